Context: an optimization exercise on an open-source flow, tuned for small area. The choices shown serve that exercise and are no tape-out recipe.
RTL that was checked went through simulation tests only; none was proved equivalent to the original.
The runs stand in the order in which they began. Some may have run side by side, so a run need not build on the results above it, and the first need not be the original design.
Some runs may be left out. An edit can pass the tests and still lose a function that they never use.
No functional check of the RTL was part of runs 1 to 7.

File: flow/design.v
module sird_dec (
    input  wire [9:0] code,
    input  wire       rd_in,     
    output reg        valid,     
    output reg        is_k,      
    output reg  [7:0] data,      
    output wire       rd_out
);
    function [5:0] enc6_neg(input [4:0] x);
        case (x)
            5'd0:  enc6_neg = 6'b100111;
            5'd1:  enc6_neg = 6'b011101;
            5'd2:  enc6_neg = 6'b101101;
            5'd3:  enc6_neg = 6'b110001;
            5'd4:  enc6_neg = 6'b110101;
            5'd5:  enc6_neg = 6'b101001;
            5'd6:  enc6_neg = 6'b011001;
            5'd7:  enc6_neg = 6'b111000;
            5'd8:  enc6_neg = 6'b111001;
            5'd9:  enc6_neg = 6'b100101;
            5'd10: enc6_neg = 6'b010101;
            5'd11: enc6_neg = 6'b110100;
            5'd12: enc6_neg = 6'b001101;
            5'd13: enc6_neg = 6'b101100;
            5'd14: enc6_neg = 6'b011100;
            5'd15: enc6_neg = 6'b010111;
            5'd16: enc6_neg = 6'b011011;
            5'd17: enc6_neg = 6'b100011;
            5'd18: enc6_neg = 6'b010011;
            5'd19: enc6_neg = 6'b110010;
            5'd20: enc6_neg = 6'b001011;
            5'd21: enc6_neg = 6'b101010;
            5'd22: enc6_neg = 6'b011010;
            5'd23: enc6_neg = 6'b111010;
            5'd24: enc6_neg = 6'b110011;
            5'd25: enc6_neg = 6'b100110;
            5'd26: enc6_neg = 6'b010110;
            5'd27: enc6_neg = 6'b110110;
            5'd28: enc6_neg = 6'b001110;
            5'd29: enc6_neg = 6'b101110;
            5'd30: enc6_neg = 6'b011110;
            default: enc6_neg = 6'b101011;
        endcase
    endfunction
    function [2:0] ones6(input [5:0] c);
        ones6 = c[0] + c[1] + c[2] + c[3] + c[4] + c[5];
    endfunction
    function [2:0] ones4(input [3:0] c);
        ones4 = c[0] + c[1] + c[2] + c[3];
    endfunction
    function [5:0] enc6(input [4:0] x, input rd);
        reg [5:0] c;
        begin
            c = enc6_neg(x);
            if (rd && (ones6(c) != 3'd3 || c == 6'b111000))
                enc6 = ~c;
            else
                enc6 = c;
        end
    endfunction
    function [3:0] enc4d(input [2:0] y, input [4:0] x, input rd);
        reg [3:0] c;
        begin
            case (y)
                3'd0: c = 4'b1011;
                3'd1: c = 4'b1001;
                3'd2: c = 4'b0101;
                3'd3: c = 4'b1100;
                3'd4: c = 4'b1101;
                3'd5: c = 4'b1010;
                3'd6: c = 4'b0110;
                default: begin
                    if ((!rd && (x == 5'd17 || x == 5'd18 || x == 5'd20)) ||
                        ( rd && (x == 5'd11 || x == 5'd13 || x == 5'd14)))
                        c = 4'b0111;    
                    else
                        c = 4'b1110;    
                end
            endcase
            if (rd && (ones4(c) != 3'd2 || c == 4'b1100))
                enc4d = ~c;
            else
                enc4d = c;
        end
    endfunction
    function [3:0] enc4k(input [2:0] y, input rd);
        reg [3:0] c;
        begin
            case (y)
                3'd0: c = 4'b1011;
                3'd1: c = 4'b0110;
                3'd2: c = 4'b1010;
                3'd3: c = 4'b1100;
                3'd4: c = 4'b1101;
                3'd5: c = 4'b0101;
                3'd6: c = 4'b1001;
                default: c = 4'b0111;
            endcase
            enc4k = rd ? ~c : c;
        end
    endfunction
    function rd6(input [5:0] c, input rd);
        if (ones6(c) > 3'd3 || c == 6'b000111)      rd6 = 1'b1;
        else if (ones6(c) < 3'd3 || c == 6'b111000) rd6 = 1'b0;
        else                                        rd6 = rd;
    endfunction
    function rd4(input [3:0] c, input rd);
        if (ones4(c) > 3'd2 || c == 4'b0011)      rd4 = 1'b1;
        else if (ones4(c) < 3'd2 || c == 4'b1100) rd4 = 1'b0;
        else                                      rd4 = rd;
    endfunction
    wire [5:0] six  = code[9:4];
    wire [3:0] four = code[3:0];
    wire       rd_mid = rd6(six, rd_in);
    assign rd_out = rd4(four, rd_mid);
    integer i;
    reg       ok6, ok4d, ok4k, k28;
    reg [4:0] x;
    reg [2:0] yd, yk;
    always @* begin
        ok6 = 1'b0;
        x   = 5'd0;
        for (i = 0; i < 32; i = i + 1)
            if (enc6(i[4:0], rd_in) == six) begin
                ok6 = 1'b1;
                x   = i[4:0];
            end
        k28 = (six == (rd_in ? 6'b110000 : 6'b001111));
        ok4d = 1'b0;
        yd   = 3'd0;
        for (i = 0; i < 8; i = i + 1)
            if (enc4d(i[2:0], x, rd_mid) == four) begin
                ok4d = 1'b1;
                yd   = i[2:0];
            end
        ok4k = 1'b0;
        yk   = 3'd0;
        for (i = 0; i < 8; i = i + 1)
            if (enc4k(i[2:0], rd_mid) == four) begin
                ok4k = 1'b1;
                yk   = i[2:0];
            end
        valid = 1'b0;
        is_k  = 1'b0;
        data  = 8'h00;
        if (ok6 && ok4d) begin
            valid = 1'b1;
            data  = {yd, x};
        end else if (k28 && ok4k) begin
            valid = 1'b1;
            is_k  = 1'b1;
            data  = {yk, 5'd28};
        end else if (ok6 && ok4k && yk == 3'd7 &&
                     (x == 5'd23 || x == 5'd27 || x == 5'd29 || x == 5'd30)) begin
            valid = 1'b1;
            is_k  = 1'b1;
            data  = {3'd7, x};
        end
    end
endmodule
module sird_rx (
    input  wire        clk,
    input  wire        rst,           
    input  wire        in_valid,
    input  wire [9:0]  in_code,       
    output reg         mk_valid,
    output reg         mk_capt,       
    output reg         mk_ok,
    output reg  [7:0]  mk_num,
    output reg         hdr_valid,
    output reg         hdr_ok,
    output reg  [1:0]  hdr_mode,
    output reg         hdr_latch,
    output reg  [1:0]  hdr_rdiv,
    output reg  [9:0]  hdr_mf,
    output reg  [7:0]  hdr_quota,
    output reg  [7:0]  hdr_cmd_len,
    output reg  [7:0]  hdr_cycle,
    output reg         cmd_valid,
    output reg         cmd_ok,
    output reg         body_valid,
    output reg  [7:0]  body_data,
    output reg         seg_valid,
    output reg         seg_ok,
    output reg         seg_bad,       
    output reg  [7:0]  seg_pos,
    output reg  [7:0]  seg_nstat,
    output reg  [10:0] seg_len,
    output reg         seg_fmt_ok,    
    output reg  [5:0]  seg_nsb,       
    output reg  [4:0]  seg_kinds,     
    output reg         pi_valid,
    output reg  [4:0]  pi_pos,
    output reg  [23:0] pi_sample,
    output reg  [7:0]  pi_cnt,
    output reg         trn_valid,
    output reg  [5:0]  trn_nseg,
    output reg         trn_abort,
    output reg         trn_trunc,
    output reg         trn_stray,
    output reg         trn_hdr_bad,
    output reg  [15:0] code_errs,
    output reg  [15:0] crc_errs,
    output reg  [15:0] trains_lost
);
    localparam [2:0] C_DATA = 3'd0,
                     C_SOT  = 3'd1,
                     C_EOT  = 3'd2,
                     C_SOS  = 3'd3,
                     C_SYNC = 3'd4,
                     C_CAPT = 3'd5,
                     C_IDLE = 3'd6,
                     C_BAD  = 3'd7;
    reg        rd;
    wire       dec_valid, dec_k, dec_rd;
    wire [7:0] dec_data;
    sird_dec u_dec (
        .code   (in_code),
        .rd_in  (rd),
        .valid  (dec_valid),
        .is_k   (dec_k),
        .data   (dec_data),
        .rd_out (dec_rd)
    );
    reg [2:0] dec_cls;
    always @* begin
        if (!dec_valid)
            dec_cls = C_BAD;
        else if (!dec_k)
            dec_cls = C_DATA;
        else begin
            case (dec_data)
                8'hFB:   dec_cls = C_SOT;    
                8'hFD:   dec_cls = C_EOT;    
                8'h5C:   dec_cls = C_SOS;    
                8'h3C:   dec_cls = C_SYNC;   
                8'h1C:   dec_cls = C_CAPT;   
                8'hBC:   dec_cls = C_IDLE;   
                default: dec_cls = C_BAD;    
            endcase
        end
    end
    reg       ch_valid;
    reg [2:0] ch_cls;
    reg [7:0] ch_byte;
    always @(posedge clk) begin
        if (rst) begin
            rd       <= 1'b0;
            ch_valid <= 1'b0;
            ch_cls   <= C_DATA;
            ch_byte  <= 8'h00;
            code_errs <= 16'd0;
        end else begin
            ch_valid <= in_valid;
            if (in_valid) begin
                if (dec_cls == C_BAD && code_errs != 16'hFFFF)
                    code_errs <= code_errs + 16'd1;
                rd      <= dec_rd;
                ch_cls  <= dec_cls;
                ch_byte <= (dec_cls == C_DATA) ? dec_data : 8'h00;
            end
        end
    end
    function [15:0] crc_byte(input [15:0] c, input [7:0] b);
        integer k;
        reg [15:0] r;
        begin
            r = c;
            for (k = 7; k >= 0; k = k - 1) begin
                if (r[15] ^ b[k])
                    r = {r[14:0], 1'b0} ^ 16'h1021;
                else
                    r = {r[14:0], 1'b0};
            end
            crc_byte = r;
        end
    endfunction
    localparam [2:0] S_OUT  = 3'd0,
                     S_HDR  = 3'd1,
                     S_CMD  = 3'd2,
                     S_GAP  = 3'd3,
                     S_SEG  = 3'd4,
                     S_SKIP = 3'd5;
    localparam [1:0] B_KIND = 2'd0,
                     B_LEN  = 2'd1,
                     B_DATA = 2'd2,
                     B_DEAD = 2'd3;
    reg [1:0] mk_cnt;           
    reg       mk_kind;
    reg       mk_p1_data;
    reg [7:0] mk_p1;
    reg [2:0]  state;
    reg [7:0]  hbuf [0:5];      
    reg [3:0]  hcnt;            
    reg        unit_bad;        
    reg [7:0]  ucnt;            
    reg [7:0]  cmd_len;
    reg [10:0] slen;            
    reg [2:0]  sidx;            
    reg [7:0]  d1, d2;          
    reg [15:0] crc;
    reg [7:0]  spos, snstat;
    reg [5:0]  nseg;
    reg        f_trunc, f_stray, f_hdr_bad;
    reg [1:0]  bstate;
    reg [3:0]  bkind;
    reg [7:0]  brem;            
    reg [1:0]  bidx;            
    reg        bpi;             
    reg [5:0]  nsb;
    reg [4:0]  kinds;
    reg        pi_have;
    reg [31:0] pi_buf;
    wire is_data = (ch_cls == C_DATA) || (ch_cls == C_BAD);
    wire is_end  = (ch_cls == C_EOT) || (ch_cls == C_SOT) || (ch_cls == C_IDLE);
    wire [15:0] crc_next  = crc_byte(crc, d2);
    wire        last_good = !unit_bad && (ch_cls != C_BAD);
    wire        last_crc  = (crc_next == {ch_byte, d1});
    wire        seg_long  = (sidx >= 3'd4);
    wire        seg_crc   = (crc == {d1, d2});
    wire        seg_good  = seg_long && !unit_bad && seg_crc;
    wire        seg_fmt   = (bstate == B_KIND);
    reg close_seg;              
    reg end_train;              
    reg crc_fail;               
    integer j;
    always @(posedge clk) begin
        if (rst) begin
            mk_cnt      <= 2'd0;
            mk_kind     <= 1'b0;
            mk_p1_data  <= 1'b0;
            mk_p1       <= 8'h00;
            state       <= S_OUT;
            for (j = 0; j < 6; j = j + 1)
                hbuf[j] <= 8'h00;
            hcnt        <= 4'd0;
            unit_bad    <= 1'b0;
            ucnt        <= 8'd0;
            cmd_len     <= 8'd0;
            slen        <= 11'd0;
            sidx        <= 3'd0;
            d1          <= 8'h00;
            d2          <= 8'h00;
            crc         <= 16'hFFFF;
            spos        <= 8'h00;
            snstat      <= 8'h00;
            nseg        <= 6'd0;
            f_trunc     <= 1'b0;
            f_stray     <= 1'b0;
            f_hdr_bad   <= 1'b0;
            bstate      <= B_KIND;
            bkind       <= 4'd0;
            brem        <= 8'd0;
            bidx        <= 2'd0;
            bpi         <= 1'b0;
            nsb         <= 6'd0;
            kinds       <= 5'd0;
            pi_have     <= 1'b0;
            pi_buf      <= 32'd0;
            mk_valid    <= 1'b0;
            mk_capt     <= 1'b0;
            mk_ok       <= 1'b0;
            mk_num      <= 8'h00;
            hdr_valid   <= 1'b0;
            hdr_ok      <= 1'b0;
            hdr_mode    <= 2'd0;
            hdr_latch   <= 1'b0;
            hdr_rdiv    <= 2'd0;
            hdr_mf      <= 10'd0;
            hdr_quota   <= 8'd0;
            hdr_cmd_len <= 8'd0;
            hdr_cycle   <= 8'd0;
            cmd_valid   <= 1'b0;
            cmd_ok      <= 1'b0;
            body_valid  <= 1'b0;
            body_data   <= 8'h00;
            seg_valid   <= 1'b0;
            seg_ok      <= 1'b0;
            seg_bad     <= 1'b0;
            seg_pos     <= 8'h00;
            seg_nstat   <= 8'h00;
            seg_len     <= 11'd0;
            seg_fmt_ok  <= 1'b0;
            seg_nsb     <= 6'd0;
            seg_kinds   <= 5'd0;
            pi_valid    <= 1'b0;
            pi_pos      <= 5'd0;
            pi_sample   <= 24'd0;
            pi_cnt      <= 8'd0;
            trn_valid   <= 1'b0;
            trn_nseg    <= 6'd0;
            trn_abort   <= 1'b0;
            trn_trunc   <= 1'b0;
            trn_stray   <= 1'b0;
            trn_hdr_bad <= 1'b0;
            crc_errs    <= 16'd0;
            trains_lost <= 16'd0;
        end else begin
            mk_valid   <= 1'b0;
            hdr_valid  <= 1'b0;
            cmd_valid  <= 1'b0;
            body_valid <= 1'b0;
            seg_valid  <= 1'b0;
            pi_valid   <= 1'b0;
            trn_valid  <= 1'b0;
            close_seg = 1'b0;
            end_train = 1'b0;
            crc_fail  = 1'b0;
            if (ch_valid) begin
                if (mk_cnt == 2'd2) begin
                    mk_cnt     <= 2'd1;
                    mk_p1_data <= (ch_cls == C_DATA);
                    mk_p1      <= ch_byte;
                end else if (mk_cnt == 2'd1) begin
                    mk_cnt   <= 2'd0;
                    mk_valid <= 1'b1;
                    mk_capt  <= mk_kind;
                    mk_num   <= mk_p1;
                    mk_ok    <= mk_p1_data && (ch_cls == C_DATA) && (ch_byte == ~mk_p1);
                end else if (ch_cls == C_SYNC || ch_cls == C_CAPT) begin
                    mk_cnt  <= 2'd2;
                    mk_kind <= (ch_cls == C_CAPT);
                end else begin
                    if (state != S_OUT && is_end) begin
                        close_seg = (state == S_SEG);
                        end_train = 1'b1;
                        state    <= S_OUT;
                    end
                    if (ch_cls == C_SOT) begin
                        state     <= S_HDR;
                        hcnt      <= 4'd0;
                        unit_bad  <= 1'b0;
                        sidx      <= 3'd0;
                        crc       <= 16'hFFFF;
                        nseg      <= 6'd0;
                        f_trunc   <= 1'b0;
                        f_stray   <= 1'b0;
                        f_hdr_bad <= 1'b0;
                    end else if (!is_end) begin
                        case (state)
                            S_HDR: begin
                                if (is_data) begin
                                    d1   <= ch_byte;
                                    d2   <= d1;
                                    hcnt <= hcnt + 4'd1;
                                    if (ch_cls == C_BAD)
                                        unit_bad <= 1'b1;
                                    if (hcnt < 4'd6)
                                        hbuf[hcnt[2:0]] <= ch_byte;
                                    if (hcnt >= 4'd2)
                                        crc <= crc_next;
                                    if (hcnt == 4'd7) begin
                                        hdr_valid   <= 1'b1;
                                        hdr_mode    <= hbuf[0][1:0];
                                        hdr_latch   <= hbuf[0][2];
                                        hdr_rdiv    <= hbuf[0][4:3];
                                        hdr_mf      <= {hbuf[2][1:0], hbuf[1]};
                                        hdr_quota   <= hbuf[3];
                                        hdr_cmd_len <= hbuf[4];
                                        hdr_cycle   <= hbuf[5];
                                        cmd_len     <= hbuf[4];
                                        ucnt        <= 8'd0;
                                        sidx        <= 3'd0;
                                        unit_bad    <= 1'b0;
                                        crc_fail     = last_good && !last_crc;
                                        if (last_good && last_crc &&
                                            (hbuf[4] == 8'd0 ||
                                             (hbuf[4] >= 8'd6 && hbuf[4] <= 8'd70))) begin
                                            hdr_ok <= 1'b1;
                                            crc    <= 16'hFFFF;
                                            state  <= (hbuf[4] == 8'd0) ? S_GAP : S_CMD;
                                        end else begin
                                            hdr_ok    <= 1'b0;
                                            f_hdr_bad <= 1'b1;
                                            state     <= S_SKIP;
                                        end
                                    end
                                end else begin
                                    f_trunc <= 1'b1;
                                    state   <= S_SKIP;
                                end
                            end
                            S_CMD: begin
                                if (is_data) begin
                                    d1   <= ch_byte;
                                    d2   <= d1;
                                    ucnt <= ucnt + 8'd1;
                                    if (ch_cls == C_BAD)
                                        unit_bad <= 1'b1;
                                    if (ucnt >= 8'd2)
                                        crc <= crc_next;
                                    if (ucnt == cmd_len - 8'd1) begin
                                        cmd_valid <= 1'b1;
                                        cmd_ok    <= last_good && last_crc;
                                        crc_fail   = last_good && !last_crc;
                                        state     <= S_GAP;
                                    end
                                end else begin
                                    f_trunc <= 1'b1;
                                    state   <= S_SKIP;
                                end
                            end
                            S_GAP, S_SEG: begin
                                if (ch_cls == C_SOS) begin
                                    if (state == S_SEG) begin
                                        close_seg = 1'b1;
                                        if (nseg != 6'd63)
                                            nseg <= nseg + 6'd1;
                                    end
                                    state    <= S_SEG;
                                    slen     <= 11'd0;
                                    sidx     <= 3'd0;
                                    unit_bad <= 1'b0;
                                    crc      <= 16'hFFFF;
                                    spos     <= 8'h00;
                                    snstat   <= 8'h00;
                                    bstate   <= B_KIND;
                                    nsb      <= 6'd0;
                                    kinds    <= 5'd0;
                                    pi_have  <= 1'b0;
                                    bpi      <= 1'b0;
                                end else if (state == S_GAP) begin
                                    f_stray <= 1'b1;
                                end else begin
                                    d1 <= ch_byte;
                                    d2 <= d1;
                                    if (slen != 11'd2047)
                                        slen <= slen + 11'd1;
                                    if (sidx != 3'd4)
                                        sidx <= sidx + 3'd1;
                                    if (ch_cls == C_BAD)
                                        unit_bad <= 1'b1;
                                    if (sidx == 3'd0)
                                        spos <= ch_byte;
                                    if (sidx == 3'd1)
                                        snstat <= ch_byte;
                                    if (sidx >= 3'd2)
                                        crc <= crc_next;
                                    if (sidx >= 3'd4) begin
                                        body_valid <= 1'b1;
                                        body_data  <= d2;
                                        case (bstate)
                                            B_KIND: begin
                                                if (d2[7:4] != 4'd0 || d2[3:0] == 4'd0 || d2[3:0] > 4'd5) begin
                                                    bstate <= B_DEAD;
                                                end else begin
                                                    bstate <= B_LEN;
                                                    bkind  <= d2[3:0];
                                                    if (nsb != 6'd63)
                                                        nsb <= nsb + 6'd1;
                                                    kinds[d2[2:0] - 3'd1] <= 1'b1;
                                                end
                                            end
                                            B_LEN: begin
                                                brem <= d2;
                                                bidx <= 2'd0;
                                                bpi  <= (bkind == 4'd1) && !pi_have;
                                                if (bkind == 4'd1 && d2 != 8'd4)
                                                    bstate <= B_DEAD;
                                                else if (d2 == 8'd0)
                                                    bstate <= B_KIND;
                                                else
                                                    bstate <= B_DATA;
                                            end
                                            B_DATA: begin
                                                brem <= brem - 8'd1;
                                                if (bpi) begin
                                                    pi_buf[8*bidx +: 8] <= d2;
                                                    bidx <= bidx + 2'd1;
                                                end
                                                if (brem == 8'd1) begin
                                                    bstate <= B_KIND;
                                                    if (bpi)
                                                        pi_have <= 1'b1;
                                                    bpi <= 1'b0;
                                                end
                                            end
                                            default: ;  
                                        endcase
                                    end
                                end
                            end
                            default: ;  
                        endcase
                    end
                    if (close_seg) begin
                        seg_valid  <= 1'b1;
                        seg_bad    <= unit_bad;
                        seg_ok     <= seg_good;
                        seg_pos    <= spos;
                        seg_nstat  <= snstat;
                        seg_len    <= slen;
                        seg_fmt_ok <= seg_fmt;
                        seg_nsb    <= nsb;
                        seg_kinds  <= kinds;
                        crc_fail    = seg_long && !unit_bad && !seg_crc;
                        if (seg_good && seg_fmt && pi_have) begin
                            pi_valid  <= 1'b1;
                            pi_pos    <= spos[4:0];
                            pi_sample <= pi_buf[23:0];
                            pi_cnt    <= pi_buf[31:24];
                        end
                    end
                    if (end_train) begin
                        trn_valid   <= 1'b1;
                        trn_nseg    <= (close_seg && nseg != 6'd63) ? nseg + 6'd1 : nseg;
                        trn_abort   <= (ch_cls != C_EOT);
                        trn_trunc   <= f_trunc || state == S_HDR || state == S_CMD;
                        trn_stray   <= f_stray;
                        trn_hdr_bad <= f_hdr_bad;
                        if ((ch_cls != C_EOT || f_trunc || state == S_HDR || state == S_CMD ||
                             f_hdr_bad) && trains_lost != 16'hFFFF)
                            trains_lost <= trains_lost + 16'd1;
                    end
                    if (crc_fail && crc_errs != 16'hFFFF)
                        crc_errs <= crc_errs + 16'd1;
                end
            end
        end
    end
endmodule
File: flow/run.sh
#!/bin/bash
# synth_recipe.tcl (not shown) runs the flow's synth.tcl, then flattens the netlist and writes it again
# the make line also repeats each setting of config.mk as NAME=value (left out here)
make -C /OpenROAD-flow-scripts/flow DESIGN_CONFIG=/design/flow/config.mk WORK_HOME=/design/flow/orfs CLKGATE_MAP_FILE= SYNTH_SCRIPT=/design/flow/synth_recipe.tcl finish
File: flow/config.mk
export PLATFORM = sky130hd
export DESIGN_NAME = sird_rx
export DESIGN_NICKNAME = sird_rx
export VERILOG_FILES = /design/flow/design.v
export SDC_FILE = /design/flow/constraint.sdc
export NUM_CORES = 4
export LEC_CHECK = 0
export CAP_MARGIN = 20
export CORE_MARGIN = 2
export CORE_UTILIZATION = 40
export SLEW_MARGIN = 20
File: flow/constraint.sdc
create_clock -name core_clock -period 10.0 [get_ports {clk}]
set_input_delay 2.0000 -clock core_clock [delete_from_list [all_inputs] [get_ports {clk}]]
set_output_delay 2.0000 -clock core_clock [all_outputs]
set_load 0.01 [all_outputs]
==> flow_metrics.py, run 1 <==
metrics = {
    "cts": {
        "cts_tree": "done",
        "cts_hold_buffers": 0,
        "cts.sinks": 414,
        "clock_path_buffers": 3,
        "htree_levels": 2,
        "cts_setup_buffers": 0,
        "cts-buffers-inserted": 45,
        "clk_transition_reported_paths_ns": 0.06,
        "ctsResizeCount": 0,
        "clock-root-buffer": "clkbuf_16",
        "clk_latency_ns": 0.58,
    },
    "critical_path": {
        "worst_setup_path_start_kind": "input pin",
        "crit_path_cell_trace": "clkdlybuf4s50_1 -> inv_1 -> fa_1 -> fa_1 -> inv_1 -> fa_1 -> nand3b_1 -> a41o_1 -> a21oi_1 -> a221oi_1 -> o21ai_0 -> o21ai_0 -> a32oi_1 -> a21boi_0 -> nand3_1 -> a211oi_1 -> and3b_1 -> nor3_1 -> mux2_1",
        "cp_slowest_cell": "clkdlybuf4s50_1",
        "r2r_slack_ns": 4.51,
        "cp-end-kind": "register",
        "crit_fanout": 25,
        "critical_path_class": "in -> reg",
        "ff2ff_path_depth": 13,
        "worstReg2RegStart": "rd$_SDFFE_PP0P_",
        "startpoint": "in_code[6]",
        "cp_common_cell": "fa_1",
        "arrival_ns": 8.13,
        "worstPathRequired_ns": 10.45,
        "slowest_delay_ns": 0.93,
    },
    "synthesis": {
        "avgSynthCellArea_sq_um": 8.22,
        "synth_cell_types": 99,
        "async_reset_ff_share_pct": 0,
        "synth_ff_type": "dfxtp_1",
        "synth_top_cells_by_area": "dfxtp_1 37%, nand2_1 7.9%, a21oi_1 6.2%",
        "ys_seq_elements": 414,
        "syn_area_sq_um": 20400,
        "syn_nets": 2539,
        "synth.yosys.seq_area_share_pct": 42.6,
        "synth-edff-count": 39,
        "synth_top_area_share_pct": 36.8,
        "ys_warn_count": 2,
        "synth_top_area_cell": "dfxtp_1",
        "synthCells": 2481,
    },
    "route": {
        "viasPerCell": 5.45,
        "drt-initial-drc-count": 1436,
        "wl_per_cell_um": 17.4,
        "wl_mm": 57.6,
        "ant_nets": 0,
        "num_vias": 18100,
        "drc_errors": 0,
        "first_pass_iters": 9,
    },
    "grt": {
        "overflow": 0,
        "antenna_found_initial": 1,
        "grt_pass1_vias": 17100,
        "grt_use_total_pct": 21.3,
        "busiest_layer": "met2",
        "met1_usage_pct": 29.6,
        "met3_usage_pct": 4.55,
        "grt_max_degree": 205,
        "grt_util_met2_pct": 33.6,
        "grt_pass1_wl_mm": 92.4,
    },
    "sta": {
        "tns_ns": 0,
        "final.period_utilization_pct": 76.8,
        "relSlewSlack_pct": 24.0,
        "rsz0062_at_grt": "no",
        "worstMarginPinSlew_ns": 1.14,
        "slew_violations": 0,
        "fmax_mhz": 130,
        "setup_viol": 0,
        "clock-skew-final_ns": 0.0217,
        "min_period_ns": 7.68,
        "hold_viol_final": 0,
    },
    "finish": {
        "final_cell_mix": "428 x nand2_1, 375 x dfxtp_1, 254 x nor2_1, 254 x a21oi_1, 213 x clkdlybuf4s50_1",
        "final_nets": 2670,
        "syn_to_final_growth_pct": 19.3,
        "fin_cells": 3318,
        "diodes": 0,
        "final_common_cell": "nand2_1",
        "drive_gt1_share_pct": 5.10,
    },
    "hold_path": {
        "holdPathStages": 2,
        "min_from": "hdr_quota[3]$_SDFFE_PP0P_",
        "min_path_type": "reg -> reg",
    },
    "floorplan": {
        "core-area_sq_um": 50300,
        "ioPinCount": 215,
        "fp-row-count": 82,
        "start_util_pct": 40.6,
        "die_y_um": 230,
        "die_w_um": 230,
        "die-area_sq_um": 52800,
    },
    "place": {
        "globalplace.congestion": 0.880,
        "dp_cells": 3237,
        "hpwl_mm": 39.2,
        "portBuffers": 214,
    },
    "flow_run": {
        "maxCapViolations": 0,
    },
    "outcome": {
        "outcome": "complete, no violations",
    },
}
## synth_stat cells, types with 32 or more instances
cell type and count:
and3_1 42, ha_1 41, o21ai_0 65, a22oi_1 34, dfxtp_1 375, mux2i_1 43, nand3_1 95, xnor2_1 55
xor2_1 68, nor2_1 255, a211oi_1 32, nand2_1 428, and2_1 45, inv_1 47, clkbuf_1 123, a21oi_1 254
nor3_1 45, edfxtp_1 39
## per-stage QoR
stage | util, % | hold WS [ns] | area [sq um] | setup slack [ns]
floorplan | - | 0.431 | 20400 | 3.12
global placement | 45.6 | 0.442 | 22900 | 1.93
detailed placement | 45.6 | 0.444 | 22900 | 1.84
CTS | 48.4 | 0.452 | 24300 | 2.43
global route | 48.4 | 0.471 | 24300 | 1.65
finish | 48.4 | 0.448 | 24300 | 2.32
## path summary, 6_finish.rpt
path	endpoint
worst max-delay path	code_errs[11]$_SDFFE_PP0P_
worst min register to register	hdr_quota[3]$_SDFFE_PP0P_
worst min-delay path	hdr_quota[3]$_SDFFE_PP0P_
worst max register to register	code_errs[11]$_SDFFE_PP0P_
## critical path, delay by kind of cell
kind	cells	cell delay (ns)
simple gates	4	1.20
fa+ha+maj	3	1.25
compound gates	8	2.11
buf+inv	3	1.19
mux	1	0.34
## sequential cells by signal, indices dropped and copies added, names as in the netlist, 10 cells and up
signal	count
pi_sample	24
slen	11
hbuf	39
hdr_mf	10
seg_len	11
trains_lost	16
crc_errs	16
code_errs	16
pi_buf	32
crc	16
## cells by family after synthesis
kind of cell,Yosys count,share of synthesized area (%)
xor+xnor,124,5.36
compound gates,546,16.8
fa+ha+maj,45,2.91
simple gates,1101,25.7
buf+inv,199,4.05
flops,414,42.6
mux,52,2.65
## final cells by class
type | count | area (sq um)
Multi-Input combinational cell | 1868 | 10900
Clock buffer | 61 | 1270
Clock inverter | 20 | 134
Sequential cell | 414 | 8680
Timing Repair Buffer | 234 | 2310
Fill cell | 4915 | 25900
Inverter | 49 | 184
Tap cell | 672 | 841
## per-layer routing
metal / vias up / share of wire (%)
li1: 8919 / -
met1: 8570 / 47
met2: 514 / 45
met3: 89 / 6.2
met4: 0 / 2.1
met5: - / 0
Power of run 1 is not shown: the default activity estimate is doubtful for this run.
==> inputs of run 2 (changes only) <==
==> flow/design.v (replaced) <==
module sird_dec (
    input  wire [9:0] code,
    input  wire       rd_in,     
    output wire       dat,
    output wire [7:0] data,
    output wire       sot,
    output wire       eot,
    output wire       sos,
    output wire       syn,
    output wire       cap,
    output wire       idl,
    output wire       rd_out
);
    wire [5:0] six  = code[9:4];
    wire [3:0] four = code[3:0];
    function [6:0] t6(input [5:0] c);
        case (c)
            6'b000101: t6 = {1'b0, 1'b1, 5'd23};
            6'b000110: t6 = {1'b0, 1'b1, 5'd8};
            6'b000111: t6 = {1'b0, 1'b1, 5'd7};
            6'b001001: t6 = {1'b0, 1'b1, 5'd27};
            6'b001010: t6 = {1'b0, 1'b1, 5'd4};
            6'b001011: t6 = {1'b1, 1'b1, 5'd20};
            6'b001100: t6 = {1'b0, 1'b1, 5'd24};
            6'b001101: t6 = {1'b1, 1'b1, 5'd12};
            6'b001110: t6 = {1'b1, 1'b1, 5'd28};
            6'b010001: t6 = {1'b0, 1'b1, 5'd29};
            6'b010010: t6 = {1'b0, 1'b1, 5'd2};
            6'b010011: t6 = {1'b1, 1'b1, 5'd18};
            6'b010100: t6 = {1'b0, 1'b1, 5'd31};
            6'b010101: t6 = {1'b1, 1'b1, 5'd10};
            6'b010110: t6 = {1'b1, 1'b1, 5'd26};
            6'b010111: t6 = {1'b1, 1'b0, 5'd15};
            6'b011000: t6 = {1'b0, 1'b1, 5'd0};
            6'b011001: t6 = {1'b1, 1'b1, 5'd6};
            6'b011010: t6 = {1'b1, 1'b1, 5'd22};
            6'b011011: t6 = {1'b1, 1'b0, 5'd16};
            6'b011100: t6 = {1'b1, 1'b1, 5'd14};
            6'b011101: t6 = {1'b1, 1'b0, 5'd1};
            6'b011110: t6 = {1'b1, 1'b0, 5'd30};
            6'b100001: t6 = {1'b0, 1'b1, 5'd30};
            6'b100010: t6 = {1'b0, 1'b1, 5'd1};
            6'b100011: t6 = {1'b1, 1'b1, 5'd17};
            6'b100100: t6 = {1'b0, 1'b1, 5'd16};
            6'b100101: t6 = {1'b1, 1'b1, 5'd9};
            6'b100110: t6 = {1'b1, 1'b1, 5'd25};
            6'b100111: t6 = {1'b1, 1'b0, 5'd0};
            6'b101000: t6 = {1'b0, 1'b1, 5'd15};
            6'b101001: t6 = {1'b1, 1'b1, 5'd5};
            6'b101010: t6 = {1'b1, 1'b1, 5'd21};
            6'b101011: t6 = {1'b1, 1'b0, 5'd31};
            6'b101100: t6 = {1'b1, 1'b1, 5'd13};
            6'b101101: t6 = {1'b1, 1'b0, 5'd2};
            6'b101110: t6 = {1'b1, 1'b0, 5'd29};
            6'b110001: t6 = {1'b1, 1'b1, 5'd3};
            6'b110010: t6 = {1'b1, 1'b1, 5'd19};
            6'b110011: t6 = {1'b1, 1'b0, 5'd24};
            6'b110100: t6 = {1'b1, 1'b1, 5'd11};
            6'b110101: t6 = {1'b1, 1'b0, 5'd4};
            6'b110110: t6 = {1'b1, 1'b0, 5'd27};
            6'b111000: t6 = {1'b1, 1'b0, 5'd7};
            6'b111001: t6 = {1'b1, 1'b0, 5'd8};
            6'b111010: t6 = {1'b1, 1'b0, 5'd23};
            default: t6 = 7'd0;
        endcase
    endfunction
    wire [6:0] e6  = t6(six);
    wire       ok6 = rd_in ? e6[5] : e6[6];
    wire [4:0] x   = e6[4:0];
    wire [2:0] n6 = six[0] + six[1] + six[2] + six[3] + six[4] + six[5];
    wire [2:0] n4 = four[0] + four[1] + four[2] + four[3];
    wire rd_mid = (n6 > 3'd3 || six == 6'b000111) ? 1'b1 :
                  (n6 < 3'd3 || six == 6'b111000) ? 1'b0 : rd_in;
    assign rd_out = (n4 > 3'd2 || four == 4'b0011) ? 1'b1 :
                    (n4 < 3'd2 || four == 4'b1100) ? 1'b0 : rd_mid;
    wire a7 = rd_mid ? (x == 5'd11 || x == 5'd13 || x == 5'd14)
                     : (x == 5'd17 || x == 5'd18 || x == 5'd20);
    reg       ok4;
    reg [2:0] y;
    always @* begin
        ok4 = 1'b1;
        y   = 3'd0;
        case ({rd_mid, four})
            5'b0_1011, 5'b1_0100: y = 3'd0;
            5'b0_1001, 5'b1_1001: y = 3'd1;
            5'b0_0101, 5'b1_0101: y = 3'd2;
            5'b0_1100, 5'b1_0011: y = 3'd3;
            5'b0_1101, 5'b1_0010: y = 3'd4;
            5'b0_1010, 5'b1_1010: y = 3'd5;
            5'b0_0110, 5'b1_0110: y = 3'd6;
            5'b0_1110, 5'b1_0001: begin y = 3'd7; ok4 = !a7; end
            5'b0_0111, 5'b1_1000: begin y = 3'd7; ok4 = a7; end
            default: ok4 = 1'b0;
        endcase
    end
    assign dat  = ok6 && ok4;
    assign data = dat ? {y, x} : 8'h00;
    wire k28 = rd_in ? (six == 6'b110000) : (six == 6'b001111);
    assign cap = k28 && (four == (rd_in ? 4'b1011 : 4'b0100));
    assign syn = k28 && (four == (rd_in ? 4'b0110 : 4'b1001));
    assign sos = k28 && (four == (rd_in ? 4'b1010 : 4'b0101));
    assign idl = k28 && (four == (rd_in ? 4'b0101 : 4'b1010));
    assign sot = rd_in ? (code == 10'b001001_0111) : (code == 10'b110110_1000);
    assign eot = rd_in ? (code == 10'b010001_0111) : (code == 10'b101110_1000);
endmodule
module sird_rx (
    input  wire        clk,
    input  wire        rst,           
    input  wire        in_valid,
    input  wire [9:0]  in_code,       
    output wire        mk_valid,
    output wire        mk_capt,       
    output wire        mk_ok,
    output wire [7:0]  mk_num,
    output wire        hdr_valid,
    output wire        hdr_ok,
    output wire [1:0]  hdr_mode,
    output wire        hdr_latch,
    output wire [1:0]  hdr_rdiv,
    output wire [9:0]  hdr_mf,
    output wire [7:0]  hdr_quota,
    output wire [7:0]  hdr_cmd_len,
    output wire [7:0]  hdr_cycle,
    output wire        cmd_valid,
    output wire        cmd_ok,
    output wire        body_valid,
    output wire [7:0]  body_data,
    output wire        seg_valid,
    output wire        seg_ok,
    output wire        seg_bad,       
    output wire [7:0]  seg_pos,
    output wire [7:0]  seg_nstat,
    output wire [10:0] seg_len,
    output wire        seg_fmt_ok,    
    output wire [5:0]  seg_nsb,       
    output wire [4:0]  seg_kinds,     
    output wire        pi_valid,
    output wire [4:0]  pi_pos,
    output wire [23:0] pi_sample,
    output wire [7:0]  pi_cnt,
    output wire        trn_valid,
    output wire [5:0]  trn_nseg,
    output wire        trn_abort,
    output wire        trn_trunc,
    output wire        trn_stray,
    output wire        trn_hdr_bad,
    output reg  [15:0] code_errs,
    output reg  [15:0] crc_errs,
    output reg  [15:0] trains_lost
);
    reg        v;               
    reg  [9:0] code_r;
    reg        rd;              
    always @(posedge clk) begin
        v      <= in_valid && !rst;
        code_r <= in_code;
    end
    wire       dat, sot, eot, sos, syn, cap, idl, rd_nx;
    wire [7:0] byte_;           
    sird_dec u_dec (
        .code   (code_r),
        .rd_in  (rd),
        .dat    (dat),
        .data   (byte_),
        .sot    (sot),
        .eot    (eot),
        .sos    (sos),
        .syn    (syn),
        .cap    (cap),
        .idl    (idl),
        .rd_out (rd_nx)
    );
    wire bad    = !(dat || sot || eot || sos || syn || cap || idl);
    wire unit   = dat || bad;               
    wire is_end = sot || eot || idl;
    function [15:0] crc_byte(input [15:0] c, input [7:0] b);
        integer k;
        reg [15:0] r;
        begin
            r = c;
            for (k = 7; k >= 0; k = k - 1) begin
                if (r[15] ^ b[k])
                    r = {r[14:0], 1'b0} ^ 16'h1021;
                else
                    r = {r[14:0], 1'b0};
            end
            crc_byte = r;
        end
    endfunction
    reg [2:0] mst;
    reg [7:0] mk_p1;
    wire mk_p1_due = mst[2] && !mst[1];
    wire fa        = v && !mst[2] && !mst[1] && !syn && !cap;    
    localparam [2:0] S_OUT = 3'd0,
                     S_HDR = 3'd1,
                     S_CMD = 3'd2,
                     S_GAP = 3'd3,
                     S_SEG = 3'd4,
                     S_SKT = 3'd5,      
                     S_SKH = 3'd6;      
    localparam [2:0] B_KIND = 3'd0,
                     B_LENP = 3'd1,     
                     B_LENO = 3'd2,     
                     B_DCAP = 3'd3,     
                     B_DATA = 3'd4,     
                     B_DEAD = 3'd5;
    reg [2:0]  state;
    reg [10:0] cnt;             
    reg        ub;              
    reg [7:0]  d1, d2;          
    reg [15:0] crc;             
    reg        lok;             
    reg [7:0]  h3, h4, h5, h6;
    reg [4:0]  h7;
    reg [7:0]  spos, snstat;
    reg [5:0]  nseg;            
    reg        stray;
    reg [2:0]  bst;
    reg [7:0]  brem;            
    reg [5:0]  nsb;
    reg [4:0]  kinds;
    reg        pi_have;
    wire in_hdr = (state == S_HDR);
    wire in_cmd = (state == S_CMD);
    wire in_seg = (state == S_SEG);
    wire in_gap = (state == S_GAP);
    wire shift    = fa && unit && (in_hdr || in_cmd || in_seg);
    wire [15:0] crc_next = crc_byte(crc, d2);
    wire crc_eq   = (crc_next == {byte_, d1});
    wire lastgood = !ub && !bad;
    wire [10:0] cnt_inc = cnt + 11'd1;
    wire hdr_end  = fa && unit && in_hdr && (cnt[2:0] == 3'd7);
    wire len_ok   = (h3 == 8'd0) || (h3 >= 8'd6 && h3 <= 8'd70);
    wire hok      = lastgood && crc_eq && len_ok;
    wire cmd_end  = fa && unit && in_cmd && (cnt_inc[6:0] == h3[6:0]);
    wire seg_long = (cnt[10:2] != 9'd0);
    wire close    = fa && in_seg && (sos || is_end);
    wire sgood    = seg_long && !ub && lok;
    wire pstep    = fa && unit && in_seg && seg_long;    
    wire uclr     = (fa && (sot || sos)) || hdr_end;     
    wire tend     = fa && is_end && (state != S_OUT);
    wire trunc    = in_hdr || in_cmd || (state == S_SKT);
    wire hbad     = (state == S_SKH);
    wire crc_fail = ((hdr_end || cmd_end) && lastgood && !crc_eq) ||
                    (close && seg_long && !ub && !lok);
    wire kind_ok  = (d2[7:4] == 4'd0) && (d2[3:0] != 4'd0) && (d2[3:0] <= 4'd5);
    wire chsh     = (fa && unit && in_hdr && (cnt[2:0] != 3'd7)) ||
                    (pstep && bst == B_DCAP);
    always @(posedge clk) begin
        if (rst) begin
            rd    <= 1'b0;
            mst   <= 3'd0;
            state <= S_OUT;
        end else if (v) begin
            rd <= rd_nx;
            if (mk_p1_due)
                mst[2:1] <= dat ? 2'b01 : 2'b11;
            else if (mst[1])
                mst[2:1] <= 2'b00;
            else if (syn || cap)
                mst <= {2'b10, cap};
            if (fa) begin
                if (sot)
                    state <= S_HDR;
                else if (is_end)
                    state <= S_OUT;
                else case (state)
                    S_HDR:
                        if (!unit)
                            state <= S_SKT;
                        else if (cnt[2:0] == 3'd7)
                            state <= !hok ? S_SKH : (h3 == 8'd0) ? S_GAP : S_CMD;
                    S_CMD:
                        if (!unit)
                            state <= S_SKT;
                        else if (cnt_inc[6:0] == h3[6:0])
                            state <= S_GAP;
                    S_GAP:
                        if (sos)
                            state <= S_SEG;
                    default: ;
                endcase
            end
        end
    end
    always @(posedge clk) begin
        if (mk_p1_due && v)
            mk_p1 <= byte_;
        if (shift) begin
            d1  <= byte_;
            d2  <= d1;
            lok <= crc_eq;
        end
        if (uclr)
            crc <= 16'hFFFF;
        else if (shift && cnt[10:1] != 10'd0)
            crc <= crc_next;
        if (uclr)
            cnt <= 11'd0;
        else if (shift && cnt != 11'h7FF)
            cnt <= cnt_inc;
        if (uclr)
            ub <= 1'b0;
        else if (shift && bad)
            ub <= 1'b1;
        if (chsh) begin
            h3 <= d2;
            h4 <= h3;
            h5 <= h4;
            h6 <= h5;
            h7 <= h6[4:0];
        end
        if (uclr) begin
            spos   <= 8'h00;
            snstat <= 8'h00;
        end else if (shift && cnt == 11'd0)
            spos   <= byte_;
        else if (shift && cnt == 11'd1)
            snstat <= byte_;
        if (fa && sot) begin
            nseg  <= 6'd0;
            stray <= 1'b0;
        end else if (fa && sos && (in_gap || in_seg)) begin
            if (nseg != 6'd63)
                nseg <= nseg + 6'd1;
        end else if (fa && unit && in_gap)
            stray <= 1'b1;
        if (uclr) begin
            bst     <= B_KIND;
            nsb     <= 6'd0;
            kinds   <= 5'd0;
            pi_have <= 1'b0;
        end else if (pstep) begin
            case (bst)
                B_KIND:
                    if (!kind_ok)
                        bst <= B_DEAD;
                    else begin
                        bst <= (d2[3:0] == 4'd1) ? B_LENP : B_LENO;
                        if (nsb != 6'd63)
                            nsb <= nsb + 6'd1;
                        kinds[d2[2:0] - 3'd1] <= 1'b1;
                    end
                B_LENP: begin
                    brem <= d2;
                    bst  <= (d2 != 8'd4) ? B_DEAD : pi_have ? B_DATA : B_DCAP;
                end
                B_LENO: begin
                    brem <= d2;
                    bst  <= (d2 == 8'd0) ? B_KIND : B_DATA;
                end
                B_DCAP, B_DATA: begin
                    brem <= brem - 8'd1;
                    if (brem == 8'd1) begin
                        bst <= B_KIND;
                        if (bst == B_DCAP)
                            pi_have <= 1'b1;
                    end
                end
                default: ;
            endcase
        end
    end
    always @(posedge clk) begin
        if (rst) begin
            code_errs   <= 16'd0;
            crc_errs    <= 16'd0;
            trains_lost <= 16'd0;
        end else begin
            if (v && bad && code_errs != 16'hFFFF)
                code_errs <= code_errs + 16'd1;
            if (crc_fail && crc_errs != 16'hFFFF)
                crc_errs <= crc_errs + 16'd1;
            if (tend && (!eot || trunc || hbad) && trains_lost != 16'hFFFF)
                trains_lost <= trains_lost + 16'd1;
        end
    end
    assign mk_valid    = v && mst[1];
    assign mk_capt     = mst[0];
    assign mk_ok       = !mst[2] && dat && (byte_ == ~mk_p1);
    assign mk_num      = mk_p1;
    assign hdr_valid   = hdr_end;
    assign hdr_ok      = hok;
    assign hdr_mode    = h7[1:0];
    assign hdr_latch   = h7[2];
    assign hdr_rdiv    = h7[4:3];
    assign hdr_mf      = {h5[1:0], h6};
    assign hdr_quota   = h4;
    assign hdr_cmd_len = h3;
    assign hdr_cycle   = d2;
    assign cmd_valid   = cmd_end;
    assign cmd_ok      = lastgood && crc_eq;
    assign body_valid  = pstep;
    assign body_data   = d2;
    assign seg_valid   = close;
    assign seg_ok      = sgood;
    assign seg_bad     = ub;
    assign seg_pos     = spos;
    assign seg_nstat   = snstat;
    assign seg_len     = cnt;
    assign seg_fmt_ok  = (bst == B_KIND);
    assign seg_nsb     = nsb;
    assign seg_kinds   = kinds;
    assign pi_valid    = close && sgood && (bst == B_KIND) && pi_have;
    assign pi_pos      = spos[4:0];
    assign pi_sample   = {h4, h5, h6};
    assign pi_cnt      = h3;
    assign trn_valid   = tend;
    assign trn_nseg    = nseg;
    assign trn_abort   = !eot;
    assign trn_trunc   = trunc;
    assign trn_stray   = stray;
    assign trn_hdr_bad = hbad;
endmodule
==> run 2 against run 1 <==
Net effect:
- still clean
- area after synthesis down 43%
- largest cell class unchanged
- wire length down 47%
- final area down 40%
- non-clock buffer count down 13
==> flow_metrics.py, run 2 <==
metrics = {
    "place": {
        "dp_cells": 1737,
        "portBuffers": 214,
        "hpwl_mm": 22.2,
        "globalplace.congestion": 0.883,
    },
    "route": {
        "first_pass_iters": 5,
        "drt-initial-drc-count": 612,
        "ant_nets": 0,
        "num_vias": 9482,
        "drc_errors": 0,
        "wl_per_cell_um": 17.2,
        "wl_mm": 30.7,
        "viasPerCell": 5.32,
    },
    "floorplan": {
        "die-area_sq_um": 30600,
        "core-area_sq_um": 28700,
        "fp-row-count": 62,
        "die_w_um": 175,
        "die_y_um": 175,
        "start_util_pct": 40.7,
        "ioPinCount": 215,
    },
    "critical_path": {
        "timing.rr.end": "snstat[2]$_SDFFE_PP0P_",
        "cp-end-kind": "output pin",
        "worst_setup_path_start_kind": "register",
        "worstReg2RegStart": "code_r[4]$_DFF_P_",
        "r2r_slack_ns": 3.95,
        "crit_fanout": 8,
        "critical_path_class": "reg -> out",
        "crit_path_cell_trace": "inv_1 -> ha_1 -> inv_1 -> fa_1 -> fa_1 -> inv_1 -> fa_1 -> nand3b_1 -> o211ai_1 -> nand2_1 -> o32a_1 -> o21ai_1 -> a31oi_1 -> xnor2_1 -> nor4_1 -> clkdlybuf4s50_1",
        "cp_slowest_cell": "clkdlybuf4s50_1",
        "ff2ff_path_depth": 17,
        "worstPathRequired_ns": 8.00,
        "arrival_ns": 5.52,
        "slowest_delay_ns": 0.64,
    },
    "sta": {
        "min_period_ns": 7.52,
        "tns_ns": 0,
        "slew_violations": 0,
        "fmax_mhz": 133,
        "rsz0062_at_grt": "no",
        "setup_viol": 0,
        "final.period_utilization_pct": 75.2,
        "clock-skew-final_ns": 0.0167,
        "worstMarginPinSlew_ns": 1.08,
        "hold_viol_final": 0,
        "relSlewSlack_pct": 27.8,
    },
    "finish": {
        "fin_util_pct": 50.8,
        "final_cell_mix": "213 x clkdlybuf4s50_1, 148 x nor2_1, 139 x dfxtp_1",
        "final_common_cell": "clkdlybuf4s50_1",
        "nFillCells": 2669,
        "final_nets": 1428,
        "diodes": 0,
        "fin_cells": 1781,
        "syn_to_final_growth_pct": 24.9,
        "drive_gt1_share_pct": 7.66,
    },
    "cts": {
        "cts_hold_buffers": 0,
        "cts-buffers-inserted": 24,
        "clock_path_buffers": 3,
        "cts.sinks": 209,
        "clk_transition_reported_paths_ns": 0.06,
        "cts_setup_buffers": 0,
        "cts_tree": "done",
        "ctsResizeCount": 0,
        "clk_latency_ns": 0.52,
        "clock-root-buffer": "clkbuf_16",
        "htree_levels": 1,
    },
    "synthesis": {
        "ys_seq_elements": 209,
        "synth_cell_types": 100,
        "synth_top_area_share_pct": 23.8,
        "syn_area_sq_um": 11700,
        "ys_warn_count": 2,
        "synthCells": 1234,
        "async_reset_ff_share_pct": 0,
        "syn_nets": 1283,
        "synth_top_area_cell": "dfxtp_1",
        "synth_ff_type": "dfxtp_1",
        "avgSynthCellArea_sq_um": 9.46,
        "synth_top_cells_by_area": "dfxtp_1 24%, edfxtp_1 18%, nor2_1 4.8%",
        "synth_common_cells": "148 x nor2_1, 139 x dfxtp_1, 93 x nand2_1, 70 x edfxtp_1, 67 x a21oi_1",
        "synth-edff-count": 70,
        "synth_most_common_cell": "nor2_1",
        "synth.yosys.seq_area_share_pct": 41.8,
    },
    "outcome": {
        "outcome": "complete, no violations",
    },
    "grt": {
        "overflow": 0,
        "antenna_found_initial": 0,
        "grt_pass1_vias": 8749,
        "grt_max_degree": 58,
        "grt_use_total_pct": 19.5,
        "grt_pass1_wl_mm": 48.2,
    },
    "hold_path": {
        "min_to": "kinds[4]$_SDFFE_PP0P_",
        "min_path_type": "reg -> reg",
        "holdPathStages": 2,
        "min_from": "kinds[4]$_SDFFE_PP0P_",
    },
    "flow_run": {
        "maxCapViolations": 0,
    },
}
[run 2: cell types whose count changed after synthesis, moves of 56 or more]
cell	before	now
nand2_1	428	93
dfxtp_1	375	139
nor2_1	255	148
a21oi_1	254	67
clkbuf_1	123	42
nand3_1	95	39
[run 2: logic make-up after synthesis]
| family | share of synthesized area (%) |
|---|---|
| multiplexers | 3.63 |
| AND/OR/NAND/NOR | 20.2 |
| AO/OA/AOI/OAI | 14.1 |
| XOR/XNOR | 9.61 |
| adder cells (fa/ha/maj) | 4.20 |
| buffers and inverters | 6.49 |
| flip-flops | 41.8 |
[run 2: cell type report]
class                   instances  area (sq um)  area share [%]
multi-input cells             878          6060            41.6
flip-flops and latches        209          4880            33.5
repair buffers                221          2190            15.0
clock buffers                  30           654            4.49
well taps                     384           480            3.29
inverters                      45           169            1.16
clock inverters                14           149            1.02
[run 2: metal layers]
| metal | global-route usage, % | vias up | routed length [um] |
|---|---|---|---|
| met1 | 26.4 | 4522 | 14000 |
| met2 | 33.2 | 255 | 14700 |
| met3 | 2.46 | 44 | 1440 |
| met5 | 0 | - | 0 |
| li1 | - | 4661 | - |
| met4 | 4.41 | 0 | 571 |
[run 2: critical path: cells and delay by family, from the launching register on]
kind / cells / cell delay (ns)
XOR/XNOR: 1 / 0.19
flip-flops: 1 / 0.39
adder cells (fa/ha/maj): 4 / 1.40
buffers and inverters: 4 / 0.80
AO/OA/AOI/OAI: 4 / 1.41
AND/OR/NAND/NOR: 3 / 0.81
[run 2: how the worst max path moves through the flow]
stage / slack (ns) / end / from / cells past startpoint
global route: 2.17 / hdr_ok / code_r[5]$_DFF_P_ / 16
detailed placement: 3.04 / mk_ok / code_r[4]$_DFF_P_ / 16
global placement: 3.13 / mk_ok / code_r[4]$_DFF_P_ / 16
CTS: 2.48 / mk_ok / code_r[4]$_DFF_P_ / 16
floorplan: 2.58 / h3[0]$_DFFE_PP_ / code_r[4]$_DFF_P_ / 15
finish: 2.48 / mk_ok / code_r[4]$_DFF_P_ / 16
[run 2: metrics by stage]
stage / cell area [sq um] / hold slack, ns / setup WS, ns
global placement: 13800 / 0.431 / 3.13
finish: 14600 / 0.450 / 2.48
CTS: 14600 / 0.452 / 2.48
global route: 14600 / 0.464 / 2.17
detailed placement: 13800 / 0.441 / 3.04
floorplan: 11700 / 0.428 / 2.58
Power of run 2 is not shown: the default activity estimate is doubtful for this run.
==> inputs of run 3 (changes only) <==
--- a/flow/config.mk
+++ b/flow/config.mk
@@ -5,6 +5,7 @@
 export SDC_FILE = /design/flow/constraint.sdc
 export NUM_CORES = 4
 export LEC_CHECK = 0
+export ABC_AREA = 1
 export CAP_MARGIN = 20
 export CORE_MARGIN = 2
 export CORE_UTILIZATION = 40
==> run 3 against run 2 <==
Net effect:
- still clean on timing, DRC and antenna
- area after synthesis up 0.53%
- core utilization up 0.32 points
- setup slack improved by 0.58 ns
- first-iteration DRC count shrank 27%
- non-clock buffer count down 3
- highest routed layer unchanged
==> flow_metrics.py, run 3 <==
metrics = {
    "cts": {
        "cts-buffers-inserted": 24,
        "clock_path_buffers": 3,
        "cts_hold_buffers": 0,
        "clock-root-buffer": "clkbuf_16",
        "clk_latency_ns": 0.52,
        "cts.sinks": 209,
        "clk_transition_reported_paths_ns": 0.06,
        "htree_levels": 1,
        "cts_setup_buffers": 0,
        "ctsResizeCount": 0,
        "cts_tree": "done",
    },
    "synthesis": {
        "syn_nets": 1549,
        "async_reset_ff_share_pct": 0,
        "synthCells": 1500,
        "ys_seq_elements": 209,
        "synth_top_cells_by_area": "dfxtp_1 24%, edfxtp_1 18%, nand2_1 7.7%",
        "synth_top_area_cell": "dfxtp_1",
        "synth_top_area_share_pct": 23.7,
        "synth.yosys.seq_area_share_pct": 41.6,
        "ys_warn_count": 2,
        "synth_ff_type": "dfxtp_1",
        "avgSynthCellArea_sq_um": 7.83,
        "synth-edff-count": 70,
        "synth_most_common_cell": "nand2_1",
        "syn_area_sq_um": 11700,
        "synth_cell_types": 61,
        "synth_common_cells": "240 x nand2_1, 219 x inv_1, 165 x nor2_1, 139 x dfxtp_1, 93 x a21oi_1",
    },
    "floorplan": {
        "die_w_um": 175,
        "core-area_sq_um": 28800,
        "ioPinCount": 215,
        "die-area_sq_um": 30700,
        "fp-row-count": 62,
        "die_y_um": 175,
        "start_util_pct": 40.8,
    },
    "critical_path": {
        "worstPathRequired_ns": 8.00,
        "path_buf_inv": 7,
        "worstReg2RegStart": "code_r[4]$_DFF_P_",
        "cp-end-kind": "output pin",
        "critical_path_class": "reg -> out",
        "crit_fanout": 17,
        "crit_path_cell_trace": "inv_1 -> ha_1 -> inv_1 -> fa_1 -> fa_1 -> inv_1 -> fa_1 -> inv_1 -> o21bai_1 -> nand3_4 -> nand2_4 -> nand2_1 -> nand2_1 -> nand2_1 -> nand2_1 -> nand3_4 -> nand3_1 -> inv_2 -> nand2_1 -> nand3_1 -> nor2_1 -> nand4_1 -> inv_1 -> clkdlybuf4s50_1",
        "cp_slowest_cell": "clkdlybuf4s50_1",
        "cpLargestDelayFamily": "simple AND/OR/NAND/NOR gates",
        "arrival_ns": 4.94,
        "startpoint": "code_r[4]$_DFF_P_",
        "slowest_delay_ns": 0.59,
        "worst_setup_path_start_kind": "register",
    },
    "flow_run": {
        "maxCapViolations": 0,
    },
    "route": {
        "wl_per_cell_um": 15.2,
        "wl_met2_mm": 14.6,
        "first_pass_iters": 5,
        "wl_mm": 31.5,
        "drt-initial-drc-count": 448,
        "viasPerCell": 5.02,
        "num_vias": 10400,
        "ant_nets": 0,
        "m1WireLength_mm": 14.0,
        "top_layer": "met4",
        "wl_met3_mm": 2.24,
        "drc_errors": 0,
    },
    "sta": {
        "setup_viol": 0,
        "slew_violations": 0,
        "fmax_mhz": 144,
        "tns_ns": 0,
        "worstMarginPinSlew_ns": 0.916,
        "rsz0062_at_grt": "no",
        "hold_viol_final": 0,
        "relSlewSlack_pct": 38.0,
        "final.period_utilization_pct": 69.4,
        "clock-skew-final_ns": 0.0210,
        "min_period_ns": 6.94,
    },
    "grt": {
        "grt_pass1_vias": 10100,
        "grt_pass1_wl_mm": 50.7,
        "grt_use_total_pct": 20.2,
        "overflow": 0,
        "antenna_found_initial": 0,
        "grt_max_degree": 46,
    },
    "hold_path": {
        "min_from": "h5[3]$_DFFE_PP_",
        "min_path_type": "reg -> reg",
    },
    "place": {
        "portBuffers": 214,
        "globalplace.congestion": 0.886,
        "hpwl_mm": 23.7,
    },
    "outcome": {
        "outcome": "complete, no violations",
    },
    "finish": {
        "final_common_cell": "nand2_1",
        "final_nets": 1724,
        "diodes": 0,
        "syn_to_final_growth_pct": 25.4,
        "drive_gt1_share_pct": 7.21,
        "final_cell_mix": "240 x nand2_1, 219 x inv_1, 214 x clkdlybuf4s50_1",
    },
}
## run 3: changes by cell type in the layout (fill, tap and decap cells not counted), moves of 23 or more
cell / change
nand2_1: +147
inv_1: +175
mux2i_1: -35
nor3_1: +25
o21ai_0: +23
and2_1: -23
nand3_1: +43
a21oi_1: +26
## run 3: logic make-up after synthesis
kind of cell,Yosys count,synth area share [%]
and+or+nand+nor,643,25.3
DFF,209,41.6
AOI/OAI and AO/OA,237,11.9
adders and majority gates,36,4.09
muxes,1,0.0853
xor gates and xnor gates,73,5.57
buffers and inverters,301,11.4
## run 3: layout make-up
class	count	area, sq um
Timing Repair Buffer	218	2170
Multi-Input combinational cell	990	5540
Clock buffer	33	686
Tap cell	384	480
Inverter	232	871
Sequential cell	209	4880
Clock inverter	11	92.6
Fill cell	2757	14100
## run 3: final timing paths
path,endpoint,slack (ns),cells after the start
setup / recovery,hdr_ok,3.06,24
hold / removal,h6[3]$_DFFE_PP_,0.44,0
setup reg to reg,spos[0]$_SDFFE_PP0N_,4.69,23
hold reg to reg,h6[3]$_DFFE_PP_,0.44,0
## run 3: through the flow
stage,setup slack (ns),instance area (sq um),hold slack (ns),utilization [%],cells
after CTS,3.00,14700,0.445,51.1,2077
after floorplan,4.49,11700,0.441,-,1500
final,3.06,14700,0.444,51.2,2077
after global placement,3.69,13900,0.433,48.4,2033
after detailed placement,3.55,13900,0.430,48.4,2033
after global routing,2.57,14700,0.461,51.2,2077
## run 3: routing by layer
layer	vias to the layer above	GRT usage, %
met5	-	0
met4	0	5.63
met3	47	3.70
met2	346	34.0
met1	4773	26.5
li1	5258	-
## run 3: worst register-to-register path, cell delays in order (launching register included)
cell and delay (ns):
dfxtp_1 0.36, inv_1 0.07, ha_1 0.29, inv_1 0.07
fa_1 0.42, fa_1 0.37, inv_1 0.07, fa_1 0.40
inv_1 0.06, o21bai_1 0.09, nand3_4 0.15, nand2_4 0.11
nand2_1 0.07, nand2_1 0.06, nand2_1 0.07, nand2_1 0.09
nand3_4 0.18, nand2_4 0.09, nand2_2 0.14, nand3_4 0.10
a21oi_4 0.65, nand3_1 0.78, nor2_1 0.41, a211oi_1 0.07
Power of run 3 is not shown: the default activity estimate is doubtful for this run.
==> inputs of run 4 (changes only) <==
==> flow/flow/run.sh (new file) <==
#!/bin/bash
# The standard layout, with the smallest buffer (buf_1) on each port instead
# of the default port buffer. make's full output goes to make_finish.log.
set -euo pipefail
bash standard.sh "BUFFER_PORTS_ARGS=-buffer_cell sky130_fd_sc_hd__buf_1" finish > make_finish.log 2>&1
==> flow/standard.sh (new file) <==
#!/bin/bash
# synth_recipe.tcl (not shown) runs the flow's synth.tcl, then flattens the netlist and writes it again
# the make line also repeats each setting of config.mk as NAME=value (left out here)
make -C /OpenROAD-flow-scripts/flow DESIGN_CONFIG=/design/flow/config.mk WORK_HOME=/design/flow/orfs CLKGATE_MAP_FILE= SYNTH_SCRIPT=/design/flow/synth_recipe.tcl "${@:-finish}"
--- a/flow/config.mk
+++ b/flow/config.mk
@@ -5,7 +5,6 @@
 export SDC_FILE = /design/flow/constraint.sdc
 export NUM_CORES = 4
 export LEC_CHECK = 0
-export ABC_AREA = 1
 export CAP_MARGIN = 20
 export CORE_MARGIN = 2
 export CORE_UTILIZATION = 40
removed: flow/run.sh
==> run 4 against run 3 <==
Net effect:
- register-to-register slack lost 0.61 ns
- sequential share of layout area increased by 3.6 points
- synthesized cell count is 18% lower
- final area down 9.9%
- setup slack worse by 0.28 ns
- wire length decreased by 5.2%
- final cell count shrank 14%
- first-iteration DRC count increased by 30%
- fmax fell by 3.9%
- via count down 8.8%
- critical endpoint is now mk_ok
- largest cell class unchanged
==> flow_metrics.py, run 4 <==
metrics = {
    "route": {
        "drc_errors": 0,
        "wl_mm": 29.9,
        "num_vias": 9509,
        "viasPerCell": 5.33,
        "wl_per_cell_um": 16.7,
        "ant_nets": 0,
        "drt-initial-drc-count": 582,
        "first_pass_iters": 5,
    },
    "synthesis": {
        "ys_seq_elements": 209,
        "synth_top_area_cell": "dfxtp_1",
        "synthCells": 1234,
        "synth_ff_type": "dfxtp_1",
        "synth-edff-count": 70,
        "syn_nets": 1283,
        "synth.yosys.seq_area_share_pct": 41.8,
        "syn_area_sq_um": 11700,
        "avgSynthCellArea_sq_um": 9.46,
        "synth_top_cells_by_area": "dfxtp_1 24%, edfxtp_1 18%, nor2_1 4.8%",
        "synth_common_cells": "148 x nor2_1, 139 x dfxtp_1, 93 x nand2_1, 70 x edfxtp_1, 67 x a21oi_1",
        "ys_warn_count": 2,
        "synth_top_area_share_pct": 23.8,
        "synth_cell_types": 100,
        "synth_most_common_cell": "nor2_1",
        "async_reset_ff_share_pct": 0,
    },
    "finish": {
        "final_nets": 1430,
        "fin_util_pct": 46.2,
        "syn_to_final_growth_pct": 13.6,
        "fin_area_sq_um": 13300,
        "drive_gt1_share_pct": 7.71,
        "regArea_sq_um": 4880,
        "nFillCells": 2781,
        "final_cell_mix": "212 x buf_1, 148 x nor2_1, 139 x dfxtp_1",
        "final_common_cell": "buf_1",
        "diodes": 0,
        "multiInputGateArea_sq_um": 6060,
    },
    "critical_path": {
        "cp-end-kind": "output pin",
        "crit_fanout": 8,
        "arrival_ns": 5.22,
        "critical_path_class": "reg -> out",
        "worstPathRequired_ns": 8.00,
        "worst_setup_path_start_kind": "register",
    },
    "cts": {
        "clk_latency_ns": 0.53,
        "cts_hold_buffers": 0,
        "cts.sinks": 209,
        "cts_setup_buffers": 0,
        "cts_tree": "done",
        "clk_transition_reported_paths_ns": 0.05,
        "cts-buffers-inserted": 26,
        "htree_levels": 1,
        "ctsResizeCount": 0,
        "clock_path_buffers": 3,
        "clock-root-buffer": "clkbuf_16",
    },
    "sta": {
        "slew_violations": 0,
        "clock-skew-final_ns": 0.0122,
        "final.period_utilization_pct": 72.2,
        "worst_hold_slack_ns": 0.449,
        "setup_viol": 0,
        "relSlewSlack_pct": 38.2,
        "worstMarginPinSlew_ns": 0.917,
        "rsz0062_at_grt": "no",
        "fmax_mhz": 139,
        "min_period_ns": 7.22,
        "tns_ns": 0,
        "hold_viol_final": 0,
    },
    "floorplan": {
        "die_w_um": 175,
        "ioPinCount": 215,
        "die_y_um": 175,
        "start_util_pct": 40.7,
        "fp-row-count": 62,
        "die-area_sq_um": 30600,
        "core-area_sq_um": 28700,
    },
    "grt": {
        "overflow": 0,
        "grt_use_total_pct": 19.0,
        "grt_pass1_vias": 8623,
        "grt_max_degree": 58,
        "grt_pass1_wl_mm": 47.2,
        "antenna_found_initial": 1,
    },
    "place": {
        "place_area_sq_um": 12500,
        "hpwl_mm": 21.6,
        "portBuffers": 214,
        "globalplace.congestion": 0.879,
    },
    "outcome": {
        "outcome": "complete, no violations",
    },
    "flow_run": {
        "maxCapViolations": 0,
    },
    "hold_path": {
        "min_path_type": "reg -> reg",
    },
}
-- run 4: critical path: stages (launching register included) --
cell	delay (ns)
dfxtp_1	0.40
inv_1	0.07
ha_1	0.27
inv_1	0.04
fa_1	0.49
fa_1	0.17
inv_1	0.05
fa_1	0.47
nand3b_1	0.12
o211ai_1	0.19
nand2_1	0.19
o32a_1	0.40
o21ai_1	0.59
a31oi_1	0.24
xnor2_1	0.19
nor4_1	0.58
buf_1	0.21
-- run 4: per-stage QoR --
| stage | std cells | worst slack, ns |
|---|---|---|
| CTS | 1785 | 2.80 |
| detailed placement | 1737 | 3.40 |
| global route | 1785 | 2.55 |
| finish | 1785 | 2.78 |
| global placement | 1737 | 3.50 |
| floorplan | 1234 | 2.58 |
-- run 4: cell families (layout without fill, tap and decap cells) --
family	after synthesis	after routing	synth area share [%]
AOI/OAI and AO/OA	233	233	14.1
and+or+nand+nor	462	462	20.2
buffers and inverters	147	314	6.49
adders and majority gates	37	37	4.20
muxes	41	41	3.63
DFF	209	209	41.8
xor gates and xnor gates	105	105	9.61
-- run 4: layer usage --
layer	routed length (um)	track usage, %
met5	0	0
met4	794	6.01
met3	1660	2.59
met2	14100	31.4
met1	13400	25.8
-- run 4: worst paths after layout --
| kind | cells after the start | startpoint | to | slack [ns] |
|---|---|---|---|---|
| min reg2reg | 0 | h5[2]$_DFFE_PP_ | h6[2]$_DFFE_PP_ | 0.45 |
| max | 16 | code_r[4]$_DFF_P_ | mk_ok | 2.78 |
| max reg2reg | 17 | code_r[4]$_DFF_P_ | snstat[0]$_SDFFE_PP0P_ | 4.08 |
| min | 0 | h5[2]$_DFFE_PP_ | h6[2]$_DFFE_PP_ | 0.45 |
-- run 4: cell type report --
type                            instances  share of cell area (%)
Multi-Input combinational cell        878                    45.7
Clock buffer                           32                    5.47
Inverter                               45                    1.27
Sequential cell                       209                    36.8
Clock inverter                         16                   0.613
Tap cell                              384                    3.62
Timing Repair Buffer                  221                    6.47
Power of run 4 is not shown: the default activity estimate is doubtful for this run.
==> inputs of run 5 (changes only) <==
==> flow/run.sh (new file) <==
#!/bin/bash
# synth_recipe.tcl (not shown) runs the flow's synth.tcl, then flattens the netlist and writes it again
# the make line also repeats each setting of config.mk as NAME=value (left out here)
make -C /OpenROAD-flow-scripts/flow DESIGN_CONFIG=/design/flow/config.mk WORK_HOME=/design/flow/orfs CLKGATE_MAP_FILE= SYNTH_SCRIPT=/design/flow/synth_recipe.tcl finish
--- a/flow/config.mk
+++ b/flow/config.mk
@@ -8,4 +8,6 @@
 export CAP_MARGIN = 20
 export CORE_MARGIN = 2
 export CORE_UTILIZATION = 40
+export CTS_BUF_LIST = sky130_fd_sc_hd__clkbuf_4
+export CTS_CLUSTER_SIZE = 30
 export SLEW_MARGIN = 20
removed: flow/flow/run.sh
removed: flow/standard.sh
==> run 5 against run 4 <==
Net effect:
- still clean on timing, DRC and antenna
- clock-buffer cell count increased by 61
- first-iteration DRC count rose by 3.8%
- critical path depth did not move
- hold slack worse by 0.037 ns
- die area is the same
- final cell count rose by 3.5%
- critical path type unchanged
- core utilization rose by 4.6 points
- fmax is 5.6% lower
- sequential share of layout area down 3.3 points
- critical endpoint unchanged
- via count grew 1.9%
- flip-flop and latch count is the same
- global-route usage grew 0.66 points
==> flow_metrics.py, run 5 <==
metrics = {
    "cts": {
        "cts-buffers-inserted": 59,
        "cts_tree": "done",
        "htree_levels": 2,
        "clock-root-buffer": "clkbuf_4",
        "clock_path_buffers": 3,
        "cts.sinks": 209,
        "clk_latency_ns": 0.72,
        "cts_setup_buffers": 0,
        "clk_transition_reported_paths_ns": 0.07,
        "ctsResizeCount": 0,
        "cts_hold_buffers": 0,
    },
    "synthesis": {
        "synth_cell_types": 100,
        "ys_warn_count": 2,
        "synth_top_cells_by_area": "dfxtp_1 24%, edfxtp_1 18%, nor2_1 4.8%",
        "synth-edff-count": 70,
        "synth_most_common_cell": "nor2_1",
        "synthCells": 1234,
        "synth_ff_type": "dfxtp_1",
        "synth.yosys.seq_area_share_pct": 41.8,
        "ys_seq_elements": 209,
        "synth_common_cells": "148 x nor2_1, 139 x dfxtp_1, 93 x nand2_1, 70 x edfxtp_1, 67 x a21oi_1",
        "avgSynthCellArea_sq_um": 9.46,
        "syn_nets": 1283,
        "synth_top_area_cell": "dfxtp_1",
        "async_reset_ff_share_pct": 0,
        "synth_top_area_share_pct": 23.8,
        "syn_area_sq_um": 11700,
    },
    "hold_path": {
        "min_path_type": "reg -> reg",
    },
    "floorplan": {
        "core-area_sq_um": 28700,
        "fp-row-count": 62,
        "ioPinCount": 215,
        "die_w_um": 175,
        "die_y_um": 175,
        "die-area_sq_um": 30600,
        "start_util_pct": 40.7,
    },
    "finish": {
        "final_nets": 1463,
        "syn_to_final_growth_pct": 24.9,
        "final_common_cell": "clkdlybuf4s50_1",
        "drive_gt1_share_pct": 11.4,
        "final_cell_mix": "213 x clkdlybuf4s50_1, 148 x nor2_1, 139 x dfxtp_1",
        "nFillCells": 2707,
    },
    "critical_path": {
        "worstPathRequired_ns": 8.00,
        "crit_fanout": 8,
        "worst_setup_path_start_kind": "register",
        "critical_path_class": "reg -> out",
        "arrival_ns": 5.64,
        "cp-end-kind": "output pin",
        "r2r_slack_ns": 3.96,
    },
    "flow_run": {
        "maxCapViolations": 0,
    },
    "sta": {
        "final.period_utilization_pct": 76.4,
        "hold_viol_final": 0,
        "fmax_mhz": 131,
        "clock-skew-final_ns": 0.0770,
        "rsz0062_at_grt": "no",
        "worstMarginPinSlew_ns": 1.07,
        "tns_ns": 0,
        "relSlewSlack_pct": 28.6,
        "min_period_ns": 7.64,
        "slew_violations": 0,
        "setup_viol": 0,
    },
    "route": {
        "wl_per_cell_um": 16.6,
        "first_pass_iters": 5,
        "ant_nets": 0,
        "num_vias": 9685,
        "drt-initial-drc-count": 604,
        "wl_mm": 30.7,
        "drc_errors": 0,
        "viasPerCell": 5.24,
    },
    "grt": {
        "antenna_found_initial": 1,
        "grt_pass1_vias": 9037,
        "overflow": 0,
        "grt_use_total_pct": 19.7,
        "grt_max_degree": 58,
        "grt_pass1_wl_mm": 48.6,
    },
    "outcome": {
        "outcome": "complete, no violations",
    },
    "place": {
        "globalplace.congestion": 0.883,
        "hpwl_mm": 22.2,
        "portBuffers": 214,
    },
}
[run 5: cell counts after synthesis]
Identical to the previous run, type by type.
[run 5: area by class of cell]
type,count,area [sq um],share of cell area (%)
clock buffers,93,698,4.79
inverters,45,169,1.16
diodes,1,2.50,0.0172
multi-input cells,878,6060,41.6
well taps,384,480,3.29
clock inverters,17,97.6,0.669
flip-flops and latches,209,4880,33.5
repair buffers,221,2190,15.0
[run 5: logic make-up after synthesis]
family,share of synthesized area [%]
AOI/OAI and AO/OA,14.1
buffers and inverters,6.49
and+or+nand+nor,20.2
adders and majority gates,4.20
xor gates and xnor gates,9.61
DFF,41.8
muxes,3.63
[run 5: path summary, 6_finish.rpt]
path | startpoint | to | cells after the start
max | code_r[4]$_DFF_P_ | mk_ok | 16
max reg2reg | code_r[4]$_DFF_P_ | spos[7]$_SDFFE_PP0N_ | 17
min reg2reg | d1[2]$_DFFE_PP_ | d2[2]$_DFFE_PP_ | 0
min | d1[2]$_DFFE_PP_ | d2[2]$_DFFE_PP_ | 0
[run 5: worst max-delay path, cell delays in order, from the launching register on]
cell,delay [ns]
dfxtp_1,0.39
inv_1,0.06
ha_1,0.28
inv_1,0.05
fa_1,0.49
fa_1,0.16
inv_1,0.05
fa_1,0.47
nand3b_1,0.12
o211ai_1,0.19
nand2_1,0.20
o32a_1,0.40
o21ai_1,0.60
a31oi_1,0.25
xnor2_1,0.19
nor4_1,0.45
clkdlybuf4s50_1,0.63
[run 5: routing by layer]
metal / GRT usage, % / wire length [um] / vias to the layer above
met5: 0 / 0 / -
met4: 5.87 / 550 / 0
met3: 3.72 / 1820 / 48
met2: 32.7 / 14600 / 299
met1: 26.0 / 13700 / 4571
li1: - / - / 4767
[run 5: per-stage QoR]
step | worst slack [ns] | std cells | util (%) | hold slack [ns] | area (sq um)
after floorplan | 2.58 | 1234 | - | 0.428 | 11700
after global placement | 3.13 | 1737 | 48.0 | 0.431 | 13800
after detailed placement | 3.04 | 1737 | 48.0 | 0.441 | 13800
after CTS | 2.26 | 1847 | 50.8 | 0.398 | 14600
after global routing | 1.98 | 1848 | 50.8 | 0.431 | 14600
final | 2.36 | 1848 | 50.8 | 0.412 | 14600
Power of run 5 is not shown: the default activity estimate is doubtful for this run.
==> inputs of run 6 (changes only) <==
==> flow/flow/run.sh (new file) <==
#!/bin/bash
# The standard layout, with the smallest buffer (buf_1) on each port instead
# of the default port buffer. make's full output goes to make_finish.log.
set -euo pipefail
bash standard.sh "BUFFER_PORTS_ARGS=-buffer_cell sky130_fd_sc_hd__buf_1" finish > make_finish.log 2>&1
==> flow/standard.sh (new file) <==
#!/bin/bash
# synth_recipe.tcl (not shown) runs the flow's synth.tcl, then flattens the netlist and writes it again
# the make line also repeats each setting of config.mk as NAME=value (left out here)
make -C /OpenROAD-flow-scripts/flow DESIGN_CONFIG=/design/flow/config.mk WORK_HOME=/design/flow/orfs CLKGATE_MAP_FILE= SYNTH_SCRIPT=/design/flow/synth_recipe.tcl "${@:-finish}"
--- a/flow/config.mk
+++ b/flow/config.mk
@@ -7,7 +7,5 @@
 export LEC_CHECK = 0
 export CAP_MARGIN = 20
 export CORE_MARGIN = 2
-export CORE_UTILIZATION = 40
-export CTS_BUF_LIST = sky130_fd_sc_hd__clkbuf_4
-export CTS_CLUSTER_SIZE = 30
+export CORE_UTILIZATION = 70
 export SLEW_MARGIN = 20
removed: flow/run.sh
==> run 6 against run 5 <==
Net effect:
- wire length decreased by 8.6%
- critical endpoint is now hdr_ok
- highest routed layer unchanged
- fmax increased by 8.9%
- critical path type unchanged
- first-iteration DRC count increased by 39%
==> flow_metrics.py, run 6 <==
metrics = {
    "synthesis": {
        "syn_area_sq_um": 11700,
        "avgSynthCellArea_sq_um": 9.46,
        "synth_top_area_share_pct": 23.8,
        "ys_warn_count": 2,
        "synth_most_common_cell": "nor2_1",
        "synth.yosys.seq_area_share_pct": 41.8,
        "ys_seq_elements": 209,
        "synthSimpleGateAreaFrac_pct": 20.2,
        "synth_common_cells": "148 x nor2_1, 139 x dfxtp_1, 93 x nand2_1, 70 x edfxtp_1, 67 x a21oi_1",
        "synthCells": 1234,
        "synth-edff-count": 70,
        "yosys.area_share.xor_xnor_pct": 9.61,
        "synth_ff_type": "dfxtp_1",
        "synth_compound_area_share_pct": 14.1,
        "synth.area.mux_share_pct": 3.63,
        "async_reset_ff_share_pct": 0,
        "synth_top_cells_by_area": "dfxtp_1 24%, edfxtp_1 18%, nor2_1 4.8%",
        "syn_nets": 1283,
        "synth-adder-area-share_pct": 4.20,
        "synth_comb_area_leader": "simple AND/OR/NAND/NOR gates",
        "synth_top_area_cell": "dfxtp_1",
        "synth_cell_types": 100,
    },
    "critical_path": {
        "critical_path_class": "reg -> out",
        "slowest_delay_ns": 0.46,
        "ff2ff_path_depth": 17,
        "cp-end-kind": "output pin",
        "worstPathRequired_ns": 8.00,
        "worstReg2RegStart": "code_r[4]$_DFF_P_",
        "arrival_ns": 5.02,
        "crit_fanout": 6,
        "path_buf_inv": 4,
        "r2r_slack_ns": 4.01,
        "timing.rr.end": "snstat[1]$_SDFFE_PP0P_",
        "worst-path-stages": 16,
        "worst_setup_path_start_kind": "register",
        "cp_slowest_cell": "a2111oi_4",
        "crit_path_cell_trace": "inv_1 -> ha_1 -> inv_1 -> fa_1 -> fa_1 -> inv_1 -> fa_1 -> nand3b_1 -> o211ai_1 -> nand3_1 -> nand4_1 -> a221o_1 -> a2111oi_4 -> nand2_1 -> nor4_2 -> buf_1",
        "cpLargestDelayFamily": "adder cells",
    },
    "floorplan": {
        "core-area_sq_um": 16500,
        "fp-row-count": 47,
        "start_util_pct": 70.9,
        "die_w_um": 133,
        "ioPinCount": 215,
        "die-area_sq_um": 17700,
        "die_y_um": 133,
    },
    "route": {
        "wl_met2_mm": 13.7,
        "ant_nets": 0,
        "top_layer": "met4",
        "m1WireLength_mm": 11.7,
        "wl_per_cell_um": 17.3,
        "num_vias": 9682,
        "viasPerCell": 6.00,
        "drc_errors": 0,
        "wl_mm": 28.0,
        "first_pass_iters": 6,
        "drt-initial-drc-count": 840,
        "wl_met3_mm": 1.99,
    },
    "grt": {
        "grt_max_degree": 58,
        "grt_pass1_wl_mm": 44.9,
        "grt_pass1_vias": 8989,
        "grt_use_total_pct": 30.7,
        "overflow": 0,
        "antenna_found_initial": 0,
    },
    "hold_path": {
        "holdPathStages": 0,
        "min_path_type": "reg -> reg",
        "min_to": "h6[6]$_DFFE_PP_",
        "min_from": "h5[6]$_DFFE_PP_",
    },
    "sta": {
        "setup_viol": 0,
        "clock-skew-final_ns": 0.0133,
        "relSlewSlack_pct": 28.0,
        "hold_viol_final": 0,
        "fmax_mhz": 142,
        "worstMarginPinSlew_ns": 1.07,
        "final.period_utilization_pct": 70.2,
        "min_period_ns": 7.02,
        "tns_ns": 0,
        "slew_violations": 0,
        "rsz0062_at_grt": "no",
    },
    "cts": {
        "cts_tree": "done",
        "cts_hold_buffers": 0,
        "clk_transition_reported_paths_ns": 0.06,
        "cts.sinks": 209,
        "clock-root-buffer": "clkbuf_16",
        "clk_latency_ns": 0.50,
        "clock_path_buffers": 3,
        "htree_levels": 1,
        "ctsResizeCount": 0,
        "cts-buffers-inserted": 22,
        "cts_setup_buffers": 0,
    },
    "finish": {
        "syn_to_final_growth_pct": 10.8,
        "final_nets": 1428,
        "final_cell_mix": "213 x buf_1, 148 x nor2_1, 139 x dfxtp_1",
        "final_common_cell": "buf_1",
        "drive_gt1_share_pct": 7.24,
        "diodes": 0,
    },
    "flow_run": {
        "maxCapViolations": 0,
    },
    "place": {
        "portBuffers": 214,
        "globalplace.congestion": 0.878,
        "hpwl_mm": 20.0,
    },
    "outcome": {
        "outcome": "complete, no violations",
    },
}
-- run 6: how the worst max path moves through the flow --
stage	startpoint	endpoint	slack, ns
2_1_floorplan	code_r[4]$_DFF_P_	h3[0]$_DFFE_PP_	2.58
3_3_place_gp	code_r[4]$_DFF_P_	hdr_ok	3.64
3_5_place_dp	code_r[5]$_DFF_P_	hdr_ok	3.54
4_1_cts	code_r[4]$_DFF_P_	hdr_ok	2.99
5_1_grt	code_r[4]$_DFF_P_	hdr_ok	2.71
6_report	code_r[4]$_DFF_P_	hdr_ok	2.98
-- run 6: kinds of logic (layout without fill, tap and decap cells) --
group | Yosys count | in the layout
multiplexers | 41 | 41
AO/OA/AOI/OAI | 233 | 233
XOR/XNOR | 105 | 105
adder cells (fa/ha/maj) | 37 | 37
AND/OR/NAND/NOR | 462 | 462
buffers and inverters | 147 | 308
flip-flops | 209 | 209
-- run 6: layout make-up --
| cell class | count | area, sq um |
|---|---|---|
| Fill cell | 1183 | 3530 |
| Tap cell | 220 | 275 |
| Clock inverter | 10 | 48.8 |
| Multi-Input combinational cell | 878 | 6050 |
| Timing Repair Buffer | 223 | 872 |
| Inverter | 45 | 169 |
| Sequential cell | 209 | 4880 |
| Clock buffer | 30 | 633 |
-- run 6: worst reg2reg max path, delay by kind of cell (launching register included) --
kind	cells	cell delay, ns
AO/OA/AOI/OAI	4	1.49
adder cells (fa/ha/maj)	4	1.50
buffers and inverters	4	1.03
flip-flops	1	0.40
multiplexers	1	0.29
AND/OR/NAND/NOR	4	1.16
-- run 6: metal layers --
layer  vias to the layer above  GRT usage (%)
li1                       4644              -
met3                        61           6.01
met1                      4590           39.9
met4                         0           9.34
met5                         -              0
met2                       387           52.2
-- run 6: through the flow --
stage                     instance area (sq um)  hold WS, ns  instances  worst slack (ns)  utilization, %
after global routing                      12900        0.465       1615              2.71            78.5
final                                     12900        0.447       1615              2.98            78.5
after detailed placement                  12300        0.435       1575              3.54            74.4
after CTS                                 12900        0.451       1615              2.99            78.5
after floorplan                           11700        0.428       1234              2.58               -
after global placement                    12300        0.428       1575              3.64            74.4
Power of run 6 is not shown: the default activity estimate is doubtful for this run.
==> inputs of run 7 (changes only) <==
--- a/flow/config.mk
+++ b/flow/config.mk
@@ -7,5 +7,7 @@
 export LEC_CHECK = 0
 export CAP_MARGIN = 20
 export CORE_MARGIN = 2
-export CORE_UTILIZATION = 70
+export CORE_UTILIZATION = 60
+export CTS_BUF_LIST = sky130_fd_sc_hd__clkbuf_8
+export CTS_CLUSTER_DIAMETER = 60
 export SLEW_MARGIN = 20
==> run 7 against run 6 <==
Net effect:
- sequential share of layout area is 0.051 points lower
- still clean
- clock-buffer cell count is 10 higher
- clock skew is 0.013 ns higher
- hold slack better by 0.00090 ns
==> flow_metrics.py, run 7 <==
metrics = {
    "outcome": {
        "outcome": "complete, no violations",
    },
    "critical_path": {
        "crit_path_end": "hdr_ok",
        "arrival_ns": 4.96,
        "worst_setup_path_start_kind": "register",
        "cp-end-kind": "output pin",
        "r2r_slack_ns": 4.11,
        "worstReg2RegStart": "code_r[4]$_DFF_P_",
        "critical_path_class": "reg -> out",
        "timing.rr.end": "snstat[5]$_SDFFE_PP0P_",
        "ff2ff_path_depth": 17,
        "crit_fanout": 6,
        "worstPathRequired_ns": 8.00,
        "startpoint": "code_r[4]$_DFF_P_",
    },
    "floorplan": {
        "die_y_um": 144,
        "ioPinCount": 215,
        "die-area_sq_um": 20600,
        "start_util_pct": 60.6,
        "core-area_sq_um": 19300,
        "fp-row-count": 51,
        "die_w_um": 144,
    },
    "sta": {
        "rsz0062_at_grt": "no",
        "setup_viol": 0,
        "relSlewSlack_pct": 31.7,
        "min_period_ns": 6.96,
        "hold_viol_final": 0,
        "worstMarginPinSlew_ns": 1.03,
        "clock-skew-final_ns": 0.0262,
        "slew_violations": 0,
        "tns_ns": 0,
        "fmax_mhz": 144,
        "final.period_utilization_pct": 69.6,
    },
    "route": {
        "first_pass_iters": 5,
        "wl_per_cell_um": 16.3,
        "viasPerCell": 5.63,
        "drc_errors": 0,
        "wl_mm": 27.3,
        "drt-initial-drc-count": 455,
        "ant_nets": 0,
        "num_vias": 9467,
    },
    "synthesis": {
        "synth_ff_type": "dfxtp_1",
        "synth-edff-count": 70,
        "synthCells": 1234,
        "avgSynthCellArea_sq_um": 9.46,
        "async_reset_ff_share_pct": 0,
        "synth_top_cells_by_area": "dfxtp_1 24%, edfxtp_1 18%, nor2_1 4.8%",
        "synth_top_area_cell": "dfxtp_1",
        "synth_most_common_cell": "nor2_1",
        "ys_seq_elements": 209,
        "syn_area_sq_um": 11700,
        "syn_nets": 1283,
        "synth_common_cells": "148 x nor2_1, 139 x dfxtp_1, 93 x nand2_1, 70 x edfxtp_1, 67 x a21oi_1",
        "synth_cell_types": 100,
        "synth.yosys.seq_area_share_pct": 41.8,
        "synth_top_area_share_pct": 23.8,
        "ys_warn_count": 2,
    },
    "grt": {
        "overflow": 0,
        "grt_pass1_wl_mm": 43.0,
        "grt_max_degree": 58,
        "grt_pass1_vias": 8500,
        "antenna_found_initial": 0,
        "grt_use_total_pct": 25.9,
    },
    "cts": {
        "cts_setup_buffers": 0,
        "htree_levels": 2,
        "ctsResizeCount": 0,
        "cts_hold_buffers": 0,
        "clock-root-buffer": "clkbuf_8",
        "cts.sinks": 209,
        "clock_path_buffers": 3,
        "cts_tree": "done",
        "clk_transition_reported_paths_ns": 0.05,
        "clk_latency_ns": 0.53,
        "cts-buffers-inserted": 37,
    },
    "place": {
        "hpwl_mm": 19.6,
        "portBuffers": 214,
        "globalplace.congestion": 0.871,
    },
    "finish": {
        "final_cell_mix": "213 x buf_1, 148 x nor2_1, 139 x dfxtp_1",
        "final_common_cell": "buf_1",
        "final_nets": 1441,
        "drive_gt1_share_pct": 8.12,
        "diodes": 0,
        "syn_to_final_growth_pct": 10.9,
        "nFillCells": 1678,
    },
    "flow_run": {
        "maxCapViolations": 0,
    },
    "hold_path": {
        "min_path_type": "reg -> reg",
        "min_from": "h5[4]$_DFFE_PP_",
    },
}
## run 7: worst min-delay path by stage
stage,end,cells after the start
6_report,h6[4]$_DFFE_PP_,0
5_1_grt,h6[6]$_DFFE_PP_,0
4_1_cts,h6[4]$_DFFE_PP_,0
3_5_place_dp,h6[4]$_DFFE_PP_,0
3_3_place_gp,h6[2]$_DFFE_PP_,0
2_1_floorplan,d2[5]$_DFFE_PP_,0
## run 7: metal layers
metal  routed length (um)  vias up  part of all wire [%]  track usage [%]
met1                12400     4466                    45             35.3
li1                     -     4705                     -                -
met5                    0        -                     0                0
met3                 1490       37                   5.4             4.33
met4                  491        0                   1.8             7.12
met2                13000      259                    48             42.8
## run 7: worst max-delay path, cell delays in order, from the launching register on
cell and delay [ns]:
dfxtp_1 0.39, inv_1 0.06, ha_1 0.28, inv_1 0.07, fa_1 0.43, fa_1 0.37
inv_1 0.07, fa_1 0.40, nand3b_1 0.14, o211ai_1 0.13, nand3_1 0.24, nand4_1 0.24
a221o_1 0.40, a2111oi_4 0.47, nand2_1 0.18, nor4_2 0.34, buf_1 0.23
## run 7: through the flow
step,utilization [%],area (sq um),cells,hold slack [ns],worst slack [ns]
3_3_place_gp,63.8,12300,1618,0.429,3.66
6_report,67.2,13000,1681,0.448,3.04
2_1_floorplan,-,11700,1234,0.428,2.58
5_1_grt,67.2,13000,1681,0.468,2.64
4_1_cts,67.2,12900,1681,0.453,3.02
3_5_place_dp,63.8,12300,1618,0.439,3.59
## run 7: cell type report
type	count	area (sq um)	share of cell area [%]
Clock buffer	40	551	4.25
Clock inverter	23	101	0.783
Inverter	45	169	1.30
Multi-Input combinational cell	878	6060	46.8
Sequential cell	209	4880	37.7
Tap cell	265	332	2.56
Timing Repair Buffer	221	857	6.62
## run 7: cell families (layout without fill, tap and decap cells)
logic type,Yosys count,after routing,share of synthesized area (%)
XOR/XNOR,105,105,9.61
adder cells (fa/ha/maj),37,37,4.20
multiplexers,41,41,3.63
AND/OR/NAND/NOR,462,462,20.2
buffers and inverters,147,329,6.49
AO/OA/AOI/OAI,233,233,14.1
flip-flops,209,209,41.8
Power of run 7 is not shown: the default activity estimate is doubtful for this run.
==> inputs of run 8 (changes only) <==
--- a/flow/design.v
+++ b/flow/design.v
@@ -15,58 +15,58 @@
     wire [3:0] four = code[3:0];
     function [6:0] t6(input [5:0] c);
         case (c)
-            6'b000101: t6 = {1'b0, 1'b1, 5'd23};
-            6'b000110: t6 = {1'b0, 1'b1, 5'd8};
-            6'b000111: t6 = {1'b0, 1'b1, 5'd7};
-            6'b001001: t6 = {1'b0, 1'b1, 5'd27};
-            6'b001010: t6 = {1'b0, 1'b1, 5'd4};
-            6'b001011: t6 = {1'b1, 1'b1, 5'd20};
-            6'b001100: t6 = {1'b0, 1'b1, 5'd24};
-            6'b001101: t6 = {1'b1, 1'b1, 5'd12};
-            6'b001110: t6 = {1'b1, 1'b1, 5'd28};
-            6'b010001: t6 = {1'b0, 1'b1, 5'd29};
-            6'b010010: t6 = {1'b0, 1'b1, 5'd2};
-            6'b010011: t6 = {1'b1, 1'b1, 5'd18};
-            6'b010100: t6 = {1'b0, 1'b1, 5'd31};
-            6'b010101: t6 = {1'b1, 1'b1, 5'd10};
-            6'b010110: t6 = {1'b1, 1'b1, 5'd26};
-            6'b010111: t6 = {1'b1, 1'b0, 5'd15};
-            6'b011000: t6 = {1'b0, 1'b1, 5'd0};
-            6'b011001: t6 = {1'b1, 1'b1, 5'd6};
-            6'b011010: t6 = {1'b1, 1'b1, 5'd22};
-            6'b011011: t6 = {1'b1, 1'b0, 5'd16};
-            6'b011100: t6 = {1'b1, 1'b1, 5'd14};
-            6'b011101: t6 = {1'b1, 1'b0, 5'd1};
-            6'b011110: t6 = {1'b1, 1'b0, 5'd30};
-            6'b100001: t6 = {1'b0, 1'b1, 5'd30};
-            6'b100010: t6 = {1'b0, 1'b1, 5'd1};
-            6'b100011: t6 = {1'b1, 1'b1, 5'd17};
-            6'b100100: t6 = {1'b0, 1'b1, 5'd16};
-            6'b100101: t6 = {1'b1, 1'b1, 5'd9};
-            6'b100110: t6 = {1'b1, 1'b1, 5'd25};
-            6'b100111: t6 = {1'b1, 1'b0, 5'd0};
-            6'b101000: t6 = {1'b0, 1'b1, 5'd15};
-            6'b101001: t6 = {1'b1, 1'b1, 5'd5};
-            6'b101010: t6 = {1'b1, 1'b1, 5'd21};
-            6'b101011: t6 = {1'b1, 1'b0, 5'd31};
-            6'b101100: t6 = {1'b1, 1'b1, 5'd13};
-            6'b101101: t6 = {1'b1, 1'b0, 5'd2};
-            6'b101110: t6 = {1'b1, 1'b0, 5'd29};
-            6'b110001: t6 = {1'b1, 1'b1, 5'd3};
-            6'b110010: t6 = {1'b1, 1'b1, 5'd19};
-            6'b110011: t6 = {1'b1, 1'b0, 5'd24};
-            6'b110100: t6 = {1'b1, 1'b1, 5'd11};
-            6'b110101: t6 = {1'b1, 1'b0, 5'd4};
-            6'b110110: t6 = {1'b1, 1'b0, 5'd27};
-            6'b111000: t6 = {1'b1, 1'b0, 5'd7};
-            6'b111001: t6 = {1'b1, 1'b0, 5'd8};
-            6'b111010: t6 = {1'b1, 1'b0, 5'd23};
+            6'b000101: t6 = {1'b0, 1'b1, 5'b11111};
+            6'b000110: t6 = {1'b0, 1'b1, 5'b10000};
+            6'b000111: t6 = {1'b0, 1'b1, 5'b11111};
+            6'b001001: t6 = {1'b0, 1'b1, 5'b11111};
+            6'b001010: t6 = {1'b0, 1'b1, 5'b10000};
+            6'b001011: t6 = {1'b1, 1'b1, 5'b00000};
+            6'b001100: t6 = {1'b0, 1'b1, 5'b10100};
+            6'b001101: t6 = {1'b1, 1'b1, 5'b00000};
+            6'b001110: t6 = {1'b1, 1'b1, 5'b00000};
+            6'b010001: t6 = {1'b0, 1'b1, 5'b11111};
+            6'b010010: t6 = {1'b0, 1'b1, 5'b10000};
+            6'b010011: t6 = {1'b1, 1'b1, 5'b00000};
+            6'b010100: t6 = {1'b0, 1'b1, 5'b10101};
+            6'b010101: t6 = {1'b1, 1'b1, 5'b00000};
+            6'b010110: t6 = {1'b1, 1'b1, 5'b00000};
+            6'b010111: t6 = {1'b1, 1'b0, 5'b10101};
+            6'b011000: t6 = {1'b0, 1'b1, 5'b00110};
+            6'b011001: t6 = {1'b1, 1'b1, 5'b00000};
+            6'b011010: t6 = {1'b1, 1'b1, 5'b00000};
+            6'b011011: t6 = {1'b1, 1'b0, 5'b00110};
+            6'b011100: t6 = {1'b1, 1'b1, 5'b00000};
+            6'b011101: t6 = {1'b1, 1'b0, 5'b01111};
+            6'b011110: t6 = {1'b1, 1'b0, 5'b00000};
+            6'b100001: t6 = {1'b0, 1'b1, 5'b11111};
+            6'b100010: t6 = {1'b0, 1'b1, 5'b10000};
+            6'b100011: t6 = {1'b1, 1'b1, 5'b00000};
+            6'b100100: t6 = {1'b0, 1'b1, 5'b11001};
+            6'b100101: t6 = {1'b1, 1'b1, 5'b00000};
+            6'b100110: t6 = {1'b1, 1'b1, 5'b00000};
+            6'b100111: t6 = {1'b1, 1'b0, 5'b11001};
+            6'b101000: t6 = {1'b0, 1'b1, 5'b01010};
+            6'b101001: t6 = {1'b1, 1'b1, 5'b00000};
+            6'b101010: t6 = {1'b1, 1'b1, 5'b00000};
+            6'b101011: t6 = {1'b1, 1'b0, 5'b01010};
+            6'b101100: t6 = {1'b1, 1'b1, 5'b00000};
+            6'b101101: t6 = {1'b1, 1'b0, 5'b01111};
+            6'b101110: t6 = {1'b1, 1'b0, 5'b00000};
+            6'b110001: t6 = {1'b1, 1'b1, 5'b00000};
+            6'b110010: t6 = {1'b1, 1'b1, 5'b00000};
+            6'b110011: t6 = {1'b1, 1'b0, 5'b01011};
+            6'b110100: t6 = {1'b1, 1'b1, 5'b00000};
+            6'b110101: t6 = {1'b1, 1'b0, 5'b01111};
+            6'b110110: t6 = {1'b1, 1'b0, 5'b00000};
+            6'b111000: t6 = {1'b1, 1'b0, 5'b00000};
+            6'b111001: t6 = {1'b1, 1'b0, 5'b01111};
+            6'b111010: t6 = {1'b1, 1'b0, 5'b00000};
             default: t6 = 7'd0;
         endcase
     endfunction
     wire [6:0] e6  = t6(six);
     wire       ok6 = rd_in ? e6[5] : e6[6];
-    wire [4:0] x   = e6[4:0];
+    wire [4:0] x   = e6[4:0] ^ {six[1], six[2], six[3], six[4], six[5]};
     wire [2:0] n6 = six[0] + six[1] + six[2] + six[3] + six[4] + six[5];
     wire [2:0] n4 = four[0] + four[1] + four[2] + four[3];
     wire rd_mid = (n6 > 3'd3 || six == 6'b000111) ? 1'b1 :
@@ -361,18 +361,18 @@
             endcase
         end
     end
+    wire [16:0] ce_inc = code_errs + (v && bad);
+    wire [16:0] cr_inc = crc_errs + crc_fail;
+    wire [16:0] tl_inc = trains_lost + (tend && (!eot || trunc || hbad));
     always @(posedge clk) begin
         if (rst) begin
             code_errs   <= 16'd0;
             crc_errs    <= 16'd0;
             trains_lost <= 16'd0;
         end else begin
-            if (v && bad && code_errs != 16'hFFFF)
-                code_errs <= code_errs + 16'd1;
-            if (crc_fail && crc_errs != 16'hFFFF)
-                crc_errs <= crc_errs + 16'd1;
-            if (tend && (!eot || trunc || hbad) && trains_lost != 16'hFFFF)
-                trains_lost <= trains_lost + 16'd1;
+            code_errs   <= ce_inc[15:0] | {16{ce_inc[16]}};
+            crc_errs    <= cr_inc[15:0] | {16{cr_inc[16]}};
+            trains_lost <= tl_inc[15:0] | {16{tl_inc[16]}};
         end
     end
     assign mk_valid    = v && mst[1];
==> flow/flow/run.sh (replaced) <==
#!/bin/bash
# Own layout flow: the standard layout (standard.sh) with two changes:
#  - synthesis is the standard flow's own synth_recipe.tcl, except that ABC maps the
#    logic with an area-oriented script (flow/area.abc) in place of ORFS's
#    speed script; the registers are left as the standard synthesis makes them;
#  - each port gets the smallest buffer, buf_1, in place of the default one.
# make's full output goes to make_finish.log here; ORFS keeps each step's
# log under orfs/logs.
set -euo pipefail
W=$(pwd)
bash standard.sh "SYNTH_SCRIPT=$W/flow/my_synth.tcl" \
    "BUFFER_PORTS_ARGS=-buffer_cell sky130_fd_sc_hd__buf_1" finish > make_finish.log 2>&1
==> flow/flow/area.abc (new file) <==
strash
&get -n
&deepsyn -T 60
&dch
&nf -p -R 1000
&put
==> flow/flow/my_synth.tcl (new file) <==
# synth_recipe.tcl, with the main ABC mapping run on flow/area.abc
set my_dir [file dirname [file normalize [info script]]]
proc abc {args} {
  global my_dir
  set i [lsearch -exact $args -script]
  if { $i >= 0 && [string match *abc_speed.script [lindex $args [expr { $i + 1 }]]] } {
    set args [lreplace $args [expr { $i + 1 }] [expr { $i + 1 }] $my_dir/area.abc]
  }
  yosys abc {*}$args
}
source [file join $my_dir .. synth_recipe.tcl]
==> run 8 against run 7 <==
Net effect:
- flip-flop and latch count unchanged
- global-route usage up 0.16 points
- die area down 16%
- non-clock buffer count down 2
- register-to-register slack worse by 2.1 ns
- via count down 13%
==> flow_metrics.py, run 8 <==
metrics = {
    "outcome": {
        "outcome": "complete, no violations",
    },
    "cts": {
        "cts_hold_buffers": 0,
        "clock_path_buffers": 3,
        "cts_tree": "done",
        "cts_setup_buffers": 0,
        "cts-buffers-inserted": 36,
        "clk_latency_ns": 0.51,
        "ctsResizeCount": 0,
        "cts.sinks": 209,
        "clock-root-buffer": "clkbuf_8",
        "htree_levels": 2,
        "clk_transition_reported_paths_ns": 0.06,
    },
    "floorplan": {
        "die_y_um": 132,
        "fp-row-count": 46,
        "ioPinCount": 215,
        "die_w_um": 132,
        "core-area_sq_um": 15900,
        "start_util_pct": 61.6,
        "die-area_sq_um": 17300,
    },
    "critical_path": {
        "worstReg2RegStart": "code_r[5]$_DFF_P_",
        "cp-end-kind": "output pin",
        "crit_fanout": 13,
        "arrival_ns": 6.41,
        "timing.rr.end": "crc_errs[13]$_SDFF_PP0_",
        "r2r_slack_ns": 2.05,
        "worstPathRequired_ns": 8.00,
        "worst_setup_path_start_kind": "register",
        "critical_path_class": "reg -> out",
        "ff2ff_path_depth": 31,
    },
    "route": {
        "wl_met2_mm": 10.4,
        "drc_errors": 0,
        "viasPerCell": 5.57,
        "drt-initial-drc-count": 560,
        "wl_mm": 22.8,
        "ant_nets": 0,
        "m1WireLength_mm": 10.5,
        "num_vias": 8202,
        "first_pass_iters": 7,
        "top_layer": "met4",
        "wl_met3_mm": 1.40,
        "wl_per_cell_um": 15.5,
    },
    "synthesis": {
        "syn_nets": 1067,
        "synth_top_area_share_pct": 28.4,
        "ys_seq_elements": 209,
        "async_reset_ff_share_pct": 0,
        "synth_top_area_cell": "dfxtp_1",
        "synthCells": 1018,
        "syn_area_sq_um": 9780,
        "synth_ff_type": "dfxtp_1",
        "synth.yosys.seq_area_share_pct": 49.9,
        "synth_most_common_cell": "dfxtp_1",
        "ys_warn_count": 2,
        "synth-edff-count": 70,
        "synth_cell_types": 54,
        "synth_common_cells": "139 x dfxtp_1, 114 x a21oi_1, 95 x nor2_1, 86 x nand2_1, 70 x edfxtp_1",
        "synth_top_cells_by_area": "dfxtp_1 28%, edfxtp_1 21%, a21oi_1 5.8%",
        "avgSynthCellArea_sq_um": 9.61,
    },
    "sta": {
        "fmax_mhz": 119,
        "hold_viol_final": 0,
        "rsz0062_at_grt": "no",
        "tns_ns": 0,
        "final.period_utilization_pct": 84.1,
        "worstMarginPinSlew_ns": 0.994,
        "worst_hold_slack_ns": 0.451,
        "clock-skew-final_ns": 0.0227,
        "relSlewSlack_pct": 33.6,
        "min_period_ns": 8.41,
        "slew_violations": 0,
        "setup_viol": 0,
    },
    "finish": {
        "final_cell_mix": "213 x buf_1, 139 x dfxtp_1, 114 x a21oi_1",
        "syn_to_final_growth_pct": 15.7,
        "final_common_cell": "buf_1",
        "nFillCells": 1297,
        "drive_gt1_share_pct": 4.46,
        "diodes": 0,
        "final_nets": 1285,
    },
    "place": {
        "portBuffers": 214,
        "globalplace.congestion": 0.878,
        "hpwl_mm": 16.6,
    },
    "flow_run": {
        "maxCapViolations": 0,
    },
    "grt": {
        "grt_max_degree": 57,
        "grt_pass1_wl_mm": 37.3,
        "grt_pass1_vias": 7508,
        "grt_use_total_pct": 26.1,
        "antenna_found_initial": 0,
        "overflow": 0,
    },
    "hold_path": {
        "min_to": "h6[2]$_DFFE_PP_",
        "min_path_type": "reg -> reg",
        "holdPathStages": 0,
        "min_from": "h5[2]$_DFFE_PP_",
    },
}
[run 8: changes by cell type after synthesis, sizes merged, moves of 21 or more]
cell	before	now
nor2	148	95
clkinv	1	53
inv	44	0
clkbuf	43	0
a21oi	75	114
mux2i	36	3
nand3	39	18
[run 8: cell type report]
| cell class | count | area, sq um | area share, % |
|---|---|---|---|
| Multi-Input combinational cell | 717 | 4410 | 39.0 |
| Clock inverter | 13 | 77.6 | 0.685 |
| Timing Repair Buffer | 219 | 842 | 7.44 |
| Inverter | 53 | 199 | 1.76 |
| Tap cell | 216 | 270 | 2.39 |
| Clock buffer | 46 | 633 | 5.59 |
| Sequential cell | 209 | 4880 | 43.2 |
[run 8: cells by family (layout without fill, tap and decap cells)]
logic type,count (synthesis),count (layout),share of synthesized area [%]
fa+ha+maj,36,36,4.91
mux,4,4,0.422
compound gates,249,249,15.1
buf+inv,92,331,5.03
simple gates,357,357,18.2
xor+xnor,71,71,6.36
flops,209,209,49.9
[run 8: worst max path at each step]
stage / slack, ns / cells after the start / startpoint / to
3_3_place_gp: 2.39 / 25 / code_r[5]$_DFF_P_ / hdr_ok
4_1_cts: 1.64 / 23 / code_r[5]$_DFF_P_ / hdr_ok
6_report: 1.59 / 23 / code_r[5]$_DFF_P_ / hdr_ok
2_1_floorplan: 2.71 / 21 / code_r[5]$_DFF_P_ / hdr_ok
3_5_place_dp: 2.18 / 33 / code_r[5]$_DFF_P_ / crc_errs[13]$_SDFF_PP0_
5_1_grt: 1.0 / 23 / code_r[5]$_DFF_P_ / hdr_ok
[run 8: critical path: stages, from the launching register on]
cell       delay [ns]
dfxtp_1          0.42
clkinv_1         0.15
ha_1             0.30
clkinv_1         0.06
fa_1             0.45
fa_1             0.37
clkinv_1         0.06
fa_1             0.40
nand3b_1         0.09
nand2_1          0.06
a21oi_1          0.52
nand2_1          0.15
o22a_1           0.26
mux2_1           0.30
a31oi_1          0.18
buf_4            0.22
nand2_1          0.15
a221oi_1         0.32
o2111ai_1        0.16
nor4_1           0.61
and2_0           0.27
o21ai_0          0.15
clkinv_1         0.10
buf_1            0.15
[run 8: through the flow]
step | std cells | area (sq um) | worst slack, ns | utilization (%)
after detailed placement | 1414 | 10600 | 2.18 | 66.7
after floorplan | 1018 | 9780 | 2.71 | -
after CTS | 1473 | 11300 | 1.64 | 71.2
after global routing | 1473 | 11300 | 0.998 | 71.2
final | 1473 | 11300 | 1.59 | 71.2
after global placement | 1414 | 10600 | 2.39 | 66.7
[run 8: layer usage]
| layer | global-route usage (%) | up-vias |
|---|---|---|
| met5 | 0 | - |
| met4 | 8.27 | 0 |
| met3 | 4.13 | 39 |
| met2 | 41.7 | 293 |
| met1 | 36.5 | 3790 |
| li1 | - | 4080 |
Power of run 8 is not shown: the default activity estimate is doubtful for this run.
==> inputs of run 9 (changes only) <==
--- a/flow/design.v
+++ b/flow/design.v
@@ -148,13 +148,9 @@
     output reg  [15:0] crc_errs,
     output reg  [15:0] trains_lost
 );
-    reg        v;               
-    reg  [9:0] code_r;
+    wire       v      = in_valid && !rst;
+    wire [9:0] code_r = in_code;
     reg        rd;              
-    always @(posedge clk) begin
-        v      <= in_valid && !rst;
-        code_r <= in_code;
-    end
     wire       dat, sot, eot, sos, syn, cap, idl, rd_nx;
     wire [7:0] byte_;           
     sird_dec u_dec (
==> flow/flow/run.sh (replaced) <==
#!/bin/bash
# Own layout flow: the standard layout (standard.sh) with two changes:
#  - synthesis is the standard flow's own synth_recipe.tcl, except that ABC maps the
#    logic with an area-oriented script (flow/area.abc) in place of ORFS's
#    speed script; the registers are left as the standard synthesis makes them;
#  - each port gets the smallest buffer, buf_1, in place of the default one;
#  - clock tree synthesis clusters the registers in larger groups, each
#    driven by one clkbuf_8.
# make's full output goes to make_finish.log here; ORFS keeps each step's
# log under orfs/logs.
set -euo pipefail
W=$(pwd)
bash standard.sh "SYNTH_SCRIPT=$W/flow/my_synth.tcl" \
    "BUFFER_PORTS_ARGS=-buffer_cell sky130_fd_sc_hd__buf_1" \
    "CTS_ARGS=-sink_clustering_enable -repair_clock_nets -sink_buffer_max_cap_derate 0.3 -sink_clustering_size 40 -sink_clustering_max_diameter 150 -buf_list sky130_fd_sc_hd__clkbuf_8" \
    finish > make_finish.log 2>&1
==> run 9 against run 8 <==
Net effect:
- still clean
- critical path depth grew 2
- core utilization fell by 1.0 points
- die area decreased by 3.6%
- via count is 1.8% lower
- first-iteration DRC count is 4.6% lower
- largest cell class unchanged
==> flow_metrics.py, run 9 <==
metrics = {
    "synthesis": {
        "synth_top_area_share_pct": 25.7,
        "synth_most_common_cell": "dfxtp_1",
        "avgSynthCellArea_sq_um": 9.38,
        "synth_top_cells_by_area": "dfxtp_1 26%, edfxtp_1 22%, a21oi_1 5.6%",
        "async_reset_ff_share_pct": 0,
        "syn_nets": 1050,
        "synthCells": 1004,
        "synth_ff_type": "dfxtp_1",
        "synth-edff-count": 70,
        "synth_top_area_cell": "dfxtp_1",
        "synth.yosys.seq_area_share_pct": 48.1,
        "synth_cell_types": 50,
        "synth_common_cells": "121 x dfxtp_1, 105 x a21oi_1, 98 x nand2_1, 86 x nor2_1, 70 x edfxtp_1",
        "syn_area_sq_um": 9420,
        "ys_seq_elements": 191,
        "ys_warn_count": 2,
    },
    "cts": {
        "cts_hold_buffers": 0,
        "clk_transition_reported_paths_ns": 0.09,
        "clk_latency_ns": 0.46,
        "clock_path_buffers": 2,
        "cts-buffers-inserted": 17,
        "clock-root-buffer": "clkbuf_8",
        "htree_levels": 4,
        "cts.sinks": 191,
        "cts_tree": "done",
    },
    "outcome": {
        "outcome": "complete, no violations",
    },
    "grt": {
        "grt_max_degree": 54,
        "grt_pass1_wl_mm": 36.0,
        "overflow": 0,
        "grt_use_total_pct": 27.4,
        "antenna_found_initial": 0,
        "grt_pass1_vias": 6938,
    },
    "finish": {
        "syn_to_final_growth_pct": 13.8,
        "diodes": 0,
        "final_common_cell": "buf_1",
        "final_cell_mix": "213 x buf_1, 121 x dfxtp_1, 104 x a21oi_1",
        "final_nets": 1253,
        "drive_gt1_share_pct": 3.44,
    },
    "sta": {
        "tns_ns": 0,
        "relSlewSlack_pct": 42.6,
        "worstMarginPinSlew_ns": 0.856,
        "clock-skew-final_ns": 0.0223,
        "fmax_mhz": 105,
        "rsz0062_at_grt": "no",
        "slew_violations": 0,
        "hold_viol_final": 0,
        "final.period_utilization_pct": 95.6,
        "min_period_ns": 9.56,
        "setup_viol": 0,
    },
    "place": {
        "globalplace.congestion": 0.932,
        "portBuffers": 214,
        "hpwl_mm": 17.2,
    },
    "route": {
        "drt-initial-drc-count": 534,
        "num_vias": 8051,
        "viasPerCell": 5.63,
        "wl_mm": 23.1,
        "first_pass_iters": 5,
        "ant_nets": 0,
        "wl_per_cell_um": 16.1,
        "drc_errors": 0,
    },
    "critical_path": {
        "worstPathRequired_ns": 8.00,
        "critical_path_class": "in -> out",
        "cp_slowest_cell": "fa_1",
        "worst_setup_path_start_kind": "input pin",
        "arrival_ns": 7.56,
        "cp_common_cell": "nand2_1",
        "slowest_delay_ns": 0.47,
        "crit_fanout": 13,
        "cp-end-kind": "output pin",
    },
    "floorplan": {
        "die-area_sq_um": 16700,
        "fp-row-count": 45,
        "die_y_um": 129,
        "core-area_sq_um": 15300,
        "start_util_pct": 61.7,
        "ioPinCount": 215,
        "die_w_um": 129,
    },
    "hold_path": {
        "min_path_type": "reg -> reg",
    },
    "flow_run": {
        "maxCapViolations": 0,
    },
}
[run 9: per-stage QoR]
step           cells  cell area [sq um]  util [%]  hold WS [ns]  setup slack [ns]
6_report        1431              10700      70.2         0.458             0.441
5_1_grt         1431              10700      70.2         0.473            0.0135
3_3_place_gp    1397              10300      67.2         0.428             0.686
2_1_floorplan   1004               9420         -         0.446              1.08
3_5_place_dp    1397              10300      67.2         0.440             0.281
4_1_cts         1429              10700      70.0         0.460             0.440
[run 9: worst paths after layout]
path / start / to / slack [ns] / depth (start not counted)
max: in_code[4] / hdr_ok / 0.44 / 25
min: mst[0]$_SDFFE_PP0P_ / mst[0]$_SDFFE_PP0P_ / 0.46 / 2
max reg2reg: rd$_SDFFE_PP0P_ / crc_errs[10]$_SDFF_PP0_ / 4.38 / 24
min reg2reg: mst[0]$_SDFFE_PP0P_ / mst[0]$_SDFFE_PP0P_ / 0.46 / 2
[run 9: cell families after synthesis]
family,synth area share (%)
muxes,0.452
AOI/OAI and AO/OA,15.6
adders and majority gates,4.70
xor gates and xnor gates,6.88
DFF,48.1
buffers and inverters,4.94
and+or+nand+nor,19.4
[run 9: worst max-delay path, delay by kind of cell]
family          cells  cell delay (ns)
compound gates      8             1.47
buf+inv             5             0.89
simple gates        8             1.54
fa+ha+maj           4             1.65
[run 9: repair_timing]
| item | in CTS | in global routing |
|---|---|---|
| setup buffers | 0 | 1 |
| resized for setup | 0 | 1 |
| endpoints found under the setup margin | 0 | 14 |
[run 9: cell type report]
cell class	instances	area, sq um
multi-input combinational	728	4440
clock buffer	17	234
sequential	191	4520
fill	1305	4540
clock inverter	15	186
timing repair buffer	223	892
tap	211	264
inverter	46	173
[run 9: metal layers]
metal	GRT usage, %	wire [um]
met1	39.1	10500
met2	43.0	10500
met3	5.95	1750
met5	0	0
met4	6.39	329
Power of run 9 is not shown: the default activity estimate is doubtful for this run.
==> inputs of run 10 (changes only) <==
==> flow/flow/run.sh (replaced) <==
#!/bin/bash
# Own layout flow: the standard layout (standard.sh) with these changes:
#  - synthesis is the standard flow's own synth_recipe.tcl, except that ABC maps the
#    logic with an area-oriented script (flow/area.abc) in place of ORFS's
#    speed script, and adders are left to ABC rather than mapped to half
#    and full adder cells first; the registers are left as the standard
#    synthesis makes them;
#  - each port gets the smallest buffer, buf_1, in place of the default one;
#  - clock tree synthesis clusters the registers in larger groups, each
#    driven by one clkbuf_16.
# make's full output goes to make_finish.log here; ORFS keeps each step's
# log under orfs/logs.
set -euo pipefail
W=$(pwd)
bash standard.sh "SYNTH_SCRIPT=$W/flow/my_synth.tcl" "ADDER_MAP_FILE=" \
    "BUFFER_PORTS_ARGS=-buffer_cell sky130_fd_sc_hd__buf_1" \
    "CTS_ARGS=-sink_clustering_enable -repair_clock_nets -sink_buffer_max_cap_derate 0.3 -sink_clustering_size 24 -sink_clustering_max_diameter 150 -buf_list sky130_fd_sc_hd__clkbuf_16" \
    finish > make_finish.log 2>&1
==> run 10 against run 9 <==
Net effect:
- still clean on timing, DRC and antenna
- first-iteration DRC count rose by 12%
- synthesized cell count fell by 11%
- hold slack improved by 0.00082 ns
- critical path depth fell by 4
- die area fell by 8.0%
- sequential share of layout area rose by 2.6 points
- largest cell class unchanged
==> flow_metrics.py, run 10 <==
metrics = {
    "synthesis": {
        "syn_area_sq_um": 8640,
        "syn_nets": 908,
        "synth_ff_type": "dfxtp_1",
        "synth_most_common_cell": "dfxtp_1",
        "yosys.area_share.xor_xnor_pct": 7.40,
        "ys_seq_elements": 191,
        "synth_common_cells": "121 x dfxtp_1, 107 x nor2_1, 104 x a21oi_1, 70 x edfxtp_1, 59 x nand2_1",
        "async_reset_ff_share_pct": 0,
        "ys_warn_count": 2,
        "avgSynthCellArea_sq_um": 9.65,
        "synth.area.mux_share_pct": 0.246,
        "synth_top_area_share_pct": 28.0,
        "synth_top_cells_by_area": "dfxtp_1 28%, edfxtp_1 24%, a21oi_1 6.0%",
        "synth_cell_types": 53,
        "synth_top_area_cell": "dfxtp_1",
        "synth-adder-area-share_pct": 0,
        "synth_compound_area_share_pct": 17.6,
        "synth_comb_area_leader": "simple AND/OR/NAND/NOR gates",
        "synth.yosys.seq_area_share_pct": 52.4,
        "synthCells": 895,
        "synthSimpleGateAreaFrac_pct": 18.3,
        "synth-edff-count": 70,
    },
    "route": {
        "viasPerCell": 5.92,
        "drc_errors": 0,
        "wl_mm": 22.3,
        "first_pass_iters": 5,
        "ant_nets": 0,
        "wl_per_cell_um": 17.3,
        "drt-initial-drc-count": 598,
        "num_vias": 7619,
    },
    "grt": {
        "antenna_found_initial": 0,
        "grt_max_degree": 46,
        "grt_pass1_wl_mm": 34.5,
        "grt_pass1_vias": 6777,
        "grt_use_total_pct": 29.0,
        "overflow": 0,
    },
    "sta": {
        "relSlewSlack_pct": 39.8,
        "hold_viol_final": 0,
        "fmax_mhz": 113,
        "min_period_ns": 8.88,
        "worst_hold_slack_ns": 0.459,
        "rsz0062_at_grt": "no",
        "clock-skew-final_ns": 0.00800,
        "tns_ns": 0,
        "final.period_utilization_pct": 88.8,
        "setup_viol": 0,
        "worstMarginPinSlew_ns": 0.895,
        "slew_violations": 0,
    },
    "critical_path": {
        "worstPathRequired_ns": 8.00,
        "ff2ff_path_depth": 20,
        "cpLargestDelayFamily": "compound AO/OA/AOI/OAI gates",
        "critical_path_class": "in -> out",
        "path_buf_inv": 3,
        "cp-end-kind": "output pin",
        "cp_slowest_cell": "buf_1",
        "worst_setup_path_start_kind": "input pin",
        "crit_path_cell_trace": "buf_1 -> nor2b_1 -> a211oi_1 -> a221oi_1 -> o21ai_0 -> nand2b_1 -> a21oi_1 -> nor2_1 -> a221o_1 -> o21ai_0 -> a21oi_1 -> nor3_1 -> o21ai_0 -> buf_4 -> nor2_1 -> o21ai_0 -> a2111oi_0 -> nand3b_1 -> nor3_1 -> o21a_1 -> buf_1",
        "cp_common_cell": "o21ai_0",
        "crit_fanout": 17,
        "worst-path-stages": 21,
        "arrival_ns": 6.88,
        "slowest_delay_ns": 0.48,
    },
    "place": {
        "hpwl_mm": 16.2,
        "globalplace.congestion": 0.913,
        "portBuffers": 214,
    },
    "cts": {
        "clk_latency_ns": 0.44,
        "clk_transition_reported_paths_ns": 0.07,
        "cts_tree": "done",
        "htree_levels": 4,
        "cts_hold_buffers": 0,
        "cts_setup_buffers": 0,
        "cts-buffers-inserted": 17,
        "clock-root-buffer": "clkbuf_16",
        "ctsResizeCount": 0,
        "clock_path_buffers": 2,
        "cts.sinks": 191,
    },
    "floorplan": {
        "die_w_um": 124,
        "start_util_pct": 61.8,
        "ioPinCount": 215,
        "die_y_um": 124,
        "fp-row-count": 43,
        "core-area_sq_um": 14000,
        "die-area_sq_um": 15400,
    },
    "hold_path": {
        "min_path_type": "reg -> reg",
        "holdPathStages": 0,
    },
    "finish": {
        "final_common_cell": "buf_1",
        "nFillCells": 1082,
        "final_cell_mix": "213 x buf_1, 121 x dfxtp_1, 107 x nor2_1",
        "drive_gt1_share_pct": 3.70,
        "diodes": 0,
        "syn_to_final_growth_pct": 16.8,
        "fin_util_pct": 72.2,
        "final_nets": 1108,
    },
    "flow_run": {
        "maxCapViolations": 0,
    },
    "outcome": {
        "outcome": "complete, no violations",
    },
}
[run 10: worst paths after layout]
path	from	to	slack (ns)
worst min register to register	h5[6]$_DFFE_PP_	h6[6]$_DFFE_PP_	0.46
worst min-delay path	h5[6]$_DFFE_PP_	h6[6]$_DFFE_PP_	0.46
worst max-delay path	in_code[4]	hdr_ok	1.12
worst max register to register	rd$_SDFFE_PP0P_	cnt[9]$_SDFFE_PP0P_	4.75
[run 10: cell families after synthesis]
logic type / count (synthesis)
xor+xnor: 73
buf+inv: 55
flops: 191
compound gates: 248
simple gates: 326
mux: 2
[run 10: cell type report]
type                       count  area, sq um  area share (%)
tap                          180          225            2.23
clock buffer                  20          500            4.96
timing repair buffer         220          870            8.62
multi-input combinational    649         3780            37.4
clock inverter                12          136            1.35
sequential                   191         4520            44.8
inverter                      16         60.1           0.595
[run 10: layer usage]
| metal | share of wire, % | wire (um) | GRT usage [%] | vias up |
|---|---|---|---|---|
| met1 | 43 | 9690 | 38.9 | 3591 |
| met3 | 7.2 | 1620 | 6.27 | 47 |
| met5 | 0 | 0 | 0 | - |
| met2 | 47 | 10500 | 46.6 | 327 |
| met4 | 2.4 | 530 | 10.3 | 0 |
| li1 | - | - | - | 3654 |
[run 10: stage by stage]
| stage | setup WS (ns) | cell area [sq um] | std cells |
|---|---|---|---|
| 6_report | 1.12 | 10100 | 1288 |
| 4_1_cts | 1.19 | 10100 | 1287 |
| 2_1_floorplan | 2.22 | 8640 | 895 |
| 3_3_place_gp | 1.25 | 9430 | 1255 |
| 3_5_place_dp | 1.16 | 9430 | 1255 |
| 5_1_grt | 0.664 | 10100 | 1288 |
Power of run 10 is not shown: the default activity estimate is doubtful for this run.
==> inputs of run 11 (changes only) <==
--- a/flow/flow/run.sh
+++ b/flow/flow/run.sh
@@ -7,12 +7,12 @@
 #    synthesis makes them;
 #  - each port gets the smallest buffer, buf_1, in place of the default one;
 #  - clock tree synthesis clusters the registers in larger groups, each
-#    driven by one clkbuf_16.
+#    driven by one clkbuf_8.
 # make's full output goes to make_finish.log here; ORFS keeps each step's
 # log under orfs/logs.
 set -euo pipefail
 W=$(pwd)
 bash standard.sh "SYNTH_SCRIPT=$W/flow/my_synth.tcl" "ADDER_MAP_FILE=" \
     "BUFFER_PORTS_ARGS=-buffer_cell sky130_fd_sc_hd__buf_1" \
-    "CTS_ARGS=-sink_clustering_enable -repair_clock_nets -sink_buffer_max_cap_derate 0.3 -sink_clustering_size 24 -sink_clustering_max_diameter 150 -buf_list sky130_fd_sc_hd__clkbuf_16" \
+    "CTS_ARGS=-sink_clustering_enable -repair_clock_nets -sink_buffer_max_cap_derate 0.3 -sink_clustering_size 12 -sink_clustering_max_diameter 150 -buf_list sky130_fd_sc_hd__clkbuf_8" \
     finish > make_finish.log 2>&1
==> run 11 against run 10 <==
Net effect:
- still clean
- area after synthesis unchanged
- critical path depth unchanged
- hold slack got worse by 0.00065 ns
- non-clock buffer count unchanged
- final area fell by 1.6%
- largest cell class unchanged
==> flow_metrics.py, run 11 <==
metrics = {
    "floorplan": {
        "die_y_um": 124,
        "die_w_um": 124,
        "start_util_pct": 61.8,
        "die-area_sq_um": 15400,
        "core-area_sq_um": 14000,
        "ioPinCount": 215,
        "fp-row-count": 43,
    },
    "grt": {
        "met3_usage_pct": 5.49,
        "grt_pass1_wl_mm": 33.9,
        "grt_use_total_pct": 28.4,
        "antenna_found_initial": 0,
        "grt_util_met2_pct": 46.3,
        "overflow": 0,
        "grt_pass1_vias": 6740,
        "met1_usage_pct": 38.2,
        "busiest_layer": "met2",
        "grt_max_degree": 46,
    },
    "synthesis": {
        "synth_top_area_cell": "dfxtp_1",
        "avgSynthCellArea_sq_um": 9.65,
        "synth_top_area_share_pct": 28.0,
        "async_reset_ff_share_pct": 0,
        "synth.area.mux_share_pct": 0.246,
        "synth_common_cells": "121 x dfxtp_1, 107 x nor2_1, 104 x a21oi_1, 70 x edfxtp_1, 59 x nand2_1",
        "synth.yosys.seq_area_share_pct": 52.4,
        "synth_ff_type": "dfxtp_1",
        "synth_comb_area_leader": "simple AND/OR/NAND/NOR gates",
        "synth_top_cells_by_area": "dfxtp_1 28%, edfxtp_1 24%, a21oi_1 6.0%",
        "ys_seq_elements": 191,
        "syn_nets": 908,
        "ys_warn_count": 2,
        "yosys.area_share.xor_xnor_pct": 7.40,
        "synth_cell_types": 53,
        "syn_area_sq_um": 8640,
        "synthCells": 895,
        "synthSimpleGateAreaFrac_pct": 18.3,
        "synth-adder-area-share_pct": 0,
        "synth_compound_area_share_pct": 17.6,
        "synth_most_common_cell": "dfxtp_1",
        "synth-edff-count": 70,
    },
    "place": {
        "globalplace.congestion": 0.913,
        "portBuffers": 214,
        "hpwl_mm": 16.2,
    },
    "critical_path": {
        "crit_fanout": 17,
        "arrival_ns": 6.87,
        "critical_path_class": "in -> out",
        "worstPathRequired_ns": 8.00,
        "crit_path_cell_trace": "buf_1 -> nor2b_1 -> a211oi_1 -> a221oi_1 -> o21ai_0 -> nand2b_1 -> a21oi_1 -> nor2_1 -> a221o_1 -> o21ai_0 -> a21oi_1 -> nor3_1 -> o21ai_0 -> buf_4 -> nor2b_1 -> xor2_1 -> a2111oi_0 -> nand3b_1 -> nor3_1 -> o21a_1 -> buf_1",
        "worst_setup_path_start_kind": "input pin",
        "cp-end-kind": "output pin",
        "cp_common_cell": "o21ai_0",
        "cp_slowest_cell": "a2111oi_0",
        "slowest_delay_ns": 0.51,
    },
    "sta": {
        "min_period_ns": 8.87,
        "relSlewSlack_pct": 40.6,
        "final.period_utilization_pct": 88.7,
        "rsz0062_at_grt": "no",
        "setup_viol": 0,
        "fmax_mhz": 113,
        "tns_ns": 0,
        "clock-skew-final_ns": 0.0163,
        "slew_violations": 0,
        "worstMarginPinSlew_ns": 0.888,
        "hold_viol_final": 0,
    },
    "route": {
        "drt-initial-drc-count": 639,
        "num_vias": 7507,
        "drc_errors": 0,
        "first_pass_iters": 4,
        "ant_nets": 0,
        "viasPerCell": 5.83,
        "wl_mm": 22.1,
        "wl_per_cell_um": 17.1,
    },
    "cts": {
        "cts.sinks": 191,
        "cts_hold_buffers": 0,
        "cts_setup_buffers": 0,
        "clock-root-buffer": "clkbuf_8",
        "cts_tree": "done",
        "cts-buffers-inserted": 17,
        "htree_levels": 4,
        "clock_path_buffers": 2,
        "clk_latency_ns": 0.46,
        "clk_transition_reported_paths_ns": 0.09,
        "ctsResizeCount": 0,
    },
    "outcome": {
        "outcome": "complete, no violations",
    },
    "flow_run": {
        "maxCapViolations": 0,
    },
    "finish": {
        "final_common_cell": "buf_1",
        "diodes": 0,
        "final_nets": 1108,
        "syn_to_final_growth_pct": 14.9,
        "drive_gt1_share_pct": 3.70,
        "final_cell_mix": "213 x buf_1, 121 x dfxtp_1, 107 x nor2_1",
        "nFillCells": 1120,
    },
    "hold_path": {
        "min_path_type": "reg -> reg",
    },
}
==> run 11: cell count changes in the layout (fill, tap and decap cells not counted) <==
cell,before,now
bufinv_16,2,5
clkbuf_16,20,0
clkbuf_8,0,18
inv_2,1,0
==> run 11: worst max-delay path, delay by kind of cell <==
family,cells,cell delay (ns)
and+or+nand+nor,7,1.82
xor gates and xnor gates,1,0.16
AOI/OAI and AO/OA,10,2.02
buffers and inverters,3,0.87
==> run 11: kinds of logic (layout without fill, tap and decap cells) <==
logic type,after synthesis,count (layout)
AOI/OAI and AO/OA,248,248
xor gates and xnor gates,73,73
buffers and inverters,55,268
DFF,191,191
muxes,2,2
and+or+nand+nor,326,326
==> run 11: final timing paths <==
check	start	endpoint	slack (ns)	cells after the start
min	h5[2]$_DFFE_PP_	h6[2]$_DFFE_PP_	0.46	0
max	in_code[4]	hdr_ok	1.13	21
max reg2reg	rd$_SDFFE_PP0P_	cnt[9]$_SDFFE_PP0P_	4.81	20
min reg2reg	h5[2]$_DFFE_PP_	h6[2]$_DFFE_PP_	0.46	0
==> run 11: cell type report <==
class                           count  area (sq um)  share of cell area [%]
Multi-Input combinational cell    649          3780                    38.1
Clock buffer                       18           248                    2.50
Inverter                           16          60.1                   0.605
Clock inverter                     14           223                    2.24
Timing Repair Buffer              220           870                    8.76
Sequential cell                   191          4520                    45.6
Tap cell                          180           225                    2.27
==> run 11: stage by stage <==
step           setup slack, ns  utilization (%)  std cells  hold WS (ns)  instance area, sq um
3_3_place_gp              1.25             67.4       1255         0.430                  9430
4_1_cts                   1.16             70.8       1287         0.456                  9900
2_1_floorplan             2.22                -        895         0.448                  8640
5_1_grt                  0.628             71.0       1288         0.481                  9930
3_5_place_dp              1.16             67.4       1255         0.437                  9430
6_report                  1.13             71.0       1288         0.459                  9930
==> run 11: metal layers <==
| layer | vias to the layer above | part of all wire, % |
|---|---|---|
| li1 | 3645 | - |
| met2 | 302 | 48 |
| met1 | 3526 | 43 |
| met5 | - | 0 |
| met4 | 0 | 2.2 |
| met3 | 34 | 7.1 |
Power of run 11 is not shown: the default activity estimate is doubtful for this run.
==> inputs of run 12 (changes only) <==
--- a/flow/flow/run.sh
+++ b/flow/flow/run.sh
@@ -7,12 +7,12 @@
 #    synthesis makes them;
 #  - each port gets the smallest buffer, buf_1, in place of the default one;
 #  - clock tree synthesis clusters the registers in larger groups, each
-#    driven by one clkbuf_8.
+#    driven by one clkbuf_8, and adds no dummy loads to the tree.
 # make's full output goes to make_finish.log here; ORFS keeps each step's
 # log under orfs/logs.
 set -euo pipefail
 W=$(pwd)
 bash standard.sh "SYNTH_SCRIPT=$W/flow/my_synth.tcl" "ADDER_MAP_FILE=" \
     "BUFFER_PORTS_ARGS=-buffer_cell sky130_fd_sc_hd__buf_1" \
-    "CTS_ARGS=-sink_clustering_enable -repair_clock_nets -sink_buffer_max_cap_derate 0.3 -sink_clustering_size 12 -sink_clustering_max_diameter 150 -buf_list sky130_fd_sc_hd__clkbuf_8" \
+    "CTS_ARGS=-sink_clustering_enable -repair_clock_nets -dont_use_dummy_load -sink_buffer_max_cap_derate 0.3 -sink_clustering_size 12 -sink_clustering_max_diameter 150 -buf_list sky130_fd_sc_hd__clkbuf_8" \
     finish > make_finish.log 2>&1
--- a/flow/config.mk
+++ b/flow/config.mk
@@ -7,7 +7,7 @@
 export LEC_CHECK = 0
 export CAP_MARGIN = 20
 export CORE_MARGIN = 2
-export CORE_UTILIZATION = 60
+export CORE_UTILIZATION = 70
 export CTS_BUF_LIST = sky130_fd_sc_hd__clkbuf_8
 export CTS_CLUSTER_DIAMETER = 60
 export SLEW_MARGIN = 20
==> run 12 against run 11 <==
Net effect:
- global-route usage up 4.2 points
- setup slack worse by 0.17 ns
- clock skew up 0.0084 ns
- non-clock buffer count down 1
- final area down 2.9%
- first-iteration DRC count up 10%
- sequential share of layout area up 1.3 points
- fmax down 1.8%
- critical path type unchanged
- final cell count down 3.8%
- synthesized cell count unchanged
- core utilization up 9.3 points
- hold slack worse by 0.00077 ns
==> flow_metrics.py, run 12 <==
metrics = {
    "place": {
        "portBuffers": 214,
        "globalplace.congestion": 0.869,
        "hpwl_mm": 16.2,
        "place_area_sq_um": 9380,
    },
    "cts": {
        "cts.sinks": 191,
        "clock_path_buffers": 2,
        "cts_hold_buffers": 0,
        "cts_tree": "done",
        "ctsResizeCount": 0,
        "htree_levels": 4,
        "clk_transition_reported_paths_ns": 0.09,
        "clk_latency_ns": 0.46,
        "cts-buffers-inserted": 17,
        "cts_setup_buffers": 0,
        "clock-root-buffer": "clkbuf_8",
    },
    "finish": {
        "final_nets": 1107,
        "drive_gt1_share_pct": 2.29,
        "syn_to_final_growth_pct": 11.6,
        "final_common_cell": "buf_1",
        "final_cell_mix": "213 x buf_1, 121 x dfxtp_1, 107 x nor2_1",
        "nFillCells": 842,
        "diodes": 0,
        "fin_area_sq_um": 9640,
    },
    "floorplan": {
        "start_util_pct": 71.9,
        "die_w_um": 115,
        "fp-row-count": 40,
        "core-area_sq_um": 12000,
        "die_y_um": 115,
        "die-area_sq_um": 13200,
        "ioPinCount": 215,
    },
    "hold_path": {
        "holdPathStages": 0,
        "min_path_type": "reg -> reg",
        "min_to": "h6[4]$_DFFE_PP_",
        "min_from": "h5[4]$_DFFE_PP_",
    },
    "synthesis": {
        "synth_ff_type": "dfxtp_1",
        "synth_top_area_cell": "dfxtp_1",
        "synth_common_cells": "121 x dfxtp_1, 107 x nor2_1, 104 x a21oi_1, 70 x edfxtp_1, 59 x nand2_1",
        "async_reset_ff_share_pct": 0,
        "synth_most_common_cell": "dfxtp_1",
        "ys_warn_count": 2,
        "ys_seq_elements": 191,
        "synth.yosys.seq_area_share_pct": 52.4,
        "synth_cell_types": 53,
        "synth_top_cells_by_area": "dfxtp_1 28%, edfxtp_1 24%, a21oi_1 6.0%",
        "syn_nets": 908,
        "synthCells": 895,
        "synth-edff-count": 70,
        "syn_area_sq_um": 8640,
        "synth_top_area_share_pct": 28.0,
        "avgSynthCellArea_sq_um": 9.65,
    },
    "critical_path": {
        "crit_fanout": 17,
        "slowest_delay_ns": 0.54,
        "arrival_ns": 7.04,
        "r2r_slack_ns": 4.78,
        "timing.rr.end": "cnt[9]$_SDFFE_PP0P_",
        "crit_path_cell_trace": "buf_1 -> nor2b_1 -> a211oi_1 -> a221oi_1 -> o21ai_0 -> nand2b_1 -> nor2b_1 -> a21oi_1 -> nor2_1 -> o21ai_0 -> a21oi_1 -> a21oi_1 -> nor3_1 -> o21ai_0 -> buf_4 -> nor2b_1 -> xor2_1 -> a2111oi_0 -> nand3b_1 -> nor3_1 -> o21a_1 -> buf_1",
        "ff2ff_path_depth": 20,
        "worstPathRequired_ns": 8.00,
        "cp-end-kind": "output pin",
        "worstReg2RegStart": "rd$_SDFFE_PP0P_",
        "critical_path_class": "in -> out",
        "worst_setup_path_start_kind": "input pin",
        "cp_slowest_cell": "nor3_1",
    },
    "grt": {
        "antenna_found_initial": 0,
        "grt_pass1_vias": 6794,
        "grt_max_degree": 46,
        "grt_pass1_wl_mm": 33.9,
        "grt_use_total_pct": 32.6,
        "overflow": 0,
    },
    "route": {
        "wl_per_cell_um": 18.0,
        "viasPerCell": 6.24,
        "drc_errors": 0,
        "num_vias": 7726,
        "ant_nets": 0,
        "wl_mm": 22.2,
        "first_pass_iters": 5,
        "drt-initial-drc-count": 703,
    },
    "sta": {
        "relSlewSlack_pct": 36.9,
        "rsz0062_at_grt": "no",
        "fmax_mhz": 111,
        "hold_viol_final": 0,
        "slew_violations": 0,
        "setup_viol": 0,
        "final.period_utilization_pct": 90.4,
        "clock-skew-final_ns": 0.0247,
        "min_period_ns": 9.04,
        "worstMarginPinSlew_ns": 0.937,
        "tns_ns": 0,
    },
    "flow_run": {
        "maxCapViolations": 0,
    },
    "outcome": {
        "outcome": "complete, no violations",
    },
}
[run 12: changes by cell type in the layout (fill, tap and decap cells not counted)]
cell,before,now
inv_8,1,0
buf_4,5,4
clkinv_2,1,0
bufinv_16,5,0
inv_6,4,0
inv_4,2,0
clkbuf_8,18,17
clkinv_4,1,0
[run 12: routing by layer]
metal / part of all wire [%] / wire length (um) / GRT usage, %
met4: 2.8 / 623 / 12.2
met5: 0 / 0 / 0
met3: 7.7 / 1720 / 7.27
met2: 49 / 10800 / 55.3
met1: 41 / 9060 / 41.1
[run 12: cell type report]
type / count / area (sq um) / area share (%)
sequential: 191 / 4520 / 46.9
multi-input combinational: 649 / 3780 / 39.2
timing repair buffer: 219 / 862 / 8.94
clock buffer: 17 / 234 / 2.43
tap: 147 / 184 / 1.91
inverter: 16 / 60.1 / 0.623
[run 12: cells by family (layout without fill, tap and decap cells)]
kind of cell,count (synthesis),count (layout),synth area share (%)
AND/OR/NAND/NOR,326,326,18.3
AO/OA/AOI/OAI,248,248,17.6
flip-flops,191,191,52.4
XOR/XNOR,73,73,7.40
buffers and inverters,55,252,4.08
multiplexers,2,2,0.246
[run 12: worst max-delay path by stage]
stage / from / end / slack, ns / depth (start not counted)
2_1_floorplan: in_code[5] / hdr_ok / 2.22 / 18
3_3_place_gp: in_code[5] / hdr_ok / 1.32 / 22
3_5_place_dp: in_code[4] / hdr_ok / 1.14 / 22
4_1_cts: in_code[4] / hdr_ok / 1.12 / 22
5_1_grt: in_code[4] / hdr_ok / 0.56 / 22
6_report: in_code[4] / hdr_ok / 0.96 / 22
[run 12: stage by stage]
stage | setup slack, ns | utilization, % | std cells | hold WS (ns)
5_1_grt | 0.558 | 80.3 | 1239 | 0.486
3_3_place_gp | 1.32 | 78.1 | 1221 | 0.432
6_report | 0.964 | 80.3 | 1239 | 0.458
3_5_place_dp | 1.14 | 78.1 | 1221 | 0.440
2_1_floorplan | 2.22 | - | 895 | 0.448
4_1_cts | 1.12 | 80.0 | 1238 | 0.461
[run 12: worst max-delay path: cells and delay by family]
family | cells | cell delay, ns
compound gates | 10 | 1.75
simple gates | 8 | 2.27
xor+xnor | 1 | 0.15
buf+inv | 3 | 0.88
Power of run 12 is not shown: the default activity estimate is doubtful for this run.
==> inputs of run 13 (changes only) <==
--- a/flow/config.mk
+++ b/flow/config.mk
@@ -7,7 +7,7 @@
 export LEC_CHECK = 0
 export CAP_MARGIN = 20
 export CORE_MARGIN = 2
-export CORE_UTILIZATION = 70
+export CORE_UTILIZATION = 60
 export CTS_BUF_LIST = sky130_fd_sc_hd__clkbuf_8
 export CTS_CLUSTER_DIAMETER = 60
 export SLEW_MARGIN = 20
==> run 13 against run 12 <==
Net effect:
- core utilization down 11 points
- wire length is 1.9% lower
- non-clock buffer count up 1
- first-iteration DRC count decreased by 23%
- critical path type unchanged
- still clean
- synthesized cell count did not move
==> flow_metrics.py, run 13 <==
metrics = {
    "grt": {
        "grt_util_met2_pct": 45.6,
        "grt_pass1_wl_mm": 33.5,
        "grt_pass1_vias": 6617,
        "busiest_layer": "met2",
        "met3_usage_pct": 5.49,
        "grt_max_degree": 46,
        "antenna_found_initial": 0,
        "met1_usage_pct": 37.8,
        "overflow": 0,
        "grt_use_total_pct": 28.2,
    },
    "route": {
        "ant_nets": 0,
        "wl_mm": 21.8,
        "wl_per_cell_um": 17.2,
        "first_pass_iters": 5,
        "drt-initial-drc-count": 543,
        "drc_errors": 0,
        "num_vias": 7449,
        "viasPerCell": 5.85,
    },
    "cts": {
        "clock-root-buffer": "clkbuf_8",
        "cts-buffers-inserted": 17,
        "ctsResizeCount": 0,
        "cts_tree": "done",
        "clk_latency_ns": 0.47,
        "clk_transition_reported_paths_ns": 0.08,
        "cts_hold_buffers": 0,
        "htree_levels": 4,
        "clock_path_buffers": 2,
        "cts.sinks": 191,
        "cts_setup_buffers": 0,
    },
    "floorplan": {
        "die_w_um": 124,
        "die_y_um": 124,
        "core-area_sq_um": 14000,
        "ioPinCount": 215,
        "fp-row-count": 43,
        "start_util_pct": 61.8,
        "die-area_sq_um": 15400,
    },
    "synthesis": {
        "synth_top_area_cell": "dfxtp_1",
        "async_reset_ff_share_pct": 0,
        "syn_area_sq_um": 8640,
        "synth_top_area_share_pct": 28.0,
        "ys_warn_count": 2,
        "avgSynthCellArea_sq_um": 9.65,
        "synth_ff_type": "dfxtp_1",
        "synth_common_cells": "121 x dfxtp_1, 107 x nor2_1, 104 x a21oi_1, 70 x edfxtp_1, 59 x nand2_1",
        "synthCells": 895,
        "syn_nets": 908,
        "synth_cell_types": 53,
        "ys_seq_elements": 191,
        "synth_top_cells_by_area": "dfxtp_1 28%, edfxtp_1 24%, a21oi_1 6.0%",
        "synth-edff-count": 70,
        "synth_most_common_cell": "dfxtp_1",
        "synth.yosys.seq_area_share_pct": 52.4,
    },
    "outcome": {
        "outcome": "complete, no violations",
    },
    "sta": {
        "clock-skew-final_ns": 0.0379,
        "final.period_utilization_pct": 89.0,
        "hold_viol_final": 0,
        "min_period_ns": 8.90,
        "slew_violations": 0,
        "tns_ns": 0,
        "relSlewSlack_pct": 39.3,
        "fmax_mhz": 112,
        "rsz0062_at_grt": "no",
        "worstMarginPinSlew_ns": 0.907,
        "setup_viol": 0,
    },
    "hold_path": {
        "holdPathStages": 0,
        "min_path_type": "reg -> reg",
    },
    "critical_path": {
        "critical_path_class": "in -> out",
        "cp-end-kind": "output pin",
        "crit_fanout": 17,
        "ff2ff_path_depth": 19,
        "worstPathRequired_ns": 8.00,
        "arrival_ns": 6.90,
        "worst_setup_path_start_kind": "input pin",
        "r2r_slack_ns": 4.83,
    },
    "finish": {
        "fin_area_sq_um": 9690,
        "final_nets": 1108,
        "final_cell_mix": "213 x buf_1, 121 x dfxtp_1, 107 x nor2_1",
        "diodes": 0,
        "drive_gt1_share_pct": 2.38,
        "syn_to_final_growth_pct": 12.2,
        "nFillCells": 1154,
        "final_common_cell": "buf_1",
        "fin_util_pct": 69.3,
    },
    "place": {
        "globalplace.congestion": 0.913,
        "hpwl_mm": 16.2,
        "place_area_sq_um": 9430,
        "portBuffers": 214,
    },
    "flow_run": {
        "maxCapViolations": 0,
    },
}
==> run 13: changes by cell type in the layout (fill, tap and decap cells not counted) <==
cell,previous run,this run
buf_4,4,5
==> run 13: path summary, 6_finish.rpt <==
check	from	end
min	h5[2]$_DFFE_PP_	h6[2]$_DFFE_PP_
max	in_code[4]	hdr_ok
max reg2reg	rd$_SDFFE_PP0P_	code_errs[11]$_SDFF_PP0_
min reg2reg	h5[2]$_DFFE_PP_	h6[2]$_DFFE_PP_
==> run 13: worst max-delay path, cell delays in order <==
cell and delay, ns:
buf_1 0.48, nor2b_1 0.32, a211oi_1 0.12, a221oi_1 0.23, o21ai_0 0.15, nand2b_1 0.18
nor2b_1 0.13, a21oi_1 0.05, nor2_1 0.21, o21ai_0 0.15, a21oi_1 0.13, a21oi_1 0.05
nor3_1 0.25, o21ai_0 0.13, buf_4 0.21, nor2b_1 0.33, xor2_1 0.15, a2111oi_0 0.52
nand3b_1 0.22, nor3_1 0.47, o21a_1 0.22, buf_1 0.18
==> run 13: cell type report <==
class                           count  area (sq um)  area share [%]
Clock buffer                       17           234            2.41
Inverter                           16          60.1           0.620
Multi-Input combinational cell    649          3780            39.0
Timing Repair Buffer              220           870            8.97
Tap cell                          180           225            2.32
Sequential cell                   191          4520            46.7
==> run 13: metal layers <==
layer | wire length [um] | share of wire [%]
met1 | 9470 | 43
met2 | 10300 | 47
met3 | 1570 | 7.2
met4 | 498 | 2.3
met5 | 0 | 0
==> run 13: logic make-up after synthesis <==
logic type                share of synthesized area [%]
muxes                                             0.246
buffers and inverters                              4.08
DFF                                                52.4
xor gates and xnor gates                           7.40
and+or+nand+nor                                    18.3
AOI/OAI and AO/OA                                  17.6
==> run 13: per-stage QoR <==
step	instances	hold WS, ns	setup WS [ns]
5_1_grt	1273	0.463	0.630
2_1_floorplan	895	0.448	2.22
3_5_place_dp	1255	0.437	1.16
4_1_cts	1272	0.442	1.16
6_report	1273	0.440	1.10
3_3_place_gp	1255	0.430	1.25
Power of run 13 is not shown: the default activity estimate is doubtful for this run.
==> inputs of run 14 (changes only) <==
--- a/flow/design.v
+++ b/flow/design.v
@@ -148,9 +148,13 @@
     output reg  [15:0] crc_errs,
     output reg  [15:0] trains_lost
 );
-    wire       v      = in_valid && !rst;
-    wire [9:0] code_r = in_code;
+    reg        v;               
+    reg  [9:0] code_r;
     reg        rd;              
+    always @(posedge clk) begin
+        v      <= in_valid && !rst;
+        code_r <= in_code;
+    end
     wire       dat, sot, eot, sos, syn, cap, idl, rd_nx;
     wire [7:0] byte_;           
     sird_dec u_dec (
==> run 14 against run 13 <==
Net effect:
- still clean on timing, DRC and antenna
- synthesized cell count up 4.4%
- non-clock buffer count up 2
- clock skew down 0.0045 ns
- hold slack better by 0.0086 ns
- critical path depth down 4
- wire length up 1.1%
- area after synthesis up 5.0%
- critical path type is now reg -> out
- highest routed layer unchanged
==> flow_metrics.py, run 14 <==
metrics = {
    "sta": {
        "relSlewSlack_pct": 27.6,
        "worstMarginPinSlew_ns": 1.08,
        "final.period_utilization_pct": 72.4,
        "slew_violations": 0,
        "hold_viol_final": 0,
        "fmax_mhz": 138,
        "clock-skew-final_ns": 0.0333,
        "setup_viol": 0,
        "rsz0062_at_grt": "no",
        "min_period_ns": 7.24,
        "tns_ns": 0,
    },
    "synthesis": {
        "ys_warn_count": 2,
        "avgSynthCellArea_sq_um": 9.71,
        "synthCells": 934,
        "synth_cell_types": 51,
        "synth_top_cells_by_area": "dfxtp_1 31%, edfxtp_1 23%, a21oi_1 6.0%",
        "synth_common_cells": "139 x dfxtp_1, 113 x nor2_1, 108 x a21oi_1, 70 x edfxtp_1, 68 x nand2_1",
        "synth_ff_type": "dfxtp_1",
        "synth_top_area_cell": "dfxtp_1",
        "synth_top_area_share_pct": 30.7,
        "synth.yosys.seq_area_share_pct": 53.8,
        "ys_seq_elements": 209,
        "syn_nets": 947,
        "synth-edff-count": 70,
        "syn_area_sq_um": 9070,
        "async_reset_ff_share_pct": 0,
        "synth_most_common_cell": "dfxtp_1",
    },
    "flow_run": {
        "maxCapViolations": 0,
    },
    "cts": {
        "cts_tree": "done",
        "clk_latency_ns": 0.51,
        "cts_hold_buffers": 0,
        "clock_path_buffers": 3,
        "cts.sinks": 209,
        "cts_setup_buffers": 0,
        "clk_transition_reported_paths_ns": 0.08,
        "ctsResizeCount": 0,
        "cts-buffers-inserted": 21,
        "htree_levels": 1,
        "clock-root-buffer": "clkbuf_8",
    },
    "floorplan": {
        "start_util_pct": 62.0,
        "die_w_um": 127,
        "ioPinCount": 215,
        "core-area_sq_um": 14600,
        "die_y_um": 127,
        "fp-row-count": 44,
        "die-area_sq_um": 16100,
    },
    "critical_path": {
        "timing.rr.end": "crc_errs[10]$_SDFF_PP0_",
        "ff2ff_path_depth": 23,
        "worst_setup_path_start_kind": "register",
        "crit_fanout": 11,
        "worstPathRequired_ns": 8.00,
        "cp-end-kind": "output pin",
        "startpoint": "code_r[6]$_DFF_P_",
        "worstReg2RegStart": "code_r[6]$_DFF_P_",
        "r2r_slack_ns": 4.36,
        "crit_path_end": "hdr_ok",
        "critical_path_class": "reg -> out",
        "arrival_ns": 5.24,
    },
    "route": {
        "wl_per_cell_um": 16.7,
        "viasPerCell": 5.80,
        "drc_errors": 0,
        "num_vias": 7673,
        "first_pass_iters": 5,
        "wl_mm": 22.1,
        "ant_nets": 0,
        "drt-initial-drc-count": 462,
    },
    "place": {
        "place_area_sq_um": 9900,
        "globalplace.congestion": 0.879,
        "portBuffers": 214,
        "hpwl_mm": 16.1,
    },
    "outcome": {
        "outcome": "complete, no violations",
    },
    "grt": {
        "grt_pass1_vias": 6825,
        "antenna_found_initial": 0,
        "grt_use_total_pct": 26.7,
        "overflow": 0,
        "grt_pass1_wl_mm": 35.2,
        "grt_max_degree": 57,
    },
    "finish": {
        "regArea_sq_um": 4880,
        "drive_gt1_share_pct": 2.99,
        "nFillCells": 1227,
        "final_cell_mix": "213 x buf_1, 139 x dfxtp_1, 112 x nor2_1",
        "multiInputGateArea_sq_um": 3880,
        "final_nets": 1153,
        "diodes": 0,
        "fin_area_sq_um": 10200,
        "final_common_cell": "buf_1",
        "syn_to_final_growth_pct": 12.4,
    },
    "hold_path": {
        "min_path_type": "reg -> reg",
        "min_from": "h5[4]$_DFFE_PP_",
    },
}
-- run 14: cell count changes after synthesis, moves of 6 or more --
cell	change
a31oi_1	+8
dfxtp_1	+18
nand2_1	+9
nor2_1	+6
nor3_1	+8
o21ai_0	-13
-- run 14: logic make-up (layout without fill, tap and decap cells) --
family	Yosys count	after routing	share of synthesized area, %
and+or+nand+nor	355	355	19.0
DFF	209	209	53.8
muxes	1	1	0.110
buffers and inverters	52	256	3.77
AOI/OAI and AO/OA	248	248	16.7
xor gates and xnor gates	69	69	6.66
-- run 14: worst min-delay path by stage --
stage,to,cells after the start
2_1_floorplan,d2[3]$_DFFE_PP_,0
3_3_place_gp,h6[2]$_DFFE_PP_,0
3_5_place_dp,h6[6]$_DFFE_PP_,0
4_1_cts,h6[6]$_DFFE_PP_,0
5_1_grt,h6[6]$_DFFE_PP_,0
6_report,h6[4]$_DFFE_PP_,0
-- run 14: worst max-delay path, cell delays in order, from the launching register on --
cell       delay [ns]
dfxtp_1          0.34
and2_0           0.20
a311oi_1         0.27
a21oi_1          0.09
a221oi_1         0.45
nor3_1           0.16
a21oi_1          0.34
o211ai_1         0.14
a21oi_1          0.12
o21ai_0          0.09
buf_4            0.18
a21oi_1          0.38
o22ai_1          0.16
a221oi_1         0.25
o2111ai_1        0.20
nor4_1           0.64
nor2b_1          0.34
o211a_1          0.20
buf_1            0.20
-- run 14: layout make-up --
cell class              instances  share of cell area (%)
inverters                      13                   0.479
repair buffers                222                    8.48
clock buffers                  21                    2.83
multi-input cells             673                    38.0
flip-flops and latches        209                    47.9
well taps                     184                    2.26
-- run 14: layer usage --
metal / track usage, % / wire (um) / up-vias / part of all wire, %
met2: 42.6 / 9890 / 329 / 45
met5: 0 / 0 / - / 0
li1: - / - / 3780 / -
met4: 6.79 / 503 / 0 / 2.3
met1: 38.7 / 9960 / 3520 / 45
met3: 3.58 / 1710 / 44 / 7.8
-- run 14: stage by stage --
step / std cells / util, % / hold slack, ns / worst slack (ns)
global route: 1322 / 69.6 / 0.459 / 2.32
floorplan: 934 / - / 0.445 / 3.94
global placement: 1301 / 67.6 / 0.427 / 3.64
detailed placement: 1301 / 67.6 / 0.432 / 3.39
CTS: 1322 / 69.6 / 0.449 / 2.82
finish: 1322 / 69.6 / 0.448 / 2.76
Power of run 14 is not shown: the default activity estimate is doubtful for this run.
==> inputs of run 15 (changes only) <==
--- a/flow/design.v
+++ b/flow/design.v
@@ -148,13 +148,9 @@
     output reg  [15:0] crc_errs,
     output reg  [15:0] trains_lost
 );
-    reg        v;               
-    reg  [9:0] code_r;
+    wire       v      = in_valid && !rst;
+    wire [9:0] code_r = in_code;
     reg        rd;              
-    always @(posedge clk) begin
-        v      <= in_valid && !rst;
-        code_r <= in_code;
-    end
     wire       dat, sot, eot, sos, syn, cap, idl, rd_nx;
     wire [7:0] byte_;           
     sird_dec u_dec (
@@ -210,8 +206,7 @@
     reg [7:0]  d1, d2;          
     reg [15:0] crc;             
     reg        lok;             
-    reg [7:0]  h3, h4, h5, h6;
-    reg [4:0]  h7;
+    reg [7:0]  p0, p1, p2, p3;
     reg [7:0]  spos, snstat;
     reg [5:0]  nseg;            
     reg        stray;
@@ -230,9 +225,9 @@
     wire lastgood = !ub && !bad;
     wire [10:0] cnt_inc = cnt + 11'd1;
     wire hdr_end  = fa && unit && in_hdr && (cnt[2:0] == 3'd7);
-    wire len_ok   = (h3 == 8'd0) || (h3 >= 8'd6 && h3 <= 8'd70);
+    wire len_ok   = (p3 == 8'd0) || (p3 >= 8'd6 && p3 <= 8'd70);
     wire hok      = lastgood && crc_eq && len_ok;
-    wire cmd_end  = fa && unit && in_cmd && (cnt_inc[6:0] == h3[6:0]);
+    wire cmd_end  = fa && unit && in_cmd && (cnt_inc[6:0] == p3[6:0]);
     wire seg_long = (cnt[10:2] != 9'd0);
     wire close    = fa && in_seg && (sos || is_end);
     wire sgood    = seg_long && !ub && lok;
@@ -244,8 +239,13 @@
     wire crc_fail = ((hdr_end || cmd_end) && lastgood && !crc_eq) ||
                     (close && seg_long && !ub && !lok);
     wire kind_ok  = (d2[7:4] == 4'd0) && (d2[3:0] != 4'd0) && (d2[3:0] <= 4'd5);
-    wire chsh     = (fa && unit && in_hdr && (cnt[2:0] != 3'd7)) ||
-                    (pstep && bst == B_DCAP);
+    wire hdr_b    = fa && unit && in_hdr;
+    wire pi_b     = pstep && (bst == B_DCAP);
+    wire wp0      = (hdr_b && cnt[2:0] == 3'd2) || (pi_b && brem[2:0] == 3'd4);
+    wire wp1      = (hdr_b && cnt[2:0] == 3'd3) || (pi_b && brem[2:0] == 3'd3);
+    wire wp0b2    =  hdr_b && cnt[2:0] == 3'd4;
+    wire wp2      = (hdr_b && cnt[2:0] == 3'd5) || (pi_b && brem[2:0] == 3'd2);
+    wire wp3      = (hdr_b && cnt[2:0] == 3'd6) || (pi_b && brem[2:0] == 3'd1);
     always @(posedge clk) begin
         if (rst) begin
             rd    <= 1'b0;
@@ -269,11 +269,11 @@
                         if (!unit)
                             state <= S_SKT;
                         else if (cnt[2:0] == 3'd7)
-                            state <= !hok ? S_SKH : (h3 == 8'd0) ? S_GAP : S_CMD;
+                            state <= !hok ? S_SKH : (p3 == 8'd0) ? S_GAP : S_CMD;
                     S_CMD:
                         if (!unit)
                             state <= S_SKT;
-                        else if (cnt_inc[6:0] == h3[6:0])
+                        else if (cnt_inc[6:0] == p3[6:0])
                             state <= S_GAP;
                     S_GAP:
                         if (sos)
@@ -303,13 +303,16 @@
             ub <= 1'b0;
         else if (shift && bad)
             ub <= 1'b1;
-        if (chsh) begin
-            h3 <= d2;
-            h4 <= h3;
-            h5 <= h4;
-            h6 <= h5;
-            h7 <= h6[4:0];
-        end
+        if (wp0)
+            p0 <= d2;
+        else if (wp0b2)
+            p0[6:5] <= d2[1:0];
+        if (wp1)
+            p1 <= d2;
+        if (wp2)
+            p2 <= d2;
+        if (wp3)
+            p3 <= d2;
         if (uclr) begin
             spos   <= 8'h00;
             snstat <= 8'h00;
@@ -381,12 +384,12 @@
     assign mk_num      = mk_p1;
     assign hdr_valid   = hdr_end;
     assign hdr_ok      = hok;
-    assign hdr_mode    = h7[1:0];
-    assign hdr_latch   = h7[2];
-    assign hdr_rdiv    = h7[4:3];
-    assign hdr_mf      = {h5[1:0], h6};
-    assign hdr_quota   = h4;
-    assign hdr_cmd_len = h3;
+    assign hdr_mode    = p0[1:0];
+    assign hdr_latch   = p0[2];
+    assign hdr_rdiv    = p0[4:3];
+    assign hdr_mf      = {p0[6:5], p1};
+    assign hdr_quota   = p2;
+    assign hdr_cmd_len = p3;
     assign hdr_cycle   = d2;
     assign cmd_valid   = cmd_end;
     assign cmd_ok      = lastgood && crc_eq;
@@ -403,8 +406,8 @@
     assign seg_kinds   = kinds;
     assign pi_valid    = close && sgood && (bst == B_KIND) && pi_have;
     assign pi_pos      = spos[4:0];
-    assign pi_sample   = {h4, h5, h6};
-    assign pi_cnt      = h3;
+    assign pi_sample   = {p2, p1, p0};
+    assign pi_cnt      = p3;
     assign trn_valid   = tend;
     assign trn_nseg    = nseg;
     assign trn_abort   = !eot;
==> run 15 against run 14 <==
Net effect:
- fmax down 14%
- critical endpoint unchanged
- via count down 2.1%
- core utilization down 0.57 points
- first-iteration DRC count up 18%
- area after synthesis down 4.4%
- wire length down 5.5%
- final area down 5.3%
- clock-buffer cell count down 4
- hold slack better by 0.010 ns
- critical path depth up 1
==> flow_metrics.py, run 15 <==
metrics = {
    "outcome": {
        "outcome": "complete, no violations",
    },
    "grt": {
        "grt_util_met2_pct": 42.1,
        "overflow": 0,
        "grt_max_degree": 54,
        "antenna_found_initial": 0,
        "grt_use_total_pct": 26.5,
        "met1_usage_pct": 37.5,
        "grt_pass1_vias": 6542,
        "met3_usage_pct": 5.03,
        "busiest_layer": "met2",
        "grt_pass1_wl_mm": 33.4,
    },
    "floorplan": {
        "start_util_pct": 62.0,
        "die_y_um": 124,
        "die_w_um": 124,
        "ioPinCount": 215,
        "fp-row-count": 43,
        "core-area_sq_um": 14000,
        "die-area_sq_um": 15400,
    },
    "route": {
        "num_vias": 7514,
        "drc_errors": 0,
        "viasPerCell": 5.71,
        "drt-initial-drc-count": 543,
        "wl_mm": 20.9,
        "first_pass_iters": 5,
        "ant_nets": 0,
        "wl_per_cell_um": 15.9,
    },
    "sta": {
        "final.period_utilization_pct": 83.8,
        "hold_viol_final": 0,
        "relSlewSlack_pct": 40.7,
        "rsz0062_at_grt": "no",
        "fmax_mhz": 119,
        "clock-skew-final_ns": 0.0359,
        "min_period_ns": 8.38,
        "tns_ns": 0,
        "setup_viol": 0,
        "worstMarginPinSlew_ns": 0.886,
        "slew_violations": 0,
    },
    "place": {
        "dp_cells": 1298,
        "portBuffers": 214,
        "globalplace.congestion": 0.898,
        "hpwl_mm": 15.2,
    },
    "synthesis": {
        "synth-adder-area-share_pct": 0,
        "ys_warn_count": 2,
        "synth_top_area_share_pct": 27.9,
        "synth_top_area_cell": "dfxtp_1",
        "synth.yosys.seq_area_share_pct": 50.4,
        "synth-edff-count": 65,
        "synth_most_common_cell": "dfxtp_1",
        "syn_nets": 954,
        "synthSimpleGateAreaFrac_pct": 21.1,
        "ys_seq_elements": 186,
        "synth_comb_area_leader": "simple AND/OR/NAND/NOR gates",
        "synth_compound_area_share_pct": 15.2,
        "syn_area_sq_um": 8670,
        "synth_common_cells": "121 x dfxtp_1, 101 x nor2_1, 98 x a21oi_1, 85 x nand2_1, 65 x edfxtp_1",
        "avgSynthCellArea_sq_um": 9.22,
        "synth_top_cells_by_area": "dfxtp_1 28%, edfxtp_1 23%, a21oi_1 5.7%",
        "synthCells": 941,
        "async_reset_ff_share_pct": 0,
        "synth_cell_types": 49,
        "synth.area.mux_share_pct": 0.505,
        "yosys.area_share.xor_xnor_pct": 7.77,
        "synth_ff_type": "dfxtp_1",
    },
    "critical_path": {
        "ff2ff_path_depth": 18,
        "timing.rr.end": "trains_lost[2]$_SDFF_PP0_",
        "worstPathRequired_ns": 8.00,
        "arrival_ns": 6.38,
        "critical_path_class": "in -> out",
        "cp-end-kind": "output pin",
        "worst_setup_path_start_kind": "input pin",
        "crit_fanout": 19,
        "worstReg2RegStart": "rd$_SDFFE_PP0P_",
        "r2r_slack_ns": 5.04,
    },
    "hold_path": {
        "min_to": "kinds[3]$_SDFFE_PP0P_",
        "holdPathStages": 2,
        "min_from": "kinds[3]$_SDFFE_PP0P_",
        "min_path_type": "reg -> reg",
    },
    "flow_run": {
        "maxCapViolations": 0,
    },
    "cts": {
        "clk_latency_ns": 0.47,
        "clk_transition_reported_paths_ns": 0.08,
        "clock-root-buffer": "clkbuf_8",
        "cts.sinks": 186,
        "clock_path_buffers": 2,
        "htree_levels": 4,
        "cts_setup_buffers": 0,
        "cts-buffers-inserted": 17,
        "cts_tree": "done",
        "ctsResizeCount": 0,
        "cts_hold_buffers": 0,
    },
    "finish": {
        "final_common_cell": "buf_1",
        "final_cell_mix": "213 x buf_1, 121 x dfxtp_1, 101 x nor2_1",
        "nFillCells": 1225,
        "drive_gt1_share_pct": 2.20,
        "fin_util_pct": 69.1,
        "fin_cells": 1315,
        "syn_to_final_growth_pct": 11.4,
        "final_nets": 1150,
        "diodes": 0,
    },
}
==> run 15: changes by cell type in the layout (fill, tap and decap cells not counted), sizes merged, moves of 6 or more <==
cell / delta
a21oi: -10
a211oi: -11
a22o: -12
nand2: +17
o21ai: +12
dfxtp: -18
nor3: +11
nand3: +12
xor2: +10
clkinv: +13
and3: -6
nor2: -12
==> run 15: routing by layer <==
| layer | part of all wire, % | routed length [um] | up-vias |
|---|---|---|---|
| met1 | 45 | 9480 | 3483 |
| met4 | 1.5 | 315 | 0 |
| met5 | 0 | 0 | - |
| li1 | - | - | 3709 |
| met3 | 6.6 | 1380 | 24 |
| met2 | 46 | 9690 | 298 |
==> run 15: metrics by stage <==
| stage | area [sq um] | worst slack, ns | hold slack [ns] |
|---|---|---|---|
| after floorplan | 8670 | 2.58 | 0.445 |
| after detailed placement | 9430 | 1.68 | 0.448 |
| after global routing | 9660 | 1.07 | 0.501 |
| final | 9660 | 1.62 | 0.458 |
| after global placement | 9430 | 1.82 | 0.441 |
| after CTS | 9660 | 1.67 | 0.465 |
==> run 15: how the worst max path moves through the flow <==
stage                     from      to  slack (ns)  depth (start not counted)
finish              in_code[4]  hdr_ok        1.62                         19
global route        in_code[4]  hdr_ok        1.07                         19
CTS                 in_code[4]  hdr_ok        1.67                         19
detailed placement  in_code[4]  hdr_ok        1.68                         19
global placement    in_code[4]  hdr_ok        1.82                         19
floorplan           in_code[5]  hdr_ok        2.58                         16
==> run 15: layout make-up <==
class,instances,area (sq um),area share (%)
clock buffer,17,234,2.42
inverter,26,97.6,1.01
sequential,186,4370,45.3
multi-input combinational,685,3870,40.1
tap,180,225,2.33
timing repair buffer,221,857,8.87
==> run 15: worst max-delay path, stage by stage <==
cell       delay (ns)
buf_1            0.55
nor2_1           0.24
o32ai_1          0.28
nand3_1          0.10
nor2_1           0.31
a31oi_1          0.20
nand2_1          0.10
o21ai_0          0.11
nor3_1           0.23
a211oi_1         0.07
nor3b_1          0.21
buf_4            0.21
nand2_1          0.13
xnor2_1          0.17
a2111oi_0        0.45
nand3_1          0.29
nor3_1           0.37
o21a_1           0.19
buf_1            0.18
==> run 15: cells by family after synthesis <==
kind of cell | Yosys count
mux | 4
simple gates | 379
buf+inv | 70
xor+xnor | 77
flops | 186
compound gates | 225
Power of run 15 is not shown: the default activity estimate is doubtful for this run.

## afterwards: timing with drivers on the ports
How much do the figures lean on ideal ports? The routed layouts below were timed once more, with nothing changed but the port constraints.
Step 1: set_driving_cell puts a clkbuf_16 on clk and a buf_2 on each other input, an assumption about the parent block.
Step 2 moves the port delays by t, midway between the first and last clock arrival at a register: inputs arrive t later, outputs are due t later. That takes back most of the time a late clock gives input paths.
Slacks: ideal ports / drivers / drivers and shift; pairs: ideal ports / drivers.
| run | t, ns | setup slack, ns | cell pins on the clock port's net |
|---|---|---|---|
| run 1 | 0.622 | 2.321 / 2.356 / 1.734 | 1 |
| run 2 | 0.565 | 2.482 / 2.433 / 2.998 | 1 |
| run 3 | 0.564 | 3.062 / 3.012 / 3.576 | 1 |
| run 4 | 0.571 | 2.782 / 2.735 / 3.306 | 1 |
| run 5 | 0.720 | 2.357 / 2.314 / 3.033 | 1 |
| run 6 | 0.538 | 2.981 / 2.934 / 3.471 | 1 |
| run 7 | 0.561 | 3.037 / 2.992 / 3.553 | 1 |
| run 8 | 0.542 | 1.594 / 1.553 / 2.047 | 1 |
| run 9 | 0.490 | 0.441 / 0.420 / 0.420 | 1 |
| run 10 | 0.478 | 1.118 / 1.093 / 1.093 | 1 |
| run 11 | 0.489 | 1.130 / 1.104 / 1.104 | 1 |
| run 12 | 0.481 | 0.964 / 0.940 / 0.940 | 1 |
| run 13 | 0.485 | 1.099 / 1.073 / 1.073 | 1 |
| run 14 | 0.532 | 2.755 / 2.716 / 3.247 | 1 |
| run 15 | 0.495 | 1.615 / 1.591 / 1.591 | 1 |
After both steps every run listed still meets setup and hold. For run 1, which loses most, drivers alone change the setup slack by +0.035 ns; drivers and shift together by -0.587 ns.
